This is an optimization exercise on Yosys and OpenROAD, whose aim is small area, a short achievable clock period and few clock cycles per item, not a production implementation. At most, simulation tests tie the RTL to the original design; equivalence was not proved. Order is by start time. A run may have started before the one above it ended, and the first run may already hold edits. Not every run is shown, and edits may drop behaviour that the tests do not exercise. For run 2, only the layout was checked, not whether the RTL still works. Power figures rest on the tool's default switching activity, not on a simulated workload.

==> constraint.sdc <==
create_clock -name core_clock -period 13.0 [get_ports {clk}]
set_input_delay 2.6000 -clock core_clock [delete_from_list [all_inputs] [get_ports {clk}]]
set_output_delay 2.6000 -clock core_clock [all_outputs]
set_load 0.01 [all_outputs]
==> config.mk <==
export PLATFORM = sky130hd
export DESIGN_NAME = pe_row_unit
export DESIGN_NICKNAME = pe_row_unit
export VERILOG_FILES = /design/flow/design.v
export SDC_FILE = /design/flow/constraint.sdc
export NUM_CORES = 4
export LEC_CHECK = 0
export CAP_MARGIN = 20
export CORE_MARGIN = 2
export CORE_UTILIZATION = 40
export PLACE_DENSITY = 0.6
export SLEW_MARGIN = 20
==> design.v <==
module pe_row_unit #(
    parameter W = 2                       
) (
    input  wire              clk,
    input  wire              rst,         
    input  wire              in_valid,
    output wire              in_ready,
    input  wire [4:0]        in_k,        
    input  wire [23:0]       in_miss,     
    input  wire [24*8*W-1:0] in_data,     
    output reg               out_valid,
    input  wire              out_ready,
    output reg  [24*8*W-1:0] out_data,
    output reg  [2:0]        out_case,    
    output reg               out_lost     
);
    localparam LW = 8 * W;                
    function [7:0] gf_mul2(input [7:0] a);
        gf_mul2 = {a[6:0], 1'b0} ^ (a[7] ? 8'h1D : 8'h00);
    endfunction
    function [7:0] gf_mul(input [7:0] a, input [7:0] b);
        reg [7:0] p, aa;
        integer i;
        begin
            p  = 8'h00;
            aa = a;
            for (i = 0; i < 8; i = i + 1) begin
                if (b[i]) p = p ^ aa;
                aa = gf_mul2(aa);
            end
            gf_mul = p;
        end
    endfunction
    function [7:0] gf_exp(input [7:0] e);
        case (e)
            8'd0: gf_exp = 8'h01;
            8'd1: gf_exp = 8'h02;
            8'd2: gf_exp = 8'h04;
            8'd3: gf_exp = 8'h08;
            8'd4: gf_exp = 8'h10;
            8'd5: gf_exp = 8'h20;
            8'd6: gf_exp = 8'h40;
            8'd7: gf_exp = 8'h80;
            8'd8: gf_exp = 8'h1D;
            8'd9: gf_exp = 8'h3A;
            8'd10: gf_exp = 8'h74;
            8'd11: gf_exp = 8'hE8;
            8'd12: gf_exp = 8'hCD;
            8'd13: gf_exp = 8'h87;
            8'd14: gf_exp = 8'h13;
            8'd15: gf_exp = 8'h26;
            8'd16: gf_exp = 8'h4C;
            8'd17: gf_exp = 8'h98;
            8'd18: gf_exp = 8'h2D;
            8'd19: gf_exp = 8'h5A;
            8'd20: gf_exp = 8'hB4;
            8'd21: gf_exp = 8'h75;
            8'd22: gf_exp = 8'hEA;
            8'd23: gf_exp = 8'hC9;
            8'd24: gf_exp = 8'h8F;
            8'd25: gf_exp = 8'h03;
            8'd26: gf_exp = 8'h06;
            8'd27: gf_exp = 8'h0C;
            8'd28: gf_exp = 8'h18;
            8'd29: gf_exp = 8'h30;
            8'd30: gf_exp = 8'h60;
            8'd31: gf_exp = 8'hC0;
            8'd32: gf_exp = 8'h9D;
            8'd33: gf_exp = 8'h27;
            8'd34: gf_exp = 8'h4E;
            8'd35: gf_exp = 8'h9C;
            8'd36: gf_exp = 8'h25;
            8'd37: gf_exp = 8'h4A;
            8'd38: gf_exp = 8'h94;
            8'd39: gf_exp = 8'h35;
            8'd40: gf_exp = 8'h6A;
            8'd41: gf_exp = 8'hD4;
            8'd42: gf_exp = 8'hB5;
            8'd43: gf_exp = 8'h77;
            8'd44: gf_exp = 8'hEE;
            8'd45: gf_exp = 8'hC1;
            8'd46: gf_exp = 8'h9F;
            8'd47: gf_exp = 8'h23;
            8'd48: gf_exp = 8'h46;
            8'd49: gf_exp = 8'h8C;
            8'd50: gf_exp = 8'h05;
            8'd51: gf_exp = 8'h0A;
            8'd52: gf_exp = 8'h14;
            8'd53: gf_exp = 8'h28;
            8'd54: gf_exp = 8'h50;
            8'd55: gf_exp = 8'hA0;
            8'd56: gf_exp = 8'h5D;
            8'd57: gf_exp = 8'hBA;
            8'd58: gf_exp = 8'h69;
            8'd59: gf_exp = 8'hD2;
            8'd60: gf_exp = 8'hB9;
            8'd61: gf_exp = 8'h6F;
            8'd62: gf_exp = 8'hDE;
            8'd63: gf_exp = 8'hA1;
            8'd64: gf_exp = 8'h5F;
            8'd65: gf_exp = 8'hBE;
            8'd66: gf_exp = 8'h61;
            8'd67: gf_exp = 8'hC2;
            8'd68: gf_exp = 8'h99;
            8'd69: gf_exp = 8'h2F;
            8'd70: gf_exp = 8'h5E;
            8'd71: gf_exp = 8'hBC;
            8'd72: gf_exp = 8'h65;
            8'd73: gf_exp = 8'hCA;
            8'd74: gf_exp = 8'h89;
            8'd75: gf_exp = 8'h0F;
            8'd76: gf_exp = 8'h1E;
            8'd77: gf_exp = 8'h3C;
            8'd78: gf_exp = 8'h78;
            8'd79: gf_exp = 8'hF0;
            8'd80: gf_exp = 8'hFD;
            8'd81: gf_exp = 8'hE7;
            8'd82: gf_exp = 8'hD3;
            8'd83: gf_exp = 8'hBB;
            8'd84: gf_exp = 8'h6B;
            8'd85: gf_exp = 8'hD6;
            8'd86: gf_exp = 8'hB1;
            8'd87: gf_exp = 8'h7F;
            8'd88: gf_exp = 8'hFE;
            8'd89: gf_exp = 8'hE1;
            8'd90: gf_exp = 8'hDF;
            8'd91: gf_exp = 8'hA3;
            8'd92: gf_exp = 8'h5B;
            8'd93: gf_exp = 8'hB6;
            8'd94: gf_exp = 8'h71;
            8'd95: gf_exp = 8'hE2;
            8'd96: gf_exp = 8'hD9;
            8'd97: gf_exp = 8'hAF;
            8'd98: gf_exp = 8'h43;
            8'd99: gf_exp = 8'h86;
            8'd100: gf_exp = 8'h11;
            8'd101: gf_exp = 8'h22;
            8'd102: gf_exp = 8'h44;
            8'd103: gf_exp = 8'h88;
            8'd104: gf_exp = 8'h0D;
            8'd105: gf_exp = 8'h1A;
            8'd106: gf_exp = 8'h34;
            8'd107: gf_exp = 8'h68;
            8'd108: gf_exp = 8'hD0;
            8'd109: gf_exp = 8'hBD;
            8'd110: gf_exp = 8'h67;
            8'd111: gf_exp = 8'hCE;
            8'd112: gf_exp = 8'h81;
            8'd113: gf_exp = 8'h1F;
            8'd114: gf_exp = 8'h3E;
            8'd115: gf_exp = 8'h7C;
            8'd116: gf_exp = 8'hF8;
            8'd117: gf_exp = 8'hED;
            8'd118: gf_exp = 8'hC7;
            8'd119: gf_exp = 8'h93;
            8'd120: gf_exp = 8'h3B;
            8'd121: gf_exp = 8'h76;
            8'd122: gf_exp = 8'hEC;
            8'd123: gf_exp = 8'hC5;
            8'd124: gf_exp = 8'h97;
            8'd125: gf_exp = 8'h33;
            8'd126: gf_exp = 8'h66;
            8'd127: gf_exp = 8'hCC;
            8'd128: gf_exp = 8'h85;
            8'd129: gf_exp = 8'h17;
            8'd130: gf_exp = 8'h2E;
            8'd131: gf_exp = 8'h5C;
            8'd132: gf_exp = 8'hB8;
            8'd133: gf_exp = 8'h6D;
            8'd134: gf_exp = 8'hDA;
            8'd135: gf_exp = 8'hA9;
            8'd136: gf_exp = 8'h4F;
            8'd137: gf_exp = 8'h9E;
            8'd138: gf_exp = 8'h21;
            8'd139: gf_exp = 8'h42;
            8'd140: gf_exp = 8'h84;
            8'd141: gf_exp = 8'h15;
            8'd142: gf_exp = 8'h2A;
            8'd143: gf_exp = 8'h54;
            8'd144: gf_exp = 8'hA8;
            8'd145: gf_exp = 8'h4D;
            8'd146: gf_exp = 8'h9A;
            8'd147: gf_exp = 8'h29;
            8'd148: gf_exp = 8'h52;
            8'd149: gf_exp = 8'hA4;
            8'd150: gf_exp = 8'h55;
            8'd151: gf_exp = 8'hAA;
            8'd152: gf_exp = 8'h49;
            8'd153: gf_exp = 8'h92;
            8'd154: gf_exp = 8'h39;
            8'd155: gf_exp = 8'h72;
            8'd156: gf_exp = 8'hE4;
            8'd157: gf_exp = 8'hD5;
            8'd158: gf_exp = 8'hB7;
            8'd159: gf_exp = 8'h73;
            8'd160: gf_exp = 8'hE6;
            8'd161: gf_exp = 8'hD1;
            8'd162: gf_exp = 8'hBF;
            8'd163: gf_exp = 8'h63;
            8'd164: gf_exp = 8'hC6;
            8'd165: gf_exp = 8'h91;
            8'd166: gf_exp = 8'h3F;
            8'd167: gf_exp = 8'h7E;
            8'd168: gf_exp = 8'hFC;
            8'd169: gf_exp = 8'hE5;
            8'd170: gf_exp = 8'hD7;
            8'd171: gf_exp = 8'hB3;
            8'd172: gf_exp = 8'h7B;
            8'd173: gf_exp = 8'hF6;
            8'd174: gf_exp = 8'hF1;
            8'd175: gf_exp = 8'hFF;
            8'd176: gf_exp = 8'hE3;
            8'd177: gf_exp = 8'hDB;
            8'd178: gf_exp = 8'hAB;
            8'd179: gf_exp = 8'h4B;
            8'd180: gf_exp = 8'h96;
            8'd181: gf_exp = 8'h31;
            8'd182: gf_exp = 8'h62;
            8'd183: gf_exp = 8'hC4;
            8'd184: gf_exp = 8'h95;
            8'd185: gf_exp = 8'h37;
            8'd186: gf_exp = 8'h6E;
            8'd187: gf_exp = 8'hDC;
            8'd188: gf_exp = 8'hA5;
            8'd189: gf_exp = 8'h57;
            8'd190: gf_exp = 8'hAE;
            8'd191: gf_exp = 8'h41;
            8'd192: gf_exp = 8'h82;
            8'd193: gf_exp = 8'h19;
            8'd194: gf_exp = 8'h32;
            8'd195: gf_exp = 8'h64;
            8'd196: gf_exp = 8'hC8;
            8'd197: gf_exp = 8'h8D;
            8'd198: gf_exp = 8'h07;
            8'd199: gf_exp = 8'h0E;
            8'd200: gf_exp = 8'h1C;
            8'd201: gf_exp = 8'h38;
            8'd202: gf_exp = 8'h70;
            8'd203: gf_exp = 8'hE0;
            8'd204: gf_exp = 8'hDD;
            8'd205: gf_exp = 8'hA7;
            8'd206: gf_exp = 8'h53;
            8'd207: gf_exp = 8'hA6;
            8'd208: gf_exp = 8'h51;
            8'd209: gf_exp = 8'hA2;
            8'd210: gf_exp = 8'h59;
            8'd211: gf_exp = 8'hB2;
            8'd212: gf_exp = 8'h79;
            8'd213: gf_exp = 8'hF2;
            8'd214: gf_exp = 8'hF9;
            8'd215: gf_exp = 8'hEF;
            8'd216: gf_exp = 8'hC3;
            8'd217: gf_exp = 8'h9B;
            8'd218: gf_exp = 8'h2B;
            8'd219: gf_exp = 8'h56;
            8'd220: gf_exp = 8'hAC;
            8'd221: gf_exp = 8'h45;
            8'd222: gf_exp = 8'h8A;
            8'd223: gf_exp = 8'h09;
            8'd224: gf_exp = 8'h12;
            8'd225: gf_exp = 8'h24;
            8'd226: gf_exp = 8'h48;
            8'd227: gf_exp = 8'h90;
            8'd228: gf_exp = 8'h3D;
            8'd229: gf_exp = 8'h7A;
            8'd230: gf_exp = 8'hF4;
            8'd231: gf_exp = 8'hF5;
            8'd232: gf_exp = 8'hF7;
            8'd233: gf_exp = 8'hF3;
            8'd234: gf_exp = 8'hFB;
            8'd235: gf_exp = 8'hEB;
            8'd236: gf_exp = 8'hCB;
            8'd237: gf_exp = 8'h8B;
            8'd238: gf_exp = 8'h0B;
            8'd239: gf_exp = 8'h16;
            8'd240: gf_exp = 8'h2C;
            8'd241: gf_exp = 8'h58;
            8'd242: gf_exp = 8'hB0;
            8'd243: gf_exp = 8'h7D;
            8'd244: gf_exp = 8'hFA;
            8'd245: gf_exp = 8'hE9;
            8'd246: gf_exp = 8'hCF;
            8'd247: gf_exp = 8'h83;
            8'd248: gf_exp = 8'h1B;
            8'd249: gf_exp = 8'h36;
            8'd250: gf_exp = 8'h6C;
            8'd251: gf_exp = 8'hD8;
            8'd252: gf_exp = 8'hAD;
            8'd253: gf_exp = 8'h47;
            8'd254: gf_exp = 8'h8E;
            8'd255: gf_exp = 8'h01;
            default: gf_exp = 8'h00;
        endcase
    endfunction
    function [7:0] gf_inv(input [7:0] a);
        case (a)
            8'h00: gf_inv = 8'h00;
            8'h01: gf_inv = 8'h01;
            8'h02: gf_inv = 8'h8E;
            8'h03: gf_inv = 8'hF4;
            8'h04: gf_inv = 8'h47;
            8'h05: gf_inv = 8'hA7;
            8'h06: gf_inv = 8'h7A;
            8'h07: gf_inv = 8'hBA;
            8'h08: gf_inv = 8'hAD;
            8'h09: gf_inv = 8'h9D;
            8'h0A: gf_inv = 8'hDD;
            8'h0B: gf_inv = 8'h98;
            8'h0C: gf_inv = 8'h3D;
            8'h0D: gf_inv = 8'hAA;
            8'h0E: gf_inv = 8'h5D;
            8'h0F: gf_inv = 8'h96;
            8'h10: gf_inv = 8'hD8;
            8'h11: gf_inv = 8'h72;
            8'h12: gf_inv = 8'hC0;
            8'h13: gf_inv = 8'h58;
            8'h14: gf_inv = 8'hE0;
            8'h15: gf_inv = 8'h3E;
            8'h16: gf_inv = 8'h4C;
            8'h17: gf_inv = 8'h66;
            8'h18: gf_inv = 8'h90;
            8'h19: gf_inv = 8'hDE;
            8'h1A: gf_inv = 8'h55;
            8'h1B: gf_inv = 8'h80;
            8'h1C: gf_inv = 8'hA0;
            8'h1D: gf_inv = 8'h83;
            8'h1E: gf_inv = 8'h4B;
            8'h1F: gf_inv = 8'h2A;
            8'h20: gf_inv = 8'h6C;
            8'h21: gf_inv = 8'hED;
            8'h22: gf_inv = 8'h39;
            8'h23: gf_inv = 8'h51;
            8'h24: gf_inv = 8'h60;
            8'h25: gf_inv = 8'h56;
            8'h26: gf_inv = 8'h2C;
            8'h27: gf_inv = 8'h8A;
            8'h28: gf_inv = 8'h70;
            8'h29: gf_inv = 8'hD0;
            8'h2A: gf_inv = 8'h1F;
            8'h2B: gf_inv = 8'h4A;
            8'h2C: gf_inv = 8'h26;
            8'h2D: gf_inv = 8'h8B;
            8'h2E: gf_inv = 8'h33;
            8'h2F: gf_inv = 8'h6E;
            8'h30: gf_inv = 8'h48;
            8'h31: gf_inv = 8'h89;
            8'h32: gf_inv = 8'h6F;
            8'h33: gf_inv = 8'h2E;
            8'h34: gf_inv = 8'hA4;
            8'h35: gf_inv = 8'hC3;
            8'h36: gf_inv = 8'h40;
            8'h37: gf_inv = 8'h5E;
            8'h38: gf_inv = 8'h50;
            8'h39: gf_inv = 8'h22;
            8'h3A: gf_inv = 8'hCF;
            8'h3B: gf_inv = 8'hA9;
            8'h3C: gf_inv = 8'hAB;
            8'h3D: gf_inv = 8'h0C;
            8'h3E: gf_inv = 8'h15;
            8'h3F: gf_inv = 8'hE1;
            8'h40: gf_inv = 8'h36;
            8'h41: gf_inv = 8'h5F;
            8'h42: gf_inv = 8'hF8;
            8'h43: gf_inv = 8'hD5;
            8'h44: gf_inv = 8'h92;
            8'h45: gf_inv = 8'h4E;
            8'h46: gf_inv = 8'hA6;
            8'h47: gf_inv = 8'h04;
            8'h48: gf_inv = 8'h30;
            8'h49: gf_inv = 8'h88;
            8'h4A: gf_inv = 8'h2B;
            8'h4B: gf_inv = 8'h1E;
            8'h4C: gf_inv = 8'h16;
            8'h4D: gf_inv = 8'h67;
            8'h4E: gf_inv = 8'h45;
            8'h4F: gf_inv = 8'h93;
            8'h50: gf_inv = 8'h38;
            8'h51: gf_inv = 8'h23;
            8'h52: gf_inv = 8'h68;
            8'h53: gf_inv = 8'h8C;
            8'h54: gf_inv = 8'h81;
            8'h55: gf_inv = 8'h1A;
            8'h56: gf_inv = 8'h25;
            8'h57: gf_inv = 8'h61;
            8'h58: gf_inv = 8'h13;
            8'h59: gf_inv = 8'hC1;
            8'h5A: gf_inv = 8'hCB;
            8'h5B: gf_inv = 8'h63;
            8'h5C: gf_inv = 8'h97;
            8'h5D: gf_inv = 8'h0E;
            8'h5E: gf_inv = 8'h37;
            8'h5F: gf_inv = 8'h41;
            8'h60: gf_inv = 8'h24;
            8'h61: gf_inv = 8'h57;
            8'h62: gf_inv = 8'hCA;
            8'h63: gf_inv = 8'h5B;
            8'h64: gf_inv = 8'hB9;
            8'h65: gf_inv = 8'hC4;
            8'h66: gf_inv = 8'h17;
            8'h67: gf_inv = 8'h4D;
            8'h68: gf_inv = 8'h52;
            8'h69: gf_inv = 8'h8D;
            8'h6A: gf_inv = 8'hEF;
            8'h6B: gf_inv = 8'hB3;
            8'h6C: gf_inv = 8'h20;
            8'h6D: gf_inv = 8'hEC;
            8'h6E: gf_inv = 8'h2F;
            8'h6F: gf_inv = 8'h32;
            8'h70: gf_inv = 8'h28;
            8'h71: gf_inv = 8'hD1;
            8'h72: gf_inv = 8'h11;
            8'h73: gf_inv = 8'hD9;
            8'h74: gf_inv = 8'hE9;
            8'h75: gf_inv = 8'hFB;
            8'h76: gf_inv = 8'hDA;
            8'h77: gf_inv = 8'h79;
            8'h78: gf_inv = 8'hDB;
            8'h79: gf_inv = 8'h77;
            8'h7A: gf_inv = 8'h06;
            8'h7B: gf_inv = 8'hBB;
            8'h7C: gf_inv = 8'h84;
            8'h7D: gf_inv = 8'hCD;
            8'h7E: gf_inv = 8'hFE;
            8'h7F: gf_inv = 8'hFC;
            8'h80: gf_inv = 8'h1B;
            8'h81: gf_inv = 8'h54;
            8'h82: gf_inv = 8'hA1;
            8'h83: gf_inv = 8'h1D;
            8'h84: gf_inv = 8'h7C;
            8'h85: gf_inv = 8'hCC;
            8'h86: gf_inv = 8'hE4;
            8'h87: gf_inv = 8'hB0;
            8'h88: gf_inv = 8'h49;
            8'h89: gf_inv = 8'h31;
            8'h8A: gf_inv = 8'h27;
            8'h8B: gf_inv = 8'h2D;
            8'h8C: gf_inv = 8'h53;
            8'h8D: gf_inv = 8'h69;
            8'h8E: gf_inv = 8'h02;
            8'h8F: gf_inv = 8'hF5;
            8'h90: gf_inv = 8'h18;
            8'h91: gf_inv = 8'hDF;
            8'h92: gf_inv = 8'h44;
            8'h93: gf_inv = 8'h4F;
            8'h94: gf_inv = 8'h9B;
            8'h95: gf_inv = 8'hBC;
            8'h96: gf_inv = 8'h0F;
            8'h97: gf_inv = 8'h5C;
            8'h98: gf_inv = 8'h0B;
            8'h99: gf_inv = 8'hDC;
            8'h9A: gf_inv = 8'hBD;
            8'h9B: gf_inv = 8'h94;
            8'h9C: gf_inv = 8'hAC;
            8'h9D: gf_inv = 8'h09;
            8'h9E: gf_inv = 8'hC7;
            8'h9F: gf_inv = 8'hA2;
            8'hA0: gf_inv = 8'h1C;
            8'hA1: gf_inv = 8'h82;
            8'hA2: gf_inv = 8'h9F;
            8'hA3: gf_inv = 8'hC6;
            8'hA4: gf_inv = 8'h34;
            8'hA5: gf_inv = 8'hC2;
            8'hA6: gf_inv = 8'h46;
            8'hA7: gf_inv = 8'h05;
            8'hA8: gf_inv = 8'hCE;
            8'hA9: gf_inv = 8'h3B;
            8'hAA: gf_inv = 8'h0D;
            8'hAB: gf_inv = 8'h3C;
            8'hAC: gf_inv = 8'h9C;
            8'hAD: gf_inv = 8'h08;
            8'hAE: gf_inv = 8'hBE;
            8'hAF: gf_inv = 8'hB7;
            8'hB0: gf_inv = 8'h87;
            8'hB1: gf_inv = 8'hE5;
            8'hB2: gf_inv = 8'hEE;
            8'hB3: gf_inv = 8'h6B;
            8'hB4: gf_inv = 8'hEB;
            8'hB5: gf_inv = 8'hF2;
            8'hB6: gf_inv = 8'hBF;
            8'hB7: gf_inv = 8'hAF;
            8'hB8: gf_inv = 8'hC5;
            8'hB9: gf_inv = 8'h64;
            8'hBA: gf_inv = 8'h07;
            8'hBB: gf_inv = 8'h7B;
            8'hBC: gf_inv = 8'h95;
            8'hBD: gf_inv = 8'h9A;
            8'hBE: gf_inv = 8'hAE;
            8'hBF: gf_inv = 8'hB6;
            8'hC0: gf_inv = 8'h12;
            8'hC1: gf_inv = 8'h59;
            8'hC2: gf_inv = 8'hA5;
            8'hC3: gf_inv = 8'h35;
            8'hC4: gf_inv = 8'h65;
            8'hC5: gf_inv = 8'hB8;
            8'hC6: gf_inv = 8'hA3;
            8'hC7: gf_inv = 8'h9E;
            8'hC8: gf_inv = 8'hD2;
            8'hC9: gf_inv = 8'hF7;
            8'hCA: gf_inv = 8'h62;
            8'hCB: gf_inv = 8'h5A;
            8'hCC: gf_inv = 8'h85;
            8'hCD: gf_inv = 8'h7D;
            8'hCE: gf_inv = 8'hA8;
            8'hCF: gf_inv = 8'h3A;
            8'hD0: gf_inv = 8'h29;
            8'hD1: gf_inv = 8'h71;
            8'hD2: gf_inv = 8'hC8;
            8'hD3: gf_inv = 8'hF6;
            8'hD4: gf_inv = 8'hF9;
            8'hD5: gf_inv = 8'h43;
            8'hD6: gf_inv = 8'hD7;
            8'hD7: gf_inv = 8'hD6;
            8'hD8: gf_inv = 8'h10;
            8'hD9: gf_inv = 8'h73;
            8'hDA: gf_inv = 8'h76;
            8'hDB: gf_inv = 8'h78;
            8'hDC: gf_inv = 8'h99;
            8'hDD: gf_inv = 8'h0A;
            8'hDE: gf_inv = 8'h19;
            8'hDF: gf_inv = 8'h91;
            8'hE0: gf_inv = 8'h14;
            8'hE1: gf_inv = 8'h3F;
            8'hE2: gf_inv = 8'hE6;
            8'hE3: gf_inv = 8'hF0;
            8'hE4: gf_inv = 8'h86;
            8'hE5: gf_inv = 8'hB1;
            8'hE6: gf_inv = 8'hE2;
            8'hE7: gf_inv = 8'hF1;
            8'hE8: gf_inv = 8'hFA;
            8'hE9: gf_inv = 8'h74;
            8'hEA: gf_inv = 8'hF3;
            8'hEB: gf_inv = 8'hB4;
            8'hEC: gf_inv = 8'h6D;
            8'hED: gf_inv = 8'h21;
            8'hEE: gf_inv = 8'hB2;
            8'hEF: gf_inv = 8'h6A;
            8'hF0: gf_inv = 8'hE3;
            8'hF1: gf_inv = 8'hE7;
            8'hF2: gf_inv = 8'hB5;
            8'hF3: gf_inv = 8'hEA;
            8'hF4: gf_inv = 8'h03;
            8'hF5: gf_inv = 8'h8F;
            8'hF6: gf_inv = 8'hD3;
            8'hF7: gf_inv = 8'hC9;
            8'hF8: gf_inv = 8'h42;
            8'hF9: gf_inv = 8'hD4;
            8'hFA: gf_inv = 8'hE8;
            8'hFB: gf_inv = 8'h75;
            8'hFC: gf_inv = 8'h7F;
            8'hFD: gf_inv = 8'hFF;
            8'hFE: gf_inv = 8'h7E;
            8'hFF: gf_inv = 8'hFD;
            default: gf_inv = 8'h00;
        endcase
    endfunction
    function [LW-1:0] lane_mul(input [LW-1:0] v, input [7:0] c);
        integer b;
        begin
            for (b = 0; b < W; b = b + 1)
                lane_mul[8*b +: 8] = gf_mul(v[8*b +: 8], c);
        end
    endfunction
    reg  a_valid, b_valid;
    wire advance = !out_valid || out_ready;
    assign in_ready = advance;
    reg [4:0]        a_k;
    reg [23:0]       a_miss;
    reg [24*LW-1:0]  a_data;
    always @(posedge clk) begin
        if (rst) begin
            a_valid <= 1'b0;
        end else if (advance) begin
            a_valid <= in_valid;
        end
        if (advance) begin
            a_k    <= in_k;
            a_miss <= in_miss;
            a_data <= in_data;
        end
    end
    reg [21:0]      s1_dmiss;      
    reg [21:0]      s1_member;     
    reg [21*LW+LW-1:0] s1_dpres;   
    reg [LW-1:0]    s1_psum;       
    reg [LW-1:0]    s1_qsum;       
    reg [4:0]       s1_x, s1_y;
    reg [4:0]       s1_nd;
    reg [2:0]       s1_case;
    reg             s1_lost;
    reg [7:0]       s1_cinvx;      
    reg [7:0]       s1_gyx;        
    reg [7:0]       s1_cdiv;       
    reg             s1_found_x;
    integer i;
    always @* begin
        s1_dpres = {22*LW{1'b0}};
        s1_psum  = a_miss[22] ? {LW{1'b0}} : a_data[22*LW +: LW];
        s1_qsum  = a_miss[23] ? {LW{1'b0}} : a_data[23*LW +: LW];
        s1_nd    = 5'd0;
        s1_x     = 5'd0;
        s1_y     = 5'd0;
        s1_found_x = 1'b0;
        for (i = 0; i < 22; i = i + 1) begin
            s1_member[i] = (i < a_k);
            s1_dmiss[i]  = s1_member[i] && a_miss[i];
            if (s1_member[i] && !a_miss[i]) begin
                s1_dpres[i*LW +: LW] = a_data[i*LW +: LW];
                s1_psum = s1_psum ^ a_data[i*LW +: LW];
                s1_qsum = s1_qsum ^ lane_mul(a_data[i*LW +: LW], gf_exp(i[7:0]));
            end
            if (s1_dmiss[i]) begin
                s1_nd = s1_nd + 5'd1;
                if (!s1_found_x) begin
                    s1_x = i;
                    s1_found_x = 1'b1;
                end else if (s1_y == 5'd0) begin
                    s1_y = i;
                end
            end
        end
        s1_lost = (s1_nd + a_miss[22] + a_miss[23]) > 2;
        s1_case = 3'd0;
        if (!s1_lost) begin
            if (s1_nd == 0) begin
                if (a_miss[22] && a_miss[23]) s1_case = 3'd4;
                else if (a_miss[22])          s1_case = 3'd1;
                else if (a_miss[23])          s1_case = 3'd2;
            end else if (s1_nd == 1) begin
                if (a_miss[22])               s1_case = 3'd6;
                else if (a_miss[23])          s1_case = 3'd5;
                else                          s1_case = 3'd3;
            end else begin
                s1_case = 3'd7;
            end
        end
        s1_cinvx = gf_exp(8'd255 - {3'b000, s1_x});
        s1_gyx   = gf_exp({3'b000, s1_y} - {3'b000, s1_x});
        s1_cdiv  = gf_inv(8'h01 ^ s1_gyx);
    end
    reg [21:0]      b_dmiss;
    reg [22*LW-1:0] b_dpres;
    reg [LW-1:0]    b_psum, b_qsum;
    reg [LW-1:0]    b_pin, b_qin;
    reg             b_pmiss, b_qmiss;
    reg [4:0]       b_x, b_y;
    reg [2:0]       b_case;
    reg             b_lost;
    reg [7:0]       b_cinvx, b_gyx, b_cdiv;
    always @(posedge clk) begin
        if (rst) begin
            b_valid <= 1'b0;
        end else if (advance) begin
            b_valid <= a_valid;
        end
        if (advance) begin
            b_dmiss  <= s1_dmiss;
            b_dpres  <= s1_dpres;
            b_psum   <= s1_psum;
            b_qsum   <= s1_qsum;
            b_pin    <= a_data[22*LW +: LW];
            b_qin    <= a_data[23*LW +: LW];
            b_pmiss  <= a_miss[22];
            b_qmiss  <= a_miss[23];
            b_x      <= s1_x;
            b_y      <= s1_y;
            b_case   <= s1_case;
            b_lost   <= s1_lost;
            b_cinvx  <= s1_cinvx;
            b_gyx    <= s1_gyx;
            b_cdiv   <= s1_cdiv;
        end
    end
    reg [LW-1:0]    s2_dx, s2_dy;
    reg [22*LW-1:0] s2_full;
    reg [LW-1:0]    s2_p, s2_q;
    reg [24*LW-1:0] s2_out;
    always @* begin
        case (b_case)
            3'd3, 3'd5: s2_dx = b_psum;
            3'd6:       s2_dx = lane_mul(b_qsum, b_cinvx);
            3'd7:       s2_dx = lane_mul(lane_mul(b_qsum, b_cinvx) ^ lane_mul(b_psum, b_gyx), b_cdiv);
            default:    s2_dx = {LW{1'b0}};
        endcase
        s2_dy = (b_case == 3'd7) ? (b_psum ^ s2_dx) : {LW{1'b0}};
        s2_full = b_dpres;
        if (!b_lost) begin
            for (i = 0; i < 22; i = i + 1) begin
                if (b_dmiss[i] && i == b_x) s2_full[i*LW +: LW] = s2_dx;
                if (b_dmiss[i] && i == b_y && b_case == 3'd7) s2_full[i*LW +: LW] = s2_dy;
            end
        end
        s2_p = {LW{1'b0}};
        s2_q = {LW{1'b0}};
        for (i = 0; i < 22; i = i + 1) begin
            s2_p = s2_p ^ s2_full[i*LW +: LW];
            s2_q = s2_q ^ lane_mul(s2_full[i*LW +: LW], gf_exp(i[7:0]));
        end
        s2_out = {24*LW{1'b0}};
        s2_out[0 +: 22*LW] = s2_full;
        if (!b_pmiss)     s2_out[22*LW +: LW] = b_pin;
        else if (!b_lost) s2_out[22*LW +: LW] = s2_p;
        if (!b_qmiss)     s2_out[23*LW +: LW] = b_qin;
        else if (!b_lost) s2_out[23*LW +: LW] = s2_q;
    end
    always @(posedge clk) begin
        if (rst) begin
            out_valid <= 1'b0;
        end else if (advance) begin
            out_valid <= b_valid;
        end
        if (advance) begin
            out_data <= s2_out;
            out_case <= b_case;
            out_lost <= b_lost;
        end
    end
endmodule
==> run.sh <==
#!/bin/bash
# synth_recipe.tcl (not shown) runs the flow's synth.tcl, then flattens the netlist and writes it again
# the make line also repeats each setting of config.mk as NAME=value (left out here)
make -C /OpenROAD-flow-scripts/flow DESIGN_CONFIG=/design/flow/config.mk WORK_HOME=/design/flow/orfs CLKGATE_MAP_FILE= SYNTH_SCRIPT=/design/flow/synth_recipe.tcl finish
==> results of run 1 <==
per-stage QoR:
stage	instances	setup TNS, ns	cell area (sq um)
2_1_floorplan	8487	-	90500
3_3_place_gp	12100	0	103000
3_5_place_dp	12100	0	103000
4_1_cts	12400	0	108000
5_1_grt	12400	-0.592	108000
6_report	12400	0	108000
per-layer routing:
layer / wire length [um] / up-vias
li1: - / 31300
met3: 65100 / 754
met5: 109 / -
met1: 210000 / 38600
met4: 23600 / 18
met2: 208000 / 5780
cell families after synthesis:
group,after synthesis
adders and majority gates,62
AOI/OAI and AO/OA,1487
buffers and inverters,698
muxes,59
and+or+nand+nor,2262
DFF,1282
xor gates and xnor gates,2637
cells in the mapped netlist (all sizes together), types with 81 or more instances:
library cell,count,share of area (%)
nand3,128,0.71
o22ai,170,1.2
xor2,567,5.6
xnor3,211,5.3
nand2,947,3.9
xnor2,1835,18
o21ai,226,1.3
nor3,81,0.45
clkbuf,350,1.5
edfxtp,1279,42
and2,343,2.4
a22oi,138,1.1
buf,139,0.83
inv,199,0.83
a21oi,322,1.8
nor2,492,2.0
final timing paths:
check	from	endpoint	slack [ns]	depth (start not counted)
setup / recovery	a_k[1]	b_lost	0.66	65
hold / removal	a_data[360]	b_pin[8]	0.46	0
setup reg to reg	a_k[1]	b_lost	0.66	65
hold reg to reg	a_data[360]	b_pin[8]	0.46	0
what timing repair did:
item | CTS | global route
endpoints found under the setup margin | 0 | 4
resized for setup | 0 | 30
setup buffers | 0 | 2
registers in the layout, summed over array words and instances (netlist names), 3 cells and up:
name	cells
b_gyx	8
a_miss	24
b_cdiv	8
b_case	3
b_qsum	16
b_dmiss	22
a_k	5
b_qin	16
b_cinvx	8
b_pin	16
out_case	3
b_dpres	352
b_psum	16
out_data	384
a_data	384
b_x	5
b_y	5
critical path: cells and delay by family, from the launching register on:
family,cells,cell delay [ns]
adder cells (fa/ha/maj),19,5.29
AND/OR/NAND/NOR,25,2.98
AO/OA/AOI/OAI,13,2.37
buffers and inverters,5,0.48
flip-flops,1,0.43
multiplexers,2,0.34
XOR/XNOR,1,0.18
layout make-up:
| type | instances | area, sq um |
|---|---|---|
| inverter | 209 | 791 |
| tap | 2992 | 3740 |
| clock buffer | 157 | 3610 |
| sequential | 1282 | 38500 |
| antenna | 16 | 40.0 |
| multi-input combinational | 6507 | 49700 |
| timing repair buffer | 1156 | 10800 |
| fill | 20500 | 117000 |
| clock inverter | 95 | 1080 |
==> summary.md, run 1 <==
| Metric | Value |
|---|---|
| Buffers added on ports | ~800 |
| GRT Util Overall | a little over two fifths |
| Drt wl/cell | 40.8 um |
| Mapped Cells | 8487 |
| Skew final | about 0.057 ns |
| Grt ovf | 0 |
| First-pass GRT wire length | 659000 um |
| Synth-to-Final Area Change | 19.5% |
| Synthesized flop and latch total | around 1300 |
| Commonest non-fill, non-tap cell in the layout | xnor2_1 |
| Slowest-stage cell, CP | a2111o_1 |
| Final hold vios | 0 |
| Met2 global-route usage | roughly three fifths |
| Setup CP Type | reg2reg |
| Clock Tree Buf Depth | 3 |
| Clock Latency Late Sink | between 0.8 and 0.9 ns |
| GRT busiest layer | met2 |
| Synth Warn # | 1 |
| Post-Route WL | between 500000 and 600000 um |
| DRC errors left | 0 |
| CP peak stage delay | between 0.4 and 0.5 ns |
| Initial antenna violation count | 39 |
| Number of synthesized flops with an enable pin | around 1300 |
| Initial DRC count | ~13000 |
| Adder-cell area share of the yosys netlist | less than 1% |
| WP data arrival | ~13 ns |
| Fin util | roughly half |
| Worst Tran Pin Value | around 1.4 ns |
| Syn_area_per_cell | 10.7 sq um |
| CTS buffer count | ~140 |
| Simple-Gate Fraction of Synth Area | between 10% and 20% |
| Worst setup SP type | flop |
| Hold WS | around 0.46 ns |
| Die width | 480 um |
| Min Tclk post-route | ~12 ns |
| Dpl ws | between 0.4 and 0.5 ns |
| Initial Util | slightly above 40% |
| Setup crit end kind | flop |
| Synth async-reset ratio | 0% |
| CP max FO | 4 |
| Top cell by count, worst path | ha_1 |
| # clock sinks | 1282 |
| Synthesized cell area | 0.0905 sq mm |
| I/O pins | between 800 and 900 |
| Proportion of synthesized area in mux cells | less than 1% |
| WP data required | 13.54 ns |
| Site Rows | roughly 170 |
| Compound-cell area share of the yosys netlist | a little under an eighth |
| Setup ws final | approximately 0.66 ns |
| Post-synthesis xor/xnor area fraction | between 20% and 30% |
| Synth Flop Type | edfxtp_1 |
| M3 GR Usage | 13.9% |
| Final ANT Viol Nets | 0 |
| Worst Hold Class | reg2reg |
| Proportion of layout cells with a drive suffix above 1 | 8.93% |
| Status | finished clean |
| MaxCap Viol Count | 0 |
| Largest net degree at the start of global routing | ~180 |
| Fmax | a little over 0.08 GHz |
| Main combinational cell family by area after synthesis | XOR/XNOR gates |
| Most frequent cells in the layout | 1796 x xnor2_1, 1279 x edfxtp_1, 939 x nand2_1 |
| Final #Nets | 9770 |
| Vias in the first global route | between 70000 and 80000 |
| Final GP Congestion | approximately 1.1 |
| Full die area | about 0.23 sq mm |
| Vias per cell | between 6 and 7 |
| Seq/Total Area, Yosys | between 40% and 50% |
| Final worst path period share | about 95% |
| CTS tree | done |
| Vias | about 76000 |
| Core Region | 0.225 sq mm |
| Unique masters post-synth | 120 |
| First-pass DRT Iterations | 9 |
| Reg clk slew, reported paths | approximately 0.06 ns |
| Die Span Y | 480 um |
| Root Driver | clkbuf_16 |
| Met1 Resource Use GR | approximately 60% |
| Final Max Slew Viols | 0 |
| H-Tree Depth | 4 |
| Setup Viol. Count Final | 0 |
| Synthesized net count | 8962 |
| Slew headroom | under 10% |
| DP HPWL | roughly 410000 um |
| Hold Buf Count CTS | 0 |
Testbench counts, summed over its fixed seeds: cycles 24,024, items 24,000.
Power of run 1 is left out: the tool's default activity adds up to more than one toggle a clock period on the data nets, which glitch-free logic cannot reach.
==> inputs of run 2 (changes only) <==
==> design.v (replaced) <==
module pe_row_unit #(
    parameter W = 2                       
) (
    input  wire              clk,
    input  wire              rst,         
    input  wire              in_valid,
    output wire              in_ready,
    input  wire [4:0]        in_k,
    input  wire [23:0]       in_miss,
    input  wire [24*8*W-1:0] in_data,
    output reg               out_valid,
    input  wire              out_ready,
    output wire [24*8*W-1:0] out_data,
    output reg  [2:0]        out_case,
    output reg               out_lost
);
    localparam LW = 8 * W;
    function [7:0] gf_mul(input [7:0] a, input [7:0] b);
        reg [7:0] p, aa;
        integer i;
        begin
            p  = 8'h00;
            aa = a;
            for (i = 0; i < 8; i = i + 1) begin
                if (b[i]) p = p ^ aa;
                aa = {aa[6:0], 1'b0} ^ (aa[7] ? 8'h1D : 8'h00);
            end
            gf_mul = p;
        end
    endfunction
    function [7:0] mul_gi(input [7:0] v, input [4:0] i);
        case (i)
            5'd0: mul_gi = {v[7], v[6], v[5], v[4], v[3], v[2], v[1], v[0]};
            5'd1: mul_gi = {v[6], v[5], v[4], v[3] ^ v[7], v[2] ^ v[7], v[1] ^ v[7], v[0], v[7]};
            5'd2: mul_gi = {v[5], v[4], v[3] ^ v[7], v[2] ^ v[6] ^ v[7], v[1] ^ v[6] ^ v[7], v[0] ^ v[6], v[7], v[6]};
            5'd3: mul_gi = {v[4], v[3] ^ v[7], v[2] ^ v[6] ^ v[7], v[1] ^ v[5] ^ v[6] ^ v[7], v[0] ^ v[5] ^ v[6], v[5] ^ v[7], v[6], v[5]};
            5'd4: mul_gi = {v[3] ^ v[7], v[2] ^ v[6] ^ v[7], v[1] ^ v[5] ^ v[6] ^ v[7], v[0] ^ v[4] ^ v[5] ^ v[6], v[4] ^ v[5] ^ v[7], v[4] ^ v[6], v[5], v[4]};
            5'd5: mul_gi = {v[2] ^ v[6] ^ v[7], v[1] ^ v[5] ^ v[6] ^ v[7], v[0] ^ v[4] ^ v[5] ^ v[6], v[3] ^ v[4] ^ v[5], v[3] ^ v[4] ^ v[6] ^ v[7], v[3] ^ v[5] ^ v[7], v[4], v[3] ^ v[7]};
            5'd6: mul_gi = {v[1] ^ v[5] ^ v[6] ^ v[7], v[0] ^ v[4] ^ v[5] ^ v[6], v[3] ^ v[4] ^ v[5], v[2] ^ v[3] ^ v[4], v[2] ^ v[3] ^ v[5] ^ v[6], v[2] ^ v[4] ^ v[6] ^ v[7], v[3] ^ v[7], v[2] ^ v[6] ^ v[7]};
            5'd7: mul_gi = {v[0] ^ v[4] ^ v[5] ^ v[6], v[3] ^ v[4] ^ v[5], v[2] ^ v[3] ^ v[4], v[1] ^ v[2] ^ v[3] ^ v[7], v[1] ^ v[2] ^ v[4] ^ v[5], v[1] ^ v[3] ^ v[5] ^ v[6], v[2] ^ v[6] ^ v[7], v[1] ^ v[5] ^ v[6] ^ v[7]};
            5'd8: mul_gi = {v[3] ^ v[4] ^ v[5], v[2] ^ v[3] ^ v[4], v[1] ^ v[2] ^ v[3] ^ v[7], v[0] ^ v[1] ^ v[2] ^ v[6], v[0] ^ v[1] ^ v[3] ^ v[4], v[0] ^ v[2] ^ v[4] ^ v[5] ^ v[7], v[1] ^ v[5] ^ v[6] ^ v[7], v[0] ^ v[4] ^ v[5] ^ v[6]};
            5'd9: mul_gi = {v[2] ^ v[3] ^ v[4], v[1] ^ v[2] ^ v[3] ^ v[7], v[0] ^ v[1] ^ v[2] ^ v[6], v[0] ^ v[1] ^ v[5], v[0] ^ v[2] ^ v[3] ^ v[7], v[1] ^ v[3] ^ v[4] ^ v[6] ^ v[7], v[0] ^ v[4] ^ v[5] ^ v[6], v[3] ^ v[4] ^ v[5]};
            5'd10: mul_gi = {v[1] ^ v[2] ^ v[3] ^ v[7], v[0] ^ v[1] ^ v[2] ^ v[6], v[0] ^ v[1] ^ v[5], v[0] ^ v[4] ^ v[7], v[1] ^ v[2] ^ v[6] ^ v[7], v[0] ^ v[2] ^ v[3] ^ v[5] ^ v[6], v[3] ^ v[4] ^ v[5], v[2] ^ v[3] ^ v[4]};
            5'd11: mul_gi = {v[0] ^ v[1] ^ v[2] ^ v[6], v[0] ^ v[1] ^ v[5], v[0] ^ v[4] ^ v[7], v[3] ^ v[6], v[0] ^ v[1] ^ v[5] ^ v[6] ^ v[7], v[1] ^ v[2] ^ v[4] ^ v[5] ^ v[7], v[2] ^ v[3] ^ v[4], v[1] ^ v[2] ^ v[3] ^ v[7]};
            5'd12: mul_gi = {v[0] ^ v[1] ^ v[5], v[0] ^ v[4] ^ v[7], v[3] ^ v[6], v[2] ^ v[5] ^ v[7], v[0] ^ v[4] ^ v[5] ^ v[6] ^ v[7], v[0] ^ v[1] ^ v[3] ^ v[4] ^ v[6], v[1] ^ v[2] ^ v[3] ^ v[7], v[0] ^ v[1] ^ v[2] ^ v[6]};
            5'd13: mul_gi = {v[0] ^ v[4] ^ v[7], v[3] ^ v[6], v[2] ^ v[5] ^ v[7], v[1] ^ v[4] ^ v[6] ^ v[7], v[3] ^ v[4] ^ v[5] ^ v[6], v[0] ^ v[2] ^ v[3] ^ v[5] ^ v[7], v[0] ^ v[1] ^ v[2] ^ v[6], v[0] ^ v[1] ^ v[5]};
            5'd14: mul_gi = {v[3] ^ v[6], v[2] ^ v[5] ^ v[7], v[1] ^ v[4] ^ v[6] ^ v[7], v[0] ^ v[3] ^ v[5] ^ v[6] ^ v[7], v[2] ^ v[3] ^ v[4] ^ v[5], v[1] ^ v[2] ^ v[4] ^ v[6] ^ v[7], v[0] ^ v[1] ^ v[5], v[0] ^ v[4] ^ v[7]};
            5'd15: mul_gi = {v[2] ^ v[5] ^ v[7], v[1] ^ v[4] ^ v[6] ^ v[7], v[0] ^ v[3] ^ v[5] ^ v[6] ^ v[7], v[2] ^ v[4] ^ v[5] ^ v[6], v[1] ^ v[2] ^ v[3] ^ v[4] ^ v[7], v[0] ^ v[1] ^ v[3] ^ v[5] ^ v[6], v[0] ^ v[4] ^ v[7], v[3] ^ v[6]};
            5'd16: mul_gi = {v[1] ^ v[4] ^ v[6] ^ v[7], v[0] ^ v[3] ^ v[5] ^ v[6] ^ v[7], v[2] ^ v[4] ^ v[5] ^ v[6], v[1] ^ v[3] ^ v[4] ^ v[5], v[0] ^ v[1] ^ v[2] ^ v[3] ^ v[6] ^ v[7], v[0] ^ v[2] ^ v[4] ^ v[5], v[3] ^ v[6], v[2] ^ v[5] ^ v[7]};
            5'd17: mul_gi = {v[0] ^ v[3] ^ v[5] ^ v[6] ^ v[7], v[2] ^ v[4] ^ v[5] ^ v[6], v[1] ^ v[3] ^ v[4] ^ v[5], v[0] ^ v[2] ^ v[3] ^ v[4], v[0] ^ v[1] ^ v[2] ^ v[5] ^ v[6] ^ v[7], v[1] ^ v[3] ^ v[4] ^ v[7], v[2] ^ v[5] ^ v[7], v[1] ^ v[4] ^ v[6] ^ v[7]};
            5'd18: mul_gi = {v[2] ^ v[4] ^ v[5] ^ v[6], v[1] ^ v[3] ^ v[4] ^ v[5], v[0] ^ v[2] ^ v[3] ^ v[4], v[1] ^ v[2] ^ v[3], v[0] ^ v[1] ^ v[4] ^ v[5] ^ v[6], v[0] ^ v[2] ^ v[3] ^ v[6], v[1] ^ v[4] ^ v[6] ^ v[7], v[0] ^ v[3] ^ v[5] ^ v[6] ^ v[7]};
            5'd19: mul_gi = {v[1] ^ v[3] ^ v[4] ^ v[5], v[0] ^ v[2] ^ v[3] ^ v[4], v[1] ^ v[2] ^ v[3], v[0] ^ v[1] ^ v[2], v[0] ^ v[3] ^ v[4] ^ v[5], v[1] ^ v[2] ^ v[5] ^ v[7], v[0] ^ v[3] ^ v[5] ^ v[6] ^ v[7], v[2] ^ v[4] ^ v[5] ^ v[6]};
            5'd20: mul_gi = {v[0] ^ v[2] ^ v[3] ^ v[4], v[1] ^ v[2] ^ v[3], v[0] ^ v[1] ^ v[2], v[0] ^ v[1], v[2] ^ v[3] ^ v[4] ^ v[7], v[0] ^ v[1] ^ v[4] ^ v[6] ^ v[7], v[2] ^ v[4] ^ v[5] ^ v[6], v[1] ^ v[3] ^ v[4] ^ v[5]};
            5'd21: mul_gi = {v[1] ^ v[2] ^ v[3], v[0] ^ v[1] ^ v[2], v[0] ^ v[1], v[0] ^ v[7], v[1] ^ v[2] ^ v[3] ^ v[6] ^ v[7], v[0] ^ v[3] ^ v[5] ^ v[6], v[1] ^ v[3] ^ v[4] ^ v[5], v[0] ^ v[2] ^ v[3] ^ v[4]};
            default: mul_gi = 8'h00;
        endcase
    endfunction
    function [7:0] exp_p(input [21:0] xh);
        begin
            exp_p[0] = |(xh & 22'h247101);
            exp_p[1] = |(xh & 22'h08E202);
            exp_p[2] = |(xh & 22'h35B504);
            exp_p[3] = |(xh & 22'h0F1B08);
            exp_p[4] = |(xh & 22'h3A4710);
            exp_p[5] = |(xh & 22'h348E20);
            exp_p[6] = |(xh & 22'h291C40);
            exp_p[7] = |(xh & 22'h123880);
        end
    endfunction
    function [7:0] exp_n(input [21:0] xh);
        begin
            exp_n[0] = |(xh & 22'h3E178D);
            exp_n[1] = |(xh & 22'h3F0BC6);
            exp_n[2] = |(xh & 22'h01926E);
            exp_n[3] = |(xh & 22'h3EDEBA);
            exp_n[4] = |(xh & 22'h2178D0);
            exp_n[5] = |(xh & 22'h30BC68);
            exp_n[6] = |(xh & 22'h385E34);
            exp_n[7] = |(xh & 22'h3C2F1A);
        end
    endfunction
    function [7:0] cq7(input [21:0] xh, input [21:0] yh);
        begin
            cq7[0] = (xh[0] & |(yh & 22'h29166C)) |
                (xh[1] & |(yh & 22'h3B08A8)) |
                (xh[2] & |(yh & 22'h38BA08)) |
                (xh[3] & |(yh & 22'h30A280)) |
                (xh[4] & |(yh & 22'h0B0600)) |
                (xh[5] & |(yh & 22'h123600)) |
                (xh[6] & |(yh & 22'h399000)) |
                (xh[7] & |(yh & 22'h215700)) |
                (xh[8] & |(yh & 22'h11FC00)) |
                (xh[9] & |(yh & 22'h221400)) |
                (xh[10] & |(yh & 22'h2E4000)) |
                (xh[11] & |(yh & 22'h304000)) |
                (xh[12] & |(yh & 22'h306000)) |
                (xh[13] & |(yh & 22'h244000)) |
                (xh[14] & |(yh & 22'h378000)) |
                (xh[15] & |(yh & 22'h010000)) |
                (xh[16] & |(yh & 22'h060000)) |
                (xh[17] & |(yh & 22'h280000)) |
                (xh[18] & |(yh & 22'h280000)) |
                (xh[20] & |(yh & 22'h200000));
            cq7[1] = (xh[0] & |(yh & 22'h1D8454)) |
                (xh[1] & |(yh & 22'h1C5D04)) |
                (xh[2] & |(yh & 22'h185140)) |
                (xh[3] & |(yh & 22'h058300)) |
                (xh[4] & |(yh & 22'h091B00)) |
                (xh[5] & |(yh & 22'h3CC800)) |
                (xh[6] & |(yh & 22'h30AB80)) |
                (xh[7] & |(yh & 22'h28FE00)) |
                (xh[8] & |(yh & 22'h310A00)) |
                (xh[9] & |(yh & 22'h372000)) |
                (xh[10] & |(yh & 22'h182000)) |
                (xh[11] & |(yh & 22'h183000)) |
                (xh[12] & |(yh & 22'h122000)) |
                (xh[13] & |(yh & 22'h1BC000)) |
                (xh[14] & |(yh & 22'h208000)) |
                (xh[15] & |(yh & 22'h030000)) |
                (xh[16] & |(yh & 22'h340000)) |
                (xh[17] & |(yh & 22'h140000)) |
                (xh[18] & |(yh & 22'h200000)) |
                (xh[19] & |(yh & 22'h300000));
            cq7[2] = (xh[0] & |(yh & 22'h0738EE)) |
                (xh[1] & |(yh & 22'h172008)) |
                (xh[2] & |(yh & 22'h1A7B88)) |
                (xh[3] & |(yh & 22'h342F00)) |
                (xh[4] & |(yh & 22'h356200)) |
                (xh[5] & |(yh & 22'h0A63C0)) |
                (xh[6] & |(yh & 22'h0DEF00)) |
                (xh[7] & |(yh & 22'h39D200)) |
                (xh[8] & |(yh & 22'h0A6C00)) |
                (xh[9] & |(yh & 22'h0E0400)) |
                (xh[10] & |(yh & 22'h025800)) |
                (xh[11] & |(yh & 22'h195000)) |
                (xh[12] & |(yh & 22'h3D8000)) |
                (xh[13] & |(yh & 22'h340000)) |
                (xh[14] & |(yh & 22'h360000)) |
                (xh[15] & |(yh & 22'h3B0000)) |
                (xh[16] & |(yh & 22'h0C0000)) |
                (xh[17] & |(yh & 22'h180000)) |
                (xh[18] & |(yh & 22'h100000)) |
                (xh[19] & |(yh & 22'h200000));
            cq7[3] = (xh[0] & |(yh & 22'h228668)) |
                (xh[1] & |(yh & 22'h36356C)) |
                (xh[2] & |(yh & 22'h02AD88)) |
                (xh[3] & |(yh & 22'h2A1380)) |
                (xh[4] & |(yh & 22'h0E37E0)) |
                (xh[5] & |(yh & 22'h34C180)) |
                (xh[6] & |(yh & 22'h057900)) |
                (xh[7] & |(yh & 22'h246100)) |
                (xh[8] & |(yh & 22'h16FE00)) |
                (xh[9] & |(yh & 22'h033800)) |
                (xh[10] & |(yh & 22'h02E800)) |
                (xh[11] & |(yh & 22'h2E8000)) |
                (xh[12] & |(yh & 22'h0A6000)) |
                (xh[13] & |(yh & 22'h1F4000)) |
                (xh[14] & |(yh & 22'h0A0000)) |
                (xh[15] & |(yh & 22'h270000)) |
                (xh[16] & |(yh & 22'h0A0000)) |
                (xh[18] & |(yh & 22'h180000)) |
                (xh[19] & |(yh & 22'h200000)) |
                (xh[20] & |(yh & 22'h200000));
            cq7[4] = (xh[0] & |(yh & 22'h120CDA)) |
                (xh[1] & |(yh & 22'h3A5E6C)) |
                (xh[2] & |(yh & 22'h2DB3C8)) |
                (xh[3] & |(yh & 22'h17B970)) |
                (xh[4] & |(yh & 22'h1166C0)) |
                (xh[5] & |(yh & 22'h308A80)) |
                (xh[6] & |(yh & 22'h0BA080)) |
                (xh[7] & |(yh & 22'h0A2800)) |
                (xh[8] & |(yh & 22'h306000)) |
                (xh[9] & |(yh & 22'h236000)) |
                (xh[10] & |(yh & 22'h190000)) |
                (xh[11] & |(yh & 22'h157000)) |
                (xh[12] & |(yh & 22'h1FC000)) |
                (xh[13] & |(yh & 22'h214000)) |
                (xh[14] & |(yh & 22'h240000)) |
                (xh[15] & |(yh & 22'h040000)) |
                (xh[16] & |(yh & 22'h060000)) |
                (xh[17] & |(yh & 22'h040000)) |
                (xh[18] & |(yh & 22'h380000)) |
                (xh[19] & |(yh & 22'h100000)) |
                (xh[20] & |(yh & 22'h200000));
            cq7[5] = (xh[0] & |(yh & 22'h3D2F36)) |
                (xh[1] & |(yh & 22'h36D9E4)) |
                (xh[2] & |(yh & 22'h0BDCB8)) |
                (xh[3] & |(yh & 22'h08B360)) |
                (xh[4] & |(yh & 22'h184540)) |
                (xh[5] & |(yh & 22'h05D040)) |
                (xh[6] & |(yh & 22'h051400)) |
                (xh[7] & |(yh & 22'h183000)) |
                (xh[8] & |(yh & 22'h11B000)) |
                (xh[9] & |(yh & 22'h0C8000)) |
                (xh[10] & |(yh & 22'h0AB800)) |
                (xh[11] & |(yh & 22'h0FE000)) |
                (xh[12] & |(yh & 22'h10A000)) |
                (xh[13] & |(yh & 22'h320000)) |
                (xh[14] & |(yh & 22'h020000)) |
                (xh[15] & |(yh & 22'h030000)) |
                (xh[16] & |(yh & 22'h220000)) |
                (xh[17] & |(yh & 22'h3C0000)) |
                (xh[18] & |(yh & 22'h080000)) |
                (xh[19] & |(yh & 22'h300000));
            cq7[6] = (xh[0] & |(yh & 22'h3B6CF2)) |
                (xh[1] & |(yh & 22'h25EE5C)) |
                (xh[2] & |(yh & 22'h2459B0)) |
                (xh[3] & |(yh & 22'h2C22A0)) |
                (xh[4] & |(yh & 22'h22E820)) |
                (xh[5] & |(yh & 22'h028A00)) |
                (xh[6] & |(yh & 22'h2C1800)) |
                (xh[7] & |(yh & 22'h08D800)) |
                (xh[8] & |(yh & 22'h264000)) |
                (xh[9] & |(yh & 22'h055C00)) |
                (xh[10] & |(yh & 22'h07F000)) |
                (xh[11] & |(yh & 22'h085000)) |
                (xh[12] & |(yh & 22'h390000)) |
                (xh[13] & |(yh & 22'h010000)) |
                (xh[14] & |(yh & 22'h018000)) |
                (xh[15] & |(yh & 22'h110000)) |
                (xh[16] & |(yh & 22'h1E0000)) |
                (xh[17] & |(yh & 22'h040000)) |
                (xh[18] & |(yh & 22'h180000)) |
                (xh[19] & |(yh & 22'h200000)) |
                (xh[20] & |(yh & 22'h200000));
            cq7[7] = (xh[0] & |(yh & 22'h32F72E)) |
                (xh[1] & |(yh & 22'h122CD8)) |
                (xh[2] & |(yh & 22'h361150)) |
                (xh[3] & |(yh & 22'h317410)) |
                (xh[4] & |(yh & 22'h214500)) |
                (xh[5] & |(yh & 22'h160C00)) |
                (xh[6] & |(yh & 22'h246C00)) |
                (xh[7] & |(yh & 22'h332000)) |
                (xh[8] & |(yh & 22'h02AE00)) |
                (xh[9] & |(yh & 22'h23F800)) |
                (xh[10] & |(yh & 22'h042800)) |
                (xh[11] & |(yh & 22'h1C8000)) |
                (xh[12] & |(yh & 22'h208000)) |
                (xh[13] & |(yh & 22'h20C000)) |
                (xh[14] & |(yh & 22'h088000)) |
                (xh[15] & |(yh & 22'h2F0000)) |
                (xh[16] & |(yh & 22'h020000)) |
                (xh[17] & |(yh & 22'h0C0000)) |
                (xh[18] & |(yh & 22'h100000)) |
                (xh[19] & |(yh & 22'h100000));
        end
    endfunction
    function [7:0] cp7(input [21:0] xh, input [21:0] yh);
        begin
            cp7[0] = (xh[0] & |(yh & 22'h16E992)) |
                (xh[1] & |(yh & 22'h2DD324)) |
                (xh[2] & |(yh & 22'h1BA648)) |
                (xh[3] & |(yh & 22'h374C90)) |
                (xh[4] & |(yh & 22'h2E9920)) |
                (xh[5] & |(yh & 22'h1D3240)) |
                (xh[6] & |(yh & 22'h3A6480)) |
                (xh[7] & |(yh & 22'h34C900)) |
                (xh[8] & |(yh & 22'h299200)) |
                (xh[9] & |(yh & 22'h132400)) |
                (xh[10] & |(yh & 22'h264800)) |
                (xh[11] & |(yh & 22'h0C9000)) |
                (xh[12] & |(yh & 22'h192000)) |
                (xh[13] & |(yh & 22'h324000)) |
                (xh[14] & |(yh & 22'h248000)) |
                (xh[15] & |(yh & 22'h090000)) |
                (xh[16] & |(yh & 22'h120000)) |
                (xh[17] & |(yh & 22'h240000)) |
                (xh[18] & |(yh & 22'h080000)) |
                (xh[19] & |(yh & 22'h100000)) |
                (xh[20] & |(yh & 22'h200000));
            cp7[1] = (xh[0] & |(yh & 22'h1D8454)) |
                (xh[1] & |(yh & 22'h3B08A8)) |
                (xh[2] & |(yh & 22'h361150)) |
                (xh[3] & |(yh & 22'h2C22A0)) |
                (xh[4] & |(yh & 22'h184540)) |
                (xh[5] & |(yh & 22'h308A80)) |
                (xh[6] & |(yh & 22'h211500)) |
                (xh[7] & |(yh & 22'h022A00)) |
                (xh[8] & |(yh & 22'h045400)) |
                (xh[9] & |(yh & 22'h08A800)) |
                (xh[10] & |(yh & 22'h115000)) |
                (xh[11] & |(yh & 22'h22A000)) |
                (xh[12] & |(yh & 22'h054000)) |
                (xh[13] & |(yh & 22'h0A8000)) |
                (xh[14] & |(yh & 22'h150000)) |
                (xh[15] & |(yh & 22'h2A0000)) |
                (xh[16] & |(yh & 22'h140000)) |
                (xh[17] & |(yh & 22'h280000)) |
                (xh[18] & |(yh & 22'h100000)) |
                (xh[19] & |(yh & 22'h200000));
            cp7[2] = (xh[0] & |(yh & 22'h0738EE)) |
                (xh[1] & |(yh & 22'h0E71DC)) |
                (xh[2] & |(yh & 22'h1CE3B8)) |
                (xh[3] & |(yh & 22'h39C770)) |
                (xh[4] & |(yh & 22'h338EE0)) |
                (xh[5] & |(yh & 22'h271DC0)) |
                (xh[6] & |(yh & 22'h0E3B80)) |
                (xh[7] & |(yh & 22'h1C7700)) |
                (xh[8] & |(yh & 22'h38EE00)) |
                (xh[9] & |(yh & 22'h31DC00)) |
                (xh[10] & |(yh & 22'h23B800)) |
                (xh[11] & |(yh & 22'h077000)) |
                (xh[12] & |(yh & 22'h0EE000)) |
                (xh[13] & |(yh & 22'h1DC000)) |
                (xh[14] & |(yh & 22'h3B8000)) |
                (xh[15] & |(yh & 22'h370000)) |
                (xh[16] & |(yh & 22'h2E0000)) |
                (xh[17] & |(yh & 22'h1C0000)) |
                (xh[18] & |(yh & 22'h380000)) |
                (xh[19] & |(yh & 22'h300000)) |
                (xh[20] & |(yh & 22'h200000));
            cp7[3] = (xh[0] & |(yh & 22'h228668)) |
                (xh[1] & |(yh & 22'h050CD0)) |
                (xh[2] & |(yh & 22'h0A19A0)) |
                (xh[3] & |(yh & 22'h143340)) |
                (xh[4] & |(yh & 22'h286680)) |
                (xh[5] & |(yh & 22'h10CD00)) |
                (xh[6] & |(yh & 22'h219A00)) |
                (xh[7] & |(yh & 22'h033400)) |
                (xh[8] & |(yh & 22'h066800)) |
                (xh[9] & |(yh & 22'h0CD000)) |
                (xh[10] & |(yh & 22'h19A000)) |
                (xh[11] & |(yh & 22'h334000)) |
                (xh[12] & |(yh & 22'h268000)) |
                (xh[13] & |(yh & 22'h0D0000)) |
                (xh[14] & |(yh & 22'h1A0000)) |
                (xh[15] & |(yh & 22'h340000)) |
                (xh[16] & |(yh & 22'h280000)) |
                (xh[17] & |(yh & 22'h100000)) |
                (xh[18] & |(yh & 22'h200000));
            cp7[4] = (xh[0] & |(yh & 22'h120CDA)) |
                (xh[1] & |(yh & 22'h2419B4)) |
                (xh[2] & |(yh & 22'h083368)) |
                (xh[3] & |(yh & 22'h1066D0)) |
                (xh[4] & |(yh & 22'h20CDA0)) |
                (xh[5] & |(yh & 22'h019B40)) |
                (xh[6] & |(yh & 22'h033680)) |
                (xh[7] & |(yh & 22'h066D00)) |
                (xh[8] & |(yh & 22'h0CDA00)) |
                (xh[9] & |(yh & 22'h19B400)) |
                (xh[10] & |(yh & 22'h336800)) |
                (xh[11] & |(yh & 22'h26D000)) |
                (xh[12] & |(yh & 22'h0DA000)) |
                (xh[13] & |(yh & 22'h1B4000)) |
                (xh[14] & |(yh & 22'h368000)) |
                (xh[15] & |(yh & 22'h2D0000)) |
                (xh[16] & |(yh & 22'h1A0000)) |
                (xh[17] & |(yh & 22'h340000)) |
                (xh[18] & |(yh & 22'h280000)) |
                (xh[19] & |(yh & 22'h100000)) |
                (xh[20] & |(yh & 22'h200000));
            cp7[5] = (xh[0] & |(yh & 22'h3D2F36)) |
                (xh[1] & |(yh & 22'h3A5E6C)) |
                (xh[2] & |(yh & 22'h34BCD8)) |
                (xh[3] & |(yh & 22'h2979B0)) |
                (xh[4] & |(yh & 22'h12F360)) |
                (xh[5] & |(yh & 22'h25E6C0)) |
                (xh[6] & |(yh & 22'h0BCD80)) |
                (xh[7] & |(yh & 22'h179B00)) |
                (xh[8] & |(yh & 22'h2F3600)) |
                (xh[9] & |(yh & 22'h1E6C00)) |
                (xh[10] & |(yh & 22'h3CD800)) |
                (xh[11] & |(yh & 22'h39B000)) |
                (xh[12] & |(yh & 22'h336000)) |
                (xh[13] & |(yh & 22'h26C000)) |
                (xh[14] & |(yh & 22'h0D8000)) |
                (xh[15] & |(yh & 22'h1B0000)) |
                (xh[16] & |(yh & 22'h360000)) |
                (xh[17] & |(yh & 22'h2C0000)) |
                (xh[18] & |(yh & 22'h180000)) |
                (xh[19] & |(yh & 22'h300000)) |
                (xh[20] & |(yh & 22'h200000));
            cp7[6] = (xh[0] & |(yh & 22'h3B6CF2)) |
                (xh[1] & |(yh & 22'h36D9E4)) |
                (xh[2] & |(yh & 22'h2DB3C8)) |
                (xh[3] & |(yh & 22'h1B6790)) |
                (xh[4] & |(yh & 22'h36CF20)) |
                (xh[5] & |(yh & 22'h2D9E40)) |
                (xh[6] & |(yh & 22'h1B3C80)) |
                (xh[7] & |(yh & 22'h367900)) |
                (xh[8] & |(yh & 22'h2CF200)) |
                (xh[9] & |(yh & 22'h19E400)) |
                (xh[10] & |(yh & 22'h33C800)) |
                (xh[11] & |(yh & 22'h279000)) |
                (xh[12] & |(yh & 22'h0F2000)) |
                (xh[13] & |(yh & 22'h1E4000)) |
                (xh[14] & |(yh & 22'h3C8000)) |
                (xh[15] & |(yh & 22'h390000)) |
                (xh[16] & |(yh & 22'h320000)) |
                (xh[17] & |(yh & 22'h240000)) |
                (xh[18] & |(yh & 22'h080000)) |
                (xh[19] & |(yh & 22'h100000)) |
                (xh[20] & |(yh & 22'h200000));
            cp7[7] = (xh[0] & |(yh & 22'h32F72E)) |
                (xh[1] & |(yh & 22'h25EE5C)) |
                (xh[2] & |(yh & 22'h0BDCB8)) |
                (xh[3] & |(yh & 22'h17B970)) |
                (xh[4] & |(yh & 22'h2F72E0)) |
                (xh[5] & |(yh & 22'h1EE5C0)) |
                (xh[6] & |(yh & 22'h3DCB80)) |
                (xh[7] & |(yh & 22'h3B9700)) |
                (xh[8] & |(yh & 22'h372E00)) |
                (xh[9] & |(yh & 22'h2E5C00)) |
                (xh[10] & |(yh & 22'h1CB800)) |
                (xh[11] & |(yh & 22'h397000)) |
                (xh[12] & |(yh & 22'h32E000)) |
                (xh[13] & |(yh & 22'h25C000)) |
                (xh[14] & |(yh & 22'h0B8000)) |
                (xh[15] & |(yh & 22'h170000)) |
                (xh[16] & |(yh & 22'h2E0000)) |
                (xh[17] & |(yh & 22'h1C0000)) |
                (xh[18] & |(yh & 22'h380000)) |
                (xh[19] & |(yh & 22'h300000)) |
                (xh[20] & |(yh & 22'h200000));
        end
    endfunction
    wire advance = !out_valid || out_ready;
    assign in_ready = advance;
    always @(posedge clk) begin
        if (rst)          out_valid <= 1'b0;
        else if (advance) out_valid <= in_valid;
    end
    reg  [21:0]     dmiss;         
    reg  [21:0]     dsec;          
    reg  [22*LW-1:0] md;           
    reg  [LW-1:0]   mp, mq;        
    reg  [LW-1:0]   ps, qs;        
    reg  [4:0]      x, y;
    reg  [21:0]     xh, yh;        
    reg             nd1, nd2, nd3;
    reg  [2:0]      cs;
    reg             lost;
    reg  [7:0]      cq, cp;
    reg             hx, xp, hy, pp, pu, qv;
    integer i, b;
    always @* begin
        for (i = 0; i < 22; i = i + 1) begin
            dmiss[i] = (i < in_k) && in_miss[i];
            md[i*LW +: LW] = ((i < in_k) && !in_miss[i]) ? in_data[i*LW +: LW] : {LW{1'b0}};
        end
        mp = in_miss[22] ? {LW{1'b0}} : in_data[22*LW +: LW];
        mq = in_miss[23] ? {LW{1'b0}} : in_data[23*LW +: LW];
        dsec = dmiss & (dmiss - 22'd1);
        xh = dmiss & ~dsec;
        yh = dsec & ~(dsec & (dsec - 22'd1));
        x = 5'd0; y = 5'd0;
        for (i = 0; i < 22; i = i + 1) begin
            if (xh[i]) x = x | i;
            if (yh[i]) y = y | i;
        end
        nd1 = |dmiss;
        nd2 = |dsec;
        nd3 = |(dsec & (dsec - 22'd1));
        ps = mp;
        qs = mq;
        for (i = 0; i < 22; i = i + 1) begin
            ps = ps ^ md[i*LW +: LW];
            for (b = 0; b < W; b = b + 1)
                qs[8*b +: 8] = qs[8*b +: 8] ^ mul_gi(md[i*LW + 8*b +: 8], i);
        end
        lost = nd3 || (nd2 && (in_miss[22] || in_miss[23])) ||
               (nd1 && in_miss[22] && in_miss[23]);
        cs = 3'd0;
        if (!lost) begin
            if (!nd1)
                cs = (in_miss[22] && in_miss[23]) ? 3'd4 : in_miss[22] ? 3'd1 :
                     in_miss[23] ? 3'd2 : 3'd0;
            else if (!nd2)
                cs = in_miss[22] ? 3'd6 : in_miss[23] ? 3'd5 : 3'd3;
            else
                cs = 3'd7;
        end
        cq = 8'h00; cp = 8'h00;
        case (cs)
            3'd2, 3'd4: cq = 8'h01;
            3'd5: begin cq = 8'h01; cp = exp_p(xh); end
            3'd6: cq = exp_n(xh);
            3'd7: begin cq = cq7(xh, yh); cp = cp7(xh, yh); end
            default: ;
        endcase
        hx = (cs == 3'd3) || (cs == 3'd5) || (cs == 3'd6) || (cs == 3'd7);
        xp = (cs == 3'd3) || (cs == 3'd5);
        hy = (cs == 3'd7);
        pp = (cs == 3'd1) || (cs == 3'd4);
        pu = (cs == 3'd6);
        qv = (cs == 3'd2) || (cs == 3'd4) || (cs == 3'd5);
    end
    reg  [22*LW-1:0] r_md;
    reg  [LW-1:0]    r_mp, r_mq, r_ps, r_qs;
    reg  [7:0]       r_cq, r_cp;
    reg  [4:0]       r_x, r_y;
    reg              r_hx, r_xp, r_hy, r_pp, r_pu, r_qv;
    always @(posedge clk) begin
        if (advance) begin
            r_md <= md;
            r_mp <= mp;
            r_mq <= mq;
            r_ps <= ps;
            r_qs <= qs;
            r_cq <= cq;
            r_cp <= cp;
            r_x  <= x;
            r_y  <= y;
            r_hx <= hx;
            r_xp <= xp;
            r_hy <= hy;
            r_pp <= pp;
            r_pu <= pu;
            r_qv <= qv;
            out_case <= cs;
            out_lost <= lost;
        end
    end
    reg [LW-1:0]     v, u, dx;
    reg [24*LW-1:0]  od;
    always @* begin
        for (b = 0; b < W; b = b + 1)
            v[8*b +: 8] = gf_mul(r_qs[8*b +: 8], r_cq) ^ gf_mul(r_ps[8*b +: 8], r_cp);
        u  = r_ps ^ v;
        dx = r_xp ? r_ps : v;
        for (i = 0; i < 22; i = i + 1)
            od[i*LW +: LW] = r_md[i*LW +: LW]
                           | ((r_hx && r_x == i) ? dx : {LW{1'b0}})
                           | ((r_hy && r_y == i) ? u  : {LW{1'b0}});
        od[22*LW +: LW] = r_mp | (r_pp ? r_ps : {LW{1'b0}}) | (r_pu ? u : {LW{1'b0}});
        od[23*LW +: LW] = r_mq | (r_qv ? v : {LW{1'b0}});
    end
    assign out_data = od;
endmodule
==> run 2 against run 1 <==
Effect of this change: worst setup slack improved by 3.1 ns; utilization increased by 3.4 points; via count is 33% lower; design area decreased by 47%; register-to-register slack better by 8.2 ns; still clean on timing, DRC and antenna; final cell count shrank 38%; worst hold slack better by 0.69 ns; flip-flop and latch count shrank 829.
==> summary.md, run 2 <==
| Metric | Value |
|---|---|
| Crit path buffers/inverters | 2 (was 5) |
| Leak | a little over 20 nW |
| Reg clk slew, reported paths | 0.06 ns (about the same) |
| MaxCap Viol Count | 0 (unchanged) |
| Worst Hold Class | reg2reg (unchanged) |
| Hold WS | 1.14 ns (was 0.455 ns) |
| Synth-to-Final Area Change | 27.8% (was 19.5%) |
| Most frequent cell after synthesis | xnor2_1 (unchanged) |
| Synthesized cell area | 0.0445 sq mm (was 0.0905 sq mm) |
| Initial Util | 40.3% (was 40.2%) |
| WP data arrival | 6.65 ns (was 12.89 ns) |
| Site Rows | 122 (was 174) |
| Seq/Total Area, Yosys | 30.5% (was 42.5%) |
| Setup CP Type | reg2out (was reg2reg) |
| GRT Util Overall | 52.7% (was 42.7%) |
| Setup_tns | 0 ns (unchanged) |
| CP peak stage delay | 1.11 ns (was 0.45 ns) |
| Worst path cell trace | xor2_1 -> xnor2_1 -> xnor2_1 -> xnor2_1 -> nand2_1 -> xnor2_1 -> xnor2_1 -> buf_4 -> xnor2_2 -> o21ai_0 -> clkdlybuf4s50_1 |
| H-Tree Depth | 2 (was 4) |
| Vias in the first global route | 46700 (was 70400) |
| Clock Latency Late Sink | 0.73 ns (was 0.84 ns) |
| Mapped Cells | 5457 (was 8487) |
| Commonest non-fill, non-tap cell in the layout | xnor2_1 (unchanged) |
| Synth top area share | 30.5% (was 42.4%) |
| Post-CTS Setup Inserts | 0 (unchanged) |
| DP HPWL | 248000 um (was 412000 um) |
| First-pass DRT Iterations | 8 (was 9) |
| Core Region | 0.111 sq mm (was 0.225 sq mm) |
| Final worst path period share | 71.2% (was 95.0%) |
| Power per cell area | 217 mW/mm^2 |
| Root Driver | clkbuf_16 (unchanged) |
| Sequential cell area | 0.0136 sq mm (was 0.0385 sq mm) |
| Final Max Slew Viols | 0 (unchanged) |
| Final #Nets | 6613 (was 9770) |
| Fmax | 0.108 GHz (was 0.0810 GHz) |
| Post-Route WL | 313000 um (was 507000 um) |
| Worst VDD drop | about 0.57 mV |
| Layout fillers | 10700 (was 20500) |
| Number of synthesized flops with an enable pin | 452 (was 1279) |
| Grt ovf | 0 (unchanged) |
| DRC errors left | 0 (unchanged) |
| Synth Warn # | 1 (unchanged) |
| Final GP Congestion | 1.17 (was 1.08) |
| WP data required | 10.40 ns (was 13.54 ns) |
| CTS buffer count | 54 (was 139) |
| Largest net degree at the start of global routing | 156 (was 183) |
| CP max FO | 22 (was 4) |
| Proportion of layout cells with a drive suffix above 1 | 6.48% (was 8.93%) |
| Pwr Total | 12.4 mW |
| Worst setup SP type | flop (unchanged) |
| Final hold vios | 0 (unchanged) |
| Synthesized flop and latch total | 453 (was 1282) |
| Synthesized net count | 5874 (was 8962) |
| Top post-synthesis cells by count | 1027 x xnor2_1, 749 x nand2_1, 464 x nor2_1, 460 x xor2_1, 456 x o21ai_0 (was 1799 x xnor2_1, 1279 x edfxtp_1, 943 x nand2_1, 553 x xor2_1, 491 x nor2_1) |
| # clock sinks | 453 (was 1282) |
| Initial antenna violation count | 51 (was 39) |
| Slowest-stage cell, CP | o21ai_0 (was a2111o_1) |
| Full die area | 0.114 sq mm (was 0.230 sq mm) |
| Vias per cell | 6.58 (was 6.16) |
| CTS tree | done (unchanged) |
| Yosys top cell by area | edfxtp_1 (unchanged) |
| Setup crit end kind | output port (was flop) |
| RSZ-0062 raised after global routing | no |
| Top cell by count, worst path | xnor2_1 (was ha_1) |
| Hold Buf Count CTS | 0 (unchanged) |
| Area of the multi-input gates | 0.0298 sq mm (was 0.0497 sq mm) |
| Die Span Y | 338 um (was 480 um) |
| Worst Tran Pin Value | 1.34 ns (was 1.37 ns) |
| Post-CTS Resized | 0 (unchanged) |
| Status | finished clean (unchanged) |
| Drt wl/cell | 40.4 um (was 40.8 um) |
| Unique masters post-synth | 96 (was 120) |
| Most frequent cells in the layout | 1008 x xnor2_1, 805 x clkdlybuf4s50_1, 748 x nand2_1 (was 1796 x xnor2_1, 1279 x edfxtp_1, 939 x nand2_1) |
| Vias | 51100 (was 76400) |
| Synth async-reset ratio | 0% (unchanged) |
| Initial DRC count | 10100 (was 13000) |
| I/O pins | 807 (unchanged) |
| Synth Flop Type | edfxtp_1 (unchanged) |
| Top cells by area, synth | edfxtp_1 30%, xnor2_1 20%, xor2_1 9.0%, nand2_1 6.3%, o21ai_0 5.1% (was edfxtp_1 42%, xnor2_1 17%, xor2_1 5.4%, xnor3_1 5.1%, nand2_1 3.9%) |
| Min Tclk post-route | 9.25 ns (was 12.34 ns) |
| Syn_area_per_cell | 8.16 sq um (was 10.7 sq um) |
| Crit-path leading delay family | XOR/XNOR gates (was adder cells) |
| Max reg flops | between 300 and 400 |
| Buffers added on ports | 806 (unchanged) |
| First-pass GRT wire length | 408000 um (was 659000 um) |
| Slew headroom | 9.80% (was 8.36%) |
| Skew final | 0.0662 ns (was 0.0574 ns) |
| Final ANT Viol Nets | 0 (unchanged) |
| Clock Tree Buf Depth | 3 (unchanged) |
| Die width | 338 um (was 480 um) |
| Setup Viol. Count Final | 0 (unchanged) |
| Register bank with the most flops | r_md |
## run 2: cell types whose count changed in the layout (fill, tap and decap cells not counted), moves of 87 or more
cell and change:
edfxtp_1 -827, xnor2_1 -788, o21ai_0 +265, nand2_1 -191, xnor3_1 -189, buf_4 -158
o22ai_1 -140, a22oi_1 -132, and2_1 -91, xor2_1 -91, inv_1 -90, clkbuf_16 -87
## run 2: stage by stage
| step | std cells | utilization, % | setup slack [ns] | instance area [sq um] |
|---|---|---|---|---|
| floorplan | 5457 | - | 2.12 | 44500 |
| global placement | 7626 | 49.8 | 4.11 | 55000 |
| detailed placement | 7628 | 49.8 | 4.37 | 55100 |
| CTS | 7726 | 51.4 | 4.05 | 56800 |
| global route | 7736 | 51.4 | 3.71 | 56800 |
| finish | 7758 | 51.5 | 3.75 | 56900 |
## run 2: layout make-up
type                            instances  area share [%]
Tap cell                             1488            3.27
Sequential cell                       453            23.9
Antenna cell                           32           0.141
Clock inverter                         33           0.559
Clock buffer                           65            2.48
Multi-Input combinational cell       4597            52.4
Timing Repair Buffer                  991            16.6
Inverter                               99           0.653
## run 2: report_power, final
part / internal, mW / total [mW] / switching, mW
clock network: 0.855 / 1.57 / 0.716
registers: 1.83 / 2.08 / 0.245
logic: 2.41 / 8.72 / 6.30
## run 2: routing by layer
metal	wire length [um]	GRT usage [%]	part of all wire [%]	vias up
li1	-	-	-	20100
met1	110000	65.4	35	24400
met2	123000	72.9	39	5213
met3	50400	21.7	16	1324
met4	29300	38.7	9.4	26
met5	201	0	0.064	-
## run 2: final timing paths
path	to	from	slack [ns]	cells after the start
setup / recovery	out_data[115]	r_ps[7]	3.75	11
hold / removal	r_md[140]	out_valid	1.14	2
setup reg to reg	r_hx	out_valid	8.84	5
hold reg to reg	r_md[140]	out_valid	1.14	2
## run 2: logic make-up (layout without fill, tap and decap cells)
logic type / count (synthesis) / after routing / share of synthesized area (%)
XOR/XNOR: 1507 / 1507 / 30.3
flip-flops: 453 / 453 / 30.5
buffers and inverters: 407 / 1188 / 3.56
multiplexers: 24 / 24 / 0.573
adder cells (fa/ha/maj): 4 / 4 / 0.0899
AO/OA/AOI/OAI: 1116 / 1116 / 14.6
AND/OR/NAND/NOR: 1946 / 1946 / 20.4
other: 0 / 32 / 0
## run 2: worst register-to-register path: stages, from the launching register on
cell      delay (ns)
dfxtp_1         0.33
nand2b_4        0.18
buf_4           0.60
buf_4           0.74
buf_12          0.61
buf_4           1.28
==> inputs of run 3 (changes only) <==
--- a/design.v
+++ b/design.v
@@ -433,6 +433,7 @@
     reg  [7:0]      cq, cp;
     reg             hx, xp, hy, pp, pu, qv;
     integer i, b;
+    reg  [8*64-1:0] qg;            
     always @* begin
         for (i = 0; i < 22; i = i + 1) begin
             dmiss[i] = (i < in_k) && in_miss[i];
@@ -452,11 +453,53 @@
         nd2 = |dsec;
         nd3 = |(dsec & (dsec - 22'd1));
         ps = mp;
-        qs = mq;
-        for (i = 0; i < 22; i = i + 1) begin
+        for (i = 0; i < 22; i = i + 1)
             ps = ps ^ md[i*LW +: LW];
-            for (b = 0; b < W; b = b + 1)
-                qs[8*b +: 8] = qs[8*b +: 8] ^ mul_gi(md[i*LW + 8*b +: 8], i);
+        for (b = 0; b < W; b = b + 1) begin
+            qg[8*0 +: 8] = md[0*LW + 8*b +: 8];
+            qg[8*1 +: 8] = md[1*LW + 8*b +: 8];
+            qg[8*2 +: 8] = md[2*LW + 8*b +: 8];
+            qg[8*3 +: 8] = md[3*LW + 8*b +: 8];
+            qg[8*4 +: 8] = md[4*LW + 8*b +: 8];
+            qg[8*5 +: 8] = md[5*LW + 8*b +: 8];
+            qg[8*6 +: 8] = md[6*LW + 8*b +: 8];
+            qg[8*7 +: 8] = md[7*LW + 8*b +: 8];
+            qg[8*8 +: 8] = md[8*LW + 8*b +: 8];
+            qg[8*9 +: 8] = md[9*LW + 8*b +: 8];
+            qg[8*10 +: 8] = md[10*LW + 8*b +: 8];
+            qg[8*11 +: 8] = md[11*LW + 8*b +: 8];
+            qg[8*12 +: 8] = md[12*LW + 8*b +: 8];
+            qg[8*13 +: 8] = md[13*LW + 8*b +: 8];
+            qg[8*14 +: 8] = md[14*LW + 8*b +: 8];
+            qg[8*15 +: 8] = md[15*LW + 8*b +: 8];
+            qg[8*16 +: 8] = md[16*LW + 8*b +: 8];
+            qg[8*17 +: 8] = md[17*LW + 8*b +: 8];
+            qg[8*18 +: 8] = md[18*LW + 8*b +: 8];
+            qg[8*19 +: 8] = md[19*LW + 8*b +: 8];
+            qg[8*20 +: 8] = md[20*LW + 8*b +: 8];
+            qg[8*21 +: 8] = md[21*LW + 8*b +: 8];
+            qg[8*22 +: 8] = qg[8*0 +: 8] ^ mul_gi(qg[8*1 +: 8], 5'd1);
+            qg[8*23 +: 8] = qg[8*2 +: 8] ^ mul_gi(qg[8*3 +: 8], 5'd1);
+            qg[8*24 +: 8] = qg[8*4 +: 8] ^ mul_gi(qg[8*5 +: 8], 5'd1);
+            qg[8*25 +: 8] = qg[8*6 +: 8] ^ mul_gi(qg[8*7 +: 8], 5'd1);
+            qg[8*26 +: 8] = qg[8*8 +: 8] ^ mul_gi(qg[8*9 +: 8], 5'd1);
+            qg[8*27 +: 8] = qg[8*10 +: 8] ^ mul_gi(qg[8*11 +: 8], 5'd1);
+            qg[8*28 +: 8] = qg[8*12 +: 8] ^ mul_gi(qg[8*13 +: 8], 5'd1);
+            qg[8*29 +: 8] = qg[8*14 +: 8] ^ mul_gi(qg[8*15 +: 8], 5'd1);
+            qg[8*30 +: 8] = qg[8*16 +: 8] ^ mul_gi(qg[8*17 +: 8], 5'd1);
+            qg[8*31 +: 8] = qg[8*18 +: 8] ^ mul_gi(qg[8*19 +: 8], 5'd1);
+            qg[8*32 +: 8] = qg[8*20 +: 8] ^ mul_gi(qg[8*21 +: 8], 5'd1);
+            qg[8*33 +: 8] = qg[8*22 +: 8] ^ mul_gi(qg[8*23 +: 8], 5'd2);
+            qg[8*34 +: 8] = qg[8*24 +: 8] ^ mul_gi(qg[8*25 +: 8], 5'd2);
+            qg[8*35 +: 8] = qg[8*26 +: 8] ^ mul_gi(qg[8*27 +: 8], 5'd2);
+            qg[8*36 +: 8] = qg[8*28 +: 8] ^ mul_gi(qg[8*29 +: 8], 5'd2);
+            qg[8*37 +: 8] = qg[8*30 +: 8] ^ mul_gi(qg[8*31 +: 8], 5'd2);
+            qg[8*38 +: 8] = qg[8*33 +: 8] ^ mul_gi(qg[8*34 +: 8], 5'd4);
+            qg[8*39 +: 8] = qg[8*35 +: 8] ^ mul_gi(qg[8*36 +: 8], 5'd4);
+            qg[8*40 +: 8] = qg[8*37 +: 8] ^ mul_gi(qg[8*32 +: 8], 5'd4);
+            qg[8*41 +: 8] = qg[8*38 +: 8] ^ mul_gi(qg[8*39 +: 8], 5'd8);
+            qg[8*42 +: 8] = qg[8*41 +: 8] ^ mul_gi(qg[8*40 +: 8], 5'd16);
+            qs[8*b +: 8] = mq[8*b +: 8] ^ qg[8*42 +: 8];
         end
         lost = nd3 || (nd2 && (in_miss[22] || in_miss[23])) ||
                (nd1 && in_miss[22] && in_miss[23]);
==> flow/run.sh (new file) <==
#!/bin/bash
# The standard layout, with plain buf_1 cells as the port buffers and
# timing repair aiming at 7 ns of setup slack (a 6 ns clock) so that the
# achieved period is pushed below the 13 ns constraint.
set -euo pipefail
bash standard.sh "BUFFER_PORTS_ARGS=-buffer_cell sky130_fd_sc_hd__buf_1" \
    "SETUP_SLACK_MARGIN=7" finish > standard_flow.log 2>&1
==> standard.sh (new file) <==
#!/bin/bash
# synth_recipe.tcl (not shown) runs the flow's synth.tcl, then flattens the netlist and writes it again
# the make line also repeats each setting of config.mk as NAME=value (left out here)
make -C /OpenROAD-flow-scripts/flow DESIGN_CONFIG=/design/flow/config.mk WORK_HOME=/design/flow/orfs CLKGATE_MAP_FILE= SYNTH_SCRIPT=/design/flow/synth_recipe.tcl "${@:-finish}"
--- a/config.mk
+++ b/config.mk
@@ -7,6 +7,6 @@
 export LEC_CHECK = 0
 export CAP_MARGIN = 20
 export CORE_MARGIN = 2
-export CORE_UTILIZATION = 40
+export CORE_UTILIZATION = 45
 export PLACE_DENSITY = 0.6
 export SLEW_MARGIN = 20
removed: run.sh
==> run 3 against run 2 <==
Effect of this change: synthesized cell count down 7.3%; the flow now stops in global routing; synthesized area decreased by 6.2%.
==> summary.md, run 3 <==
| Metric | Value |
|---|---|
| Root Driver | clkbuf_16 (unchanged) |
| Die width | 309 um (was 338 um) |
| CTS buffer count | 55 (was 54) |
| Die Span Y | 309 um (was 338 um) |
| Synth Flop Type | edfxtp_1 (unchanged) |
| Synth Warn # | 1 (unchanged) |
| Unique masters post-synth | 106 (was 96) |
| I/O pins | 807 (unchanged) |
| H-Tree Depth | 2 (unchanged) |
| GRT Util Overall | between 80% and 90% |
| Final GP Congestion | 1.16 (was 1.17) |
| Top post-synthesis cells by count | 882 x xnor2_1, 687 x nand2_1, 452 x edfxtp_1, 421 x o21ai_0, 370 x nor2_1 (was 1027 x xnor2_1, 749 x nand2_1, 464 x nor2_1, 460 x xor2_1, 456 x o21ai_0) |
| Clock Tree Buf Depth | 3 (unchanged) |
| Status | aborted with a tool error (was finished clean) |
| Synthesized net count | 5475 (was 5874) |
| Error msg | [ERROR GRT-0232] Routing congestion too high. Check the congestion heatmap in the GUI. |
| Number of synthesized flops with an enable pin | 452 (unchanged) |
| Site Rows | 111 (was 122) |
| Synthesized cell area | 0.0418 sq mm (was 0.0445 sq mm) |
| Grt ovf | 573 |
| Initial Util | 45.5% (was 40.3%) |
| Seq/Total Area, Yosys | 32.5% (was 30.5%) |
| Syn_area_per_cell | 8.26 sq um (was 8.16 sq um) |
| Yosys top cell by area | edfxtp_1 (unchanged) |
| # clock sinks | 453 (unchanged) |
| Synthesized flop and latch total | 453 (unchanged) |
| Mapped Cells | 5058 (was 5457) |
| Worst EP post-GRT repair | out_data[267] |
| Buffers added on ports | 806 (unchanged) |
| Most frequent cell after synthesis | xnor2_1 (unchanged) |
| DP HPWL | 224000 um (was 248000 um) |
| Synth async-reset ratio | 0% (unchanged) |
| Stop stage | global routing |
| Synth top area share | 32.5% (was 30.5%) |
| Top cells by area, synth | edfxtp_1 32%, xnor2_1 18%, nand2_1 6.2%, xor2_1 5.9%, o21ai_0 5.0% (was edfxtp_1 30%, xnor2_1 20%, xor2_1 9.0%, nand2_1 6.3%, o21ai_0 5.1%) |
| Largest net degree at the start of global routing | between 150 and 200 |
| Worst endpoint type | primary output |
-- run 3: worst max path at each step --
stage	start	endpoint	slack, ns	cells after the start
floorplan	out_ready	in_ready	4.67	1
global placement	in_k[2]	r_cq[7]	4.47	14
detailed placement	in_k[2]	r_cp[2]	4.54	14
CTS	r_ps[10]	out_data[251]	6.36	17
-- run 3: routing by layer --
| metal | track usage [%] | overflow |
|---|---|---|
| met1 | 89.1 | 72 |
| met2 | 96.7 | 246 |
| met3 | 83.6 | 54 |
| met4 | 86.8 | 197 |
| met5 | 72.1 | 4 |
-- run 3: per-stage QoR --
| step | cell area [sq um] | hold slack [ns] | util [%] | cells | setup slack (ns) |
|---|---|---|---|---|---|
| after floorplan | 41800 | 2.67 | - | 5058 | 4.67 |
| after global placement | 46900 | 1.06 | 51.1 | 6966 | 4.47 |
| after detailed placement | 46900 | 1.08 | 51.1 | 6967 | 4.54 |
| after CTS | 60100 | 1.07 | 65.5 | 7497 | 6.36 |
-- run 3: cell families after synthesis --
group / after synthesis / synth area share [%]
and+or+nand+nor: 1572 / 17.4
xor gates and xnor gates: 1195 / 26.1
AOI/OAI and AO/OA: 1161 / 17.2
buffers and inverters: 654 / 6.18
DFF: 453 / 32.5
muxes: 22 / 0.551
adders and majority gates: 1 / 0.0240
-- run 3: timing repair --
item,4_1_cts
pin swaps,307
cloned,58
gates resized for setup,1765
setup endpoints to repair,430
hold buffers,0
setup buffers,371
Testbench counts for the RTL of run 3, summed over its fixed seeds: cycles 24,008, items 24,000.
==> inputs of run 4 (changes only) <==
--- a/design.v
+++ b/design.v
@@ -245,173 +245,19 @@
                 (xh[19] & |(yh & 22'h100000));
         end
     endfunction
-    function [7:0] cp7(input [21:0] xh, input [21:0] yh);
+    function [7:0] cp7(input [4:0] d);
+        reg [21:0] dh;
+        integer j;
         begin
-            cp7[0] = (xh[0] & |(yh & 22'h16E992)) |
-                (xh[1] & |(yh & 22'h2DD324)) |
-                (xh[2] & |(yh & 22'h1BA648)) |
-                (xh[3] & |(yh & 22'h374C90)) |
-                (xh[4] & |(yh & 22'h2E9920)) |
-                (xh[5] & |(yh & 22'h1D3240)) |
-                (xh[6] & |(yh & 22'h3A6480)) |
-                (xh[7] & |(yh & 22'h34C900)) |
-                (xh[8] & |(yh & 22'h299200)) |
-                (xh[9] & |(yh & 22'h132400)) |
-                (xh[10] & |(yh & 22'h264800)) |
-                (xh[11] & |(yh & 22'h0C9000)) |
-                (xh[12] & |(yh & 22'h192000)) |
-                (xh[13] & |(yh & 22'h324000)) |
-                (xh[14] & |(yh & 22'h248000)) |
-                (xh[15] & |(yh & 22'h090000)) |
-                (xh[16] & |(yh & 22'h120000)) |
-                (xh[17] & |(yh & 22'h240000)) |
-                (xh[18] & |(yh & 22'h080000)) |
-                (xh[19] & |(yh & 22'h100000)) |
-                (xh[20] & |(yh & 22'h200000));
-            cp7[1] = (xh[0] & |(yh & 22'h1D8454)) |
-                (xh[1] & |(yh & 22'h3B08A8)) |
-                (xh[2] & |(yh & 22'h361150)) |
-                (xh[3] & |(yh & 22'h2C22A0)) |
-                (xh[4] & |(yh & 22'h184540)) |
-                (xh[5] & |(yh & 22'h308A80)) |
-                (xh[6] & |(yh & 22'h211500)) |
-                (xh[7] & |(yh & 22'h022A00)) |
-                (xh[8] & |(yh & 22'h045400)) |
-                (xh[9] & |(yh & 22'h08A800)) |
-                (xh[10] & |(yh & 22'h115000)) |
-                (xh[11] & |(yh & 22'h22A000)) |
-                (xh[12] & |(yh & 22'h054000)) |
-                (xh[13] & |(yh & 22'h0A8000)) |
-                (xh[14] & |(yh & 22'h150000)) |
-                (xh[15] & |(yh & 22'h2A0000)) |
-                (xh[16] & |(yh & 22'h140000)) |
-                (xh[17] & |(yh & 22'h280000)) |
-                (xh[18] & |(yh & 22'h100000)) |
-                (xh[19] & |(yh & 22'h200000));
-            cp7[2] = (xh[0] & |(yh & 22'h0738EE)) |
-                (xh[1] & |(yh & 22'h0E71DC)) |
-                (xh[2] & |(yh & 22'h1CE3B8)) |
-                (xh[3] & |(yh & 22'h39C770)) |
-                (xh[4] & |(yh & 22'h338EE0)) |
-                (xh[5] & |(yh & 22'h271DC0)) |
-                (xh[6] & |(yh & 22'h0E3B80)) |
-                (xh[7] & |(yh & 22'h1C7700)) |
-                (xh[8] & |(yh & 22'h38EE00)) |
-                (xh[9] & |(yh & 22'h31DC00)) |
-                (xh[10] & |(yh & 22'h23B800)) |
-                (xh[11] & |(yh & 22'h077000)) |
-                (xh[12] & |(yh & 22'h0EE000)) |
-                (xh[13] & |(yh & 22'h1DC000)) |
-                (xh[14] & |(yh & 22'h3B8000)) |
-                (xh[15] & |(yh & 22'h370000)) |
-                (xh[16] & |(yh & 22'h2E0000)) |
-                (xh[17] & |(yh & 22'h1C0000)) |
-                (xh[18] & |(yh & 22'h380000)) |
-                (xh[19] & |(yh & 22'h300000)) |
-                (xh[20] & |(yh & 22'h200000));
-            cp7[3] = (xh[0] & |(yh & 22'h228668)) |
-                (xh[1] & |(yh & 22'h050CD0)) |
-                (xh[2] & |(yh & 22'h0A19A0)) |
-                (xh[3] & |(yh & 22'h143340)) |
-                (xh[4] & |(yh & 22'h286680)) |
-                (xh[5] & |(yh & 22'h10CD00)) |
-                (xh[6] & |(yh & 22'h219A00)) |
-                (xh[7] & |(yh & 22'h033400)) |
-                (xh[8] & |(yh & 22'h066800)) |
-                (xh[9] & |(yh & 22'h0CD000)) |
-                (xh[10] & |(yh & 22'h19A000)) |
-                (xh[11] & |(yh & 22'h334000)) |
-                (xh[12] & |(yh & 22'h268000)) |
-                (xh[13] & |(yh & 22'h0D0000)) |
-                (xh[14] & |(yh & 22'h1A0000)) |
-                (xh[15] & |(yh & 22'h340000)) |
-                (xh[16] & |(yh & 22'h280000)) |
-                (xh[17] & |(yh & 22'h100000)) |
-                (xh[18] & |(yh & 22'h200000));
-            cp7[4] = (xh[0] & |(yh & 22'h120CDA)) |
-                (xh[1] & |(yh & 22'h2419B4)) |
-                (xh[2] & |(yh & 22'h083368)) |
-                (xh[3] & |(yh & 22'h1066D0)) |
-                (xh[4] & |(yh & 22'h20CDA0)) |
-                (xh[5] & |(yh & 22'h019B40)) |
-                (xh[6] & |(yh & 22'h033680)) |
-                (xh[7] & |(yh & 22'h066D00)) |
-                (xh[8] & |(yh & 22'h0CDA00)) |
-                (xh[9] & |(yh & 22'h19B400)) |
-                (xh[10] & |(yh & 22'h336800)) |
-                (xh[11] & |(yh & 22'h26D000)) |
-                (xh[12] & |(yh & 22'h0DA000)) |
-                (xh[13] & |(yh & 22'h1B4000)) |
-                (xh[14] & |(yh & 22'h368000)) |
-                (xh[15] & |(yh & 22'h2D0000)) |
-                (xh[16] & |(yh & 22'h1A0000)) |
-                (xh[17] & |(yh & 22'h340000)) |
-                (xh[18] & |(yh & 22'h280000)) |
-                (xh[19] & |(yh & 22'h100000)) |
-                (xh[20] & |(yh & 22'h200000));
-            cp7[5] = (xh[0] & |(yh & 22'h3D2F36)) |
-                (xh[1] & |(yh & 22'h3A5E6C)) |
-                (xh[2] & |(yh & 22'h34BCD8)) |
-                (xh[3] & |(yh & 22'h2979B0)) |
-                (xh[4] & |(yh & 22'h12F360)) |
-                (xh[5] & |(yh & 22'h25E6C0)) |
-                (xh[6] & |(yh & 22'h0BCD80)) |
-                (xh[7] & |(yh & 22'h179B00)) |
-                (xh[8] & |(yh & 22'h2F3600)) |
-                (xh[9] & |(yh & 22'h1E6C00)) |
-                (xh[10] & |(yh & 22'h3CD800)) |
-                (xh[11] & |(yh & 22'h39B000)) |
-                (xh[12] & |(yh & 22'h336000)) |
-                (xh[13] & |(yh & 22'h26C000)) |
-                (xh[14] & |(yh & 22'h0D8000)) |
-                (xh[15] & |(yh & 22'h1B0000)) |
-                (xh[16] & |(yh & 22'h360000)) |
-                (xh[17] & |(yh & 22'h2C0000)) |
-                (xh[18] & |(yh & 22'h180000)) |
-                (xh[19] & |(yh & 22'h300000)) |
-                (xh[20] & |(yh & 22'h200000));
-            cp7[6] = (xh[0] & |(yh & 22'h3B6CF2)) |
-                (xh[1] & |(yh & 22'h36D9E4)) |
-                (xh[2] & |(yh & 22'h2DB3C8)) |
-                (xh[3] & |(yh & 22'h1B6790)) |
-                (xh[4] & |(yh & 22'h36CF20)) |
-                (xh[5] & |(yh & 22'h2D9E40)) |
-                (xh[6] & |(yh & 22'h1B3C80)) |
-                (xh[7] & |(yh & 22'h367900)) |
-                (xh[8] & |(yh & 22'h2CF200)) |
-                (xh[9] & |(yh & 22'h19E400)) |
-                (xh[10] & |(yh & 22'h33C800)) |
-                (xh[11] & |(yh & 22'h279000)) |
-                (xh[12] & |(yh & 22'h0F2000)) |
-                (xh[13] & |(yh & 22'h1E4000)) |
-                (xh[14] & |(yh & 22'h3C8000)) |
-                (xh[15] & |(yh & 22'h390000)) |
-                (xh[16] & |(yh & 22'h320000)) |
-                (xh[17] & |(yh & 22'h240000)) |
-                (xh[18] & |(yh & 22'h080000)) |
-                (xh[19] & |(yh & 22'h100000)) |
-                (xh[20] & |(yh & 22'h200000));
-            cp7[7] = (xh[0] & |(yh & 22'h32F72E)) |
-                (xh[1] & |(yh & 22'h25EE5C)) |
-                (xh[2] & |(yh & 22'h0BDCB8)) |
-                (xh[3] & |(yh & 22'h17B970)) |
-                (xh[4] & |(yh & 22'h2F72E0)) |
-                (xh[5] & |(yh & 22'h1EE5C0)) |
-                (xh[6] & |(yh & 22'h3DCB80)) |
-                (xh[7] & |(yh & 22'h3B9700)) |
-                (xh[8] & |(yh & 22'h372E00)) |
-                (xh[9] & |(yh & 22'h2E5C00)) |
-                (xh[10] & |(yh & 22'h1CB800)) |
-                (xh[11] & |(yh & 22'h397000)) |
-                (xh[12] & |(yh & 22'h32E000)) |
-                (xh[13] & |(yh & 22'h25C000)) |
-                (xh[14] & |(yh & 22'h0B8000)) |
-                (xh[15] & |(yh & 22'h170000)) |
-                (xh[16] & |(yh & 22'h2E0000)) |
-                (xh[17] & |(yh & 22'h1C0000)) |
-                (xh[18] & |(yh & 22'h380000)) |
-                (xh[19] & |(yh & 22'h300000)) |
-                (xh[20] & |(yh & 22'h200000));
+            for (j = 0; j < 22; j = j + 1) dh[j] = (d == j);
+            cp7[0] = |(dh & 22'h16E992);
+            cp7[1] = |(dh & 22'h1D8454);
+            cp7[2] = |(dh & 22'h0738EE);
+            cp7[3] = |(dh & 22'h228668);
+            cp7[4] = |(dh & 22'h120CDA);
+            cp7[5] = |(dh & 22'h3D2F36);
+            cp7[6] = |(dh & 22'h3B6CF2);
+            cp7[7] = |(dh & 22'h32F72E);
         end
     endfunction
     wire advance = !out_valid || out_ready;
@@ -427,11 +273,10 @@
     reg  [LW-1:0]   ps, qs;        
     reg  [4:0]      x, y;
     reg  [21:0]     xh, yh;        
-    reg             nd1, nd2, nd3;
+    reg             nd1, nd2, nd3, fillp;
     reg  [2:0]      cs;
     reg             lost;
     reg  [7:0]      cq, cp;
-    reg             hx, xp, hy, pp, pu, qv;
     integer i, b;
     reg  [8*64-1:0] qg;            
     always @* begin
@@ -439,7 +284,6 @@
             dmiss[i] = (i < in_k) && in_miss[i];
             md[i*LW +: LW] = ((i < in_k) && !in_miss[i]) ? in_data[i*LW +: LW] : {LW{1'b0}};
         end
-        mp = in_miss[22] ? {LW{1'b0}} : in_data[22*LW +: LW];
         mq = in_miss[23] ? {LW{1'b0}} : in_data[23*LW +: LW];
         dsec = dmiss & (dmiss - 22'd1);
         xh = dmiss & ~dsec;
@@ -452,7 +296,7 @@
         nd1 = |dmiss;
         nd2 = |dsec;
         nd3 = |(dsec & (dsec - 22'd1));
-        ps = mp;
+        ps = in_miss[22] ? {LW{1'b0}} : in_data[22*LW +: LW];
         for (i = 0; i < 22; i = i + 1)
             ps = ps ^ md[i*LW +: LW];
         for (b = 0; b < W; b = b + 1) begin
@@ -501,6 +345,10 @@
             qg[8*42 +: 8] = qg[8*41 +: 8] ^ mul_gi(qg[8*40 +: 8], 5'd16);
             qs[8*b +: 8] = mq[8*b +: 8] ^ qg[8*42 +: 8];
         end
+        fillp = nd1 && !nd2 && !in_miss[22];
+        for (i = 0; i < 22; i = i + 1)
+            if (fillp && xh[i]) md[i*LW +: LW] = ps;
+        mp = !in_miss[22] ? in_data[22*LW +: LW] : !nd1 ? ps : {LW{1'b0}};
         lost = nd3 || (nd2 && (in_miss[22] || in_miss[23])) ||
                (nd1 && in_miss[22] && in_miss[23]);
         cs = 3'd0;
@@ -518,21 +366,18 @@
             3'd2, 3'd4: cq = 8'h01;
             3'd5: begin cq = 8'h01; cp = exp_p(xh); end
             3'd6: cq = exp_n(xh);
-            3'd7: begin cq = cq7(xh, yh); cp = cp7(xh, yh); end
+            3'd7: begin cq = cq7(xh, yh); cp = cp7(y - x); end
             default: ;
         endcase
-        hx = (cs == 3'd3) || (cs == 3'd5) || (cs == 3'd6) || (cs == 3'd7);
-        xp = (cs == 3'd3) || (cs == 3'd5);
-        hy = (cs == 3'd7);
-        pp = (cs == 3'd1) || (cs == 3'd4);
-        pu = (cs == 3'd6);
-        qv = (cs == 3'd2) || (cs == 3'd4) || (cs == 3'd5);
     end
     reg  [22*LW-1:0] r_md;
     reg  [LW-1:0]    r_mp, r_mq, r_ps, r_qs;
     reg  [7:0]       r_cq, r_cp;
     reg  [4:0]       r_x, r_y;
-    reg              r_hx, r_xp, r_hy, r_pp, r_pu, r_qv;
+    wire r_hx = (out_case == 3'd6) || (out_case == 3'd7);      
+    wire r_hy = (out_case == 3'd7);                            
+    wire r_pu = (out_case == 3'd6);                            
+    wire r_qv = (out_case == 3'd2) || (out_case == 3'd4) || (out_case == 3'd5);
     always @(posedge clk) begin
         if (advance) begin
             r_md <= md;
@@ -544,28 +389,36 @@
             r_cp <= cp;
             r_x  <= x;
             r_y  <= y;
-            r_hx <= hx;
-            r_xp <= xp;
-            r_hy <= hy;
-            r_pp <= pp;
-            r_pu <= pu;
-            r_qv <= qv;
             out_case <= cs;
             out_lost <= lost;
         end
     end
-    reg [LW-1:0]     v, u, dx;
+    reg [LW-1:0]     v, u;
+    reg [8*8-1:0]    qx, px;       
+    reg [8*16-1:0]   t;            
     reg [24*LW-1:0]  od;
     always @* begin
-        for (b = 0; b < W; b = b + 1)
-            v[8*b +: 8] = gf_mul(r_qs[8*b +: 8], r_cq) ^ gf_mul(r_ps[8*b +: 8], r_cp);
-        u  = r_ps ^ v;
-        dx = r_xp ? r_ps : v;
+        for (b = 0; b < W; b = b + 1) begin
+            for (i = 0; i < 8; i = i + 1) begin
+                qx[8*i +: 8] = mul_gi(r_qs[8*b +: 8], i);
+                px[8*i +: 8] = mul_gi(r_ps[8*b +: 8], i);
+                t[8*i +: 8]     = r_cq[i] ? qx[8*i +: 8] : 8'h00;
+                t[8*(8+i) +: 8] = r_cp[i] ? px[8*i +: 8] : 8'h00;
+            end
+            v[8*b +: 8] = (((t[8*0 +: 8] ^ t[8*1 +: 8]) ^ (t[8*2 +: 8] ^ t[8*3 +: 8])) ^
+                           ((t[8*4 +: 8] ^ t[8*5 +: 8]) ^ (t[8*6 +: 8] ^ t[8*7 +: 8]))) ^
+                          (((t[8*8 +: 8] ^ t[8*9 +: 8]) ^ (t[8*10 +: 8] ^ t[8*11 +: 8])) ^
+                           ((t[8*12 +: 8] ^ t[8*13 +: 8]) ^ (t[8*14 +: 8] ^ t[8*15 +: 8])));
+            u[8*b +: 8] = ((((r_ps[8*b +: 8] ^ t[8*0 +: 8]) ^ t[8*1 +: 8]) ^ (t[8*2 +: 8] ^ t[8*3 +: 8])) ^
+                           ((t[8*4 +: 8] ^ t[8*5 +: 8]) ^ (t[8*6 +: 8] ^ t[8*7 +: 8]))) ^
+                          (((t[8*8 +: 8] ^ t[8*9 +: 8]) ^ (t[8*10 +: 8] ^ t[8*11 +: 8])) ^
+                           ((t[8*12 +: 8] ^ t[8*13 +: 8]) ^ (t[8*14 +: 8] ^ t[8*15 +: 8])));
+        end
         for (i = 0; i < 22; i = i + 1)
             od[i*LW +: LW] = r_md[i*LW +: LW]
-                           | ((r_hx && r_x == i) ? dx : {LW{1'b0}})
-                           | ((r_hy && r_y == i) ? u  : {LW{1'b0}});
-        od[22*LW +: LW] = r_mp | (r_pp ? r_ps : {LW{1'b0}}) | (r_pu ? u : {LW{1'b0}});
+                           | ((r_hx && r_x == i) ? v : {LW{1'b0}})
+                           | ((r_hy && r_y == i) ? u : {LW{1'b0}});
+        od[22*LW +: LW] = r_mp | (r_pu ? u : {LW{1'b0}});
         od[23*LW +: LW] = r_mq | (r_qv ? v : {LW{1'b0}});
     end
     assign out_data = od;
==> flow/run.sh (replaced) <==
#!/bin/bash
# The standard layout, with plain buf_1 cells as the port buffers and
# timing repair aiming at 6.3 ns of setup slack (about a 6.7 ns clock) on
# the worst 5% of endpoints, so that the achieved period is pushed below
# the 13 ns constraint without repairing every path.
set -euo pipefail
bash standard.sh "BUFFER_PORTS_ARGS=-buffer_cell sky130_fd_sc_hd__buf_1" \
    "SETUP_SLACK_MARGIN=6.3" "TNS_END_PERCENT=5" finish > standard_flow.log 2>&1
--- a/config.mk
+++ b/config.mk
@@ -7,6 +7,6 @@
 export LEC_CHECK = 0
 export CAP_MARGIN = 20
 export CORE_MARGIN = 2
-export CORE_UTILIZATION = 45
+export CORE_UTILIZATION = 40
 export PLACE_DENSITY = 0.6
 export SLEW_MARGIN = 20
==> run 4 against run 3 <==
Effect of this change: now clean on timing, DRC and antenna; synthesized cell count is 1.9% lower; synthesized area decreased by 2.5%.
==> summary.md, run 4 <==
| Metric | Value |
|---|---|
| Final GP Congestion | 1.13 (was 1.16) |
| CP max FO | 25 |
| Synth async-reset ratio | 0% (unchanged) |
| First-pass DRT Iterations | 8 |
| Setup_tns | 0 ns |
| Synth Flop Type | edfxtp_1 (unchanged) |
| Worst path cell trace | xor2_1 -> xor2_2 -> buf_4 -> xor2_1 -> nand2_1 -> xor2_1 -> xnor2_1 -> xnor2_2 -> buf_4 -> xnor2_2 -> buf_4 -> o21ai_0 -> buf_1 |
| CTS buffer count | 56 (was 55) |
| Seq/Total Area, Yosys | 32.9% (was 32.5%) |
| Comb power frac | roughly 74% |
| # clock sinks | 447 (was 453) |
| Setup CP Type | reg2out |
| MaxCap Viol Count | 0 |
| Top cells by area, synth | edfxtp_1 33%, xnor2_1 21%, o21ai_0 9.2%, nand2_1 7.6%, xor2_1 5.3% (was edfxtp_1 32%, xnor2_1 18%, nand2_1 6.2%, xor2_1 5.9%, o21ai_0 5.0%) |
| Initial DRC count | between 9000 and 10000 |
| Crit path buffers/inverters | 4 |
| Synthesized net count | 5386 (was 5475) |
| Die width | 323 um (was 309 um) |
| Reg clk slew, reported paths | around 0.070 ns |
| Commonest non-fill, non-tap cell in the layout | xnor2_1 |
| H-Tree Depth | 2 (unchanged) |
| Post-Route WL | ~300000 um |
| Worst Tran Pin Value | 1.35 ns |
| Synth-to-Final Area Change | 24.3% |
| Min Tclk post-route | ~7.3 ns |
| WP data arrival | 4.70 ns |
| WP data required | between 10 and 15 ns |
| Unique masters post-synth | 90 (was 106) |
| Fin util | approximately half |
| CP peak stage delay | around 0.8 ns |
| Synth Warn # | 1 (unchanged) |
| Final Max Slew Viols | 0 |
| Clock Tree Buf Depth | 3 (unchanged) |
| Fmax | between 0.1 and 0.15 GHz |
| Vias in the first global route | approximately 43000 |
| Worst Hold Class | reg2reg |
| Hold WS | ~1.0 ns |
| Leak | around 18 nW |
| Clock share of power | between 10 and 15% |
| I/O pins | 807 (unchanged) |
| CTS tree | done |
| Final hold vios | 0 |
| Mapped Cells | 4964 (was 5058) |
| First-pass GRT wire length | 386000 um |
| Clock Latency Late Sink | 0.70 ns |
| Root Driver | clkbuf_16 (unchanged) |
| Die Span Y | 323 um (was 309 um) |
| Register share of total power | 14.6% |
| Vias | slightly below 50000 |
| Buffers added on ports | 806 (unchanged) |
| Slowest-stage cell, CP | o21ai_0 |
| Proportion of layout cells with a drive suffix above 1 | about 12% |
| Grt ovf | 0 |
| DRC errors left | 0 |
| Site Rows | 117 (was 111) |
| Largest net degree at the start of global routing | 84 |
| Power per cell area | between 200 and 300 mW/mm^2 |
| Skew final | 0.0448 ns |
| Layout fillers | roughly 10000 |
| Worst setup SP type | flop |
| DP HPWL | 235000 um (was 224000 um) |
| Number of synthesized flops with an enable pin | 446 (was 452) |
| Crit-path leading delay family | XOR/XNOR gates |
| Most frequent cell after synthesis | xnor2_1 (unchanged) |
| Hold Buf Count CTS | 0 (unchanged) |
| Drt wl/cell | approximately 41 um |
| Yosys top cell by area | edfxtp_1 (unchanged) |
| Synthesized flop and latch total | 447 (was 453) |
| RSZ-0062 raised after global routing | yes |
| Final #Nets | a little over 6000 |
| P_sw | approximately 8.4 mW |
| Slew headroom | under 10% |
| Worst VDD drop | 0.675 mV |
| Final ANT Viol Nets | 0 |
| Top post-synthesis cells by count | 985 x xnor2_1, 822 x nand2_1, 746 x o21ai_0, 446 x edfxtp_1, 362 x a21oi_1 (was 882 x xnor2_1, 687 x nand2_1, 452 x edfxtp_1, 421 x o21ai_0, 370 x nor2_1) |
| Synthesized cell area | 0.0407 sq mm (was 0.0418 sq mm) |
| R2r setup slk | approximately 9.6 ns |
| Final worst path period share | 56.2% |
| Initial Util | 40.2% (was 45.5%) |
| Register bank with the most flops | r_md |
| Core Region | slightly above 0.1 sq mm |
| Vias per cell | between 6 and 7 |
| Most frequent cells in the layout | 932 x xnor2_1, 799 x buf_1, 797 x nand2_1 |
| Initial antenna violation count | 17 |
| Max reg flops | 352 |
| Full die area | roughly 0.10 sq mm |
| Setup Viol. Count Final | 0 |
| Int Pwr | 5.54 mW |
| GRT Util Overall | a little over half |
| Syn_area_per_cell | 8.21 sq um (was 8.26 sq um) |
| Status | finished clean (was aborted with a tool error) |
| Setup crit end kind | output port |
| Sw frac | roughly three fifths |
| Synth top area share | 32.9% (was 32.5%) |
## run 4: cell count changes after synthesis, sizes merged, moves of 33 or more
cell    previous run  this run
a21oi            317       363
a221o              4        85
and2              93        17
clkbuf           244       321
inv              346        58
nand2            688       823
nor2             375       178
o21ai            430       757
o221ai            70         8
o41ai             47        10
xnor2            884       985
xor2             281       248
## run 4: kinds of logic (layout without fill, tap and decap cells)
kind of cell,count (synthesis),after routing,synth area share (%)
AO/OA/AOI/OAI,1493,1493,21.4
XOR/XNOR,1236,1236,26.7
adder cells (fa/ha/maj),7,7,0.221
buffers and inverters,413,1303,3.92
flip-flops,447,447,32.9
multiplexers,13,13,0.326
other,0,8,0
AND/OR/NAND/NOR,1355,1355,14.5
## run 4: final cells by class
type                       instances  area, sq um  area share (%)
inverter                          60          233           0.459
multi-input combinational       4104        27500            54.3
sequential                       447        13400            26.5
timing repair buffer            1145         5960            11.8
clock inverter                    36          364           0.719
clock buffer                      62         1420            2.81
antenna                            8         20.0          0.0395
tap                             1368         1710            3.38
## run 4: per-stage QoR
stage / cells / setup slack, ns / total power, mW / area, sq um
after floorplan: 4964 / 4.71 / 6.76 / 40800
after global placement: 6956 / 3.44 / 10.9 / 46000
after detailed placement: 6957 / 3.42 / 10.9 / 46100
after CTS: 7197 / 5.95 / 13.1 / 50100
after global routing: 7226 / 5.71 / 13.7 / 50600
final: 7230 / 5.70 / 13.9 / 50700
## run 4: worst reg2reg max path: stages (launching register included)
cell,delay (ns)
dfxtp_1,0.34
nand2b_4,0.52
buf_4,0.93
buf_4,1.06
## run 4: timing repair
item | 4_1_cts | 5_1_grt
pin swaps | 50 | 34
gates resized for setup | 306 | 85
setup buffers | 136 | 25
setup endpoints to repair | 741 | 713
cloned | 6 | 0
## run 4: path summary, 6_finish.rpt
path | end | from | cells past startpoint
setup / recovery | out_data[194] | r_qs[7] | 13
hold / removal | out_valid | out_valid | 2
setup reg to reg | r_md[152] | out_valid | 3
hold reg to reg | out_valid | out_valid | 2
## run 4: layer usage
layer	GRT usage, %	routed length [um]
met3	25.1	51400
met5	0	84
met1	71.0	109000
met4	35.4	25500
met2	72.9	113000
## run 4: power by group through the flow
stage	combinational (mW)	sequential (mW)	clock (mW)
final	10.3	2.03	1.62
after global routing	10.1	2.03	1.64
after CTS	9.51	2.01	1.59
after detailed placement	8.73	2.17	0
after global placement	8.70	2.17	0
after floorplan	4.83	1.93	0
Testbench counts for the RTL of run 4, summed over its fixed seeds: cycles 24,008, items 24,000.
==> inputs of run 5 (changes only) <==
==> flow/run.sh (replaced) <==
#!/bin/bash
# The standard layout, with plain buf_1 cells as the port buffers and
# timing repair aiming at 7 ns of setup slack (a 6 ns clock) on
# the worst 5% of endpoints, so that the achieved period is pushed below
# the 13 ns constraint without repairing every path.
set -euo pipefail
bash standard.sh "BUFFER_PORTS_ARGS=-buffer_cell sky130_fd_sc_hd__buf_1" \
    "SETUP_SLACK_MARGIN=7" "TNS_END_PERCENT=5" finish > standard_flow.log 2>&1
==> run 5 against run 4 <==
Effect of this change: via count rose by 5.4%; clock skew rose by 0.0081 ns; synthesized cell count did not move; worst hold slack improved by 0.26 ns; sequential share of layout area fell by 1.5 points; first-iteration DRC count rose by 12%; critical endpoint is now out_data[127]; routed wire length rose by 6.1%; non-clock buffer count rose by 139; utilization rose by 3.0 points; still clean; critical path depth fell by 6.
==> summary.md, run 5 <==
| Metric | Value |
|---|---|
| Most frequent cells in the layout | 893 x xnor2_1, 798 x nand2_1, 774 x buf_1 (was 932 x xnor2_1, 799 x buf_1, 797 x nand2_1) |
| Top cell by count, worst path | nand2_1 |
| H-Tree Depth | 2 (unchanged) |
| Site Rows | 117 (unchanged) |
| I/O pins | 807 (unchanged) |
| Vias in the first global route | 44400 (was 43500) |
| Fin util | 52.9% (was 49.9%) |
| Final hold vios | 0 (unchanged) |
| CP max FO | 13 (was 25) |
| RSZ-0062 raised after global routing | yes (unchanged) |
| GRT Util Overall | 56.6% (was 54.9%) |
| Final #Nets | 6381 (was 6236) |
| Synth Warn # | 1 (unchanged) |
| Layout Cells excl Fill | 7394 (was 7230) |
| Initial antenna violation count | 34 (was 17) |
| Vias per cell | 7.03 (was 6.82) |
| Clock Tree Buf Depth | 3 (unchanged) |
| Root Driver | clkbuf_16 (unchanged) |
| Worst Hold Class | reg2reg (unchanged) |
| Core Region | 0.101 sq mm (unchanged) |
| Most frequent cell after synthesis | xnor2_1 (unchanged) |
| Unique masters post-synth | 90 (unchanged) |
| Synth-to-Final Area Change | 31.8% (was 24.3%) |
| Initial DRC count | 11000 (was 9808) |
| Skew final | 0.0529 ns (was 0.0448 ns) |
| Fmax | 0.138 GHz (was 0.137 GHz) |
| DP HPWL | 239000 um (was 235000 um) |
| CP peak stage delay | 0.97 ns (was 0.80 ns) |
| Drt wl/cell | 42.9 um (was 41.4 um) |
| Slew headroom | 6.34% (was 9.86%) |
| Setup Viol. Count Final | 0 (unchanged) |
| Final worst path period share | 55.9% (was 56.2%) |
| Mapped Cells | 4964 (unchanged) |
| Die width | 323 um (unchanged) |
| MaxCap Viol Count | 0 (unchanged) |
| Final Max Slew Viols | 0 (unchanged) |
| Number of synthesized flops with an enable pin | 446 (unchanged) |
| Worst Tran Pin Value | 1.39 ns (was 1.35 ns) |
| Setup ws final | 5.73 ns (was 5.70 ns) |
| Synth Flop Type | edfxtp_1 (unchanged) |
| Top cells by area, synth | edfxtp_1 33%, xnor2_1 21%, o21ai_0 9.2%, nand2_1 7.6%, xor2_1 5.3% (unchanged) |
| Layout fillers | 9717 (was 10200) |
| Largest net degree at the start of global routing | 76 (was 84) |
| Die Span Y | 323 um (unchanged) |
| First-pass GRT wire length | 397000 um (was 386000 um) |
| Top post-synthesis cells by count | 985 x xnor2_1, 822 x nand2_1, 746 x o21ai_0, 446 x edfxtp_1, 362 x a21oi_1 (unchanged) |
| Setup crit end kind | output port (unchanged) |
| Worst setup SP type | flop (unchanged) |
| Setup_tns | 0 ns (unchanged) |
| WP data arrival | 4.67 ns (was 4.70 ns) |
| Synthesized net count | 5386 (unchanged) |
| Synthesized flop and latch total | 447 (unchanged) |
| Yosys top cell by area | edfxtp_1 (unchanged) |
| Status | finished clean (unchanged) |
| DRC errors left | 0 (unchanged) |
| Max reg flops | 352 (unchanged) |
| WP data required | 10.40 ns (about the same) |
| Register bank with the most flops | r_md (unchanged) |
| Synth async-reset ratio | 0% (unchanged) |
| CTS tree | done (unchanged) |
| CTS buffer count | 56 (unchanged) |
| Worst path cell trace | and2_1 -> nand2_1 -> or2_2 -> nor2_1 -> nand2_1 -> o21ai_0 -> buf_1 (was xor2_1 -> xor2_2 -> buf_4 -> xor2_1 -> nand2_1 -> xor2_1 -> xnor2_1 -> xnor2_2 -> buf_4 -> xnor2_2 -> buf_4 -> o21ai_0 -> buf_1) |
| Initial Util | 40.2% (unchanged) |
| Synth top area share | 32.9% (unchanged) |
| Post-Route WL | 318000 um (was 299000 um) |
| Vias | 52000 (was 49300) |
| Seq/Total Area, Yosys | 32.9% (unchanged) |
| Hold Buf Count CTS | 0 (unchanged) |
| Dpl ws | 2.96 ns (was 3.42 ns) |
| Final GP Congestion | 1.12 (was 1.13) |
| # clock sinks | 447 (unchanged) |
| Reg clk slew, reported paths | 0.06 ns (was 0.07 ns) |
| Buffers added on ports | 806 (unchanged) |
| Proportion of layout cells with a drive suffix above 1 | 16.6% (was 12.3%) |
| Clock Latency Late Sink | 0.72 ns (was 0.70 ns) |
| First-pass DRT Iterations | 9 (was 8) |
| Synthesized cell area | 0.0407 sq mm (unchanged) |
| Full die area | 0.104 sq mm (unchanged) |
| Setup CP Type | reg2out (unchanged) |
| Slowest-stage cell, CP | o21ai_0 (unchanged) |
| Min Tclk post-route | 7.27 ns (was 7.30 ns) |
| Grt ovf | 0 (unchanged) |
| Commonest non-fill, non-tap cell in the layout | xnor2_1 (unchanged) |
| Syn_area_per_cell | 8.21 sq um (unchanged) |
| Final ANT Viol Nets | 0 (unchanged) |
| Placed cells | 6965 (was 6957) |
-- run 5: logic make-up after synthesis --
logic type               synth area share [%]
AND/OR/NAND/NOR                          14.5
buffers and inverters                    3.92
adder cells (fa/ha/maj)                 0.221
AO/OA/AOI/OAI                            21.4
flip-flops                               32.9
XOR/XNOR                                 26.7
multiplexers                            0.326
-- run 5: layer usage --
metal | up-vias | track usage, % | part of all wire, %
met5 | - | 0.463 | 0.15
met4 | 28 | 38.7 | 9.6
met2 | 5986 | 74.4 | 37
met1 | 25000 | 72.5 | 35
li1 | 19500 | - | -
met3 | 1508 | 26.4 | 18
-- run 5: area by class of cell --
class                           instances  area (sq um)  area share, %
Multi-Input combinational cell       4110         28800           53.6
Clock inverter                         33           309          0.576
Sequential cell                       447         13400           25.0
Inverter                               60           229          0.426
Timing Repair Buffer                 1284          7770           14.5
Tap cell                             1368          1710           3.19
Antenna cell                           25          62.6          0.117
Clock buffer                           67          1440           2.69
-- run 5: stage by stage --
stage / cell area [sq um] / hold slack (ns)
2_1_floorplan: 40800 / 2.67
3_3_place_gp: 46100 / 1.27
3_5_place_dp: 46200 / 1.30
4_1_cts: 50300 / 1.30
5_1_grt: 53600 / 1.35
6_report: 53700 / 1.31
-- run 5: final timing paths --
path	cells past startpoint	from	slack, ns	endpoint
max	7	out_case[2]	5.73	out_data[127]
min	2	out_valid	1.31	out_valid
max reg2reg	4	out_valid	8.69	r_md[156]
min reg2reg	2	out_valid	1.31	out_valid
-- run 5: worst max-delay path, delay by kind of cell, from the launching register on --
family                 cells  cell delay (ns)
flip-flops                 1             0.58
AO/OA/AOI/OAI              1             0.97
AND/OR/NAND/NOR            5             2.19
buffers and inverters      1             0.23
-- run 5: timing repair --
action | in CTS | in global routing
setup endpoints to repair | 804 | 857
gates resized for setup | 284 | 432
gates cloned | 8 | 16
pin swaps | 54 | 97
setup buffers | 138 | 140
Power of run 5 is not shown: the default activity estimate is doubtful for this run.
==> inputs of run 6 (changes only) <==
--- a/design.v
+++ b/design.v
@@ -266,8 +266,9 @@
         if (rst)          out_valid <= 1'b0;
         else if (advance) out_valid <= in_valid;
     end
-    reg  [21:0]     dmiss;         
+    reg  [21:0]     member;        
     reg  [21:0]     dsec;          
+    reg  [21:0]     dthr;          
     reg  [22*LW-1:0] md;           
     reg  [LW-1:0]   mp, mq;        
     reg  [LW-1:0]   ps, qs;        
@@ -281,21 +282,22 @@
     reg  [8*64-1:0] qg;            
     always @* begin
         for (i = 0; i < 22; i = i + 1) begin
-            dmiss[i] = (i < in_k) && in_miss[i];
+            member[i] = (i < in_k);
             md[i*LW +: LW] = ((i < in_k) && !in_miss[i]) ? in_data[i*LW +: LW] : {LW{1'b0}};
         end
         mq = in_miss[23] ? {LW{1'b0}} : in_data[23*LW +: LW];
-        dsec = dmiss & (dmiss - 22'd1);
-        xh = dmiss & ~dsec;
+        dsec = in_miss[21:0] & (in_miss[21:0] - 22'd1);
+        xh = in_miss[21:0] & ~dsec;
         yh = dsec & ~(dsec & (dsec - 22'd1));
+        dthr = dsec & (dsec - 22'd1);
         x = 5'd0; y = 5'd0;
         for (i = 0; i < 22; i = i + 1) begin
             if (xh[i]) x = x | i;
             if (yh[i]) y = y | i;
         end
-        nd1 = |dmiss;
-        nd2 = |dsec;
-        nd3 = |(dsec & (dsec - 22'd1));
+        nd1 = |(xh & member);
+        nd2 = |(yh & member);
+        nd3 = |(dthr & member);
         ps = in_miss[22] ? {LW{1'b0}} : in_data[22*LW +: LW];
         for (i = 0; i < 22; i = i + 1)
             ps = ps ^ md[i*LW +: LW];
==> flow/run.sh (replaced) <==
#!/bin/bash
# The standard layout, with plain buf_1 cells as the port buffers and
# timing repair aiming at 6.2 ns of setup slack (about a 6.8 ns clock),
# so that the achieved period is pushed below the 13 ns constraint.
set -euo pipefail
bash standard.sh "BUFFER_PORTS_ARGS=-buffer_cell sky130_fd_sc_hd__buf_1" \
    "SETUP_SLACK_MARGIN=6.2" "TNS_END_PERCENT=100" finish > standard_flow.log 2>&1
==> run 6 against run 5 <==
Effect of this change: worst setup slack better by 0.20 ns; critical endpoint is now r_md[35]; synthesized area grew 1.4%; final cell count is 2.7% lower; via count down 4.2%; clock skew shrank 0.00078 ns; largest cell class unchanged.
==> summary.md, run 6 <==
| Metric | Value |
|---|---|
| Placed cells | 6919 (was 6965) |
| Die width | 325 um (was 323 um) |
| Synth Warn # | 1 (unchanged) |
| P_sw | 8.97 mW |
| Status | finished clean (unchanged) |
| Number of synthesized flops with an enable pin | 446 (unchanged) |
| Synth Flop Type | edfxtp_1 (unchanged) |
| Setup crit end kind | flop (was output port) |
| Simple-Gate Fraction of Synth Area | 15.1% (was 14.5%) |
| Clock Tree Buf Depth | 3 (unchanged) |
| Layout Cells excl Fill | 7196 (was 7394) |
| Yosys top cell by area | edfxtp_1 (unchanged) |
| Compound-cell area share of the yosys netlist | 21.2% (was 21.4%) |
| I/O pins | 807 (unchanged) |
| Min Tclk post-route | 7.07 ns (was 7.27 ns) |
| Initial DRC count | 9918 (was 11000) |
| CTS buffer count | 54 (was 56) |
| Commonest non-fill, non-tap cell in the layout | xnor2_1 (unchanged) |
| Area of the multi-input gates | 0.0281 sq mm (was 0.0288 sq mm) |
| Syn_area_per_cell | 8.36 sq um (was 8.21 sq um) |
| Setup_tns | 0 ns (unchanged) |
| Proportion of synthesized area in mux cells | 0.294% (was 0.326%) |
| Main combinational cell family by area after synthesis | XOR/XNOR gates (unchanged) |
| Fmax | 0.142 GHz (was 0.138 GHz) |
| Leak | between 15 and 20 nW |
| Post-synthesis xor/xnor area fraction | 26.6% (was 26.7%) |
| Worst Tran Pin Value | 1.33 ns (was 1.39 ns) |
| CP max FO | 19 (was 13) |
| Worst Hold Class | reg2reg (unchanged) |
| Largest net degree at the start of global routing | 143 (was 76) |
| Final ANT Viol Nets | 0 (unchanged) |
| Slew headroom | 10.9% (was 6.34%) |
| Synthesized flop and latch total | 447 (unchanged) |
| Sequential cell area | 0.0134 sq mm (unchanged) |
| Uppermost layer routed | met5 (unchanged) |
| Mapped Cells | 4942 (was 4964) |
| WP data required | 13.41 ns (was 10.40 ns) |
| Synth-to-Final Area Change | 24.2% (was 31.8%) |
| GRT Util Overall | 54.2% (was 56.6%) |
| Final Max Slew Viols | 0 (unchanged) |
| Sw frac | approximately three fifths |
| Register bank with the most flops | r_md (unchanged) |
| Vias in the first global route | 43900 (was 44400) |
| Proportion of layout cells with a drive suffix above 1 | 12.6% (was 16.6%) |
| H-Tree Depth | 2 (unchanged) |
| DRC errors left | 0 (unchanged) |
| Clock Latency Late Sink | 0.68 ns (was 0.72 ns) |
| Initial antenna violation count | 58 (was 34) |
| Unique masters post-synth | 94 (was 90) |
| Site Rows | 117 (unchanged) |
| Initial Util | 40.5% (was 40.2%) |
| Power per cell area | 295 mW/mm^2 |
| Worst VDD drop | between 1.5 and 2 mV |
| Die Span Y | 325 um (was 323 um) |
| Synthesized cell area | 0.0413 sq mm (was 0.0407 sq mm) |
| Root Driver | clkbuf_16 (unchanged) |
| Adder-cell area share of the yosys netlist | 0.366% (was 0.221%) |
| Buffers added on ports | 806 (unchanged) |
| Synthesized net count | 5364 (was 5386) |
| Most frequent cell after synthesis | xnor2_1 (unchanged) |
| RSZ-0062 raised after global routing | yes (unchanged) |
| Vias | 49800 (was 52000) |
| WP data arrival | 7.47 ns (was 4.67 ns) |
| Clock share of power | between 10 and 15% |
| Top post-synthesis cells by count | 923 x xnor2_1, 843 x nand2_1, 614 x o21ai_0, 446 x edfxtp_1, 316 x clkbuf_1 (was 985 x xnor2_1, 822 x nand2_1, 746 x o21ai_0, 446 x edfxtp_1, 362 x a21oi_1) |
| Max reg flops | 352 (unchanged) |
| Reg clk slew, reported paths | 0.07 ns (was 0.06 ns) |
| Core Region | 0.102 sq mm (was 0.101 sq mm) |
| Seq/Total Area, Yosys | 32.5% (was 32.9%) |
| Layout fillers | 10200 (was 9717) |
| Setup Viol. Count Final | 0 (unchanged) |
| Synth top area share | 32.4% (was 32.9%) |
| Skew final | 0.0521 ns (was 0.0529 ns) |
| Register share of total power | between 10% and 20% |
| First-pass DRT Iterations | 8 (was 9) |
| Setup CP Type | in2reg (was reg2out) |
| Drt wl/cell | 42.2 um (was 42.9 um) |
| Grt ovf | 0 (unchanged) |
| First-pass GRT wire length | 393000 um (was 397000 um) |
| Worst setup SP type | input pin (was flop) |
| Final #Nets | 6184 (was 6381) |
| Post-Route WL | 303000 um (was 318000 um) |
| Final GP Congestion | 1.12 (about the same) |
| Final hold vios | 0 (unchanged) |
| DR WL met3 | 52600 um (was 58500 um) |
| Int Pwr | 6.16 mW |
| # clock sinks | 447 (unchanged) |
| Final worst path period share | 54.4% (was 55.9%) |
| Full die area | 0.106 sq mm (was 0.104 sq mm) |
| Vias per cell | 6.92 (was 7.03) |
| Comb power frac | 75.4% |
| Synth async-reset ratio | 0% (unchanged) |
| Top cells by area, synth | edfxtp_1 32%, xnor2_1 20%, nand2_1 7.7%, o21ai_0 7.4%, xor2_1 6.0% (was edfxtp_1 33%, xnor2_1 21%, o21ai_0 9.2%, nand2_1 7.6%, xor2_1 5.3%) |
| Met2 wire len | 114000 um (was 117000 um) |
| DP HPWL | 235000 um (was 239000 um) |
| MaxCap Viol Count | 0 (unchanged) |
| Most frequent cells in the layout | 865 x xnor2_1, 812 x nand2_1, 790 x buf_1 (was 893 x xnor2_1, 798 x nand2_1, 774 x buf_1) |
| CTS tree | done (unchanged) |
| Metal-1 WL | 111000 um (about the same) |
==> run 6: cell types whose count changed after synthesis, moves of 11 or more <==
| cell | before | now |
|---|---|---|
| a221o_1 | 85 | 170 |
| xor2_1 | 247 | 285 |
| a21oi_1 | 362 | 292 |
| nand2_1 | 822 | 843 |
| o21ai_0 | 746 | 614 |
| buf_2 | 12 | 34 |
| a31oi_1 | 21 | 48 |
| xnor2_1 | 985 | 923 |
| o31ai_1 | 26 | 12 |
| o22ai_1 | 38 | 49 |
| xnor3_1 | 3 | 16 |
==> run 6: worst paths after layout <==
kind / from / to / slack [ns] / cells past startpoint
hold / removal: out_valid / r_md[29] / 1.14 / 1
setup / recovery: in_miss[1] / r_md[35] / 5.93 / 15
hold reg to reg: out_valid / r_md[29] / 1.14 / 1
setup reg to reg: out_valid / r_md[242] / 9.09 / 4
==> run 6: what timing repair did <==
action,in CTS,in global routing
gates resized for setup,257,129
setup buffers,95,51
hold buffers,0,0
endpoints found under the setup margin,740,476
pin swaps,21,34
cloned,6,3
==> run 6: cell type report <==
class | instances | share of cell area, %
diodes | 21 | 0.102
inverters | 56 | 0.422
repair buffers | 1130 | 11.6
clock buffers | 58 | 2.70
multi-input cells | 4073 | 54.7
flip-flops and latches | 447 | 26.1
clock inverters | 43 | 0.970
well taps | 1368 | 3.33
==> run 6: layer usage <==
metal / GRT usage, % / vias up
met5: 0.815 / -
met4: 32.4 / 36
met3: 24.4 / 1131
met2: 72.0 / 5275
met1: 71.0 / 24100
li1: - / 19200
==> run 6: cells by family after synthesis <==
family | count (synthesis)
AO/OA/AOI/OAI | 1402
XOR/XNOR | 1227
adder cells (fa/ha/maj) | 13
buffers and inverters | 429
flip-flops | 447
multiplexers | 12
AND/OR/NAND/NOR | 1412
==> run 6: critical path: stages <==
cell and delay [ns]:
buf_6 0.12, buf_12 0.14, buf_4 0.13, buf_4 0.15, nand2b_4 0.26, a21boi_1 0.38
nor2b_2 0.53, o22ai_1 0.18, a21oi_1 0.23, nand4_1 0.46, or4_4 0.73, nor3_4 0.19
clkbuf_8 0.36, nand3_1 0.40, o21ai_0 0.55
==> run 6: through the flow <==
| stage | hold slack [ns] | cell area, sq um | power (mW) | utilization (%) | worst slack, ns |
|---|---|---|---|---|---|
| 3_3_place_gp | 1.12 | 46500 | 10.9 | 45.5 | 4.05 |
| 6_report | 1.14 | 51400 | 15.1 | 50.3 | 5.93 |
| 2_1_floorplan | 2.67 | 41500 | 6.87 | - | 4.71 |
| 4_1_cts | 1.14 | 50200 | 13.7 | 49.2 | 6.15 |
| 5_1_grt | 1.19 | 51300 | 14.8 | 50.2 | 6.13 |
| 3_5_place_dp | 1.13 | 46500 | 11.0 | 45.5 | 3.91 |
==> run 6: power by group through the flow <==
| stage | logic (mW) | clock network (mW) | registers, mW |
|---|---|---|---|
| 2_1_floorplan | 4.91 | 0 | 1.96 |
| 3_3_place_gp | 8.75 | 0 | 2.18 |
| 3_5_place_dp | 8.78 | 0 | 2.19 |
| 4_1_cts | 10.0 | 1.66 | 2.05 |
| 5_1_grt | 11.1 | 1.71 | 2.05 |
| 6_report | 11.4 | 1.68 | 2.04 |
Testbench counts for the RTL of run 6, summed over its fixed seeds: cycles 24,008, items 24,000.
==> inputs of run 7 (changes only) <==
==> flow/run.sh (replaced) <==
#!/bin/bash
# The standard layout, with plain buf_1 cells as the port buffers and
# timing repair aiming at 6.6 ns of setup slack (about a 6.4 ns clock),
# so that the achieved period is pushed below the 13 ns constraint.
set -euo pipefail
bash standard.sh "BUFFER_PORTS_ARGS=-buffer_cell sky130_fd_sc_hd__buf_1" \
    "SETUP_SLACK_MARGIN=6.6" "TNS_END_PERCENT=100" finish > standard_flow.log 2>&1
==> run 7 against run 6 <==
Effect of this change: die area is the same; clock-buffer cell count grew 11; critical path depth grew 6; register-to-register slack gained 1.4 ns; worst setup slack gained 0.39 ns; design area grew 7.7%; utilization grew 3.9 points; sequential share of layout area shrank 1.9 points; routed wire length grew 4.7%; highest routed layer unchanged.
==> summary.md, run 7 <==
| Metric | Value |
|---|---|
| Die Span Y | 325 um (unchanged) |
| Top cells by area, synth | edfxtp_1 32%, xnor2_1 20%, nand2_1 7.7%, o21ai_0 7.4%, xor2_1 6.0% (unchanged) |
| Vias in the first global route | 45500 (was 43900) |
| Uppermost layer routed | met5 (unchanged) |
| Clock Latency Late Sink | 0.70 ns (was 0.68 ns) |
| Syn_area_per_cell | 8.36 sq um (unchanged) |
| Root Driver | clkbuf_16 (unchanged) |
| Final ANT Viol Nets | 0 (unchanged) |
| Synth async-reset ratio | 0% (unchanged) |
| WP data arrival | 7.17 ns (was 7.47 ns) |
| CP max FO | 34 (was 19) |
| DP HPWL | 237000 um (was 235000 um) |
| Synthesized flop and latch total | 447 (unchanged) |
| DR WL met3 | 59700 um (was 52600 um) |
| Hold Buf Count CTS | 0 (unchanged) |
| Final GP Congestion | 1.10 (was 1.12) |
| Synth Flop Type | edfxtp_1 (unchanged) |
| Synthesized net count | 5364 (unchanged) |
| Proportion of layout cells with a drive suffix above 1 | 19.4% (was 12.6%) |
| Most frequent cells in the layout | 802 x xnor2_1, 790 x nand2_1, 719 x buf_1 (was 865 x xnor2_1, 812 x nand2_1, 790 x buf_1) |
| Metal-1 WL | 112000 um (was 111000 um) |
| Clock Tree Buf Depth | 3 (unchanged) |
| Mapped Cells | 4942 (unchanged) |
| Post-Route WL | 318000 um (was 303000 um) |
| First-pass DRT Iterations | 9 (was 8) |
| H-Tree Depth | 2 (unchanged) |
| Synth-to-Final Area Change | 33.8% (was 24.2%) |
| Status | finished clean (unchanged) |
| GRT Util Overall | 55.8% (was 54.2%) |
| Met2 wire len | 116000 um (was 114000 um) |
| Unique masters post-synth | 94 (unchanged) |
| Initial antenna violation count | 39 (was 58) |
| Full die area | 0.106 sq mm (unchanged) |
| Grt ovf | 0 (unchanged) |
| Die width | 325 um (unchanged) |
| Worst setup SP type | input pin (unchanged) |
| Min Tclk post-route | 6.68 ns (was 7.07 ns) |
| Initial Util | 40.5% (unchanged) |
| Commonest non-fill, non-tap cell in the layout | xnor2_1 (unchanged) |
| I/O pins | 807 (unchanged) |
| Max reg flops | 352 (unchanged) |
| Core Region | 0.102 sq mm (unchanged) |
| R2r setup slk | 10.52 ns (was 9.09 ns) |
| Fmax | 0.150 GHz (was 0.142 GHz) |
| Setup crit end kind | flop (unchanged) |
| Site Rows | 117 (unchanged) |
| CTS tree | done (unchanged) |
| WP data required | 13.49 ns (was 13.41 ns) |
| Seq/Total Area, Yosys | 32.5% (unchanged) |
| Reg clk slew, reported paths | 0.07 ns (about the same) |
| Slew headroom | 15.3% (was 10.9%) |
| Synth Warn # | 1 (unchanged) |
| Setup Viol. Count Final | 0 (unchanged) |
| Worst Tran Pin Value | 1.26 ns (was 1.33 ns) |
| First-pass GRT wire length | 404000 um (was 393000 um) |
| CTS buffer count | 55 (was 54) |
| DP Area | 0.0466 sq mm (was 0.0465 sq mm) |
| Synth top area share | 32.4% (unchanged) |
| # clock sinks | 447 (unchanged) |
| Buffers added on ports | 806 (unchanged) |
| Hold WS | 1.17 ns (was 1.14 ns) |
| Vias per cell | 7.06 (was 6.92) |
| Setup CP Type | in2reg (unchanged) |
| Largest net degree at the start of global routing | 155 (was 143) |
| Final instance area | 0.0553 sq mm (was 0.0514 sq mm) |
| Top post-synthesis cells by count | 923 x xnor2_1, 843 x nand2_1, 614 x o21ai_0, 446 x edfxtp_1, 316 x clkbuf_1 (unchanged) |
| MaxCap Viol Count | 0 (unchanged) |
| Final worst path period share | 51.4% (was 54.4%) |
| Drt wl/cell | 43.2 um (was 42.2 um) |
| Number of synthesized flops with an enable pin | 446 (unchanged) |
| DRC errors left | 0 (unchanged) |
| Most frequent cell after synthesis | xnor2_1 (unchanged) |
| RSZ-0062 raised after global routing | yes (unchanged) |
| Register bank with the most flops | r_md (unchanged) |
| Worst Hold Class | reg2reg (unchanged) |
| Synthesized cell area | 0.0413 sq mm (unchanged) |
| Initial DRC count | 9801 (was 9918) |
| Skew final | 0.0486 ns (was 0.0521 ns) |
| Yosys top cell by area | edfxtp_1 (unchanged) |
| Final hold vios | 0 (unchanged) |
| Vias | 51800 (was 49800) |
| Final Max Slew Viols | 0 (unchanged) |
| Setup_tns | 0 ns (unchanged) |
| Final #Nets | 6337 (was 6184) |
run 7: cell counts after synthesis:
No cell type changed its count.
run 7: layer usage:
layer,track usage (%),up-vias
li1,-,19500
met1,71.6,25000
met2,72.9,5864
met3,27.4,1424
met4,36.8,30
met5,0,-
run 7: kinds of logic (layout without fill, tap and decap cells):
logic type | Yosys count | after routing | share of synthesized area [%]
XOR/XNOR | 1227 | 1230 | 26.6
buffers and inverters | 429 | 1441 | 4.02
multiplexers | 12 | 12 | 0.294
AND/OR/NAND/NOR | 1412 | 1416 | 15.1
other | 0 | 15 | 0
adder cells (fa/ha/maj) | 13 | 13 | 0.366
flip-flops | 447 | 447 | 32.5
AO/OA/AOI/OAI | 1402 | 1402 | 21.2
run 7: repair_timing:
item | CTS | global route
resized for setup | 553 | 419
setup buffers | 190 | 85
pin swaps | 85 | 127
gates cloned | 16 | 13
endpoints found under the setup margin | 776 | 662
run 7: per-stage QoR:
stage / util (%) / std cells / setup WS (ns)
3_5_place_dp: 45.6 / 6922 / 4.26
4_1_cts: 51.5 / 7231 / 6.48
6_report: 54.1 / 7344 / 6.32
5_1_grt: 54.1 / 7334 / 6.31
3_3_place_gp: 45.6 / 6922 / 4.27
2_1_floorplan: - / 4942 / 4.71
run 7: path summary, 6_finish.rpt:
path,start,end,depth (start not counted)
setup / recovery,in_miss[0],r_cp[0],21
hold / removal,out_valid,r_md[232],1
setup reg to reg,out_valid,r_md[54],2
hold reg to reg,out_valid,r_md[232],1
run 7: layout make-up:
class | count | area, sq um
fill | 9554 | 46900
sequential | 447 | 13400
clock inverter | 34 | 312
antenna | 15 | 37.5
inverter | 56 | 225
clock buffer | 69 | 1430
timing repair buffer | 1282 | 8240
tap | 1368 | 1710
multi-input combinational | 4073 | 29900
run 7: worst max-delay path: stages:
cell and delay, ns:
buf_1 0.12, buf_8 0.26, nor4_4 0.06, buf_6 0.15
and3_4 0.21, bufbuf_16 0.29, buf_4 0.16, nand3_1 0.09
buf_6 0.38, nand3_1 0.30, or3_1 0.55, inv_1 0.10
ha_1 0.33, a21oi_4 0.25, xnor2_4 0.14, buf_12 0.15
xor2_4 0.18, or3_4 0.39, a21boi_2 0.16, o21a_1 0.11
o22ai_1 0.12
Power of run 7 is not shown: the default activity estimate is doubtful for this run.
==> inputs of run 8 (changes only) <==
==> flow/run.sh (replaced) <==
#!/bin/bash
# The standard layout, with plain buf_1 cells as the port buffers and
# timing repair aiming at 6.4 ns of setup slack (about a 6.6 ns clock),
# so that the achieved period is pushed below the 13 ns constraint.
set -euo pipefail
bash standard.sh "BUFFER_PORTS_ARGS=-buffer_cell sky130_fd_sc_hd__buf_1" \
    "SETUP_SLACK_MARGIN=6.4" "TNS_END_PERCENT=100" finish > standard_flow.log 2>&1
--- a/config.mk
+++ b/config.mk
@@ -8,5 +8,6 @@
 export CAP_MARGIN = 20
 export CORE_MARGIN = 2
 export CORE_UTILIZATION = 40
+export CTS_BUF_LIST = sky130_fd_sc_hd__clkbuf_8
 export PLACE_DENSITY = 0.6
 export SLEW_MARGIN = 20
==> run 8 against run 7 <==
Effect of this change: still clean; synthesized cell count is the same; clock-buffer cell count grew 14; worst hold slack lost 0.36 ns; critical endpoint is now r_md[225]; highest routed layer unchanged.
==> summary.md, run 8 <==
| Metric | Value |
|---|---|
| Setup Viol. Count Final | 0 (unchanged) |
| DR WL met3 | 59400 um (was 59700 um) |
| Seq/Total Area, Yosys | 32.5% (unchanged) |
| R2r startpoint | out_valid (unchanged) |
| Initial Util | 40.5% (unchanged) |
| R2r setup slk | 9.98 ns (was 10.52 ns) |
| Status | finished clean (unchanged) |
| Worst Hold Class | reg2reg (unchanged) |
| Top post-synthesis cells by count | 923 x xnor2_1, 843 x nand2_1, 614 x o21ai_0, 446 x edfxtp_1, 316 x clkbuf_1 (unchanged) |
| Die Span Y | 325 um (unchanged) |
| Post-Route WL | 321000 um (was 318000 um) |
| WP data arrival | 7.42 ns (was 7.17 ns) |
| Met2 wire len | 118000 um (was 116000 um) |
| Most frequent cells in the layout | 831 x xnor2_1, 801 x nand2_1, 760 x buf_1 (was 802 x xnor2_1, 790 x nand2_1, 719 x buf_1) |
| Worst Reg-to-Reg Cells | 3 (was 2) |
| Synthesized flop and latch total | 447 (unchanged) |
| Syn_area_per_cell | 8.36 sq um (unchanged) |
| Final Max Slew Viols | 0 (unchanged) |
| Initial antenna violation count | 48 (was 39) |
| I/O pins | 807 (unchanged) |
| Worst Hold Depth | 2 (was 1) |
| Worst Min Path Start | out_valid (unchanged) |
| Buffers added on ports | 806 (unchanged) |
| Commonest non-fill, non-tap cell in the layout | xnor2_1 (unchanged) |
| WP data required | 13.59 ns (was 13.49 ns) |
| CTS tree | done (unchanged) |
| Hold EP | out_valid (was r_md[232]) |
| Vias per cell | 7.03 (was 7.06) |
| Worst r2r dst | r_md[164] (was r_md[54]) |
| CTS buffer count | 83 (was 55) |
| Most frequent cell after synthesis | xnor2_1 (unchanged) |
| Skew final | 0.0254 ns (was 0.0486 ns) |
| Reg clk slew, reported paths | 0.06 ns (was 0.07 ns) |
| Initial DRC count | 10900 (was 9801) |
| Root Driver | clkbuf_8 (was clkbuf_16) |
| Yosys top cell by area | edfxtp_1 (unchanged) |
| Min Tclk post-route | 6.83 ns (was 6.68 ns) |
| Synth async-reset ratio | 0% (unchanged) |
| Fmax | 0.146 GHz (was 0.150 GHz) |
| Hold Buf Count CTS | 0 (unchanged) |
| Uppermost layer routed | met5 (unchanged) |
| Worst setup SP type | input pin (unchanged) |
| RSZ-0062 raised after global routing | yes (unchanged) |
| Synth Flop Type | edfxtp_1 (unchanged) |
| Worst Tran Pin Value | 1.31 ns (was 1.26 ns) |
| Final hold vios | 0 (unchanged) |
| Number of synthesized flops with an enable pin | 446 (unchanged) |
| Vias in the first global route | 45100 (was 45500) |
| Mapped Cells | 4942 (unchanged) |
| CP max FO | 21 (was 34) |
| # clock sinks | 447 (unchanged) |
| MaxCap Viol Count | 0 (unchanged) |
| DP HPWL | 239000 um (was 237000 um) |
| Max reg flops | 352 (unchanged) |
| Clock Tree Buf Depth | 3 (unchanged) |
| Final ANT Viol Nets | 0 (unchanged) |
| H-Tree Depth | 3 (was 2) |
| Top cells by area, synth | edfxtp_1 32%, xnor2_1 20%, nand2_1 7.7%, o21ai_0 7.4%, xor2_1 6.0% (unchanged) |
| Full die area | 0.106 sq mm (unchanged) |
| First-pass DRT Iterations | 12 (was 9) |
| Grt ovf | 0 (unchanged) |
| Vias | 51800 (about the same) |
| Unique masters post-synth | 94 (unchanged) |
| Die width | 325 um (unchanged) |
| Setup CP Type | in2reg (unchanged) |
| GRT Util Overall | 56.2% (was 55.8%) |
| Site Rows | 117 (unchanged) |
| Metal-1 WL | 113000 um (was 112000 um) |
| Layout fillers | 9621 (was 9554) |
| Largest net degree at the start of global routing | 165 (was 155) |
| Synth Warn # | 1 (unchanged) |
| Core Region | 0.102 sq mm (unchanged) |
| Slew headroom | 12.7% (was 15.3%) |
| Proportion of layout cells with a drive suffix above 1 | 16.6% (was 19.4%) |
| Synth top area share | 32.4% (unchanged) |
| Final #Nets | 6320 (was 6337) |
| Final worst path period share | 52.5% (was 51.4%) |
| Drt wl/cell | 43.5 um (was 43.2 um) |
| DRC errors left | 0 (unchanged) |
| Final GP Congestion | 1.10 (about the same) |
| Setup_tns | 0 ns (unchanged) |
| Setup crit end kind | flop (unchanged) |
| Clock Latency Late Sink | 0.79 ns (was 0.70 ns) |
| Synth-to-Final Area Change | 30.2% (was 33.8%) |
| Synthesized net count | 5364 (unchanged) |
| Register bank with the most flops | r_md (unchanged) |
| First-pass GRT wire length | 405000 um (was 404000 um) |
| Synthesized cell area | 0.0413 sq mm (unchanged) |
==> run 8: cell types whose count changed in the layout (fill, tap and decap cells not counted), sizes merged <==
cell      change
clkinvlp      -1
clkbuf       -17
bufinv        -3
or2           -3
inv          +32
bufbuf        -4
diode        +17
xnor2         +1
clkinv        +9
buf           -8
==> run 8: area by class of cell <==
cell class                 instances  area (sq um)  area share (%)
multi-input combinational       4071         29100            54.2
sequential                       447         13400            24.9
timing repair buffer            1239          7690            14.3
tap                             1368          1710            3.18
clock buffer                      83          1140            2.12
clock inverter                    71           398           0.739
inverter                          56           228           0.423
antenna                           32          80.1           0.149
==> run 8: metrics by stage <==
| step | area (sq um) | cells | hold WS (ns) | setup WS (ns) | utilization (%) |
|---|---|---|---|---|---|
| floorplan | 41500 | 4942 | 2.67 | 4.71 | - |
| global placement | 46700 | 6928 | 0.769 | 4.11 | 45.7 |
| detailed placement | 46700 | 6928 | 0.778 | 4.10 | 45.7 |
| CTS | 51200 | 7224 | 0.783 | 6.34 | 50.1 |
| global route | 53800 | 7348 | 0.830 | 6.24 | 52.6 |
| finish | 53800 | 7367 | 0.807 | 6.17 | 52.7 |
==> run 8: cells by family after synthesis <==
logic type               count (synthesis)  share of synthesized area (%)
AND/OR/NAND/NOR                       1412                           15.1
AO/OA/AOI/OAI                         1402                           21.2
XOR/XNOR                              1227                           26.6
flip-flops                             447                           32.5
buffers and inverters                  429                           4.02
adder cells (fa/ha/maj)                 13                          0.366
multiplexers                            12                          0.294
==> run 8: timing repair <==
item / in CTS / in global routing
setup buffers: 131 / 97
resized for setup: 417 / 280
pin swaps: 43 / 114
gates cloned: 11 / 14
endpoints found under the setup margin: 757 / 672
==> run 8: worst max-delay path, stage by stage <==
cell and delay (ns):
buf_1 0.06, buf_4 0.39, clkinv_1 0.59, buf_4 0.42, nand2_1 0.27, xor2_1 0.62, xnor2_1 0.16, xnor2_1 0.24
xnor2_1 0.17, xnor2_1 0.13, xnor2_2 0.66, nand2_2 0.64, o21ai_0 0.38
==> run 8: how the worst max path moves through the flow <==
stage	start	depth (start not counted)	endpoint
final	in_miss[22]	13	r_md[225]
after global routing	r_qs[15]	15	out_data[232]
after CTS	r_qs[13]	13	out_data[90]
after detailed placement	in_miss[2]	21	r_cp[6]
after global placement	in_miss[2]	21	r_cp[6]
after floorplan	out_ready	1	in_ready
==> run 8: metal layers <==
| metal | up-vias | track usage (%) |
|---|---|---|
| met1 | 24800 | 71.4 |
| met3 | 1511 | 28.4 |
| li1 | 19500 | - |
| met5 | - | 2.45 |
| met4 | 34 | 36.8 |
| met2 | 5955 | 73.7 |
Power of run 8 is not shown: the default activity estimate is doubtful for this run.
==> inputs of run 9 (changes only) <==
==> flow/run.sh (replaced) <==
#!/bin/bash
# The standard layout, with plain buf_1 cells as the port buffers and
# timing repair aiming at 6.2 ns of setup slack (about a 6.8 ns clock),
# so that the achieved period is pushed below the 13 ns constraint.
set -euo pipefail
bash standard.sh "BUFFER_PORTS_ARGS=-buffer_cell sky130_fd_sc_hd__buf_1" \
    "SETUP_SLACK_MARGIN=6.2" "TNS_END_PERCENT=100" finish > standard_flow.log 2>&1
--- a/config.mk
+++ b/config.mk
@@ -7,7 +7,6 @@
 export LEC_CHECK = 0
 export CAP_MARGIN = 20
 export CORE_MARGIN = 2
-export CORE_UTILIZATION = 40
-export CTS_BUF_LIST = sky130_fd_sc_hd__clkbuf_8
-export PLACE_DENSITY = 0.6
+export CORE_UTILIZATION = 45
+export PLACE_DENSITY = 0.65
 export SLEW_MARGIN = 20
==> run 9 against run 8 <==
Effect of this change: design area decreased by 6.0%; clock skew increased by 0.013 ns; register-to-register slack got worse by 0.40 ns; global-route usage increased by 3.3 points; sequential share of layout area increased by 1.6 points; routed wire length decreased by 7.6%; worst setup slack got worse by 0.17 ns; synthesized area unchanged; first-iteration DRC count increased by 7.1%; critical path type unchanged; critical endpoint is now r_cq[6].
==> summary.md, run 9 <==
| Metric | Value |
|---|---|
| Synthesized cell area | 0.0413 sq mm (unchanged) |
| Worst Hold Depth | 2 (unchanged) |
| First-pass DRT Iterations | 13 (was 12) |
| Vias per cell | 7.24 (was 7.03) |
| Register bank with the most flops | r_md (unchanged) |
| Worst setup SP type | input pin (unchanged) |
| Final #Nets | 6182 (was 6320) |
| Most frequent cell after synthesis | xnor2_1 (unchanged) |
| Sequential cell area | 0.0134 sq mm (unchanged) |
| Drt wl/cell | 42.3 um (was 43.5 um) |
| Root Driver | clkbuf_16 (was clkbuf_8) |
| Top post-synthesis cells by count | 923 x xnor2_1, 843 x nand2_1, 614 x o21ai_0, 446 x edfxtp_1, 316 x clkbuf_1 (unchanged) |
| Reg clk slew, reported paths | 0.08 ns (was 0.06 ns) |
| DP HPWL | 227000 um (was 239000 um) |
| Site Rows | 111 (was 117) |
| Seq/Total Area, Yosys | 32.5% (unchanged) |
| Critical Path Stages | 16 (was 13) |
| Core Region | 0.0914 sq mm (was 0.102 sq mm) |
| Setup Viol. Count Final | 0 (unchanged) |
| CTS buffer count | 51 (was 83) |
| Fmax | 0.143 GHz (was 0.146 GHz) |
| Hold Buf Count CTS | 0 (unchanged) |
| RSZ-0062 raised after global routing | no (was yes) |
| Worst path cell trace | buf_1 -> buf_4 -> nor4_4 -> buf_6 -> and3_1 -> buf_8 -> a21oi_1 -> buf_4 -> nor2_1 -> and3_1 -> nor2_1 -> a41oi_1 -> or4_1 -> nor4_1 -> a41o_1 -> o21ai_0 (was buf_1 -> buf_4 -> clkinv_1 -> buf_4 -> nand2_1 -> xor2_1 -> xnor2_1 -> xnor2_1 -> xnor2_1 -> xnor2_1 -> xnor2_2 -> nand2_2 -> o21ai_0) |
| Initial Util | 45.2% (was 40.5%) |
| Layout Cells excl Fill | 7010 (was 7367) |
| Initial antenna violation count | 41 (was 48) |
| First-pass GRT wire length | 384000 um (was 405000 um) |
| Slowest-stage cell, CP | nor2_1 (was xnor2_2) |
| Synth Warn # | 1 (unchanged) |
| Setup CP Type | in2reg (unchanged) |
| Syn_area_per_cell | 8.36 sq um (unchanged) |
| Power per cell area | between 200 and 300 mW/mm^2 |
| Fin util | 55.3% (was 52.7%) |
| Synth-to-Final Area Change | 22.3% (was 30.2%) |
| Synth top area share | 32.4% (unchanged) |
| Largest net degree at the start of global routing | 82 (was 165) |
| Grt ovf | 0 (unchanged) |
| Synth async-reset ratio | 0% (unchanged) |
| Synthesized flop and latch total | 447 (unchanged) |
| Most frequent cells in the layout | 877 x xnor2_1, 817 x nand2_1, 793 x buf_1 (was 831 x xnor2_1, 801 x nand2_1, 760 x buf_1) |
| Initial DRC count | 11700 (was 10900) |
| WP data required | 13.35 ns (was 13.59 ns) |
| Top cells by area, synth | edfxtp_1 32%, xnor2_1 20%, nand2_1 7.7%, o21ai_0 7.4%, xor2_1 6.0% (unchanged) |
| Post-Route WL | 296000 um (was 321000 um) |
| Clock Latency Late Sink | 0.62 ns (was 0.79 ns) |
| DRC errors left | 0 (unchanged) |
| Final hold vios | 0 (unchanged) |
| Area of the multi-input gates | 0.0277 sq mm (was 0.0291 sq mm) |
| CP max FO | 20 (was 21) |
| MaxCap Viol Count | 0 (unchanged) |
| Min Tclk post-route | 7.00 ns (was 6.83 ns) |
| Mapped Cells | 4942 (unchanged) |
| Die Span Y | 307 um (was 325 um) |
| Die width | 307 um (was 325 um) |
| Synth Flop Type | edfxtp_1 (unchanged) |
| Worst Reg-to-Reg Cells | 3 (unchanged) |
| Clock Tree Buf Depth | 3 (unchanged) |
| I/O pins | 807 (unchanged) |
| GRT Util Overall | 59.6% (was 56.2%) |
| # clock sinks | 447 (unchanged) |
| Number of synthesized flops with an enable pin | 446 (unchanged) |
| Commonest non-fill, non-tap cell in the layout | xnor2_1 (unchanged) |
| Proportion of layout cells with a drive suffix above 1 | 11.8% (was 16.6%) |
| Final Max Slew Viols | 0 (unchanged) |
| Slew headroom | 6.59% (was 12.7%) |
| Vias | 50800 (was 51800) |
| Leak | between 15 and 20 nW |
| WP data arrival | 7.35 ns (was 7.42 ns) |
| Worst VDD drop | about 0.58 mV |
| Setup crit end kind | flop (unchanged) |
| Worst Tran Pin Value | 1.39 ns (was 1.31 ns) |
| Setup_tns | 0 ns (unchanged) |
| Worst Hold Class | reg2reg (unchanged) |
| Crit-path leading delay family | simple AND/OR/NAND/NOR gates (was XOR/XNOR gates) |
| Layout fillers | 8603 (was 9621) |
| Vias in the first global route | 44600 (was 45100) |
| Synthesized net count | 5364 (unchanged) |
| CP peak stage delay | 0.94 ns (was 0.66 ns) |
| Unique masters post-synth | 94 (unchanged) |
| H-Tree Depth | 2 (was 3) |
| Crit path buffers/inverters | 5 (was 4) |
| CTS tree | done (unchanged) |
| Placed cells | 6739 (was 6928) |
| Buffers added on ports | 806 (unchanged) |
| Final ANT Viol Nets | 0 (unchanged) |
| Status | finished clean (unchanged) |
| Max reg flops | 352 (unchanged) |
| Skew final | 0.0380 ns (was 0.0254 ns) |
| Yosys top cell by area | edfxtp_1 (unchanged) |
| Full die area | 0.0943 sq mm (was 0.106 sq mm) |
| Final GP Congestion | 1.15 (was 1.10) |
| Final worst path period share | 53.8% (was 52.5%) |
-- run 9: cell counts after synthesis --
No cell type changed its count.
-- run 9: repair_timing --
item | 4_1_cts | 5_1_grt
pin swaps | 17 | 27
setup endpoints to repair | 710 | 543
setup buffers | 96 | 50
resized for setup | 198 | 143
cloned | 3 | 5
-- run 9: worst reg2reg max path, cell delays in order, from the launching register on --
cell	delay, ns
dfxtp_1	0.35
nand2b_4	0.75
buf_4	0.82
buf_4	1.00
-- run 9: routing by layer --
layer  global-route usage, %  part of all wire, %
met5                    1.65                 0.18
met4                    41.6                  9.8
met3                    33.3                   20
met2                    75.9                   36
met1                    74.6                   34
-- run 9: cell type report --
type                       instances  area share (%)
sequential                       447            26.5
clock inverter                    34           0.671
tap                             1186            2.93
timing repair buffer            1135            11.9
multi-input combinational       4069            54.9
clock buffer                      57            2.57
antenna                           26           0.129
inverter                          56           0.428
-- run 9: per-stage QoR --
| stage | power [mW] | setup slack (ns) | hold slack, ns | area (sq um) |
|---|---|---|---|---|
| global placement | 10.6 | 4.26 | 1.19 | 46300 |
| finish | 14.4 | 6.00 | 1.32 | 50600 |
| detailed placement | 10.7 | 4.25 | 1.24 | 46300 |
| floorplan | 6.87 | 4.71 | 2.67 | 41500 |
| global route | 14.0 | 6.18 | 1.32 | 50500 |
| CTS | 12.9 | 6.16 | 1.27 | 49400 |
-- run 9: cell families (layout without fill, tap and decap cells) --
group | Yosys count | after routing | synth area share, %
flops | 447 | 447 | 32.5
mux | 12 | 12 | 0.294
buf+inv | 429 | 1282 | 4.02
xor+xnor | 1227 | 1230 | 26.6
fa+ha+maj | 13 | 13 | 0.366
compound gates | 1402 | 1402 | 21.2
other cells | 0 | 26 | 0
simple gates | 1412 | 1412 | 15.1
-- run 9: path summary, 6_finish.rpt --
check	from	end	slack, ns
setup / recovery	in_miss[6]	r_cq[6]	6.00
hold / removal	out_valid	out_valid	1.32
setup reg to reg	out_valid	r_md[256]	9.58
hold reg to reg	out_valid	out_valid	1.32
-- run 9: report_power, final --
group	total [mW]	switching [mW]	internal, mW
Sequential	2.04	0.164	1.88
Clock	1.53	0.693	0.838
Combinational	10.8	7.75	3.07

## afterwards: timing with drivers on the ports
No port has a modelled driver above. Below, the same layouts with a new extraction and two added sets of constraints.
Step 1, drivers: a clkbuf_16 drives clk and a buf_2 each remaining input, both assumed.
Step 2, shift: input delay + t, output delay - t, t = (earliest + latest rising clock arrival at the registers) / 2. This alone moves slack from input paths to output paths.
Three values: ideal ports, drivers, drivers and shift; two values: the first two.
| run | t, ns | setup WS [ns] | worst register clock-pin slew, ns |
|---|---|---|---|
| run 1 | 0.917 | 0.656 / 0.656 / 0.656 | 0.08 / 0.08 |
| run 2 | 0.776 | 3.748 / 3.661 / 3.860 | 0.08 / 0.08 |
| run 4 | 0.770 | 5.697 / 5.609 / 5.098 | 0.07 / 0.07 |
| run 5 | 0.772 | 5.732 / 5.645 / 5.146 | 0.07 / 0.07 |
| run 6 | 0.740 | 5.933 / 5.936 / 5.244 | 0.07 / 0.07 |
| run 7 | 0.748 | 6.321 / 6.316 / 5.626 | 0.07 / 0.07 |
| run 8 | 0.863 | 6.170 / 6.181 / 5.359 | 0.07 / 0.07 |
| run 9 | 0.680 | 6.000 / 5.953 / 5.356 | 0.08 / 0.08 |
After both steps setup and hold are still met in every run listed. The setup slack of run 8, which loses most, moves by +0.011 ns with the drivers and by -0.811 ns with both steps.
